This design comes from an exercise in tuning for small area, a short achievable clock period and few clock cycles per item on the open sky130 flow, not from production work. At most, simulation tests tie the RTL to the original design; equivalence was not proved. Runs are listed by start time; runs that overlapped did not see each other's results, and the first one shown may already differ from the original design. The series may have gaps, and a smaller design here may also do less where the tests do not look. The RTL of runs 2 and 3 was laid out without a check of its function. Power is estimated from default activity; no workload was simulated.

===== flow/config.mk =====
export PLATFORM = sky130hd
export DESIGN_NAME = cmp_coder
export DESIGN_NICKNAME = cmp_coder
export VERILOG_FILES = /design/flow/design.v
export SDC_FILE = /design/flow/constraint.sdc
export NUM_CORES = 4
export LEC_CHECK = 0
export CAP_MARGIN = 20
export CORE_MARGIN = 2
export CORE_UTILIZATION = 40
export PLACE_DENSITY = 0.6
export SLEW_MARGIN = 20

===== flow/constraint.sdc =====
create_clock -name core_clock -period 15.0 [get_ports {clk}]
set_input_delay 3.0000 -clock core_clock [delete_from_list [all_inputs] [get_ports {clk}]]
set_output_delay 3.0000 -clock core_clock [all_outputs]
set_load 0.01 [all_outputs]

===== flow/design.v =====
module cmp_coder (
    input  wire        clk,
    input  wire        rst,           
    input  wire        blk_start,
    input  wire [1:0]  blk_order,     
    input  wire        blk_reset,     
    output wire        idle,
    input  wire        in_valid,
    output wire        in_ready,
    input  wire [31:0] in_data,
    input  wire        in_last,
    output wire        out_valid,
    input  wire        out_ready,
    output wire [31:0] out_data,
    output wire        blk_done,
    output wire [31:0] blk_crc,
    output wire [15:0] blk_len,
    output wire [23:0] st_x1,
    output wire [23:0] st_x2,
    output wire [23:0] st_x3,
    output wire [23:0] st_a
);
    localparam [1:0] S_IDLE = 2'd0, S_RUN = 2'd1, S_DRAIN = 2'd2;
    reg  [1:0]  state;
    reg  [1:0]  order;
    reg  [23:0] x1, x2, x3;       
    reg  [23:0] acc;              
    reg  [83:0] bits;             
    reg  [6:0]  fill;             
    reg  [31:0] crc;
    reg  [15:0] len;
    wire signed [31:0] sx1 = {{8{x1[23]}}, x1};
    wire signed [31:0] sx2 = {{8{x2[23]}}, x2};
    wire signed [31:0] sx3 = {{8{x3[23]}}, x3};
    wire signed [31:0] xin = {{8{in_data[31]}}, in_data[31:8]};
    wire               is_fill = in_data[6];
    reg signed [31:0] pt;
    always @(*) begin
        case (order)
            2'd0: pt = 32'sd0;
            2'd1: pt = sx1;
            2'd2: pt = 2 * sx1 - sx2;
            default: pt = 3 * sx1 - 3 * sx2 + sx3;
        endcase
    end
    wire signed [31:0] res = xin - pt;
    wire [31:0] z = res[31] ? ~(res << 1) : (res << 1);    
    wire [23:0] pt_clamped = (pt >  32'sd8388607) ? 24'h7FFFFF :
                             (pt < -32'sd8388607) ? 24'h800001 : pt[23:0];
    wire [19:0] a4 = acc[23:4];
    reg  [4:0]  k;
    integer i;
    always @(*) begin
        k = 5'd0;
        for (i = 0; i < 20; i = i + 1)
            if (a4[i]) k = i[4:0];
    end
    wire [31:0] q   = z >> k;
    wire        esc = (q >= 32'd24);
    reg  [51:0] code;             
    reg  [5:0]  code_len;
    always @(*) begin
        if (esc) begin
            code     = {24'hFFFFFF, z[27:0]};
            code_len = 6'd52;
        end else begin
            code     = ~({52{1'b1}} >> q[4:0]) |
                       (({20'd0, z} & ~({52{1'b1}} << k)) << (6'd51 - q[5:0] - {1'b0, k}));
            code_len = q[5:0] + 6'd1 + {1'b0, k};
        end
    end
    wire [19:0] zmin     = (z > 32'hFFFFF) ? 20'hFFFFF : z[19:0];
    wire [23:0] acc_next = acc + {4'd0, zmin} - {4'd0, a4};
    function [31:0] crc32c_word;
        input [31:0] c;
        input [31:0] w;
        integer b;
        reg [31:0] t;
        begin
            t = c ^ w;
            for (b = 0; b < 32; b = b + 1)
                t = t[0] ? ((t >> 1) ^ 32'h82F63B78) : (t >> 1);
            crc32c_word = t;
        end
    endfunction
    assign idle      = (state == S_IDLE);
    assign in_ready  = (state == S_RUN) && (fill < 7'd32);
    assign out_valid = (fill >= 7'd32) || ((state == S_DRAIN) && (fill != 7'd0));
    assign out_data  = bits[83:52];
    assign blk_done  = (state == S_DRAIN) && (fill == 7'd0);
    wire take = in_valid && in_ready;
    wire give = out_valid && out_ready;
    always @(posedge clk) begin
        if (rst) begin
            state <= S_IDLE;
            order <= 2'd0;
            x1    <= 24'd0;
            x2    <= 24'd0;
            x3    <= 24'd0;
            acc   <= 24'd128;
            bits  <= 84'd0;
            fill  <= 7'd0;
            crc   <= 32'd0;
            len   <= 16'd0;
        end else begin
            case (state)
                S_IDLE: begin
                    if (blk_start) begin
                        state <= S_RUN;
                        order <= blk_order;
                        crc   <= 32'hFFFFFFFF;
                        len   <= 16'd0;
                        bits  <= 84'd0;
                        fill  <= 7'd0;
                        if (blk_reset) begin
                            x1  <= 24'd0;
                            x2  <= 24'd0;
                            x3  <= 24'd0;
                            acc <= 24'd128;
                        end
                    end
                end
                S_RUN, S_DRAIN: begin
                    if (take) begin
                        crc <= crc32c_word(crc, in_data);
                        x2  <= x1;
                        x3  <= x2;
                        if (is_fill) begin
                            x1 <= pt_clamped;
                        end else begin
                            x1   <= in_data[31:8];
                            acc  <= acc_next;
                            bits <= bits | ({code, 32'd0} >> fill);
                            fill <= fill + {1'b0, code_len};
                        end
                        if (in_last)
                            state <= S_DRAIN;
                    end else if (give) begin
                        bits <= bits << 32;
                        fill <= (fill > 7'd32) ? fill - 7'd32 : 7'd0;
                        len  <= len + 16'd1;
                    end
                    if (blk_done)
                        state <= S_IDLE;
                end
                default: state <= S_IDLE;
            endcase
        end
    end
    assign blk_crc = ~crc;
    assign blk_len = len;
    assign st_x1   = x1;
    assign st_x2   = x2;
    assign st_x3   = x3;
    assign st_a    = acc;
endmodule

===== flow/run.sh =====
#!/bin/bash
# synth_recipe.tcl (not shown) runs the flow's synth.tcl, then flattens the netlist and writes it again
# the make line also repeats each setting of config.mk as NAME=value (left out here)
make -C /OpenROAD-flow-scripts/flow DESIGN_CONFIG=/design/flow/config.mk WORK_HOME=/design/flow/orfs CLKGATE_MAP_FILE= SYNTH_SCRIPT=/design/flow/synth_recipe.tcl finish

==> metrics.md, run 1 <==
| Metric | Value |
|---|---|
| Vias/cell | `6.45` |
| Async SR Flop Fraction | `0` |
| GP Congestion | `between 1 and 1.5` |
| Number of synthesized flops with an enable pin | `0` |
| Pins over their slew limit | `0` |
| Drt drc | `0` |
| Critical path arrival | `14.84 ns` |
| Critical path's slowest cell | `a221oi_1` |
| Reg2reg setup slack | `roughly 0.67 ns` |
| Slowest stage delay, CP | `0.85 ns` |
| Max clock buf depth | `3` |
| Final Hold Violating Endpoints | `0` |
| Gr ovfl total | `0` |
| Place WS | `0.0901 ns` |
| Num rows | `109` |
| Global-route wire length before repair | `about 240000 um` |
| Synth Warn # | `1` |
| Syn Area/Cell | `7.45 sq um` |
| Most frequent cells in the layout | `nand2_1, nor2_1, a21oi_1` |
| Startpoint Class | `flop` |
| Share of cells above drive strength 1 | `0.103` |
| Hold Path Stages | `2` |
| Total wire length | `~160000 um` |
| Critical path endpoint category | `flop` |
| Initial antenna violation count | `2` |
| Rel. slew slack | `0.208` |
| Worst Path Buf+Inv | `8` |
| Largest net degree at the start of global routing | `88` |
| Detailed placement HPWL | `128000 um` |
| Mapped cell area | `35800 sq um` |
| Max FO, Critical Path | `29` |
| I/O pin count | `221` |
| Worst slew pin tran | `1.18 ns` |
| Die footprint | `91900 sq um` |
| Setup Viol. Count Final | `0` |
| Clock Skew | `0.0256 ns` |
| Gate Count Post-Synth | `4808` |
| Vias | `39293` |
| Top_reg_cell synth | `dfxtp_1` |
| TritonCTS clock tree | `built` |
| Setup CP Type | `reg2reg` |
| Reg2Reg Depth | `52` |
| Fmax | `approximately 70 MHz` |
| CTS Buf Count | `30` |
| H-tree levels | `1` |
| Port bufs | `220` |
| Initial Util | `0.405` |
| Vias in the first global route | `36251` |
| Root Driver | `clkbuf_16` |
| Area Overhead vs Synth | `14.1%` |
| Max-cap violations | `0` |
| Hold_sp | `bits[21]` |
| Final Worst Setup Slack | `0.670 ns` |
| FF-to-FF Start | `x2[1]` |
| Post-CTS Hold Buffers | `0` |
| Routed Antenna Nets | `0` |
| Min-delay worst type | `reg2reg` |
| #FFs+latches synth | `239` |
| TNS Setup | `0 ns` |
| Final hold slack | `0.449 ns` |
| CP required | `~16 ns` |
| Tcrit/Tclk final | `0.955` |
| CP top delay family | `compound AO/OA/AOI/OAI gates` |
| Core ar. | `88500 sq um` |
| Outcome | `no timing/DRC/antenna violations` |
| Wire per inst | `27.0 um` |
| Unrepaired setup endpoints after global routing | `false` |
| Worst reg2reg endpoint | `bits[48]` |
| Clk pin slew, worst setup/hold paths | `about 0.060 ns` |
| Hold EP | `bits[21]` |
| Die width | `303 um` |
| Drt first pass iters | `8` |
| Synth cell types | `96` |
| All-Layer GR Usage | `0.348` |
| Clock Latency Late Sink | `~0.65 ns` |
| Die Ht | `303 um` |
| Nets | `5194` |
| Final min period | `14.33 ns` |
| Clock Sinks | `239` |
| Starting DRC count in detailed routing | `5350` |
| Commonest non-fill, non-tap cell in the layout | `nand2_1` |
| Sequential area share after synthesis | `0.134` |
-- cell families after synthesis --
kind of cell,share of synthesized area
AND/OR/NAND/NOR,0.181
buffers and inverters,0.0804
multiplexers,0.0759
adder cells (fa/ha/maj),0.110
XOR/XNOR,0.138
flip-flops,0.134
AO/OA/AOI/OAI,0.281
-- worst min-delay path: stages, from the launching register on --
cell and delay, ns:
dfxtp_1 0.31, nand2_1 0.05, o21ai_1 0.05
-- synth_stat cells, drive strengths merged, types with 26 or more instances --
cell type | instances | area, sq um
a211oi | 67 | 508
a21o | 66 | 495
a21oi | 385 | 1930
a221oi | 60 | 532
a22oi | 76 | 571
a31oi | 53 | 332
and2 | 48 | 300
and3 | 39 | 244
buf | 88 | 482
clkbuf | 259 | 972
dfxtp | 239 | 4780
fa | 100 | 2000
ha | 150 | 1880
inv | 379 | 1420
mux2 | 53 | 597
mux2i | 124 | 1240
mux4 | 39 | 878
nand2 | 421 | 1580
nand2b | 32 | 200
nand3 | 155 | 776
nand4 | 56 | 350
nor2 | 400 | 1500
nor3 | 119 | 596
nor4 | 31 | 194
o211ai | 53 | 398
o21a | 32 | 240
o21ai | 260 | 1300
o21bai | 26 | 195
o221ai | 41 | 359
o22ai | 58 | 363
o31ai | 35 | 263
xnor2 | 375 | 3900
xor2 | 96 | 1010
-- registers in the layout, indices dropped and copies added (netlist names) --
signal and count:
acc 24, crc 32, fill 7, x1 24, order 2, bits 84
len 16, x3 24, x2 24, state 2
-- stage by stage --
step / instances / util / cell area (sq um)
final: 6094 / 0.462 / 40900
after global routing: 6092 / 0.462 / 40800
after CTS: 6086 / 0.460 / 40700
after detailed placement: 6030 / 0.447 / 39600
after global placement: 6030 / 0.447 / 39600
after floorplan: 4808 / - / 35800
-- cell type report --
type / count / area, sq um
Tap cell: 1165 / 1460
Clock inverter: 25 / 323
Timing Repair Buffer: 409 / 3690
Fill cell: 9004 / 47700
Multi-Input combinational cell: 3843 / 28400
Clock buffer: 31 / 764
Antenna cell: 2 / 5.00
Sequential cell: 239 / 4790
Inverter: 380 / 1430
-- worst max-delay path by stage --
stage	to	startpoint	cells past startpoint	slack [ns]
2_1_floorplan	bits[29]	x2[1]	58	1.01
3_3_place_gp	bits[33]	x2[1]	58	-0.03
3_5_place_dp	bits[33]	x2[1]	56	0.09
4_1_cts	bits[33]	x2[1]	57	0.07
5_1_grt	acc[23]	x2[1]	62	0.04
6_report	bits[48]	x2[1]	52	0.67
-- layer usage --
layer,up-vias,global-route usage,wire (um)
li1,17604,-,-
met1,18955,0.505,71800
met2,2341,0.504,67600
met3,391,0.0702,18000
met4,2,0.125,7260
met5,-,0,13
-- timing repair --
item / in CTS / in global routing
setup buffers: 0 / 5
gates resized for setup: 0 / 26
hold endpoints to repair: 0 / 0
setup endpoints to repair: 0 / 87
Testbench counts, summed over its fixed seeds: cycles 37,754, items 29,834.
Power of run 1 is left out: the tool's default activity adds up to more than one toggle a clock period on the data nets, which glitch-free logic cannot reach.
==> run 2, diff against run 1 <==
==> flow/design.v (replaced) <==
module cmp_coder (
    input  wire        clk,
    input  wire        rst,           
    input  wire        blk_start,
    input  wire [1:0]  blk_order,     
    input  wire        blk_reset,     
    output wire        idle,
    input  wire        in_valid,
    output wire        in_ready,
    input  wire [31:0] in_data,
    input  wire        in_last,
    output wire        out_valid,
    input  wire        out_ready,
    output wire [31:0] out_data,
    output wire        blk_done,
    output wire [31:0] blk_crc,
    output wire [15:0] blk_len,
    output wire [23:0] st_x1,
    output wire [23:0] st_x2,
    output wire [23:0] st_x3,
    output wire [23:0] st_a
);
    reg         busy;         
    reg         open;         
    reg  [1:0]  order;
    reg         start_q;      
    reg         init_q;       
    reg         rst_q;
    reg  [83:0] bits;         
    reg  [6:0]  fill;         
    reg         flush;        
    reg  [15:0] len;
    wire        done  = flush && (fill == 7'd0);
    wire        start = blk_start && idle;
    reg         c_v, c_code, c_last, c_esc;
    reg  [27:0] c_z;
    reg  [4:0]  c_k;
    reg  [5:0]  c_len;
    wire        stall = c_v && c_code &&
                        (fill[6] || (fill[5] && (c_len[5] || (c_len[4] && fill[4]))));
    wire        adv   = !stall;
    assign idle     = !busy || done;
    assign in_ready = open && adv;
    wire   take     = in_valid && in_ready;
    always @(posedge clk) begin
        rst_q   <= rst;
        start_q <= start && !rst;
        init_q  <= rst || (start && blk_reset);
        if (rst) begin
            busy <= 1'b0;
            open <= 1'b0;
        end else begin
            if (start)     busy <= 1'b1;
            else if (done) busy <= 1'b0;
            if (start)                open <= 1'b1;
            else if (take && in_last) open <= 1'b0;
        end
        if (start) order <= blk_order;
    end
    reg         in_v, in_l;
    reg  [31:0] in_d;
    always @(posedge clk) begin
        if (rst) in_v <= 1'b0;
        else if (adv) in_v <= take;
        if (adv) begin
            in_d <= in_data;
            in_l <= in_last;
        end
    end
    reg  [23:0] x1, x2, x3;       
    reg  [31:0] crc;
    wire [27:0] sx1 = {{4{x1[23]}}, x1};
    wire [27:0] sx2 = {{4{x2[23]}}, x2};
    wire [27:0] sx3 = {{4{x3[23]}}, x3};
    wire [27:0] xin = {{4{in_d[31]}}, in_d[31:8]};
    wire        is_fill = in_d[6];
    wire o1 = (order == 2'd1), o2 = (order == 2'd2), o3 = (order == 2'd3);
    wire [27:0] t1 = (o1 || o3) ? sx1 : 28'd0;
    wire [27:0] t2 = (o2 || o3) ? {sx1[26:0], 1'b0} : 28'd0;
    wire [27:0] t3 = (o2 || o3) ? ~sx2 : ~28'd0;
    wire [27:0] t4 = o3 ? ~{sx2[26:0], 1'b0} : ~28'd0;
    wire [27:0] t5 = o3 ? sx3 : 28'd0;
    wire [27:0] s1s = t1 ^ t2 ^ t5;
    wire [27:0] s1m = (t1 & t2) | (t1 & t5) | (t2 & t5);
    wire [27:0] s1c = {s1m[26:0], 1'b1};
    wire [27:0] s2s = s1s ^ s1c ^ t3;
    wire [27:0] s2m = (s1s & s1c) | (s1s & t3) | (s1c & t3);
    wire [27:0] s2c = {s2m[26:0], 1'b1};
    wire [27:0] ps  = s2s ^ s2c ^ t4;
    wire [27:0] pm  = (s2s & s2c) | (s2s & t4) | (s2c & t4);
    wire [27:0] pc  = {pm[26:0], 1'b0};
    wire [27:0] pt  = ps + pc;
    wire [27:0] nps = ~ps, npc = ~pc;
    wire [27:0] rs  = xin ^ nps ^ npc;
    wire [27:0] rm  = (xin & nps) | (xin & npc) | (nps & npc);
    wire [27:0] res = rs + {rm[26:0], 1'b1} + 28'd1;
    wire [27:0] z   = {res[26:0], 1'b0} ^ {28{res[27]}};    
    wire        p_hi = !pt[27] && (pt[26:23] != 4'd0);
    wire        p_lo =  pt[27] && ((pt[26:23] != 4'hF) || (pt[22:0] == 23'd0));
    wire [23:0] pt_clamped = p_hi ? 24'h7FFFFF : p_lo ? 24'h800001 : pt[23:0];
    function [31:0] crc32c_word;
        input [31:0] c;
        input [31:0] w;
        integer b;
        reg [31:0] t;
        begin
            t = c ^ w;
            for (b = 0; b < 32; b = b + 1)
                t = t[0] ? ((t >> 1) ^ 32'h82F63B78) : (t >> 1);
            crc32c_word = t;
        end
    endfunction
    reg         s1_v, s1_code, s1_last, s1_sat;
    reg  [27:0] s1_z;
    always @(posedge clk) begin
        if (rst) s1_v <= 1'b0;
        else if (adv) s1_v <= in_v;
        if (adv) begin
            s1_code <= !is_fill;
            s1_last <= in_l;
            s1_z    <= z;
            s1_sat  <= (z[27:20] != 8'd0);
        end
        if (start_q) crc <= 32'hFFFFFFFF;
        else if (adv && in_v) crc <= crc32c_word(crc, in_d);
        if (init_q) begin
            x1 <= 24'd0;
            x2 <= 24'd0;
            x3 <= 24'd0;
        end else if (adv && in_v) begin
            x1 <= is_fill ? pt_clamped : in_d[31:8];
            x2 <= x1;
            x3 <= x2;
        end
    end
    reg  [23:0] acc;              
    reg  [4:0]  k;                
    wire [19:0] zmin     = s1_z[19:0] | {20{s1_sat}};
    wire [23:0] acc_next = acc + {4'd0, zmin} - {4'd0, acc[23:4]};
    reg  [4:0]  k_next;
    integer i;
    always @(*) begin
        k_next = 5'd0;
        for (i = 0; i < 20; i = i + 1)
            if (acc_next[i + 4]) k_next = i[4:0];
    end
    wire [27:0] zq   = s1_z >> k;
    wire [4:0]  q    = zq[4:0];
    wire        esc  = (zq[27:5] != 23'd0) || (q[4] && q[3]);
    wire [5:0]  clen = esc ? 6'd52 : ({1'b0, q} + {1'b0, k} + 6'd1);
    always @(posedge clk) begin
        if (rst) c_v <= 1'b0;
        else if (adv) c_v <= s1_v;
        if (adv) begin
            c_code <= s1_code;
            c_last <= s1_last;
            c_z    <= s1_z;
            c_k    <= k;
            c_esc  <= esc;
            c_len  <= clen;
        end
        if (init_q) begin
            acc <= 24'd128;
            k   <= 5'd3;
        end else if (adv && s1_v && s1_code) begin
            acc <= acc_next;
            k   <= k_next;
        end
    end
    wire [4:0]  fm = c_esc ? 5'd28 : c_k;            
    wire [5:0]  os = {1'b0, fm} + {5'd0, !c_esc};    
    reg  [51:0] code;
    integer b;
    always @(*) begin
        for (b = 0; b < 52; b = b + 1)
            code[b] = (b < 28 && b < fm && c_z[b % 28]) || (b >= os && b < c_len);
    end
    wire        ins    = c_v && c_code && adv;
    wire [6:0]  sh     = 7'd84 - fill - {1'b0, c_len};
    wire [83:0] placed = {32'd0, code} << sh;
    wire [83:0] merged = ins ? (bits | placed) : bits;
    wire [6:0]  fill_i = fill + (ins ? {1'b0, c_len} : 7'd0);
    wire        full   = fill[6] || fill[5];
    assign out_valid = full || (flush && (fill != 7'd0));
    assign out_data  = bits[83:52];
    wire   give      = out_valid && out_ready;
    always @(posedge clk) begin
        if (rst_q) bits <= 84'd0;
        else bits <= give ? {merged[51:0], 32'd0} : merged;
        if (rst) begin
            fill  <= 7'd0;
            flush <= 1'b0;
        end else begin
            fill <= give ? (full ? fill_i - 7'd32 : 7'd0) : fill_i;
            if (c_v && c_last && adv) flush <= 1'b1;
            else if (done)            flush <= 1'b0;
        end
        if (start_q)   len <= 16'd0;
        else if (give) len <= len + 16'd1;
    end
    assign blk_done = done;
    assign blk_crc  = ~crc;
    assign blk_len  = len;
    assign st_x1    = x1;
    assign st_x2    = x2;
    assign st_x3    = x3;
    assign st_a     = acc;
endmodule
==> metrics.md, run 2 <==
| Metric | Value |
|---|---|
| Outcome | `no timing/DRC/antenna violations (unchanged)` |
| Max clock buf depth | `3 (unchanged)` |
| Initial antenna violation count | `0 (was 2)` |
| Post-CTS setup buffers | `0 (unchanged)` |
| #FFs+latches synth | `357 (was 239)` |
| Vias in the first global route | `25645 (was 36251)` |
| Drt first pass iters | `5 (was 8)` |
| Top-area cell type share of the netlist area | `0.159 (was 0.134)` |
| Fmax | `124 MHz (was 69.8 MHz)` |
| Top flop regs | `bits: 84 flops, crc: 32 flops, in_d: 32 flops (was bits: 84 flops, crc: 32 flops)` |
| Share of cells above drive strength 1 | `0.0705 (was 0.103)` |
| Post-CTS sizing | `0 (unchanged)` |
| Number of flip-flops in the largest register | `84 (unchanged)` |
| Largest Register | `bits (unchanged)` |
| Syn Area/Cell | `8.40 sq um (was 7.45 sq um)` |
| Die Ht | `284 um (was 303 um)` |
| Place WS | `7.04 ns (was 0.0901 ns)` |
| Max FO, Critical Path | `57 (was 29)` |
| Gr ovfl total | `0 (unchanged)` |
| Min-delay worst type | `reg2reg (unchanged)` |
| Max-cap violations | `0 (unchanged)` |
| GP Congestion | `0.981 (was 1.01)` |
| Tcrit/Tclk final | `0.537 (was 0.955)` |
| H-tree levels | `2 (was 1)` |
| Nets | `4079 (was 5194)` |
| Routed Antenna Nets | `0 (unchanged)` |
| Reg2reg setup slack | `6.95 ns (was 0.67 ns)` |
| Rel. slew slack | `0.261 (was 0.208)` |
| Post-DP Area | `34300 sq um (was 39600 sq um)` |
| Port bufs | `220 (unchanged)` |
| Setup CP Type | `reg2reg (unchanged)` |
| Startpoint Class | `flop (unchanged)` |
| Largest net degree at the start of global routing | `90 (was 88)` |
| Vias | `26861 (was 39293)` |
| Slowest stage delay, CP | `0.65 ns (was 0.85 ns)` |
| Die footprint | `80800 sq um (was 91900 sq um)` |
| Wire per inst | `19.9 um (was 27.0 um)` |
| Sequential area share after synthesis | `0.262 (was 0.134)` |
| TNS Setup | `0 ns (unchanged)` |
| Critical Path Most Common Cell | `fa_1` |
| I/O pin count | `221 (unchanged)` |
| Vias/cell | `5.50 (was 6.45)` |
| DR top layer | `met4 (was met5)` |
| All-Layer GR Usage | `0.235 (was 0.348)` |
| Starting DRC count in detailed routing | `2473 (was 5350)` |
| Critical path arrival | `8.51 ns (was 14.84 ns)` |
| Area Overhead vs Synth | `13.9% (was 14.1%)` |
| Initial Util | `0.405 (about the same)` |
| Final Hold Violating Endpoints | `0 (unchanged)` |
| DR WL met3 | `5490 um (was 18000 um)` |
| Pins over their slew limit | `0 (unchanged)` |
| Critical path's slowest cell | `nand2b_1 (was a221oi_1)` |
| Num rows | `102 (was 109)` |
| Worst slew pin tran | `1.09 ns (was 1.18 ns)` |
| Clk pin slew, worst setup/hold paths | `0.06 ns (about the same)` |
| Detailed placement HPWL | `74000 um (was 128000 um)` |
| Number of synthesized flops with an enable pin | `108 (was 0)` |
| Final Worst Setup Slack | `6.95 ns (was 0.670 ns)` |
| Global-route wire length before repair | `152000 um (was 244000 um)` |
| CP required | `15.46 ns (was 15.51 ns)` |
| TritonCTS clock tree | `built (unchanged)` |
| Commonest cells post-synth | `nand2_1, nor2_1, a21oi_1 (unchanged)` |
| Largest area contributor in the netlist | `dfxtp_1 (unchanged)` |
| Top post-synthesis cells by area | `dfxtp_1, edfxtp_1, xnor2_1 (was dfxtp_1, xnor2_1, fa_1)` |
| Die width | `284 um (was 303 um)` |
| Most frequent cells in the layout | `nand2_1, nor2_1, a21oi_1 (unchanged)` |
| Unrepaired setup endpoints after global routing | `false (unchanged)` |
| Top_reg_cell synth | `dfxtp_1 (unchanged)` |
| Async SR Flop Fraction | `0 (unchanged)` |
| Total wire length | `96900 um (was 165000 um)` |
| Clock Sinks | `357 (was 239)` |
| Gate Count Post-Synth | `3740 (was 4808)` |
| Root Driver | `clkbuf_16 (unchanged)` |
| Count leader, synth | `nand2_1 (unchanged)` |
| Commonest non-fill, non-tap cell in the layout | `nand2_1 (unchanged)` |
| Antenna Cells | `0 (was 2)` |
| Met2 wire length | `45200 um (was 67600 um)` |
| Post-CTS Hold Buffers | `0 (unchanged)` |
| Final min period | `8.05 ns (was 14.33 ns)` |
| Clock Latency Late Sink | `0.59 ns (was 0.65 ns)` |
| Setup Viol. Count Final | `0 (unchanged)` |
| Synth Warn # | `1 (unchanged)` |
| Critical path endpoint category | `flop (unchanged)` |
| CTS Buf Count | `44 (was 30)` |
| Post-route design area | `35800 sq um (was 40900 sq um)` |
| Core ar. | `77600 sq um (was 88500 sq um)` |
| Mapped cell area | `31400 sq um (was 35800 sq um)` |
| Drt drc | `0 (unchanged)` |
| Clock Skew | `0.0436 ns (was 0.0256 ns)` |
| M1 wire length | `44000 um (was 71800 um)` |
| Synth cell types | `89 (was 96)` |
[run 2: layout make-up]
| class | instances | area (sq um) |
|---|---|---|
| clock buffers | 54 | 1160 |
| clock inverters | 27 | 324 |
| fillers | 7727 | 41800 |
| inverters | 266 | 998 |
| multi-input cells | 2880 | 21200 |
| flip-flops and latches | 357 | 8230 |
| well taps | 1040 | 1300 |
| repair buffers | 259 | 2490 |
[run 2: kinds of logic (layout without fill, tap and decap cells)]
family,Yosys count,count (layout),share of synthesized area
buffers and inverters,503,606,0.0640
adder cells (fa/ha/maj),231,231,0.121
flip-flops,357,357,0.262
AO/OA/AOI/OAI,904,904,0.183
multiplexers,137,137,0.0493
XOR/XNOR,442,442,0.156
AND/OR/NAND/NOR,1166,1166,0.165
[run 2: worst paths after layout]
check / startpoint / end / cells after the start
setup reg to reg: order[1] / x1[20] / 25
setup / recovery: order[1] / x1[20] / 25
hold / removal: in_l / s1_last / 0
hold reg to reg: in_l / s1_last / 0
[run 2: worst max-delay path, delay by kind of cell, from the launching register on]
kind	cells	cell delay [ns]
compound gates	12	2.93
fa+ha+maj	4	1.91
simple gates	5	1.78
buf+inv	4	0.91
flops	1	0.32
[run 2: metrics by stage]
step	hold slack, ns	util	instances
finish	0.419	0.461	4883
global placement	0.403	0.442	4802
detailed placement	0.407	0.442	4802
floorplan	0.400	-	3740
global route	0.427	0.461	4883
CTS	0.421	0.461	4883
[run 2: layer usage]
| metal | up-vias | global-route usage |
|---|---|---|
| li1 | 13031 | - |
| met4 | 0 | 0.0541 |
| met2 | 821 | 0.389 |
| met5 | - | 0 |
| met3 | 123 | 0.0316 |
| met1 | 12886 | 0.326 |
Power of run 2 is left out for the same reason.
==> run 3, diff against run 2 <==
==> flow/design.v (replaced) <==
module cmp_coder (
    input  wire        clk,
    input  wire        rst,           
    input  wire        blk_start,
    input  wire [1:0]  blk_order,     
    input  wire        blk_reset,     
    output wire        idle,
    input  wire        in_valid,
    output wire        in_ready,
    input  wire [31:0] in_data,
    input  wire        in_last,
    output wire        out_valid,
    input  wire        out_ready,
    output wire [31:0] out_data,
    output wire        blk_done,
    output wire [31:0] blk_crc,
    output wire [15:0] blk_len,
    output wire [23:0] st_x1,
    output wire [23:0] st_x2,
    output wire [23:0] st_x3,
    output wire [23:0] st_a
);
    reg         busy;         
    reg         open;         
    reg  [1:0]  order;
    reg  [1:0]  pc;           
    reg         start_q;      
    reg         init_q;       
    reg         rst_q;
    reg         flush;        
    reg  [4:0]  fill;         
    reg         hv, tv;       
    reg         c_v, c_code, c_last, c_long, c_second;
    wire        done  = flush && (fill == 5'd0) && !hv && !tv;
    wire        start = blk_start && idle;
    wire        stall = tv || (c_v && c_code && c_long && !c_second);
    wire        adv   = !stall;
    wire        rep   = (pc != 2'd0);
    wire        in_ld = adv && (!in_v || !rep);
    assign idle     = !busy || done;
    assign in_ready = open && in_ld;
    wire   take     = in_valid && in_ready;
    always @(posedge clk) begin
        rst_q   <= rst;
        start_q <= start && !rst;
        init_q  <= rst || (start && blk_reset);
        if (rst) begin
            busy <= 1'b0;
            open <= 1'b0;
            pc   <= 2'd0;
        end else begin
            if (start)     busy <= 1'b1;
            else if (done) busy <= 1'b0;
            if (start)                open <= 1'b1;
            else if (take && in_last) open <= 1'b0;
            if (start && !blk_reset) pc <= 2'd3;
            else if (rep && adv)     pc <= pc - 2'd1;
        end
        if (start) order <= blk_order;
    end
    reg         in_v, in_l;
    reg  [31:0] in_d;
    always @(posedge clk) begin
        if (rst) in_v <= 1'b0;
        else if (in_ld) in_v <= take;
        if (in_ld) begin
            in_d <= in_data;
            in_l <= in_last;
        end
    end
    reg  [23:0] x1, x2, x3;       
    reg  [26:0] pp, qq;           
    reg  [31:0] crc;
    wire        is_fill = in_d[6];
    wire        go      = adv && !rep && in_v;      
    wire        step    = go || (adv && rep);
    wire        p_hi = !pp[26] && (pp[25:23] != 3'd0);
    wire        p_lo =  pp[26] && ((pp[25:23] != 3'h7) || (pp[22:0] == 23'd0));
    wire [23:0] p_clamped = p_hi ? 24'h7FFFFF : p_lo ? 24'h800001 : pp[23:0];
    wire [23:0] a   = rep ? x3 : is_fill ? p_clamped : in_d[31:8];
    wire [26:0] sa  = {{3{a[23]}}, a};
    wire [26:0] sx1 = {{3{x1[23]}}, x1};
    wire        o3  = (order == 2'd3);
    wire        o23 = order[1];
    wire [26:0] p_next = (order[0] ? sa : 27'd0) + (order[1] ? {sa[25:0], 1'b0} : 27'd0) + qq;
    wire [26:0] q_next = (o3 ? sx1 : 27'd0) - (o23 ? sa : 27'd0) - (o3 ? {sa[25:0], 1'b0} : 27'd0);
    wire [27:0] res = {{4{in_d[31]}}, in_d[31:8]} - {pp[26], pp};
    wire [27:0] z   = {res[26:0], 1'b0} ^ {28{res[27]}};    
    function [31:0] crc32c_word;
        input [31:0] c;
        input [31:0] w;
        integer b;
        reg [31:0] t;
        begin
            t = c ^ w;
            for (b = 0; b < 32; b = b + 1)
                t = t[0] ? ((t >> 1) ^ 32'h82F63B78) : (t >> 1);
            crc32c_word = t;
        end
    endfunction
    reg         s1_v, s1_code, s1_last, s1_sat;
    reg  [27:0] s1_z;
    always @(posedge clk) begin
        if (rst) s1_v <= 1'b0;
        else if (adv) s1_v <= go;
        if (adv) begin
            s1_code <= !is_fill;
            s1_last <= in_l;
            s1_z    <= z;
            s1_sat  <= (z[27:20] != 8'd0);
        end
        if (start_q) crc <= 32'hFFFFFFFF;
        else if (go) crc <= crc32c_word(crc, in_d);
        if (init_q) begin
            x1 <= 24'd0;
            x2 <= 24'd0;
            x3 <= 24'd0;
            pp <= 27'd0;
            qq <= 27'd0;
        end else if (step) begin
            x1 <= a;
            x2 <= x1;
            x3 <= x2;
            pp <= p_next;
            qq <= q_next;
        end
    end
    reg  [23:0] acc;              
    reg  [4:0]  k;                
    wire [19:0] zmin     = s1_z[19:0] | {20{s1_sat}};
    wire [23:0] acc_next = acc + {4'd0, zmin} - {4'd0, acc[23:4]};
    reg  [4:0]  k_next;
    integer i;
    always @(*) begin
        k_next = 5'd0;
        for (i = 0; i < 20; i = i + 1)
            if (acc_next[i + 4]) k_next = i[4:0];
    end
    wire [27:0] zq   = s1_z >> k;
    wire [4:0]  q    = zq[4:0];
    wire        esc  = (zq[27:5] != 23'd0) || (q[4] && q[3]);
    wire [5:0]  clen = esc ? 6'd52 : ({1'b0, q} + {1'b0, k} + 6'd1);
    reg  [27:0] c_z;
    reg  [4:0]  c_k, c_q;
    reg         c_esc;
    reg  [5:0]  c_len;
    always @(posedge clk) begin
        if (rst) c_v <= 1'b0;
        else if (adv) c_v <= s1_v;
        if (adv) begin
            c_code <= s1_code;
            c_last <= s1_last;
            c_z    <= s1_z;
            c_k    <= k;
            c_q    <= q;
            c_esc  <= esc;
            c_len  <= clen;
            c_long <= clen > 6'd32;
        end
        if (init_q) begin
            acc <= 24'd128;
            k   <= 5'd3;
        end else if (adv && s1_v && s1_code) begin
            acc <= acc_next;
            k   <= k_next;
        end
    end
    reg  [4:0]  fm, os;
    reg  [5:0]  oe, plen;
    always @(*) begin
        if (c_second) begin
            fm   = c_esc ? 5'd28 : c_k;
            os   = 5'd0;
            oe   = 6'd0;
            plen = c_esc ? 6'd28 : {1'b0, c_k} + 6'd1;
        end else if (c_long) begin
            fm   = 5'd0;
            os   = 5'd0;
            oe   = c_esc ? 6'd24 : {1'b0, c_q};
            plen = oe;
        end else begin
            fm   = c_k;
            os   = c_k + 5'd1;
            oe   = c_len;
            plen = c_len;
        end
    end
    reg  [31:0] piece;
    integer b;
    always @(*) begin
        for (b = 0; b < 32; b = b + 1)
            piece[b] = (b < 28 && b < fm && c_z[b % 28]) || (b >= os && b < oe);
    end
    reg  [31:0] word;             
    reg  [31:0] hd, tl;           
    reg  [15:0] len;
    wire        act    = c_v && !tv;
    wire        ins    = act && c_code;
    wire [5:0]  tot    = {1'b0, fill} + plen;
    wire [95:0] sh     = {piece, 64'd0} >> tot;
    wire [31:0] w_ins  = word | sh[63:32];
    wire        fpush  = flush && !tv && (fill != 5'd0);
    wire        push   = (ins && tot[5]) || fpush;
    wire [31:0] pdata  = ins ? w_ins : word;
    wire        pop    = hv && out_ready;
    always @(posedge clk) begin
        if (rst) c_second <= 1'b0;
        else if (act && c_code && c_long) c_second <= !c_second;
        if (rst_q) word <= 32'd0;
        else if (ins) word <= tot[5] ? sh[31:0] : w_ins;
        else if (fpush) word <= 32'd0;
        if (rst) begin
            fill  <= 5'd0;
            flush <= 1'b0;
            hv    <= 1'b0;
            tv    <= 1'b0;
        end else begin
            if (ins) fill <= tot[4:0];
            else if (fpush) fill <= 5'd0;
            if (adv && c_v && c_last) flush <= 1'b1;
            else if (done)            flush <= 1'b0;
            hv <= (hv && !pop) || tv || push;
            tv <= hv && !pop && (tv || push);
        end
        if (!hv || pop) hd <= tv ? tl : pdata;
        if (push) tl <= pdata;
        if (start_q)   len <= 16'd0;
        else if (push) len <= len + 16'd1;
    end
    assign out_valid = hv;
    assign out_data  = hd;
    assign blk_done  = done;
    assign blk_crc   = ~crc;
    assign blk_len   = len;
    assign st_x1     = x1;
    assign st_x2     = x2;
    assign st_x3     = x3;
    assign st_a      = acc;
endmodule
==> metrics.md, run 3 <==
| Metric | Value |
|---|---|
| Setup CP Type | `reg2reg (unchanged)` |
| Synth Warn # | `1 (unchanged)` |
| Final Hold Violating Endpoints | `0 (unchanged)` |
| Syn Area/Cell | `8.74 sq um (was 8.40 sq um)` |
| Top-area cell type share of the netlist area | `0.172 (was 0.159)` |
| TritonCTS clock tree | `built (unchanged)` |
| Async SR Flop Fraction | `0 (unchanged)` |
| CTS Buf Count | `51 (was 44)` |
| TNS Setup | `0 ns (unchanged)` |
| Clock Latency Late Sink | `0.61 ns (was 0.59 ns)` |
| Tcrit/Tclk final | `0.436 (was 0.537)` |
| H-tree levels | `2 (unchanged)` |
| Post-CTS Hold Buffers | `0 (unchanged)` |
| Rel. slew slack | `0.325 (was 0.261)` |
| Core ar. | `77200 sq um (was 77600 sq um)` |
| CP required | `15.54 ns (was 15.46 ns)` |
| Clock Sinks | `432 (was 357)` |
| Critical path arrival | `7.07 ns (was 8.51 ns)` |
| Port bufs | `220 (unchanged)` |
| Setup Viol. Count Final | `0 (unchanged)` |
| Gate Count Post-Synth | `3561 (was 3740)` |
| Vias | `25064 (was 26861)` |
| Max clock buf depth | `3 (unchanged)` |
| Worst slew pin tran | `1.01 ns (was 1.09 ns)` |
| Global-route wire length before repair | `141000 um (was 152000 um)` |
| Clk pin slew, worst setup/hold paths | `0.06 ns (about the same)` |
| Gr ovfl total | `0 (unchanged)` |
| GP Congestion | `0.959 (was 0.981)` |
| Drt first pass iters | `5 (unchanged)` |
| Min-delay worst type | `reg2reg (unchanged)` |
| Clock Skew | `0.0174 ns (was 0.0436 ns)` |
| Startpoint Class | `flop (unchanged)` |
| Reg2reg setup slack | `8.47 ns (was 6.95 ns)` |
| Total wire length | `90300 um (was 96900 um)` |
| Final min period | `6.53 ns (was 8.05 ns)` |
| Count leader, synth | `nand2_1 (unchanged)` |
| Num rows | `102 (unchanged)` |
| Area Overhead vs Synth | `16.2% (was 13.9%)` |
| Share of cells above drive strength 1 | `0.0770 (was 0.0705)` |
| Layout fillers | `7520 (was 7727)` |
| Initial Util | `0.403 (was 0.405)` |
| Max FO, Critical Path | `51 (was 57)` |
| Post-CTS setup buffers | `0 (unchanged)` |
| Vias in the first global route | `24131 (was 25645)` |
| Unrepaired setup endpoints after global routing | `false (unchanged)` |
| Initial antenna violation count | `1 (was 0)` |
| Most frequent cells in the layout | `nand2_1, a21oi_1, nor2_1 (was nand2_1, nor2_1, a21oi_1)` |
| Critical path endpoint category | `flop (unchanged)` |
| Wire per inst | `18.9 um (was 19.9 um)` |
| Starting DRC count in detailed routing | `1744 (was 2473)` |
| Nets | `3932 (was 4079)` |
| Reg2Reg Depth | `26 (was 25)` |
| Outcome | `no timing/DRC/antenna violations (unchanged)` |
| Die footprint | `80000 sq um (was 80800 sq um)` |
| Hold_sp | `in_l (unchanged)` |
| Max-cap violations | `0 (unchanged)` |
| Fmax | `153 MHz (was 124 MHz)` |
| Vias/cell | `5.24 (was 5.50)` |
| Sequential area share after synthesis | `0.335 (was 0.262)` |
| Hold Path Stages | `0 (unchanged)` |
| Worst reg2reg endpoint | `qq[25] (was x1[20])` |
| Largest area contributor in the netlist | `edfxtp_1 (was dfxtp_1)` |
| Hold EP | `s1_last (unchanged)` |
| Die Ht | `283 um (was 284 um)` |
| Pins over their slew limit | `0 (unchanged)` |
| Detailed placement HPWL | `67800 um (was 74000 um)` |
| #FFs+latches synth | `432 (was 357)` |
| All-Layer GR Usage | `0.223 (was 0.235)` |
| Synth cell types | `80 (was 89)` |
| Post-CTS sizing | `0 (unchanged)` |
| Drt drc | `0 (unchanged)` |
| Largest net degree at the start of global routing | `86 (was 90)` |
| Top post-synthesis cells by area | `edfxtp_1, dfxtp_1, xnor2_1 (was dfxtp_1, edfxtp_1, xnor2_1)` |
| Commonest non-fill, non-tap cell in the layout | `nand2_1 (unchanged)` |
| Commonest cells post-synth | `nand2_1, a21oi_1, nor2_1 (was nand2_1, nor2_1, a21oi_1)` |
| Top_reg_cell synth | `dfxtp_1 (unchanged)` |
| FF-to-FF Start | `pc[0] (was order[1])` |
| I/O pin count | `221 (unchanged)` |
| Routed Antenna Nets | `0 (unchanged)` |
| Root Driver | `clkbuf_16 (unchanged)` |
| Mapped cell area | `31100 sq um (was 31400 sq um)` |
| Number of synthesized flops with an enable pin | `178 (was 108)` |
| Die width | `283 um (was 284 um)` |
| Antenna Cells | `0 (unchanged)` |
[run 3: cell count changes after synthesis, sizes merged, moves of 33 or more]
cell	delta
edfxtp	+70
a211oi	-53
nand2	+53
xnor2	+51
fa	-47
and2	-46
inv	-39
nor2	-36
a21o	+33
[run 3: cell type report]
cell class / count / area [sq um] / share of cell area
Clock inverter: 20 / 273 / 0.00754
Tap cell: 1040 / 1300 / 0.0360
Inverter: 229 / 861 / 0.0238
Clock buffer: 73 / 1490 / 0.0413
Multi-Input combinational cell: 2722 / 19300 / 0.533
Sequential cell: 432 / 10400 / 0.289
Timing Repair Buffer: 265 / 2540 / 0.0702
[run 3: how the worst max path moves through the flow]
stage | start | endpoint | slack [ns] | cells after the start
2_1_floorplan | c_second | in_ready | 8.84 | 6
3_3_place_gp | pc[0] | qq[25] | 8.66 | 26
3_5_place_dp | pc[0] | pp[26] | 8.55 | 25
4_1_cts | pc[0] | pp[26] | 8.50 | 25
5_1_grt | pc[0] | qq[25] | 7.94 | 26
6_report | pc[0] | qq[25] | 8.47 | 26
[run 3: critical path: stages (launching register included)]
cell       delay [ns]
dfxtp_1          0.35
inv_1            0.05
ha_1             0.33
inv_2            0.77
nor3_1           0.17
a21o_1           0.23
and2_1           0.18
ha_1             0.28
inv_1            0.06
ha_1             0.28
a41o_1           0.23
a21oi_1          0.23
o21bai_1         0.10
a21oi_1          0.24
o21bai_1         0.09
a21oi_1          0.27
o21bai_1         0.09
a21oi_1          0.32
o2111ai_1        0.24
a21o_1           0.22
a211o_1          0.29
a21oi_1          0.29
o21ai_0          0.15
o21a_1           0.20
o21a_1           0.19
o41a_1           0.41
a21oi_1          0.14
[run 3: stage by stage]
step / setup slack (ns) / util / area, sq um / std cells / hold WS [ns]
after global routing: 7.94 / 0.468 / 36200 / 4781 / 0.424
after detailed placement: 8.55 / 0.445 / 34400 / 4688 / 0.408
after floorplan: 8.84 / - / 31100 / 3561 / 0.400
after global placement: 8.66 / 0.445 / 34400 / 4688 / 0.403
after CTS: 8.50 / 0.468 / 36200 / 4781 / 0.422
final: 8.47 / 0.468 / 36200 / 4781 / 0.420
[run 3: layer usage]
layer	up-vias	GRT usage	wire length (um)	share of wire
met5	-	0	0	0
met4	0	0.0597	2180	0.024
met3	101	0.0281	4070	0.045
met2	578	0.364	42200	0.47
met1	11920	0.310	41800	0.46
li1	12465	-	-	-
[run 3: logic make-up (layout without fill, tap and decap cells)]
family,Yosys count,after routing,share of synthesized area
buffers and inverters,407,587,0.0492
AOI/OAI and AO/OA,811,811,0.159
adders and majority gates,190,190,0.0940
DFF,432,432,0.335
and+or+nand+nor,1111,1111,0.155
muxes,136,136,0.0512
xor gates and xnor gates,474,474,0.157
Power of run 3 is left out for the same reason.
==> run 4, diff against run 3 <==
--- a/flow/design.v
+++ b/flow/design.v
@@ -71,3 +71,3 @@
     reg  [23:0] x1, x2, x3;       
-    reg  [26:0] pp, qq;           
+    reg  [26:0] pp, nq;           
     reg  [31:0] crc;
@@ -84,4 +84,14 @@
     wire        o23 = order[1];
-    wire [26:0] p_next = (order[0] ? sa : 27'd0) + (order[1] ? {sa[25:0], 1'b0} : 27'd0) + qq;
-    wire [26:0] q_next = (o3 ? sx1 : 27'd0) - (o23 ? sa : 27'd0) - (o3 ? {sa[25:0], 1'b0} : 27'd0);
+    wire [26:0] pa  = order[0] ? sa : 27'd0;
+    wire [26:0] pb  = order[1] ? {sa[25:0], 1'b0} : 27'd0;
+    wire [26:0] pn  = ~nq;
+    wire [26:0] p_s = pa ^ pb ^ pn;
+    wire [26:0] p_c = (pa & pb) | (pa & pn) | (pb & pn);
+    wire [26:0] p_next = p_s + {p_c[25:0], 1'b1};
+    wire [26:0] na  = o23 ? sa : 27'd0;
+    wire [26:0] nb  = o3 ? {sa[25:0], 1'b0} : 27'd0;
+    wire [26:0] nx  = o3 ? ~sx1 : ~27'd0;
+    wire [26:0] n_s = na ^ nb ^ nx;
+    wire [26:0] n_c = (na & nb) | (na & nx) | (nb & nx);
+    wire [26:0] n_next = n_s + {n_c[25:0], 1'b1};
     wire [27:0] res = {{4{in_d[31]}}, in_d[31:8]} - {pp[26], pp};
@@ -118,3 +128,3 @@
             pp <= 27'd0;
-            qq <= 27'd0;
+            nq <= 27'd0;
         end else if (step) begin
@@ -124,3 +134,3 @@
             pp <= p_next;
-            qq <= q_next;
+            nq <= n_next;
         end
@@ -130,3 +140,7 @@
     wire [19:0] zmin     = s1_z[19:0] | {20{s1_sat}};
-    wire [23:0] acc_next = acc + {4'd0, zmin} - {4'd0, acc[23:4]};
+    wire [23:0] a_z  = {4'd0, zmin};
+    wire [23:0] a_d  = {4'hF, ~acc[23:4]};
+    wire [23:0] a_s  = acc ^ a_z ^ a_d;
+    wire [23:0] a_c  = (acc & a_z) | (acc & a_d) | (a_z & a_d);
+    wire [23:0] acc_next = a_s + {a_c[22:0], 1'b1};
     reg  [4:0]  k_next;
==> metrics.md, run 4 <==
| Metric | Value |
|---|---|
| Outcome | `no timing/DRC/antenna violations (unchanged)` |
| TritonCTS clock tree | `built (unchanged)` |
| Final Hold Violating Endpoints | `0 (unchanged)` |
| Global-route wire length before repair | `144000 um (was 141000 um)` |
| Rel. slew slack | `0.329 (was 0.325)` |
| Top-area cell type share of the netlist area | `0.169 (was 0.172)` |
| Slowest stage delay, CP | `1.00 ns (was 0.77 ns)` |
| Die Ht | `285 um (was 283 um)` |
| FF-to-FF Start | `order[0] (was pc[0])` |
| Async SR Flop Fraction | `0 (unchanged)` |
| Clock Latency Late Sink | `0.60 ns (was 0.61 ns)` |
| Root Driver | `clkbuf_16 (unchanged)` |
| Initial Util | `0.406 (was 0.403)` |
| Gr ovfl total | `0 (unchanged)` |
| Post-CTS Hold Buffers | `0 (unchanged)` |
| Starting DRC count in detailed routing | `1765 (was 1744)` |
| Reg2Reg Depth | `20 (was 26)` |
| Nets | `3934 (was 3932)` |
| Vias/cell | `5.34 (was 5.24)` |
| Clock Sinks | `432 (unchanged)` |
| CP top delay family | `compound AO/OA/AOI/OAI gates (unchanged)` |
| Synth cell types | `78 (was 80)` |
| CTS Buf Count | `50 (was 51)` |
| Crit path from | `order[0] (was pc[0])` |
| Max-cap violations | `0 (unchanged)` |
| Number of synthesized flops with an enable pin | `178 (unchanged)` |
| Fmax | `147 MHz (was 153 MHz)` |
| Wire per inst | `19.2 um (was 18.9 um)` |
| Worst slew pin tran | `1.01 ns (about the same)` |
| Sequential area share after synthesis | `0.331 (was 0.335)` |
| Critical Path Sink | `nq[24] (was qq[25])` |
| Commonest cells post-synth | `nand2_1, a21oi_1, xnor2_1 (was nand2_1, a21oi_1, nor2_1)` |
| Critical Path Most Common Cell | `o21ai_0 (was a21oi_1)` |
| Critical path endpoint category | `flop (unchanged)` |
| Die width | `285 um (was 283 um)` |
| Largest area contributor in the netlist | `edfxtp_1 (unchanged)` |
| H-tree levels | `2 (unchanged)` |
| Clk pin slew, worst setup/hold paths | `0.06 ns (about the same)` |
| Critical path arrival | `7.31 ns (was 7.07 ns)` |
| Unrepaired setup endpoints after global routing | `false (unchanged)` |
| Critical path's slowest cell | `edfxtp_1 (was inv_2)` |
| I/O pin count | `221 (unchanged)` |
| #FFs+latches synth | `432 (unchanged)` |
| Top_reg_cell synth | `dfxtp_1 (unchanged)` |
| Vias in the first global route | `24780 (was 24131)` |
| Worst Path Buf+Inv | `0 (was 3)` |
| Gate Count Post-Synth | `3563 (was 3561)` |
| Max FO, Critical Path | `33 (was 51)` |
| Pins over their slew limit | `0 (unchanged)` |
| Count leader, synth | `nand2_1 (unchanged)` |
| Synth Warn # | `1 (unchanged)` |
| Min-delay worst type | `reg2reg (unchanged)` |
| Total wire length | `92000 um (was 90300 um)` |
| Num rows | `102 (unchanged)` |
| TNS Setup | `0 ns (unchanged)` |
| Final min period | `6.82 ns (was 6.53 ns)` |
| Crit path depth | `20 (was 26)` |
| Top post-synthesis cells by area | `edfxtp_1, dfxtp_1, xnor2_1 (unchanged)` |
| Die footprint | `81100 sq um (was 80000 sq um)` |
| Most frequent cells in the layout | `nand2_1, a21oi_1, xnor2_1 (was nand2_1, a21oi_1, nor2_1)` |
| Share of cells above drive strength 1 | `0.0828 (was 0.0770)` |
| Clock Skew | `0.0194 ns (was 0.0174 ns)` |
| All-Layer GR Usage | `0.222 (was 0.223)` |
| Detailed placement HPWL | `69500 um (was 67800 um)` |
| Setup Viol. Count Final | `0 (unchanged)` |
| Core ar. | `77700 sq um (was 77200 sq um)` |
| CP required | `15.49 ns (was 15.54 ns)` |
| Post-CTS setup buffers | `0 (unchanged)` |
| Routed Antenna Nets | `0 (unchanged)` |
| Startpoint Class | `flop (unchanged)` |
| Post-CTS sizing | `0 (unchanged)` |
| Drt first pass iters | `7 (was 5)` |
| Hold_sp | `s1_last (was in_l)` |
| Max clock buf depth | `3 (unchanged)` |
| Area Overhead vs Synth | `15.8% (was 16.2%)` |
| Drt drc | `0 (unchanged)` |
| Vias | `25562 (was 25064)` |
| Worst reg2reg endpoint | `nq[24] (was qq[25])` |
| Port bufs | `220 (unchanged)` |
| Mapped cell area | `31600 sq um (was 31100 sq um)` |
| Setup CP Type | `reg2reg (unchanged)` |
| Tcrit/Tclk final | `0.455 (was 0.436)` |
| Largest net degree at the start of global routing | `85 (was 86)` |
| Initial antenna violation count | `0 (was 1)` |
| Crit-path cells | `and2_1, nand2_1, fa_1, ha_1, nor2b_1, o21ai_0, a21oi_1, o21ai_0, a21boi_0, o21ai_0, a21oi_1, o21ai_0, a21oi_1, o21ai_0, a21oi_1, o31ai_1, a211oi_1, o31ai_1, o21ai_0, o311ai_0` |
| Antenna Cells | `0 (unchanged)` |
| Syn Area/Cell | `8.85 sq um (was 8.74 sq um)` |
| GP Congestion | `0.939 (was 0.959)` |
| Commonest non-fill, non-tap cell in the layout | `nand2_1 (unchanged)` |
| Reg2reg setup slack | `8.18 ns (was 8.47 ns)` |
[run 4: cell types whose count changed after synthesis, sizes merged, moves of 19 or more]
cell / before / now
nand2: 465 / 434
or3: 14 / 33
xnor2: 364 / 338
nor3: 79 / 59
xnor3: 5 / 25
o21ai: 148 / 186
xor2: 104 / 84
nor2: 339 / 289
o21bai: 43 / 24
and2: 32 / 55
nand3: 38 / 62
[run 4: cells by family after synthesis]
group / synth area share
xor+xnor: 0.157
mux: 0.0523
buf+inv: 0.0497
simple gates: 0.153
fa+ha+maj: 0.0926
flops: 0.331
compound gates: 0.165
[run 4: metal layers]
metal  GRT usage  up-vias  wire length (um)
met2       0.371      665             43400
met4      0.0564        0              2230
met5           0        -                 0
met3      0.0242      125              4160
met1       0.306    12165             42200
li1            -    12607                 -
[run 4: layout make-up]
class                   instances  area, sq um
clock buffers                  71         1420
clock inverters                21          270
fillers                      7486        41200
inverters                     242          910
multi-input cells            2714        19700
flip-flops and latches        432        10400
well taps                    1040         1300
repair buffers                264         2530
[run 4: stage by stage]
step | hold WS [ns] | cell area [sq um] | setup slack [ns] | util | instances
finish | 0.420 | 36500 | 8.18 | 0.470 | 4784
global route | 0.442 | 36500 | 7.55 | 0.470 | 4784
CTS | 0.420 | 36500 | 8.20 | 0.470 | 4784
detailed placement | 0.407 | 34800 | 8.24 | 0.448 | 4692
global placement | 0.403 | 34800 | 8.40 | 0.448 | 4692
floorplan | 0.400 | 31600 | 8.84 | - | 3563
[run 4: worst register-to-register path: cells and delay by family, from the launching register on]
kind	cells	cell delay, ns
compound gates	15	3.70
flops	1	1.00
fa+ha+maj	2	0.79
simple gates	3	1.22
[run 4: worst min path at each step]
stage / end / depth (start not counted)
floorplan: c_last / 0
global placement: c_last / 0
detailed placement: c_last / 0
CTS: c_last / 0
global route: c_last / 0
finish: c_last / 0
Testbench counts for the RTL of run 4, summed over its fixed seeds: cycles 30,277, items 29,834.
Power of run 4 is left out for the same reason.
==> run 5, diff against run 4 <==
==> flow/design.v (replaced) <==
module cmp_coder (
    input  wire        clk,
    input  wire        rst,           
    input  wire        blk_start,
    input  wire [1:0]  blk_order,     
    input  wire        blk_reset,     
    output wire        idle,
    input  wire        in_valid,
    output wire        in_ready,
    input  wire [31:0] in_data,
    input  wire        in_last,
    output wire        out_valid,
    input  wire        out_ready,
    output wire [31:0] out_data,
    output wire        blk_done,
    output wire [31:0] blk_crc,
    output wire [15:0] blk_len,
    output wire [23:0] st_x1,
    output wire [23:0] st_x2,
    output wire [23:0] st_x3,
    output wire [23:0] st_a
);
    reg         busy;         
    reg         open;         
    reg         o_p1, o_p2;   
    reg         o_n1, o_n2;   
    reg  [1:0]  pc;           
    reg         rep;          
    reg         zr;           
    reg         start_q;      
    reg         init_q;       
    reg         rst_q;
    reg         idle_r, ready_r, done_r;
    reg         flush;        
    reg  [4:0]  fill;         
    reg         hv, tv;       
    reg         c_v, c_code, c_last, c_long, c_second;
    reg         l1;           
    wire        done  = done_r;
    wire        start = blk_start && idle_r;
    wire        stall = tv || l1;
    wire        adv   = !stall;
    assign idle     = idle_r;
    assign in_ready = ready_r;
    wire   take     = in_valid && ready_r;
    wire        busy_n = start || (busy && !done);
    wire        open_n = start || (open && !(take && in_last));
    wire [1:0]  pc_n   = start ? 2'd3 : (rep && adv) ? pc - 2'd1 : pc;
    always @(posedge clk) begin
        rst_q   <= rst;
        start_q <= start && !rst;
        init_q  <= rst || (start && blk_reset);
        if (rst) begin
            busy <= 1'b0;
            open <= 1'b0;
            pc   <= 2'd3;
            rep  <= 1'b1;
            zr   <= 1'b1;
        end else begin
            if (start) zr <= blk_reset;
            busy <= busy_n;
            open <= open_n;
            pc   <= pc_n;
            rep  <= (pc_n != 2'd0);
        end
        if (start) begin
            o_p1 <= blk_order[0];
            o_p2 <= blk_order[1];
            o_n1 <= blk_order[1];
            o_n2 <= blk_order[1] && blk_order[0];
        end
    end
    reg         in_v, in_l, in_f;
    reg  [31:0] in_d;
    always @(posedge clk) begin
        if (rst) in_v <= 1'b0;
        else if (adv) in_v <= take;
        if (adv) begin
            in_d <= in_data;
            in_l <= in_last;
            in_f <= in_data[6] && take;    
        end
    end
    reg  [23:0] x1, x2, x3;       
    reg  [26:0] pp, nq;           
    reg  [31:0] crc;
    wire        go   = adv && !rep && in_v;      
    wire        step = go || (adv && rep);
    wire        p_hi = !pp[26] && (pp[25:23] != 3'd0);
    wire        p_lo =  pp[26] && ((pp[25:23] != 3'h7) || (pp[22:0] == 23'd0));
    wire [23:0] p_clamped = p_hi ? 24'h7FFFFF : p_lo ? 24'h800001 : pp[23:0];
    wire [23:0] a_o = rep ? (zr ? 24'd0 : x3) : in_d[31:8];
    wire [23:0] a   = in_f ? p_clamped : a_o;
    wire [26:0] sa  = {{3{a[23]}}, a};
    wire [26:0] sx1 = {{3{x1[23]}}, x1};
    wire [26:0] p_next, n_next;
    cc_add3 #(27) u_padd (
        .x(o_p1 ? sa : 27'd0), .y(o_p2 ? {sa[25:0], 1'b0} : 27'd0), .z(~nq),
        .s(p_next));
    cc_add3 #(27) u_nadd (
        .x(o_n1 ? sa : 27'd0), .y(o_n2 ? {sa[25:0], 1'b0} : 27'd0), .z(o_n2 ? ~sx1 : ~27'd0),
        .s(n_next));
    wire [27:0] res;
    cc_sub #(28) u_res (.a({{4{in_d[31]}}, in_d[31:8]}), .b({pp[26], pp}), .d(res));
    wire [27:0] z = {res[26:0], 1'b0} ^ {28{res[27]}};    
    wire [31:0] crc_next;
    cc_crc u_crc (.c(crc), .w(in_d), .n(crc_next));
    reg         s1_v, s1_code, s1_last, s1_sat;
    reg  [27:0] s1_z;
    always @(posedge clk) begin
        if (rst) s1_v <= 1'b0;
        else if (adv) s1_v <= go;
        if (adv) begin
            s1_code <= !in_d[6];
            s1_last <= in_l;
            s1_z    <= z;
            s1_sat  <= (z[27:20] != 8'd0);
        end
        if (start_q) crc <= 32'hFFFFFFFF;
        else if (go) crc <= crc_next;
        if (step) begin
            x1 <= a;
            x2 <= x1;
            x3 <= x2;
            pp <= p_next;
            nq <= n_next;
        end
    end
    reg  [23:0] acc;              
    reg  [4:0]  k;                
    wire [23:0] acc_next;
    cc_add3 #(24) u_aadd (.x(acc), .y({4'd0, s1_z[19:0] | {20{s1_sat}}}), .z({4'hF, ~acc[23:4]}),
                          .s(acc_next));
    wire [4:0]  k_next;
    cc_log2 u_log2 (.a(acc_next[23:4]), .k(k_next));
    wire [4:0]  q;
    wire        esc, long_c;
    wire [5:0]  plen1;
    wire [4:0]  plen2;
    cc_rice u_rice (.z(s1_z), .k(k), .q(q), .esc(esc), .long_c(long_c),
                    .plen1(plen1), .plen2(plen2));
    reg  [27:0] c_z;
    reg  [4:0]  c_k;
    reg         c_esc;
    reg  [5:0]  c_plen1;
    reg  [4:0]  c_plen2;
    always @(posedge clk) begin
        if (rst) c_v <= 1'b0;
        else if (adv) c_v <= s1_v;
        if (adv) begin
            c_code  <= s1_code;
            c_last  <= s1_last;
            c_z     <= s1_z;
            c_k     <= k;
            c_esc   <= esc;
            c_long  <= long_c;
            c_plen1 <= plen1;
            c_plen2 <= plen2;
        end
        if (init_q) begin
            acc <= 24'd128;
            k   <= 5'd3;
        end else if (adv && s1_v && s1_code) begin
            acc <= acc_next;
            k   <= k_next;
        end
    end
    wire [31:0] piece;
    wire [5:0]  tot;
    cc_piece u_piece (.fill(fill), .z(c_z), .k(c_k), .esc(c_esc), .long_c(c_long),
                      .second(c_second), .plen1(c_plen1), .plen2(c_plen2),
                      .piece(piece), .tot(tot));
    reg         p_v, p_last;
    reg  [31:0] p_piece;
    reg  [5:0]  p_tot;
    reg  [31:0] word;             
    reg  [31:0] hd, tl;           
    reg  [15:0] len;
    wire [31:0] w_ins, w_rest;
    cc_pack u_pack (.word(word), .piece(p_piece), .tot(p_tot), .w_ins(w_ins), .w_rest(w_rest));
    wire        ins   = p_v && !tv;
    wire        fpush = flush && !tv && (fill != 5'd0);
    wire        push  = (ins && p_tot[5]) || fpush;
    wire [31:0] pdata = p_v ? w_ins : word;
    wire        pop   = hv && out_ready;
    wire        hv_n    = (hv && !pop) || tv || push;
    wire        tv_n    = hv && !pop && (tv || push);
    wire        flush_n = (!tv && p_last) || (flush && !done);
    wire        l1_n    = adv ? (s1_v && s1_code && long_c) : (l1 && tv);
    wire        done_n  = flush && !done && (fpush || fill == 5'd0) && !hv_n && !tv_n;
    always @(posedge clk) begin
        if (rst) c_second <= 1'b0;
        else if (l1 && !tv) c_second <= 1'b1;
        else if (adv)       c_second <= 1'b0;
        if (rst) begin
            p_v    <= 1'b0;
            p_last <= 1'b0;
        end else if (!tv) begin
            p_v    <= c_v && c_code;
            p_last <= c_v && c_last && (!c_code || !c_long || c_second);
        end
        if (!tv) begin
            p_piece <= piece;
            p_tot   <= tot;
        end
        if (rst_q) word <= 32'd0;
        else if (ins) word <= p_tot[5] ? w_rest : w_ins;
        else if (fpush) word <= 32'd0;
        if (rst) begin
            fill    <= 5'd0;
            flush   <= 1'b0;
            hv      <= 1'b0;
            tv      <= 1'b0;
            l1      <= 1'b0;
            done_r  <= 1'b0;
            idle_r  <= 1'b0;
            ready_r <= 1'b0;
        end else begin
            if (!tv && c_v && c_code) fill <= tot[4:0];
            else if (fpush)           fill <= 5'd0;
            flush <= flush_n;
            hv    <= hv_n;
            tv    <= tv_n;
            l1    <= l1_n;
            done_r  <= done_n;
            idle_r  <= (!busy_n || done_n) && (pc_n == 2'd0);
            ready_r <= open_n && !(pc_n[1]) && !tv_n && !l1_n;
        end
        if (!hv || pop) hd <= tv ? tl : pdata;
        if (push) tl <= pdata;
        if (start_q)   len <= 16'd0;
        else if (push) len <= len + 16'd1;
    end
    assign out_valid = hv;
    assign out_data  = hd;
    assign blk_done  = done;
    assign blk_crc   = ~crc;
    assign blk_len   = len;
    assign st_x1     = x1;
    assign st_x2     = x2;
    assign st_x3     = x3;
    assign st_a      = acc;
endmodule
module cc_add3 #(parameter W = 27) (
    input  wire [W-1:0] x,
    input  wire [W-1:0] y,
    input  wire [W-1:0] z,
    output wire [W-1:0] s
);
    wire [W-1:0] cs = x ^ y ^ z;
    wire [W-1:0] cc = (x & y) | (x & z) | (y & z);
    assign s = cs + {cc[W-2:0], 1'b1};
endmodule
module cc_sub #(parameter W = 28) (
    input  wire [W-1:0] a,
    input  wire [W-1:0] b,
    output wire [W-1:0] d
);
    assign d = a - b;
endmodule
module cc_log2 (
    input  wire [19:0] a,
    output reg  [4:0]  k
);
    integer i;
    always @(*) begin
        k = 5'd0;
        for (i = 0; i < 20; i = i + 1)
            if (a[i]) k = i[4:0];
    end
endmodule
module cc_rice (
    input  wire [27:0] z,
    input  wire [4:0]  k,
    output wire [4:0]  q,
    output wire        esc,
    output wire        long_c,
    output wire [5:0]  plen1,
    output wire [4:0]  plen2
);
    wire [27:0] zq = z >> k;
    assign q      = zq[4:0];
    assign esc    = (zq[27:5] != 23'd0) || (q[4] && q[3]);
    assign long_c = esc || q[4] || (q[3] && q[2]);
    assign plen1  = esc ? 6'd24 : long_c ? {1'b0, q} : ({1'b0, q} + {1'b0, k} + 6'd1);
    assign plen2  = esc ? 5'd28 : k + 5'd1;
endmodule
module cc_piece (
    input  wire [4:0]  fill,
    input  wire [27:0] z,
    input  wire [4:0]  k,
    input  wire        esc,
    input  wire        long_c,
    input  wire        second,
    input  wire [5:0]  plen1,
    input  wire [4:0]  plen2,
    output reg  [31:0] piece,
    output wire [5:0]  tot
);
    reg  [4:0]  fm, os;
    reg  [5:0]  oe, plen;
    always @(*) begin
        if (second) begin
            fm   = esc ? 5'd28 : k;
            os   = 5'd0;
            oe   = 6'd0;
            plen = {1'b0, plen2};
        end else if (long_c) begin
            fm   = 5'd0;
            os   = 5'd0;
            oe   = plen1;
            plen = plen1;
        end else begin
            fm   = k;
            os   = k + 5'd1;
            oe   = plen1;
            plen = plen1;
        end
    end
    integer b;
    always @(*) begin
        for (b = 0; b < 32; b = b + 1)
            piece[b] = (b < 28 && b < fm && z[b % 28]) || (b >= os && b < oe);
    end
    assign tot = {1'b0, fill} + plen;
endmodule
module cc_pack (
    input  wire [31:0] word,
    input  wire [31:0] piece,
    input  wire [5:0]  tot,
    output wire [31:0] w_ins,
    output wire [31:0] w_rest
);
    wire [95:0] sh = {piece, 64'd0} >> tot;
    assign w_ins  = word | sh[63:32];
    assign w_rest = sh[31:0];
endmodule
module cc_crc (
    input  wire [31:0] c,
    input  wire [31:0] w,
    output wire [31:0] n
);
    wire [31:0] t = c ^ w;
    cc_xor #(32'h1F91CAF6) u_x0 (.t(t), .o(n[0]));
    cc_xor #(32'h3F2395EC) u_x1 (.t(t), .o(n[1]));
    cc_xor #(32'h7E472BD8) u_x2 (.t(t), .o(n[2]));
    cc_xor #(32'hFC8E57B1) u_x3 (.t(t), .o(n[3]));
    cc_xor #(32'hE68D6595) u_x4 (.t(t), .o(n[4]));
    cc_xor #(32'hD28B01DD) u_x5 (.t(t), .o(n[5]));
    cc_xor #(32'hBA87C94C) u_x6 (.t(t), .o(n[6]));
    cc_xor #(32'h6A9E586F) u_x7 (.t(t), .o(n[7]));
    cc_xor #(32'hD53CB0DE) u_x8 (.t(t), .o(n[8]));
    cc_xor #(32'hB5E8AB4B) u_x9 (.t(t), .o(n[9]));
    cc_xor #(32'h74409C60) u_x10 (.t(t), .o(n[10]));
    cc_xor #(32'hE88138C1) u_x11 (.t(t), .o(n[11]));
    cc_xor #(32'hCE93BB74) u_x12 (.t(t), .o(n[12]));
    cc_xor #(32'h82B6BC1F) u_x13 (.t(t), .o(n[13]));
    cc_xor #(32'h1AFCB2C8) u_x14 (.t(t), .o(n[14]));
    cc_xor #(32'h35F96591) u_x15 (.t(t), .o(n[15]));
    cc_xor #(32'h6BF2CB23) u_x16 (.t(t), .o(n[16]));
    cc_xor #(32'hD7E59646) u_x17 (.t(t), .o(n[17]));
    cc_xor #(32'hB05AE67B) u_x18 (.t(t), .o(n[18]));
    cc_xor #(32'h7F240600) u_x19 (.t(t), .o(n[19]));
    cc_xor #(32'hFE480C00) u_x20 (.t(t), .o(n[20]));
    cc_xor #(32'hE301D2F6) u_x21 (.t(t), .o(n[21]));
    cc_xor #(32'hD9926F1B) u_x22 (.t(t), .o(n[22]));
    cc_xor #(32'hACB514C0) u_x23 (.t(t), .o(n[23]));
    cc_xor #(32'h46FBE377) u_x24 (.t(t), .o(n[24]));
    cc_xor #(32'h8DF7C6EE) u_x25 (.t(t), .o(n[25]));
    cc_xor #(32'h047E472B) u_x26 (.t(t), .o(n[26]));
    cc_xor #(32'h08FC8E57) u_x27 (.t(t), .o(n[27]));
    cc_xor #(32'h11F91CAF) u_x28 (.t(t), .o(n[28]));
    cc_xor #(32'h23F2395E) u_x29 (.t(t), .o(n[29]));
    cc_xor #(32'h47E472BD) u_x30 (.t(t), .o(n[30]));
    cc_xor #(32'h8FC8E57B) u_x31 (.t(t), .o(n[31]));
endmodule
module cc_xor #(parameter [31:0] M = 32'd0) (
    input  wire [31:0] t,
    output wire        o
);
    assign o = ^(t & M);
endmodule
--- a/flow/config.mk
+++ b/flow/config.mk
@@ -12 +12,2 @@
 export SLEW_MARGIN = 20
+export SYNTH_HIERARCHICAL = 1
==> metrics.md, run 5 <==
| Metric | Value |
|---|---|
| Syn Area/Cell | `10.3 sq um (was 8.85 sq um)` |
| Fmax | `198 MHz (was 147 MHz)` |
| Most frequent cells in the layout | `xnor2_1, edfxtp_1, nand2_1 (was nand2_1, a21oi_1, xnor2_1)` |
| Rel. slew slack | `0.344 (was 0.329)` |
| Mapped cell area | `37300 sq um (was 31600 sq um)` |
| CTS Buf Count | `59 (was 50)` |
| Gr ovfl total | `0 (unchanged)` |
| Outcome | `no timing/DRC/antenna violations (unchanged)` |
| Pins over their slew limit | `0 (unchanged)` |
| Layout fillers | `8735 (was 7486)` |
| Unrepaired setup endpoints after global routing | `false (unchanged)` |
| Largest net degree at the start of global routing | `82 (was 85)` |
| Max-cap violations | `0 (unchanged)` |
| Worst slew pin tran | `0.984 ns (was 1.01 ns)` |
| Vias/cell | `5.55 (was 5.34)` |
| Drt drc | `0 (unchanged)` |
| Core ar. | `91900 sq um (was 77700 sq um)` |
| Setup Viol. Count Final | `0 (unchanged)` |
| Clock Latency Late Sink | `0.68 ns (was 0.60 ns)` |
| Drt first pass iters | `6 (was 7)` |
| Nets | `4032 (was 3934)` |
| Detailed placement HPWL | `82300 um (was 69500 um)` |
| Reg2Reg Depth | `13 (was 20)` |
| Critical path endpoint category | `flop (unchanged)` |
| Die Ht | `309 um (was 285 um)` |
| Routed Antenna Nets | `0 (unchanged)` |
| Vias in the first global route | `27975 (was 24780)` |
| Post-CTS sizing | `0 (unchanged)` |
| Global-route wire length before repair | `170000 um (was 144000 um)` |
| I/O pin count | `221 (unchanged)` |
| Die width | `309 um (was 285 um)` |
| All-Layer GR Usage | `0.230 (was 0.222)` |
| Leakage | `0.0164 uW` |
| Final hold slack | `0.420 ns (about the same)` |
| TritonCTS clock tree | `built (unchanged)` |
| TNS Setup | `0 ns (unchanged)` |
| Final Hold Violating Endpoints | `0 (unchanged)` |
| Initial antenna violation count | `1 (was 0)` |
| Max clock buf depth | `3 (unchanged)` |
| Die footprint | `95600 sq um (was 81100 sq um)` |
| Peak supply drop | `0.000116 V` |
| Clock Skew | `0.0349 ns (was 0.0194 ns)` |
| Total wire length | `111000 um (was 92000 um)` |
| Min-delay worst type | `reg2reg (unchanged)` |
| Synth Warn # | `9 (was 1)` |
| Hold Path Stages | `0 (unchanged)` |
| Starting DRC count in detailed routing | `2270 (was 1765)` |
| Port bufs | `220 (unchanged)` |
| Gate Count Post-Synth | `3624 (was 3563)` |
| Area Overhead vs Synth | `15.2% (was 15.8%)` |
| Vias | `28250 (was 25562)` |
| H-tree levels | `2 (unchanged)` |
| Post-CTS Hold Buffers | `0 (unchanged)` |
| CP required | `15.40 ns (was 15.49 ns)` |
| Root Driver | `clkbuf_16 (unchanged)` |
| GP Congestion | `0.949 (was 0.939)` |
| Startpoint Class | `flop (unchanged)` |
| Final min period | `5.05 ns (was 6.82 ns)` |
| Max FO, Critical Path | `26 (was 33)` |
| Wire per inst | `21.8 um (was 19.2 um)` |
| Tcrit/Tclk final | `0.337 (was 0.455)` |
| Critical path arrival | `5.45 ns (was 7.31 ns)` |
| Clock Sinks | `480 (was 432)` |
| Share of cells above drive strength 1 | `0.122 (was 0.0828)` |
| PD cells | `around 140 nW/um^2` |
| Post-CTS setup buffers | `0 (unchanged)` |
| Num rows | `111 (was 102)` |
| Setup CP Type | `reg2reg (unchanged)` |
| Clk pin slew, worst setup/hold paths | `0.06 ns (about the same)` |
| Initial Util | `0.405 (was 0.406)` |
| Commonest non-fill, non-tap cell in the layout | `xnor2_1 (was nand2_1)` |
[run 5: worst paths after layout]
kind	start	to	slack, ns
max	in_f	pp[23]	9.95
min	in_l	s1_last	0.42
max reg2reg	in_f	pp[23]	9.95
min reg2reg	in_l	s1_last	0.42
[run 5: area by class of cell]
type                    instances  area, sq um  share of cell area
clock buffers                  70         1570              0.0366
inverters                     186          698              0.0163
clock inverters                42          420             0.00979
multi-input cells            2792        23000               0.535
flip-flops and latches        480        13100               0.304
repair buffers                279         2650              0.0617
diodes                          1         2.50           0.0000583
well taps                    1243         1560              0.0362
[run 5: worst max-delay path, cell delays in order (launching register included)]
cell	delay (ns)
edfxtp_1	0.32
buf_4	0.27
or4b_4	0.55
nand2_2	0.51
a31oi_1	0.34
and2_1	0.30
fa_1	0.48
ha_1	0.36
a21o_1	0.23
a21oi_4	0.22
a31oi_1	0.14
nor3_1	0.62
o221ai_1	0.24
xor2_1	0.19
[run 5: through the flow]
stage	power, uW	worst slack [ns]	util	instance area [sq um]	instances
floorplan	3880	8.05	-	37300	3632
global placement	4610	10.08	0.445	40900	4979
detailed placement	4630	10.03	0.445	40900	4980
CTS	6140	10.02	0.467	42900	5092
global route	6460	9.82	0.467	42900	5092
finish	6090	9.95	0.467	42900	5093
[run 5: routing by layer]
layer	vias up	wire, um	global-route usage
met5	-	0	0
met3	225	5500	0.0290
met4	0	4940	0.0973
met1	13829	48000	0.300
met2	778	52700	0.385
li1	13418	-	-
[run 5: power by group]
| group | total (uW) | internal [uW] | switching [uW] |
|---|---|---|---|
| combinational | 2560 | 1160 | 1400 |
| sequential | 2050 | 1770 | 279 |
| clock | 1480 | 856 | 622 |
Testbench counts for the RTL of run 5, summed over its fixed seeds: cycles 30,381, items 29,834.
==> run 6, diff against run 5 <==
--- a/flow/design.v
+++ b/flow/design.v
@@ -35,3 +35,4 @@
     reg  [4:0]  fill;         
-    reg         hv, tv;       
+    reg         hv;           
+    reg         ov;           
     reg         c_v, c_code, c_last, c_long, c_second;
@@ -40,4 +41,6 @@
     wire        start = blk_start && idle_r;
-    wire        stall = tv || l1;
-    wire        adv   = !stall;
+    reg         p_v, p_last;
+    reg  [5:0]  p_tot;
+    wire        hold  = hv && ((p_v && p_tot[5]) || (flush && fill != 5'd0));
+    wire        adv   = !hold && !l1;
     assign idle     = idle_r;
@@ -85,3 +88,3 @@
     reg  [26:0] pp, nq;           
-    reg  [31:0] crc;
+    reg  [31:0] crc;              
     wire        go   = adv && !rep && in_v;      
@@ -106,3 +109,3 @@
     wire [31:0] crc_next;
-    cc_crc u_crc (.c(crc), .w(in_d), .n(crc_next));
+    cc_crc u_crc (.c(~crc), .w(in_d), .n(crc_next));
     reg         s1_v, s1_code, s1_last, s1_sat;
@@ -118,4 +121,4 @@
         end
-        if (start_q) crc <= 32'hFFFFFFFF;
-        else if (go) crc <= crc_next;
+        if (start_q) crc <= 32'd0;
+        else if (go) crc <= ~crc_next;
         if (step) begin
@@ -172,12 +175,10 @@
                       .piece(piece), .tot(tot));
-    reg         p_v, p_last;
     reg  [31:0] p_piece;
-    reg  [5:0]  p_tot;
     reg  [31:0] word;             
-    reg  [31:0] hd, tl;           
-    reg  [15:0] len;
+    reg  [31:0] hd;               
+    reg  [12:0] len;              
     wire [31:0] w_ins, w_rest;
     cc_pack u_pack (.word(word), .piece(p_piece), .tot(p_tot), .w_ins(w_ins), .w_rest(w_rest));
-    wire        ins   = p_v && !tv;
-    wire        fpush = flush && !tv && (fill != 5'd0);
+    wire        ins   = p_v && !hold;
+    wire        fpush = flush && !hold && (fill != 5'd0);
     wire        push  = (ins && p_tot[5]) || fpush;
@@ -185,10 +186,11 @@
     wire        pop   = hv && out_ready;
-    wire        hv_n    = (hv && !pop) || tv || push;
-    wire        tv_n    = hv && !pop && (tv || push);
-    wire        flush_n = (!tv && p_last) || (flush && !done);
-    wire        l1_n    = adv ? (s1_v && s1_code && long_c) : (l1 && tv);
-    wire        done_n  = flush && !done && (fpush || fill == 5'd0) && !hv_n && !tv_n;
+    wire        hv_n    = (hv && !pop) || push;
+    wire        flush_n = (!hold && p_last) || (flush && !done);
+    wire        l1_n    = adv ? (s1_v && s1_code && long_c) : (l1 && hold);
+    wire        done_n  = flush && !done && (fill == 5'd0) && !hv_n;
+    wire        pv_n    = hold ? p_v : (c_v && c_code);
+    wire        pt5_n   = hold ? p_tot[5] : tot[5];
     always @(posedge clk) begin
         if (rst) c_second <= 1'b0;
-        else if (l1 && !tv) c_second <= 1'b1;
+        else if (l1 && !hold) c_second <= 1'b1;
         else if (adv)       c_second <= 1'b0;
@@ -197,3 +199,3 @@
             p_last <= 1'b0;
-        end else if (!tv) begin
+        end else if (!hold) begin
             p_v    <= c_v && c_code;
@@ -201,3 +203,3 @@
         end
-        if (!tv) begin
+        if (!hold) begin
             p_piece <= piece;
@@ -212,3 +214,3 @@
             hv      <= 1'b0;
-            tv      <= 1'b0;
+            ov      <= 1'b0;
             l1      <= 1'b0;
@@ -218,3 +220,3 @@
         end else begin
-            if (!tv && c_v && c_code) fill <= tot[4:0];
+            if (!hold && c_v && c_code) fill <= tot[4:0];
             else if (fpush)           fill <= 5'd0;
@@ -222,3 +224,3 @@
             hv    <= hv_n;
-            tv    <= tv_n;
+            ov    <= (ov && !out_ready) || push;
             l1    <= l1_n;
@@ -226,14 +228,13 @@
             idle_r  <= (!busy_n || done_n) && (pc_n == 2'd0);
-            ready_r <= open_n && !(pc_n[1]) && !tv_n && !l1_n;
+            ready_r <= open_n && !(pc_n[1]) && !l1_n && !(hv_n && pv_n && pt5_n);
         end
-        if (!hv || pop) hd <= tv ? tl : pdata;
-        if (push) tl <= pdata;
-        if (start_q)   len <= 16'd0;
-        else if (push) len <= len + 16'd1;
+        if (push) hd <= pdata;
+        if (start_q)   len <= 13'd0;
+        else if (push) len <= len + 13'd1;
     end
-    assign out_valid = hv;
+    assign out_valid = ov;
     assign out_data  = hd;
     assign blk_done  = done;
-    assign blk_crc   = ~crc;
-    assign blk_len   = len;
+    assign blk_crc   = crc;
+    assign blk_len   = {3'd0, len};
     assign st_x1     = x1;
@@ -343,40 +344,106 @@
     wire [31:0] t = c ^ w;
-    cc_xor #(32'h1F91CAF6) u_x0 (.t(t), .o(n[0]));
-    cc_xor #(32'h3F2395EC) u_x1 (.t(t), .o(n[1]));
-    cc_xor #(32'h7E472BD8) u_x2 (.t(t), .o(n[2]));
-    cc_xor #(32'hFC8E57B1) u_x3 (.t(t), .o(n[3]));
-    cc_xor #(32'hE68D6595) u_x4 (.t(t), .o(n[4]));
-    cc_xor #(32'hD28B01DD) u_x5 (.t(t), .o(n[5]));
-    cc_xor #(32'hBA87C94C) u_x6 (.t(t), .o(n[6]));
-    cc_xor #(32'h6A9E586F) u_x7 (.t(t), .o(n[7]));
-    cc_xor #(32'hD53CB0DE) u_x8 (.t(t), .o(n[8]));
-    cc_xor #(32'hB5E8AB4B) u_x9 (.t(t), .o(n[9]));
-    cc_xor #(32'h74409C60) u_x10 (.t(t), .o(n[10]));
-    cc_xor #(32'hE88138C1) u_x11 (.t(t), .o(n[11]));
-    cc_xor #(32'hCE93BB74) u_x12 (.t(t), .o(n[12]));
-    cc_xor #(32'h82B6BC1F) u_x13 (.t(t), .o(n[13]));
-    cc_xor #(32'h1AFCB2C8) u_x14 (.t(t), .o(n[14]));
-    cc_xor #(32'h35F96591) u_x15 (.t(t), .o(n[15]));
-    cc_xor #(32'h6BF2CB23) u_x16 (.t(t), .o(n[16]));
-    cc_xor #(32'hD7E59646) u_x17 (.t(t), .o(n[17]));
-    cc_xor #(32'hB05AE67B) u_x18 (.t(t), .o(n[18]));
-    cc_xor #(32'h7F240600) u_x19 (.t(t), .o(n[19]));
-    cc_xor #(32'hFE480C00) u_x20 (.t(t), .o(n[20]));
-    cc_xor #(32'hE301D2F6) u_x21 (.t(t), .o(n[21]));
-    cc_xor #(32'hD9926F1B) u_x22 (.t(t), .o(n[22]));
-    cc_xor #(32'hACB514C0) u_x23 (.t(t), .o(n[23]));
-    cc_xor #(32'h46FBE377) u_x24 (.t(t), .o(n[24]));
-    cc_xor #(32'h8DF7C6EE) u_x25 (.t(t), .o(n[25]));
-    cc_xor #(32'h047E472B) u_x26 (.t(t), .o(n[26]));
-    cc_xor #(32'h08FC8E57) u_x27 (.t(t), .o(n[27]));
-    cc_xor #(32'h11F91CAF) u_x28 (.t(t), .o(n[28]));
-    cc_xor #(32'h23F2395E) u_x29 (.t(t), .o(n[29]));
-    cc_xor #(32'h47E472BD) u_x30 (.t(t), .o(n[30]));
-    cc_xor #(32'h8FC8E57B) u_x31 (.t(t), .o(n[31]));
-endmodule
-module cc_xor #(parameter [31:0] M = 32'd0) (
-    input  wire [31:0] t,
-    output wire        o
-);
-    assign o = ^(t & M);
+    wire s32 = t[6] ^ t[15];
+    wire s33 = t[0] ^ t[23];
+    wire s34 = t[1] ^ t[20];
+    wire s35 = t[2] ^ t[25];
+    wire s36 = t[10] ^ t[26];
+    wire s37 = t[4] ^ t[13];
+    wire s38 = t[21] ^ t[22];
+    wire s39 = t[5] ^ t[14];
+    wire s40 = t[7] ^ t[16];
+    wire s41 = t[3] ^ t[17];
+    wire s42 = t[9] ^ t[27];
+    wire s43 = t[28] ^ t[29];
+    wire s44 = t[19] ^ s33;
+    wire s45 = t[30] ^ t[31];
+    wire s46 = t[11] ^ s34;
+    wire s47 = t[24] ^ s32;
+    wire s48 = t[12] ^ s35;
+    wire s49 = t[8] ^ s37;
+    wire s50 = t[18] ^ s36;
+    wire s51 = t[11] ^ s43;
+    wire s52 = t[9] ^ s38;
+    wire s53 = t[23] ^ s42;
+    wire s54 = s39 ^ s47;
+    wire s55 = t[8] ^ s41;
+    wire s56 = t[6] ^ s40;
+    wire s57 = s44 ^ s49;
+    wire s58 = t[28] ^ s45;
+    wire s59 = t[30] ^ s39;
+    wire s60 = s41 ^ s46;
+    wire s61 = t[24] ^ s38;
+    wire s62 = t[27] ^ s36;
+    wire s63 = t[18] ^ t[26];
+    wire s64 = t[22] ^ t[25];
+    wire s65 = t[4] ^ s44;
+    wire s66 = t[7] ^ t[12];
+    wire s67 = t[29] ^ s45;
+    wire s68 = t[16] ^ s32;
+    wire s69 = t[19] ^ s34;
+    wire s70 = t[4] ^ s40;
+    wire s71 = t[26] ^ s35;
+    wire s72 = t[28] ^ s46;
+    wire s73 = t[5] ^ s40;
+    wire s74 = t[21] ^ s43;
+    wire s75 = s47 ^ s48;
+    wire s76 = t[30] ^ s42;
+    wire s77 = s51 ^ s64;
+    wire s78 = t[8] ^ t[17];
+    wire s79 = s39 ^ s43;
+    wire s80 = s42 ^ s78;
+    wire s81 = t[14] ^ s35;
+    wire s82 = s40 ^ s50;
+    wire s83 = t[18] ^ t[27];
+    wire s84 = t[23] ^ t[31];
+    wire s85 = t[6] ^ t[29];
+    wire s86 = s48 ^ s59;
+    wire s87 = t[2] ^ t[3];
+    wire s88 = t[21] ^ s37;
+    wire s89 = t[1] ^ t[3];
+    wire s90 = t[31] ^ s89;
+    wire s91 = t[22] ^ s32;
+    wire s92 = t[12] ^ t[27];
+    wire s93 = s56 ^ s92;
+    wire s94 = t[17] ^ s68;
+    wire s95 = t[20] ^ s53;
+    wire s96 = s48 ^ s49;
+    wire s97 = t[10] ^ t[18];
+    wire s98 = t[15] ^ s33;
+    wire s99 = s32 ^ s38;
+    wire s100 = s50 ^ s52;
+    wire s101 = t[0] ^ s69;
+    wire s102 = t[31] ^ s41;
+    wire s103 = t[24] ^ s33;
+    assign n[0] = ((s54 ^ s72) ^ (s71 ^ (s53 ^ s70)));
+    assign n[1] = (s75 ^ ((s55 ^ s62) ^ (s73 ^ s74)));
+    assign n[2] = (s77 ^ (((s41 ^ s63) ^ s49) ^ (s56 ^ s76)));
+    assign n[3] = (s65 ^ (((s45 ^ s66) ^ s50) ^ (s79 ^ s80)));
+    assign n[4] = (s82 ^ ((s67 ^ s81) ^ s57));
+    assign n[5] = (s65 ^ ((s35 ^ s55) ^ (s56 ^ s58)));
+    assign n[6] = ((s55 ^ s68) ^ (s81 ^ ((s83 ^ s84) ^ s51)));
+    assign n[7] = (s86 ^ (((s83 ^ s85) ^ s44) ^ s60));
+    assign n[8] = ((s87 ^ (s63 ^ s66)) ^ ((s47 ^ s58) ^ (s69 ^ s88)));
+    assign n[9] = ((s52 ^ s90) ^ (((t[8] ^ (t[13] ^ t[26])) ^ s44) ^ (s47 ^ s51)));
+    assign n[10] = ((s36 ^ (t[5] ^ (t[12] ^ t[30]))) ^ (s51 ^ s91));
+    assign n[11] = ((((t[11] ^ t[13]) ^ s33) ^ s67) ^ s93);
+    assign n[12] = (((s45 ^ (t[5] ^ (t[11] ^ t[26]))) ^ s94) ^ (s95 ^ s96));
+    assign n[13] = (s60 ^ (((t[31] ^ s97) ^ s48) ^ (s88 ^ s98)));
+    assign n[14] = (s95 ^ (s99 ^ (((t[13] ^ t[18]) ^ (t[19] ^ t[25])) ^ ((t[28] ^ t[3]) ^ s66))));
+    assign n[15] = (s57 ^ (s61 ^ (((t[14] ^ t[20]) ^ s36) ^ (s40 ^ s43))));
+    assign n[16] = ((s80 ^ s98) ^ (((t[25] ^ t[29]) ^ s46) ^ (s59 ^ s61)));
+    assign n[17] = (s75 ^ (((t[23] ^ (t[16] ^ t[1])) ^ s58) ^ s100));
+    assign n[18] = (s101 ^ ((((t[10] ^ t[9]) ^ s37) ^ s102) ^ (s79 ^ s91)));
+    assign n[19] = (((t[24] ^ t[25]) ^ s50) ^ (s74 ^ s76));
+    assign n[20] = (((t[19] ^ s45) ^ s62) ^ s77);
+    assign n[21] = (s54 ^ (((t[1] ^ t[9]) ^ s48) ^ (s67 ^ s70)));
+    assign n[22] = (s60 ^ ((((t[10] ^ t[14]) ^ s42) ^ s103) ^ (s49 ^ s58)));
+    assign n[23] = (s93 ^ (s50 ^ (s84 ^ (t[29] ^ (t[20] ^ t[21])))));
+    assign n[24] = (((s34 ^ s52) ^ (s59 ^ s71)) ^ (s57 ^ s94));
+    assign n[25] = (((s102 ^ s53) ^ (s38 ^ (t[2] ^ s34))) ^ (s54 ^ s82));
+    assign n[26] = (s101 ^ ((s39 ^ s55) ^ s100));
+    assign n[27] = (s65 ^ ((s46 ^ s99) ^ (s97 ^ (t[2] ^ s42))));
+    assign n[28] = (s72 ^ ((((t[10] ^ t[12]) ^ s87) ^ s44) ^ (s61 ^ s73)));
+    assign n[29] = (s96 ^ (((t[23] ^ s85) ^ s61) ^ s60));
+    assign n[30] = (s86 ^ ((s103 ^ s52) ^ (s63 ^ ((t[3] ^ t[7]) ^ s37))));
+    assign n[31] = ((s54 ^ s57) ^ (s90 ^ (s64 ^ s62)));
 endmodule
==> metrics.md, run 6 <==
| Metric | Value |
|---|---|
| Leakage | `0.0146 uW (was 0.0164 uW)` |
| Share of cells above drive strength 1 | `0.104 (was 0.122)` |
| Post-CTS sizing | `0 (unchanged)` |
| Final Core Density | `0.463 (was 0.467)` |
| Wire per inst | `22.2 um (was 21.8 um)` |
| Starting DRC count in detailed routing | `2006 (was 2270)` |
| PD cells | `154 nW/um^2 (was 142 nW/um^2)` |
| Root Driver | `clkbuf_16 (unchanged)` |
| Design Power | `5880 uW (was 6090 uW)` |
| Max clock buf depth | `3 (unchanged)` |
| Outcome | `no timing/DRC/antenna violations (unchanged)` |
| Worst slew pin tran | `1.14 ns (was 0.984 ns)` |
| Max FO, Critical Path | `28 (was 26)` |
| Place WS | `9.16 ns (was 10.03 ns)` |
| Setup CP Type | `reg2reg (unchanged)` |
| GP Congestion | `0.966 (was 0.949)` |
| CP required | `15.34 ns (was 15.40 ns)` |
| All-Layer GR Usage | `0.230 (about the same)` |
| Core ar. | `82200 sq um (was 91900 sq um)` |
| Post-DP Area | `36300 sq um (was 40900 sq um)` |
| DR top layer | `met4 (unchanged)` |
| Port bufs | `217 (was 220)` |
| Nets | `3663 (was 4032)` |
| Initial antenna violation count | `0 (was 1)` |
| Syn Area/Cell | `10.1 sq um (was 10.3 sq um)` |
| Tcrit/Tclk final | `0.383 (was 0.337)` |
| Post-route design area | `38100 sq um (was 42900 sq um)` |
| Post-CTS Hold Buffers | `0 (unchanged)` |
| Startpoint Class | `flop (unchanged)` |
| H-tree levels | `2 (unchanged)` |
| Drt first pass iters | `5 (was 6)` |
| Drt drc | `0 (unchanged)` |
| Final min period | `5.75 ns (was 5.05 ns)` |
| DR WL met3 | `5260 um (was 5500 um)` |
| Initial Util | `0.405 (about the same)` |
| Largest net degree at the start of global routing | `83 (was 82)` |
| Pins over their slew limit | `0 (unchanged)` |
| CTS Buf Count | `53 (was 59)` |
| Clk pin slew, worst setup/hold paths | `0.06 ns (about the same)` |
| Fmax | `174 MHz (was 198 MHz)` |
| Synth Warn # | `9 (unchanged)` |
| Most frequent cells in the layout | `edfxtp_1, nor2_1, xnor2_1 (was xnor2_1, edfxtp_1, nand2_1)` |
| Gr ovfl total | `0 (unchanged)` |
| Min-delay worst type | `reg2reg (unchanged)` |
| Area Overhead vs Synth | `14.3% (was 15.2%)` |
| TNS Setup | `0 ns (unchanged)` |
| Die Ht | `293 um (was 309 um)` |
| Commonest non-fill, non-tap cell in the layout | `edfxtp_1 (was xnor2_1)` |
| Setup Viol. Count Final | `0 (unchanged)` |
| Vias in the first global route | `25005 (was 27975)` |
| Critical path's slowest cell | `nor2_2 (was nor3_1)` |
| Critical path endpoint category | `flop (unchanged)` |
| Vias/cell | `5.70 (was 5.55)` |
| Total wire length | `101000 um (was 111000 um)` |
| Met2 wire length | `48400 um (was 52700 um)` |
| Die footprint | `85600 sq um (was 95600 sq um)` |
| Clock Latency Late Sink | `0.64 ns (was 0.68 ns)` |
| Gate Count Post-Synth | `3286 (was 3624)` |
| Clock Skew | `0.0522 ns (was 0.0349 ns)` |
| Vias | `25907 (was 28250)` |
| Final Hold Violating Endpoints | `0 (unchanged)` |
| Detailed placement HPWL | `75800 um (was 82300 um)` |
| Critical path arrival | `6.09 ns (was 5.45 ns)` |
| Rel. slew slack | `0.239 (was 0.344)` |
| Post-CTS setup buffers | `0 (unchanged)` |
| M1 wire length | `43800 um (was 48000 um)` |
| Peak supply drop | `0.000104 V (was 0.000116 V)` |
| Mapped cell area | `33300 sq um (was 37300 sq um)` |
| TritonCTS clock tree | `built (unchanged)` |
| Crit-path cells | `clkinv_1, nor2_2, a221o_1, o21ai_0, nor2_1, fa_1, ha_1, nand2_1, o21ai_1, nand4_1, a2111oi_4, or2_2, a311oi_2 (was buf_4, or4b_4, nand2_2, a31oi_1, and2_1, fa_1, ha_1, a21o_1, a21oi_4, a31oi_1, nor3_1, o221ai_1, xor2_1)` |
| Die width | `293 um (was 309 um)` |
| Unrepaired setup endpoints after global routing | `false (unchanged)` |
| Slowest stage delay, CP | `1.20 ns (was 0.62 ns)` |
| Max-cap violations | `0 (unchanged)` |
| Clock Sinks | `445 (was 480)` |
| Num rows | `105 (was 111)` |
| Global-route wire length before repair | `154000 um (was 170000 um)` |
| I/O pin count | `221 (unchanged)` |
| Routed Antenna Nets | `0 (unchanged)` |
| Final Worst Setup Slack | `9.25 ns (was 9.95 ns)` |
-- run 6: metrics by stage --
stage | std cells | hold slack [ns]
floorplan | 3297 | 0.400
global placement | 4444 | 0.402
detailed placement | 4444 | 0.405
CTS | 4541 | 0.412
global route | 4541 | 0.432
finish | 4543 | 0.416
-- run 6: layout make-up --
type	instances	area, sq um
diodes	2	5.00
repair buffers	248	2400
multi-input cells	2486	19700
flip-flops and latches	445	12000
clock inverters	30	304
fillers	7872	44200
inverters	195	733
clock buffers	67	1510
well taps	1070	1340
-- run 6: final timing paths --
path / from / end / slack (ns) / cells after the start
min: s1_last / c_last / 0.42 / 0
max: rep / nq[26] / 9.25 / 13
min reg2reg: s1_last / c_last / 0.42 / 0
max reg2reg: rep / nq[26] / 9.25 / 13
-- run 6: layer usage --
layer  vias to the layer above  track usage
met5                         -            0
met4                         0       0.0774
met3                       167       0.0263
met2                       844        0.383
met1                     12621        0.312
li1                      12275            -
-- run 6: critical path, delay by kind of cell (launching register included) --
| family | cells | cell delay [ns] |
|---|---|---|
| compound gates | 5 | 1.35 |
| fa+ha+maj | 2 | 0.83 |
| simple gates | 5 | 2.16 |
| buf+inv | 1 | 0.74 |
| flops | 1 | 0.35 |
-- run 6: report_power, final --
group	internal, uW	total [uW]	switching [uW]
Sequential	1640	1910	266
Combinational	1170	2620	1450
Clock	786	1350	561
Testbench counts for the RTL of run 6, summed over its fixed seeds: cycles 30,497, items 29,834.
==> run 7, diff against run 6 <==
--- a/flow/design.v
+++ b/flow/design.v
@@ -26,3 +26,3 @@
     reg         o_n1, o_n2;   
-    reg  [1:0]  pc;           
+    reg  [2:0]  pc;           
     reg         rep;          
@@ -50,3 +50,5 @@
     wire        open_n = start || (open && !(take && in_last));
-    wire [1:0]  pc_n   = start ? 2'd3 : (rep && adv) ? pc - 2'd1 : pc;
+    wire [2:0]  pc_d   = (pc != 3'd0 && adv) ? pc - 3'd1 : pc;
+    wire [2:0]  pc_n   = (rst || start) ? 3'd4 : pc_d;
+    wire        rep_n  = (pc_d != 3'd0) && (pc_d != 3'd4);
     always @(posedge clk) begin
@@ -58,4 +60,4 @@
             open <= 1'b0;
-            pc   <= 2'd3;
-            rep  <= 1'b1;
+            pc   <= 3'd4;
+            rep  <= 1'b0;
             zr   <= 1'b1;
@@ -66,3 +68,3 @@
             pc   <= pc_n;
-            rep  <= (pc_n != 2'd0);
+            rep  <= rep_n && !start;
         end
@@ -77,16 +79,8 @@
     reg  [31:0] in_d;
-    always @(posedge clk) begin
-        if (rst) in_v <= 1'b0;
-        else if (adv) in_v <= take;
-        if (adv) begin
-            in_d <= in_data;
-            in_l <= in_last;
-            in_f <= in_data[6] && take;    
-        end
-    end
     reg  [23:0] x1, x2, x3;       
     reg  [26:0] pp, nq;           
-    reg  [31:0] crc;              
-    wire        go   = adv && !rep && in_v;      
-    wire        step = go || (adv && rep);
+    wire        step;
+    wire [23:0] x3_n = step ? x2 : x3;
+    wire        f1   = in_v && in_f && !rep;       
+    wire        in_ld = adv && !f1;
     wire        p_hi = !pp[26] && (pp[25:23] != 3'd0);
@@ -94,4 +88,25 @@
     wire [23:0] p_clamped = p_hi ? 24'h7FFFFF : p_lo ? 24'h800001 : pp[23:0];
-    wire [23:0] a_o = rep ? (zr ? 24'd0 : x3) : in_d[31:8];
-    wire [23:0] a   = in_f ? p_clamped : a_o;
+    always @(posedge clk) begin
+        if (rst) begin
+            in_v <= 1'b0;
+            in_f <= 1'b0;
+        end else if (adv) begin
+            if (f1) in_f <= 1'b0;
+            else begin
+                in_v <= take;
+                in_f <= in_data[6] && take;    
+            end
+        end
+        if (rst || in_ld) begin
+            in_d[7:0]  <= in_data[7:0];
+            in_l       <= in_last;
+        end
+        if (rst || adv)
+            in_d[31:8] <= f1 ? p_clamped : rep_n ? (zr ? 24'd0 : x3_n) : in_data[31:8];
+    end
+    reg  [31:0] crc;              
+    reg         crc_done;         
+    wire        go   = adv && !rep && in_v && !in_f;    
+    assign      step = go || (adv && rep);
+    wire [23:0] a   = in_d[31:8];
     wire [26:0] sa  = {{3{a[23]}}, a};
@@ -122,3 +137,5 @@
         if (start_q) crc <= 32'd0;
-        else if (go) crc <= ~crc_next;
+        else if ((go && !crc_done) || (adv && f1)) crc <= ~crc_next;
+        if (rst) crc_done <= 1'b0;
+        else if (adv) crc_done <= f1;
         if (step) begin
@@ -227,4 +244,5 @@
             done_r  <= done_n;
-            idle_r  <= (!busy_n || done_n) && (pc_n == 2'd0);
-            ready_r <= open_n && !(pc_n[1]) && !l1_n && !(hv_n && pv_n && pt5_n);
+            idle_r  <= (!busy_n || done_n) && (pc_n == 3'd0);
+            ready_r <= open_n && (pc_n[2:1] == 2'd0) && !l1_n && !(hv_n && pv_n && pt5_n) &&
+                       !(adv ? (!f1 && take && in_data[6]) : f1);
         end
==> metrics.md, run 7 <==
| Metric | Value |
|---|---|
| Outcome | `no timing/DRC/antenna violations (unchanged)` |
| Core ar. | `83700 sq um (was 82200 sq um)` |
| TritonCTS clock tree | `built (unchanged)` |
| H-tree levels | `2 (unchanged)` |
| Rel. slew slack | `0.321 (was 0.239)` |
| Peak supply drop | `0.000131 V (was 0.000104 V)` |
| Psw | `3750 uW (was 2270 uW)` |
| Global-route wire length before repair | `152000 um (was 154000 um)` |
| Drt first pass iters | `5 (unchanged)` |
| TNS Setup | `0 ns (unchanged)` |
| Setup Viol. Count Final | `0 (unchanged)` |
| Clock Sinks | `447 (was 445)` |
| Min-delay worst type | `reg2reg (unchanged)` |
| Final Hold Violating Endpoints | `0 (unchanged)` |
| Area Overhead vs Synth | `14.5% (was 14.3%)` |
| Area occupied by multi-input gates | `20300 sq um (was 19700 sq um)` |
| Clock Skew | `0.0224 ns (was 0.0522 ns)` |
| Fmax | `211 MHz (was 174 MHz)` |
| Clock power share | `0.158 (was 0.229)` |
| Sw Ratio | `0.429 (was 0.387)` |
| Max-cap violations | `0 (unchanged)` |
| Tcrit/Tclk final | `0.316 (was 0.383)` |
| Post-CTS sizing | `0 (unchanged)` |
| GP Congestion | `0.941 (was 0.966)` |
| Post-route design area | `38700 sq um (was 38100 sq um)` |
| Critical path arrival | `1.74 ns (was 6.09 ns)` |
| Die footprint | `86800 sq um (was 85600 sq um)` |
| Post-DP Area | `36800 sq um (was 36300 sq um)` |
| Die Ht | `295 um (was 293 um)` |
| Pins over their slew limit | `0 (unchanged)` |
| Max clock buf depth | `3 (unchanged)` |
| Crit-path cells | `clkdlybuf4s50_1 (was clkinv_1, nor2_2, a221o_1, o21ai_0, nor2_1, fa_1, ha_1, nand2_1, o21ai_1, nand4_1, a2111oi_4, or2_2, a311oi_2)` |
| Critical path's slowest cell | `clkdlybuf4s50_1 (was nor2_2)` |
| Int Power | `4990 uW (was 3600 uW)` |
| Vias/cell | `5.50 (was 5.70)` |
| Final Worst Setup Slack | `10.26 ns (was 9.25 ns)` |
| Die width | `295 um (was 293 um)` |
| Initial Util | `0.404 (was 0.405)` |
| Port bufs | `217 (unchanged)` |
| Reg area | `11800 sq um (was 12000 sq um)` |
| Worst Path Buf+Inv | `1 (unchanged)` |
| Share of cells above drive strength 1 | `0.111 (was 0.104)` |
| Commonest non-fill, non-tap cell in the layout | `edfxtp_1 (unchanged)` |
| Gr ovfl total | `0 (unchanged)` |
| Worst slew pin tran | `1.02 ns (was 1.14 ns)` |
| Routed Antenna Nets | `0 (unchanged)` |
| Comb pwr share | `0.589 (was 0.446)` |
| Initial antenna violation count | `4 (was 0)` |
| Critical path endpoint category | `output pin (was flop)` |
| Most frequent cells in the layout | `edfxtp_1, nand2_1, nor2_1 (was edfxtp_1, nor2_1, xnor2_1)` |
| I/O pin count | `221 (unchanged)` |
| Post-CTS setup buffers | `0 (unchanged)` |
| PD cells | `226 nW/um^2 (was 154 nW/um^2)` |
| Num rows | `106 (was 105)` |
| Sequential share of power | `0.253 (was 0.325)` |
| Starting DRC count in detailed routing | `1823 (was 2006)` |
| Slowest stage delay, CP | `0.61 ns (was 1.20 ns)` |
| CTS Buf Count | `53 (unchanged)` |
| Vias in the first global route | `25199 (was 25005)` |
| Mapped cell area | `33800 sq um (was 33300 sq um)` |
| Antenna Cells | `0 (was 2)` |
| CP top delay family | `buffers and inverters (was simple AND/OR/NAND/NOR gates)` |
| Final min period | `4.74 ns (was 5.75 ns)` |
| Layout fillers | `7909 (was 7872)` |
| Setup CP Type | `reg2out (was reg2reg)` |
| Drt drc | `0 (unchanged)` |
| Synth Warn # | `9 (unchanged)` |
| Clk pin slew, worst setup/hold paths | `0.06 ns (about the same)` |
| Detailed placement HPWL | `74200 um (was 75800 um)` |
| Clock Latency Late Sink | `0.62 ns (was 0.64 ns)` |
| Gate Count Post-Synth | `3385 (was 3286)` |
| Place WS | `10.27 ns (was 9.16 ns)` |
| All-Layer GR Usage | `0.226 (was 0.230)` |
| Total wire length | `99400 um (was 101000 um)` |
| Unrepaired setup endpoints after global routing | `false (unchanged)` |
| Max FO, Critical Path | `4 (was 28)` |
| Wire per inst | `21.1 um (was 22.2 um)` |
| CP required | `12.00 ns (was 15.34 ns)` |
| Post-CTS Hold Buffers | `0 (unchanged)` |
| Startpoint Class | `flop (unchanged)` |
| Nets | `3764 (was 3663)` |
| Root Driver | `clkbuf_16 (unchanged)` |
| Leakage | `0.0148 uW (was 0.0146 uW)` |
| Largest net degree at the start of global routing | `127 (was 83)` |
| Vias | `25900 (was 25907)` |
| Syn Area/Cell | `9.98 sq um (was 10.1 sq um)` |
==> run 7: changes by cell type in the layout (fill, tap and decap cells not counted), sizes merged, moves of 18 or more <==
cell,change
dfxtp,+27
nand2,+28
mux2,+33
a221o,-23
inv,+18
o211ai,+23
and2,+74
edfxtp,-25
nor2,-50
a22oi,+33
o2bb2ai,-32
==> run 7: final timing paths <==
check	slack (ns)	start	end	cells past startpoint
max	10.26	ready_r	in_ready	1
max reg2reg	10.72	s1_sat	k[0]	14
min	0.42	s1_last	c_last	0
min reg2reg	0.42	s1_last	c_last	0
==> run 7: layout make-up <==
cell class | count | share of cell area
Multi-Input combinational cell | 2562 | 0.526
Sequential cell | 447 | 0.306
Timing Repair Buffer | 248 | 0.0625
Clock buffer | 68 | 0.0371
Tap cell | 1134 | 0.0367
Inverter | 216 | 0.0210
Clock inverter | 32 | 0.0106
==> run 7: metal layers <==
layer  GRT usage  vias to the layer above  routed length, um  part of all wire
met2       0.385                      676              48500              0.49
met5           0                        -                 17           0.00017
li1            -                    12518                  -                 -
met1       0.294                    12535              42900              0.43
met3      0.0315                      169               4920             0.050
met4      0.0737                        2               3000             0.030
==> run 7: power by group through the flow <==
stage | clock network, uW | logic, uW | registers (uW)
3_3_place_gp | 0 | 5090 | 2230
2_1_floorplan | 0 | 3920 | 2070
3_5_place_dp | 0 | 5100 | 2230
6_report | 1380 | 5150 | 2210
4_1_cts | 1420 | 5140 | 2210
5_1_grt | 1460 | 5630 | 2240
==> run 7: per-stage QoR <==
stage,hold slack [ns],total power (uW),utilization,cells
6_report,0.419,8740,0.462,4707
5_1_grt,0.425,9340,0.462,4707
4_1_cts,0.421,8760,0.462,4706
3_5_place_dp,0.419,7330,0.440,4606
3_3_place_gp,0.402,7310,0.440,4606
2_1_floorplan,0.400,5990,-,3396
Testbench counts for the RTL of run 7, summed over its fixed seeds: cycles 30,673, items 29,834.
==> run 8, diff against run 7 <==
==> flow/design.v (replaced) <==
module cmp_coder (
    input  wire        clk,
    input  wire        rst,           
    input  wire        blk_start,
    input  wire [1:0]  blk_order,     
    input  wire        blk_reset,     
    output wire        idle,
    input  wire        in_valid,
    output wire        in_ready,
    input  wire [31:0] in_data,
    input  wire        in_last,
    output wire        out_valid,
    input  wire        out_ready,
    output wire [31:0] out_data,
    output wire        blk_done,
    output wire [31:0] blk_crc,
    output wire [15:0] blk_len,
    output wire [23:0] st_x1,
    output wire [23:0] st_x2,
    output wire [23:0] st_x3,
    output wire [23:0] st_a
);
    reg         busy;         
    reg         open;         
    reg         o_p1, o_p2;   
    reg         o_n1, o_n2;   
    reg  [2:0]  pc;           
    reg         rep;          
    reg         zr;           
    reg         start_q;      
    reg         init_q;       
    reg         rst_q;
    reg         idle_r, ready_r, done_r;
    reg         flush;        
    reg  [4:0]  fill;         
    reg         hv;           
    reg         ov;           
    reg         c_v, c_code, c_last, c_long, c_second;
    reg         l1;           
    wire        done  = done_r;
    wire        start = blk_start && idle_r;
    reg         p_v, p_last;
    reg  [5:0]  p_tot;
    reg         hold, adv;
    assign idle     = idle_r;
    assign in_ready = ready_r;
    wire   take     = in_valid && ready_r;
    wire        busy_n = start || (busy && !done);
    wire        open_n = start || (open && !(take && in_last));
    wire [2:0]  pc_d   = (pc != 3'd0 && adv) ? pc - 3'd1 : pc;
    wire [2:0]  pc_n   = (rst || start) ? 3'd4 : pc_d;
    wire        rep_n  = (pc_d != 3'd0) && (pc_d != 3'd4);
    always @(posedge clk) begin
        rst_q   <= rst;
        start_q <= start && !rst;
        init_q  <= rst || (start && blk_reset);
        if (rst) begin
            busy <= 1'b0;
            open <= 1'b0;
            pc   <= 3'd4;
            rep  <= 1'b0;
            zr   <= 1'b1;
        end else begin
            if (start) zr <= blk_reset;
            busy <= busy_n;
            open <= open_n;
            pc   <= pc_n;
            rep  <= rep_n && !start;
        end
        if (start) begin
            o_p1 <= blk_order[0];
            o_p2 <= blk_order[1];
            o_n1 <= blk_order[1];
            o_n2 <= blk_order[1] && blk_order[0];
        end
    end
    reg         in_v, in_l, in_f;
    reg  [31:0] in_d;
    reg  [23:0] x1, x2, x3;       
    reg  [26:0] pp, nq;           
    wire        step;
    wire [23:0] x3_n = step ? x2 : x3;
    wire        f1   = in_v && in_f && !rep;       
    wire        in_ld = adv && !f1;
    wire        p_hi = !pp[26] && (pp[25:23] != 3'd0);
    wire        p_lo =  pp[26] && ((pp[25:23] != 3'h7) || (pp[22:0] == 23'd0));
    wire [23:0] p_clamped = p_hi ? 24'h7FFFFF : p_lo ? 24'h800001 : pp[23:0];
    always @(posedge clk) begin
        if (rst) begin
            in_v <= 1'b0;
            in_f <= 1'b0;
        end else if (adv) begin
            if (f1) in_f <= 1'b0;
            else begin
                in_v <= take;
                in_f <= in_data[6] && take;    
            end
        end
        if (rst || in_ld) begin
            in_d[7:0]  <= in_data[7:0];
            in_l       <= in_last;
        end
        if (rst || adv)
            in_d[31:8] <= f1 ? p_clamped : rep_n ? (zr ? 24'd0 : x3_n) : in_data[31:8];
    end
    reg  [31:0] crc;              
    reg         crc_done;         
    wire        go   = adv && !rep && in_v && !in_f;    
    assign      step = go || (adv && rep);
    wire [23:0] a   = in_d[31:8];
    wire [26:0] sa  = {{3{a[23]}}, a};
    wire [26:0] sx1 = {{3{x1[23]}}, x1};
    wire [26:0] p_next, n_next;
    cc_add3 #(27) u_padd (
        .x(o_p1 ? sa : 27'd0), .y(o_p2 ? {sa[25:0], 1'b0} : 27'd0), .z(~nq),
        .s(p_next));
    cc_add3 #(27) u_nadd (
        .x(o_n1 ? sa : 27'd0), .y(o_n2 ? {sa[25:0], 1'b0} : 27'd0), .z(o_n2 ? ~sx1 : ~27'd0),
        .s(n_next));
    wire [27:0] res = {{4{in_d[31]}}, in_d[31:8]} - {pp[26], pp};
    wire [27:0] z = {res[26:0], 1'b0} ^ {28{res[27]}};    
    wire [31:0] crc_next;
    wire [31:0] t = ~crc ^ in_d;
    wire cs32 = t[6] ^ t[15];
    wire cs33 = t[0] ^ t[23];
    wire cs34 = t[1] ^ t[20];
    wire cs35 = t[2] ^ t[25];
    wire cs36 = t[10] ^ t[26];
    wire cs37 = t[4] ^ t[13];
    wire cs38 = t[21] ^ t[22];
    wire cs39 = t[5] ^ t[14];
    wire cs40 = t[7] ^ t[16];
    wire cs41 = t[3] ^ t[17];
    wire cs42 = t[9] ^ t[27];
    wire cs43 = t[28] ^ t[29];
    wire cs44 = t[19] ^ cs33;
    wire cs45 = t[30] ^ t[31];
    wire cs46 = t[11] ^ cs34;
    wire cs47 = t[24] ^ cs32;
    wire cs48 = t[12] ^ cs35;
    wire cs49 = t[8] ^ cs37;
    wire cs50 = t[18] ^ cs36;
    wire cs51 = t[11] ^ cs43;
    wire cs52 = t[9] ^ cs38;
    wire cs53 = t[23] ^ cs42;
    wire cs54 = cs39 ^ cs47;
    wire cs55 = t[8] ^ cs41;
    wire cs56 = t[6] ^ cs40;
    wire cs57 = cs44 ^ cs49;
    wire cs58 = t[28] ^ cs45;
    wire cs59 = t[30] ^ cs39;
    wire cs60 = cs41 ^ cs46;
    wire cs61 = t[24] ^ cs38;
    wire cs62 = t[27] ^ cs36;
    wire cs63 = t[18] ^ t[26];
    wire cs64 = t[22] ^ t[25];
    wire cs65 = t[4] ^ cs44;
    wire cs66 = t[7] ^ t[12];
    wire cs67 = t[29] ^ cs45;
    wire cs68 = t[16] ^ cs32;
    wire cs69 = t[19] ^ cs34;
    wire cs70 = t[4] ^ cs40;
    wire cs71 = t[26] ^ cs35;
    wire cs72 = t[28] ^ cs46;
    wire cs73 = t[5] ^ cs40;
    wire cs74 = t[21] ^ cs43;
    wire cs75 = cs47 ^ cs48;
    wire cs76 = t[30] ^ cs42;
    wire cs77 = cs51 ^ cs64;
    wire cs78 = t[8] ^ t[17];
    wire cs79 = cs39 ^ cs43;
    wire cs80 = cs42 ^ cs78;
    wire cs81 = t[14] ^ cs35;
    wire cs82 = cs40 ^ cs50;
    wire cs83 = t[18] ^ t[27];
    wire cs84 = t[23] ^ t[31];
    wire cs85 = t[6] ^ t[29];
    wire cs86 = cs48 ^ cs59;
    wire cs87 = t[2] ^ t[3];
    wire cs88 = t[21] ^ cs37;
    wire cs89 = t[1] ^ t[3];
    wire cs90 = t[31] ^ cs89;
    wire cs91 = t[22] ^ cs32;
    wire cs92 = t[12] ^ t[27];
    wire cs93 = cs56 ^ cs92;
    wire cs94 = t[17] ^ cs68;
    wire cs95 = t[20] ^ cs53;
    wire cs96 = cs48 ^ cs49;
    wire cs97 = t[10] ^ t[18];
    wire cs98 = t[15] ^ cs33;
    wire cs99 = cs32 ^ cs38;
    wire cs100 = cs50 ^ cs52;
    wire cs101 = t[0] ^ cs69;
    wire cs102 = t[31] ^ cs41;
    wire cs103 = t[24] ^ cs33;
    assign crc_next[0] = ((cs54 ^ cs72) ^ (cs71 ^ (cs53 ^ cs70)));
    assign crc_next[1] = (cs75 ^ ((cs55 ^ cs62) ^ (cs73 ^ cs74)));
    assign crc_next[2] = (cs77 ^ (((cs41 ^ cs63) ^ cs49) ^ (cs56 ^ cs76)));
    assign crc_next[3] = (cs65 ^ (((cs45 ^ cs66) ^ cs50) ^ (cs79 ^ cs80)));
    assign crc_next[4] = (cs82 ^ ((cs67 ^ cs81) ^ cs57));
    assign crc_next[5] = (cs65 ^ ((cs35 ^ cs55) ^ (cs56 ^ cs58)));
    assign crc_next[6] = ((cs55 ^ cs68) ^ (cs81 ^ ((cs83 ^ cs84) ^ cs51)));
    assign crc_next[7] = (cs86 ^ (((cs83 ^ cs85) ^ cs44) ^ cs60));
    assign crc_next[8] = ((cs87 ^ (cs63 ^ cs66)) ^ ((cs47 ^ cs58) ^ (cs69 ^ cs88)));
    assign crc_next[9] = ((cs52 ^ cs90) ^ (((t[8] ^ (t[13] ^ t[26])) ^ cs44) ^ (cs47 ^ cs51)));
    assign crc_next[10] = ((cs36 ^ (t[5] ^ (t[12] ^ t[30]))) ^ (cs51 ^ cs91));
    assign crc_next[11] = ((((t[11] ^ t[13]) ^ cs33) ^ cs67) ^ cs93);
    assign crc_next[12] = (((cs45 ^ (t[5] ^ (t[11] ^ t[26]))) ^ cs94) ^ (cs95 ^ cs96));
    assign crc_next[13] = (cs60 ^ (((t[31] ^ cs97) ^ cs48) ^ (cs88 ^ cs98)));
    assign crc_next[14] = (cs95 ^ (cs99 ^ (((t[13] ^ t[18]) ^ (t[19] ^ t[25])) ^ ((t[28] ^ t[3]) ^ cs66))));
    assign crc_next[15] = (cs57 ^ (cs61 ^ (((t[14] ^ t[20]) ^ cs36) ^ (cs40 ^ cs43))));
    assign crc_next[16] = ((cs80 ^ cs98) ^ (((t[25] ^ t[29]) ^ cs46) ^ (cs59 ^ cs61)));
    assign crc_next[17] = (cs75 ^ (((t[23] ^ (t[16] ^ t[1])) ^ cs58) ^ cs100));
    assign crc_next[18] = (cs101 ^ ((((t[10] ^ t[9]) ^ cs37) ^ cs102) ^ (cs79 ^ cs91)));
    assign crc_next[19] = (((t[24] ^ t[25]) ^ cs50) ^ (cs74 ^ cs76));
    assign crc_next[20] = (((t[19] ^ cs45) ^ cs62) ^ cs77);
    assign crc_next[21] = (cs54 ^ (((t[1] ^ t[9]) ^ cs48) ^ (cs67 ^ cs70)));
    assign crc_next[22] = (cs60 ^ ((((t[10] ^ t[14]) ^ cs42) ^ cs103) ^ (cs49 ^ cs58)));
    assign crc_next[23] = (cs93 ^ (cs50 ^ (cs84 ^ (t[29] ^ (t[20] ^ t[21])))));
    assign crc_next[24] = (((cs34 ^ cs52) ^ (cs59 ^ cs71)) ^ (cs57 ^ cs94));
    assign crc_next[25] = (((cs102 ^ cs53) ^ (cs38 ^ (t[2] ^ cs34))) ^ (cs54 ^ cs82));
    assign crc_next[26] = (cs101 ^ ((cs39 ^ cs55) ^ cs100));
    assign crc_next[27] = (cs65 ^ ((cs46 ^ cs99) ^ (cs97 ^ (t[2] ^ cs42))));
    assign crc_next[28] = (cs72 ^ ((((t[10] ^ t[12]) ^ cs87) ^ cs44) ^ (cs61 ^ cs73)));
    assign crc_next[29] = (cs96 ^ (((t[23] ^ cs85) ^ cs61) ^ cs60));
    assign crc_next[30] = (cs86 ^ ((cs103 ^ cs52) ^ (cs63 ^ ((t[3] ^ t[7]) ^ cs37))));
    assign crc_next[31] = ((cs54 ^ cs57) ^ (cs90 ^ (cs64 ^ cs62)));
    reg         s1_v, s1_code, s1_last, s1_sat;
    reg  [27:0] s1_z;
    always @(posedge clk) begin
        if (rst) s1_v <= 1'b0;
        else if (adv) s1_v <= go;
        if (adv) begin
            s1_code <= !in_d[6];
            s1_last <= in_l;
            s1_z    <= z;
            s1_sat  <= (z[27:20] != 8'd0);
        end
        if (start_q) crc <= 32'd0;
        else if ((go && !crc_done) || (adv && f1)) crc <= ~crc_next;
        if (rst) crc_done <= 1'b0;
        else if (adv) crc_done <= f1;
        if (step) begin
            x1 <= a;
            x2 <= x1;
            x3 <= x2;
            pp <= p_next;
            nq <= n_next;
        end
    end
    reg  [23:0] acc;              
    reg  [4:0]  k;                
    wire [23:0] acc_next;
    cc_add3 #(24) u_aadd (.x(acc), .y({4'd0, s1_z[19:0] | {20{s1_sat}}}), .z({4'hF, ~acc[23:4]}),
                          .s(acc_next));
    reg  [4:0]  k_next;
    integer i;
    always @(*) begin
        k_next = 5'd0;
        for (i = 0; i < 20; i = i + 1)
            if (acc_next[i + 4]) k_next = i[4:0];
    end
    wire [27:0] zq     = s1_z >> k;
    wire [4:0]  q      = zq[4:0];
    wire        esc    = (zq[27:5] != 23'd0) || (q[4] && q[3]);
    wire        long_c = esc || q[4] || (q[3] && q[2]);
    wire [5:0]  plen1  = esc ? 6'd24 : long_c ? {1'b0, q} : ({1'b0, q} + {1'b0, k} + 6'd1);
    wire [4:0]  plen2  = esc ? 5'd28 : k + 5'd1;
    reg  [27:0] c_z;
    reg  [4:0]  c_k;
    reg         c_esc;
    reg  [5:0]  c_plen1;
    reg  [4:0]  c_plen2;
    always @(posedge clk) begin
        if (rst) c_v <= 1'b0;
        else if (adv) c_v <= s1_v;
        if (adv) begin
            c_code  <= s1_code;
            c_last  <= s1_last;
            c_z     <= s1_z;
            c_k     <= k;
            c_esc   <= esc;
            c_long  <= long_c;
            c_plen1 <= plen1;
            c_plen2 <= plen2;
        end
        if (init_q) begin
            acc <= 24'd128;
            k   <= 5'd3;
        end else if (adv && s1_v && s1_code) begin
            acc <= acc_next;
            k   <= k_next;
        end
    end
    reg  [4:0]  fm, os;
    reg  [5:0]  oe, plen;
    always @(*) begin
        if (c_second) begin
            fm   = c_esc ? 5'd28 : c_k;
            os   = 5'd0;
            oe   = 6'd0;
            plen = {1'b0, c_plen2};
        end else if (c_long) begin
            fm   = 5'd0;
            os   = 5'd0;
            oe   = c_plen1;
            plen = c_plen1;
        end else begin
            fm   = c_k;
            os   = c_k + 5'd1;
            oe   = c_plen1;
            plen = c_plen1;
        end
    end
    reg  [31:0] piece;
    integer b;
    always @(*) begin
        for (b = 0; b < 32; b = b + 1)
            piece[b] = (b < 28 && b < fm && c_z[b % 28]) || (b >= os && b < oe);
    end
    wire [5:0]  tot = {1'b0, fill} + plen;
    reg  [31:0] p_piece;
    reg  [31:0] word;             
    reg  [31:0] hd;               
    reg  [12:0] len;              
    wire [95:0] sh     = {p_piece, 64'd0} >> p_tot;
    wire [31:0] w_ins  = word | sh[63:32];
    wire [31:0] w_rest = sh[31:0];
    wire        ins   = p_v && !hold;
    wire        fpush = flush && !hold && (fill != 5'd0);
    wire        push  = (ins && p_tot[5]) || fpush;
    wire [31:0] pdata = p_v ? w_ins : word;
    wire        pop   = hv && out_ready;
    wire        hv_n    = (hv && !pop) || push;
    wire        flush_n = (!hold && p_last) || (flush && !done);
    wire        l1_n    = adv ? (s1_v && s1_code && long_c) : (l1 && hold);
    wire        done_n  = flush && !done && (fill == 5'd0) && !hv_n;
    wire        pv_n    = hold ? p_v : (c_v && c_code);
    wire        pt5_n   = hold ? p_tot[5] : tot[5];
    wire [4:0]  fill_n  = (!hold && c_v && c_code) ? tot[4:0] : fpush ? 5'd0 : fill;
    wire        hold_n  = hv_n && ((pv_n && pt5_n) || (flush_n && fill_n != 5'd0));
    always @(posedge clk) begin
        if (rst) c_second <= 1'b0;
        else if (l1 && !hold) c_second <= 1'b1;
        else if (adv)       c_second <= 1'b0;
        if (rst) begin
            p_v    <= 1'b0;
            p_last <= 1'b0;
        end else if (!hold) begin
            p_v    <= c_v && c_code;
            p_last <= c_v && c_last && (!c_code || !c_long || c_second);
        end
        if (!hold) begin
            p_piece <= piece;
            p_tot   <= tot;
        end
        if (rst_q) word <= 32'd0;
        else if (ins) word <= p_tot[5] ? w_rest : w_ins;
        else if (fpush) word <= 32'd0;
        if (rst) begin
            fill    <= 5'd0;
            flush   <= 1'b0;
            hv      <= 1'b0;
            ov      <= 1'b0;
            hold    <= 1'b0;
            adv     <= 1'b1;
            l1      <= 1'b0;
            done_r  <= 1'b0;
            idle_r  <= 1'b0;
            ready_r <= 1'b0;
        end else begin
            fill  <= fill_n;
            hold  <= hold_n;
            adv   <= !hold_n && !l1_n;
            flush <= flush_n;
            hv    <= hv_n;
            ov    <= (ov && !out_ready) || push;
            l1    <= l1_n;
            done_r  <= done_n;
            idle_r  <= (!busy_n || done_n) && (pc_n == 3'd0);
            ready_r <= open_n && (pc_n[2:1] == 2'd0) && !l1_n && !(hv_n && pv_n && pt5_n) &&
                       !(adv ? (!f1 && take && in_data[6]) : f1);
        end
        if (push) hd <= pdata;
        if (start_q)   len <= 13'd0;
        else if (push) len <= len + 13'd1;
    end
    assign out_valid = ov;
    assign out_data  = hd;
    assign blk_done  = done;
    assign blk_crc   = crc;
    assign blk_len   = {3'd0, len};
    assign st_x1     = x1;
    assign st_x2     = x2;
    assign st_x3     = x3;
    assign st_a      = acc;
endmodule
module cc_add3 #(parameter W = 27) (
    input  wire [W-1:0] x,
    input  wire [W-1:0] y,
    input  wire [W-1:0] z,
    output wire [W-1:0] s
);
    wire [W-1:0] cs = x ^ y ^ z;
    wire [W-1:0] cc = (x & y) | (x & z) | (y & z);
    assign s = cs + {cc[W-2:0], 1'b1};
endmodule
--- a/flow/config.mk
+++ b/flow/config.mk
@@ -9,4 +9,4 @@
 export CORE_MARGIN = 2
-export CORE_UTILIZATION = 40
-export PLACE_DENSITY = 0.6
+export CORE_UTILIZATION = 60
+export PLACE_DENSITY = 0.75
 export SLEW_MARGIN = 20
==> metrics.md, run 8 <==
| Metric | Value |
|---|---|
| Final Core Density | `0.692 (was 0.462)` |
| Syn Area/Cell | `9.72 sq um (was 9.98 sq um)` |
| Setup CP Type | `in2reg (was reg2out)` |
| Post-DP Area | `33800 sq um (was 36800 sq um)` |
| Clock Skew | `0.0203 ns (was 0.0224 ns)` |
| Num rows | `83 (was 106)` |
| Top post-synthesis cells by area | `edfxtp_1, dfxtp_1, xnor2_1` |
| Place WS | `9.39 ns (was 10.27 ns)` |
| Unrepaired setup endpoints after global routing | `false (unchanged)` |
| Clock Sinks | `449 (was 447)` |
| Max clock buf depth | `3 (unchanged)` |
| Antenna Cells | `0 (unchanged)` |
| Share of cells above drive strength 1 | `0.0846 (was 0.111)` |
| CTS Buf Count | `49 (was 53)` |
| Wire per inst | `22.1 um (was 21.1 um)` |
| Initial antenna violation count | `0 (was 4)` |
| Vias in the first global route | `24436 (was 25199)` |
| Rel. slew slack | `0.240 (was 0.321)` |
| Nets | `3599 (was 3764)` |
| Area Overhead vs Synth | `14.1% (was 14.5%)` |
| Root Driver | `clkbuf_16 (unchanged)` |
| Drt drc | `0 (unchanged)` |
| H-tree levels | `2 (unchanged)` |
| Die Ht | `232 um (was 295 um)` |
| Vias | `25289 (was 25900)` |
| Drt first pass iters | `6 (was 5)` |
| Final min period | `4.80 ns (was 4.74 ns)` |
| Mapped cell area | `31100 sq um (was 33800 sq um)` |
| Detailed placement HPWL | `67900 um (was 74200 um)` |
| Post-CTS sizing | `0 (unchanged)` |
| Simple-gate share of the synthesized area | `0.145` |
| GP Congestion | `0.991 (was 0.941)` |
| Max FO, Critical Path | `21 (was 4)` |
| Initial Util | `0.607 (was 0.404)` |
| Xor and xnor fraction of the mapped netlist area | `0.116` |
| Die footprint | `53600 sq um (was 86800 sq um)` |
| Worst slew pin tran | `1.14 ns (was 1.02 ns)` |
| Global-route wire length before repair | `138000 um (was 152000 um)` |
| Min-delay worst type | `reg2reg (unchanged)` |
| I/O pin count | `221 (unchanged)` |
| Port bufs | `217 (unchanged)` |
| Fmax | `208 MHz (was 211 MHz)` |
| TNS Setup | `0 ns (unchanged)` |
| Clk pin slew, worst setup/hold paths | `0.06 ns (about the same)` |
| Final Hold Violating Endpoints | `0 (unchanged)` |
| Vias/cell | `6.19 (was 5.50)` |
| Starting DRC count in detailed routing | `2623 (was 1823)` |
| Critical path arrival | `5.32 ns (was 1.74 ns)` |
| Most frequent cells in the layout | `nand2_1, xnor2_1, edfxtp_1 (was edfxtp_1, nand2_1, nor2_1)` |
| Post-CTS setup buffers | `0 (unchanged)` |
| Total wire length | `90300 um (was 99400 um)` |
| #FFs+latches synth | `449` |
| Top-area cell type share of the netlist area | `0.277` |
| Mux contribution to synthesized area | `0.0611` |
| Die width | `232 um (was 295 um)` |
| Top_reg_cell synth | `edfxtp_1` |
| Final Worst Setup Slack | `10.20 ns (was 10.26 ns)` |
| Layout fillers | `3945 (was 7909)` |
| Max-cap violations | `0 (unchanged)` |
| Synth Warn # | `7 (was 9)` |
| Critical path endpoint category | `flop (was output pin)` |
| Count leader, synth | `nand2_1` |
| Largest area contributor in the netlist | `edfxtp_1` |
| Largest net degree at the start of global routing | `81 (was 127)` |
| Post-route design area | `35400 sq um (was 38700 sq um)` |
| Combinational family with the most area after synthesis | `compound AO/OA/AOI/OAI gates` |
| Commonest cells post-synth | `nand2_1, xnor2_1, edfxtp_1` |
| Slowest stage delay, CP | `0.82 ns (was 0.61 ns)` |
| Outcome | `no timing/DRC/antenna violations (unchanged)` |
| CP required | `15.53 ns (was 12.00 ns)` |
| Routed Antenna Nets | `0 (unchanged)` |
| All-Layer GR Usage | `0.331 (was 0.226)` |
| Async SR Flop Fraction | `0` |
| TritonCTS clock tree | `built (unchanged)` |
| Adder-cell share of the synthesized area | `0.0981` |
| Gr ovfl total | `0 (unchanged)` |
| Synth cell types | `a little under 100` |
| Post-CTS Hold Buffers | `0 (unchanged)` |
| Core ar. | `51200 sq um (was 83700 sq um)` |
| Setup Viol. Count Final | `0 (unchanged)` |
| Gate Count Post-Synth | `3194 (was 3385)` |
| Commonest non-fill, non-tap cell in the layout | `nand2_1 (was edfxtp_1)` |
| Tcrit/Tclk final | `0.320 (was 0.316)` |
| Crit-path cells | `clkdlybuf4s50_1, inv_1, nand2_1, a211o_1, nor4b_1, o21ai_0, nor3_1 (was clkdlybuf4s50_1)` |
| Pins over their slew limit | `0 (unchanged)` |
| Number of synthesized flops with an enable pin | `287` |
| Sequential area share after synthesis | `0.382` |
| Compound-gate portion of the synthesized area | `0.160` |
| Critical path's slowest cell | `clkdlybuf4s50_1 (unchanged)` |
| Startpoint Class | `input port (was flop)` |
| Clock Latency Late Sink | `0.62 ns (about the same)` |
## run 8: cell types whose count changed in the layout (fill, tap and decap cells not counted), sizes merged, moves of 24 or more
cell	delta
nand2	+121
inv	-65
mux2	-64
xnor2	+53
nor3	-35
a22oi	-33
o21ai	+29
xnor3	-29
o211ai	-28
a21oi	+24
## run 8: layout make-up
| cell class | count | area (sq um) | share of cell area |
|---|---|---|---|
| Sequential cell | 449 | 11900 | 0.335 |
| Clock inverter | 19 | 198 | 0.00558 |
| Timing Repair Buffer | 249 | 2410 | 0.0681 |
| Multi-Input combinational cell | 2465 | 18100 | 0.511 |
| Tap cell | 680 | 851 | 0.0240 |
| Clock buffer | 73 | 1430 | 0.0403 |
| Inverter | 149 | 562 | 0.0159 |
## run 8: per-layer routing
layer	global-route usage	part of all wire	vias to the layer above
met5	0	0	-
met4	0.109	0.035	0
met3	0.0420	0.070	189
met2	0.556	0.48	1145
met1	0.443	0.42	12289
li1	-	-	11666
## run 8: through the flow
stage | hold WS, ns | instances
detailed placement | 0.415 | 3992
floorplan | 0.400 | 3205
CTS | 0.424 | 4084
global route | 0.434 | 4084
global placement | 0.404 | 3992
finish | 0.427 | 4084
## run 8: worst paths after layout
kind                start  endpoint  slack, ns  cells after the start
setup / recovery      rst   ready_r      10.20                      7
hold / removal    s1_last    c_last       0.43                      0
hold reg to reg   s1_last    c_last       0.43                      0
setup reg to reg   s1_sat      k[3]      10.59                     13
## run 8: kinds of logic after synthesis
logic type | after synthesis
other cells | 2
buf+inv | 291
flops | 449
mux | 139
simple gates | 953
fa+ha+maj | 195
xor+xnor | 403
compound gates | 762
## run 8: worst max-delay path, delay by kind of cell
kind / cells / cell delay, ns
AO/OA/AOI/OAI: 2 / 0.44
buffers and inverters: 2 / 1.21
AND/OR/NAND/NOR: 3 / 0.66
Testbench counts for the RTL of run 8, summed over its fixed seeds: cycles 30,673, items 29,834.
Power of run 8 is not shown: the default activity estimate is doubtful for this run.
==> run 9, diff against run 8 <==
==> flow/flow/run.sh (new file) <==
#!/bin/bash
set -euo pipefail
cd "$(dirname "$0")/.."
bash standard.sh SETUP_SLACK_MARGIN=10.8 finish > flow_make.log 2>&1
==> flow/standard.sh (new file) <==
#!/bin/bash
# synth_recipe.tcl (not shown) runs the flow's synth.tcl, then flattens the netlist and writes it again
# the make line also repeats each setting of config.mk as NAME=value (left out here)
make -C /OpenROAD-flow-scripts/flow DESIGN_CONFIG=/design/flow/config.mk WORK_HOME=/design/flow/orfs CLKGATE_MAP_FILE= SYNTH_SCRIPT=/design/flow/synth_recipe.tcl "${@:-finish}"
removed: flow/run.sh
==> metrics.md, run 9 <==
| Metric | Value |
|---|---|
| Starting DRC count in detailed routing | `2552 (was 2623)` |
| Clock Skew | `0.0382 ns (was 0.0203 ns)` |
| Setup CP Type | `reg2out (was in2reg)` |
| #FFs+latches synth | `449 (unchanged)` |
| CTS Buf Count | `49 (unchanged)` |
| Fmax | `231 MHz (was 208 MHz)` |
| Root Driver | `clkbuf_16 (unchanged)` |
| Crit-path cells | `buf_6 (was clkdlybuf4s50_1, inv_1, nand2_1, a211o_1, nor4b_1, o21ai_0, nor3_1)` |
| Share of cells above drive strength 1 | `0.192 (was 0.0846)` |
| Initial antenna violation count | `0 (unchanged)` |
| Critical path arrival | `1.33 ns (was 5.32 ns)` |
| Number of synthesized flops with an enable pin | `287 (unchanged)` |
| I/O pin count | `221 (unchanged)` |
| Largest net degree at the start of global routing | `87 (was 81)` |
| Final hold slack | `0.412 ns (was 0.427 ns)` |
| Routed Antenna Nets | `0 (unchanged)` |
| Wire per inst | `22.1 um (about the same)` |
| Most frequent cells in the layout | `nand2_1, xnor2_1, edfxtp_1 (unchanged)` |
| Critical path's slowest cell | `edfxtp_1 (was clkdlybuf4s50_1)` |
| Worst slew pin tran | `1.08 ns (was 1.14 ns)` |
| Core ar. | `51200 sq um (unchanged)` |
| Gate Count Post-Synth | `3194 (unchanged)` |
| Commonest non-fill, non-tap cell in the layout | `nand2_1 (unchanged)` |
| Die width | `232 um (unchanged)` |
| Rel. slew slack | `0.278 (was 0.240)` |
| CP top delay family | `flip-flops (was buffers and inverters)` |
| Setup Viol. Count Final | `0 (unchanged)` |
| Top_reg_cell synth | `edfxtp_1 (unchanged)` |
| Vias in the first global route | `24905 (was 24436)` |
| All-Layer GR Usage | `0.336 (was 0.331)` |
| Pins over their slew limit | `0 (unchanged)` |
| Total wire length | `92300 um (was 90300 um)` |
| Sequential area share after synthesis | `0.382 (unchanged)` |
| Synth Warn # | `7 (unchanged)` |
| Worst Path Buf+Inv | `1 (was 2)` |
| Detailed placement HPWL | `67300 um (was 67900 um)` |
| Startpoint Class | `flop (was input port)` |
| Syn Area/Cell | `9.72 sq um (unchanged)` |
| Nets | `3696 (was 3599)` |
| Top-area cell type share of the netlist area | `0.277 (unchanged)` |
| Tcrit/Tclk final | `0.289 (was 0.320)` |
| Drt first pass iters | `6 (unchanged)` |
| Layout fillers | `3926 (was 3945)` |
| Global-route wire length before repair | `140000 um (was 138000 um)` |
| Clk pin slew, worst setup/hold paths | `0.07 ns (was 0.06 ns)` |
| Clock Sinks | `449 (unchanged)` |
| Min-delay worst type | `reg2reg (unchanged)` |
| Antenna Cells | `0 (unchanged)` |
| Commonest cells post-synth | `nand2_1, xnor2_1, edfxtp_1 (unchanged)` |
| H-tree levels | `2 (unchanged)` |
| Final Hold Violating Endpoints | `0 (unchanged)` |
| Mapped cell area | `31100 sq um (unchanged)` |
| Async SR Flop Fraction | `0 (unchanged)` |
| Largest area contributor in the netlist | `edfxtp_1 (unchanged)` |
| TNS Setup | `0 ns (unchanged)` |
| Port bufs | `217 (unchanged)` |
| TritonCTS clock tree | `built (unchanged)` |
| Unrepaired setup endpoints after global routing | `true (was false)` |
| Max FO, Critical Path | `2 (was 21)` |
| GP Congestion | `1.02 (was 0.991)` |
| Final Core Density | `0.701 (was 0.692)` |
| Vias | `25993 (was 25289)` |
| Vias/cell | `6.22 (was 6.19)` |
| Initial Util | `0.607 (unchanged)` |
| Die footprint | `53600 sq um (unchanged)` |
| Synth cell types | `98 (unchanged)` |
| CP required | `12.00 ns (was 15.53 ns)` |
| Top post-synthesis cells by area | `edfxtp_1, dfxtp_1, xnor2_1 (unchanged)` |
| Num rows | `83 (unchanged)` |
| Clock Latency Late Sink | `0.63 ns (was 0.62 ns)` |
| Count leader, synth | `nand2_1 (unchanged)` |
| Final min period | `4.33 ns (was 4.80 ns)` |
| Critical path endpoint category | `output pin (was flop)` |
| Outcome | `no timing/DRC/antenna violations (unchanged)` |
| Area Overhead vs Synth | `15.6% (was 14.1%)` |
| Die Ht | `232 um (unchanged)` |
| Drt drc | `0 (unchanged)` |
| Slowest stage delay, CP | `0.53 ns (was 0.82 ns)` |
| Gr ovfl total | `0 (unchanged)` |
| Max clock buf depth | `3 (unchanged)` |
| Max-cap violations | `0 (unchanged)` |
[run 9: cell counts after synthesis]
No cell type changed its count.
[run 9: cell families after synthesis]
logic type / count (synthesis) / share of synthesized area
DFF: 449 / 0.382
muxes: 139 / 0.0611
and+or+nand+nor: 953 / 0.145
other: 2 / 0.000242
buffers and inverters: 291 / 0.0376
AOI/OAI and AO/OA: 762 / 0.160
adders and majority gates: 195 / 0.0981
xor gates and xnor gates: 403 / 0.116
[run 9: stage by stage]
step           instance area [sq um]  instances  setup slack [ns]
3_3_place_gp                   33800       3992              9.49
2_1_floorplan                  31100       3205             10.95
6_report                       35900       4181             10.67
4_1_cts                        35700       4158             10.68
3_5_place_dp                   33800       3992              9.47
5_1_grt                        35900       4181             10.67
[run 9: timing repair]
item / in CTS / in global routing
gates resized for setup: 774 / 54
pin swaps: 5 / 21
hold endpoints to repair: 0 / 0
cloned: 0 / 0
hold buffers: 0 / 0
endpoints found under the setup margin: 217 / 59
setup buffers: 74 / 23
[run 9: path summary, 6_finish.rpt]
| path | start | end | slack, ns | cells after the start |
|---|---|---|---|---|
| max | x1[0] | st_x1[0] | 10.67 | 1 |
| min | in_l | s1_last | 0.41 | 0 |
| max reg2reg | s1_z[4] | k[0] | 10.82 | 16 |
| min reg2reg | in_l | s1_last | 0.41 | 0 |
[run 9: final cells by class]
class	instances	area (sq um)	area share
Timing Repair Buffer	346	2490	0.0694
Tap cell	680	851	0.0237
Inverter	149	562	0.0157
Multi-Input combinational cell	2465	18200	0.508
Sequential cell	449	12100	0.336
Clock buffer	69	1430	0.0398
Clock inverter	23	273	0.00760
[run 9: layer usage]
| layer | vias to the layer above | wire, um | track usage |
|---|---|---|---|
| li1 | 11854 | - | - |
| met1 | 12727 | 37600 | 0.443 |
| met2 | 1192 | 44500 | 0.567 |
| met3 | 220 | 6520 | 0.0438 |
| met4 | 0 | 3650 | 0.125 |
| met5 | - | 0 | 0 |
Power of run 9 is not shown: the default activity estimate is doubtful for this run.
==> run 10, diff against run 9 <==
--- a/flow/design.v
+++ b/flow/design.v
@@ -29,5 +29,6 @@
     reg         zr;           
+    reg         clean;        
     reg         start_q;      
     reg         init_q;       
-    reg         rst_q;
+    reg         rst_q;        
     reg         idle_r, ready_r, done_r;
@@ -50,3 +51,4 @@
     wire [2:0]  pc_d   = (pc != 3'd0 && adv) ? pc - 3'd1 : pc;
-    wire [2:0]  pc_n   = (rst || start) ? 3'd4 : pc_d;
+    wire        skip   = clean || (!blk_reset && blk_order == {o_p2, o_p1});
+    wire [2:0]  pc_n   = rst_q ? 3'd4 : start ? (skip ? 3'd0 : 3'd4) : pc_d;
     wire        rep_n  = (pc_d != 3'd0) && (pc_d != 3'd4);
@@ -56,3 +58,3 @@
         init_q  <= rst || (start && blk_reset);
-        if (rst) begin
+        if (rst_q) begin
             busy <= 1'b0;
@@ -62,4 +64,7 @@
             zr   <= 1'b1;
+            clean <= 1'b0;
         end else begin
             if (start) zr <= blk_reset;
+            if (rep && adv && pc == 3'd1 && zr) clean <= 1'b1;
+            else if (go || (rep && adv))       clean <= 1'b0;
             busy <= busy_n;
@@ -88,3 +93,3 @@
     always @(posedge clk) begin
-        if (rst) begin
+        if (rst_q) begin
             in_v <= 1'b0;
@@ -98,3 +103,3 @@
         end
-        if (rst || in_ld) begin
+        if (rst_q || in_ld) begin
             in_d[7:0]  <= in_data[7:0];
@@ -102,3 +107,3 @@
         end
-        if (rst || adv)
+        if (rst_q || adv)
             in_d[31:8] <= f1 ? p_clamped : rep_n ? (zr ? 24'd0 : x3_n) : in_data[31:8];
@@ -230,3 +235,3 @@
     always @(posedge clk) begin
-        if (rst) s1_v <= 1'b0;
+        if (rst_q) s1_v <= 1'b0;
         else if (adv) s1_v <= go;
@@ -240,3 +245,3 @@
         else if ((go && !crc_done) || (adv && f1)) crc <= ~crc_next;
-        if (rst) crc_done <= 1'b0;
+        if (rst_q) crc_done <= 1'b0;
         else if (adv) crc_done <= f1;
@@ -274,3 +279,3 @@
     always @(posedge clk) begin
-        if (rst) c_v <= 1'b0;
+        if (rst_q) c_v <= 1'b0;
         else if (adv) c_v <= s1_v;
@@ -329,4 +334,5 @@
     wire        ins   = p_v && !hold;
+    wire        lpush = ins && p_last && !p_tot[5];
     wire        fpush = flush && !hold && (fill != 5'd0);
-    wire        push  = (ins && p_tot[5]) || fpush;
+    wire        push  = (ins && (p_tot[5] || p_last)) || fpush;
     wire [31:0] pdata = p_v ? w_ins : word;
@@ -338,10 +344,11 @@
     wire        pv_n    = hold ? p_v : (c_v && c_code);
+    wire        plast_n = hold ? p_last : (c_v && c_last && (!c_code || !c_long || c_second));
     wire        pt5_n   = hold ? p_tot[5] : tot[5];
-    wire [4:0]  fill_n  = (!hold && c_v && c_code) ? tot[4:0] : fpush ? 5'd0 : fill;
-    wire        hold_n  = hv_n && ((pv_n && pt5_n) || (flush_n && fill_n != 5'd0));
+    wire [4:0]  fill_n  = (!hold && c_v && c_code) ? tot[4:0] : (fpush || lpush) ? 5'd0 : fill;
+    wire        hold_n  = hv_n && ((pv_n && (pt5_n || plast_n)) || (flush_n && fill_n != 5'd0));
     always @(posedge clk) begin
-        if (rst) c_second <= 1'b0;
+        if (rst_q) c_second <= 1'b0;
         else if (l1 && !hold) c_second <= 1'b1;
         else if (adv)       c_second <= 1'b0;
-        if (rst) begin
+        if (rst_q) begin
             p_v    <= 1'b0;
@@ -350,3 +357,3 @@
             p_v    <= c_v && c_code;
-            p_last <= c_v && c_last && (!c_code || !c_long || c_second);
+            p_last <= plast_n;
         end
@@ -357,5 +364,5 @@
         if (rst_q) word <= 32'd0;
-        else if (ins) word <= p_tot[5] ? w_rest : w_ins;
+        else if (ins) word <= p_tot[5] ? w_rest : p_last ? 32'd0 : w_ins;
         else if (fpush) word <= 32'd0;
-        if (rst) begin
+        if (rst_q) begin
             fill    <= 5'd0;
@@ -363,3 +370,2 @@
             hv      <= 1'b0;
-            ov      <= 1'b0;
             hold    <= 1'b0;
@@ -367,5 +373,2 @@
             l1      <= 1'b0;
-            done_r  <= 1'b0;
-            idle_r  <= 1'b0;
-            ready_r <= 1'b0;
         end else begin
@@ -376,7 +379,14 @@
             hv    <= hv_n;
-            ov    <= (ov && !out_ready) || push;
             l1    <= l1_n;
+        end
+        if (rst || rst_q) begin
+            ov      <= 1'b0;
+            done_r  <= 1'b0;
+            idle_r  <= 1'b0;
+            ready_r <= 1'b0;
+        end else begin
+            ov      <= (ov && !out_ready) || push;
             done_r  <= done_n;
             idle_r  <= (!busy_n || done_n) && (pc_n == 3'd0);
-            ready_r <= open_n && (pc_n[2:1] == 2'd0) && !l1_n && !(hv_n && pv_n && pt5_n) &&
+            ready_r <= open_n && (pc_n[2:1] == 2'd0) && !l1_n && !(hv_n && pv_n && (pt5_n || plast_n)) &&
                        !(adv ? (!f1 && take && in_data[6]) : f1);
==> metrics.md, run 10 <==
| Metric | Value |
|---|---|
| Clk pin slew, worst setup/hold paths | `0.06 ns (was 0.07 ns)` |
| Share of cells above drive strength 1 | `0.192 (about the same)` |
| Final Hold Violating Endpoints | `0 (unchanged)` |
| Drt drc | `0 (unchanged)` |
| Global-route wire length before repair | `141000 um (was 140000 um)` |
| Number of synthesized flops with an enable pin | `287 (unchanged)` |
| Max-cap violations | `0 (unchanged)` |
| Outcome | `no timing/DRC/antenna violations (unchanged)` |
| Vias/cell | `6.15 (was 6.22)` |
| Vias | `26331 (was 25993)` |
| Synth cell types | `101 (was 98)` |
| Mapped cell area | `31600 sq um (was 31100 sq um)` |
| Slowest stage delay, CP | `0.50 ns (was 0.53 ns)` |
| Commonest cells post-synth | `nand2_1, xnor2_1, edfxtp_1 (unchanged)` |
| Critical path's slowest cell | `edfxtp_1 (unchanged)` |
| Final hold slack | `0.453 ns (was 0.412 ns)` |
| Die Ht | `233 um (was 232 um)` |
| Worst Path Buf+Inv | `1 (unchanged)` |
| Die footprint | `54400 sq um (was 53600 sq um)` |
| Final Core Density | `0.700 (was 0.701)` |
| Most frequent cells in the layout | `nand2_1, xnor2_1, edfxtp_1 (unchanged)` |
| DR WL met3 | `5990 um (was 6520 um)` |
| #FFs+latches synth | `450 (was 449)` |
| Largest net degree at the start of global routing | `81 (was 87)` |
| Area Overhead vs Synth | `15.8% (was 15.6%)` |
| Worst slew pin tran | `1.15 ns (was 1.08 ns)` |
| Synth Warn # | `7 (unchanged)` |
| Clock Latency Late Sink | `0.61 ns (was 0.63 ns)` |
| Final min period | `4.30 ns (was 4.33 ns)` |
| Starting DRC count in detailed routing | `2480 (was 2552)` |
| Count leader, synth | `nand2_1 (unchanged)` |
| Drt first pass iters | `6 (unchanged)` |
| Met2 wire length | `45000 um (was 44500 um)` |
| Tcrit/Tclk final | `0.286 (was 0.289)` |
| M1 wire length | `38800 um (was 37600 um)` |
| Crit-path cells | `buf_2 (was buf_6)` |
| Num rows | `84 (was 83)` |
| Gr ovfl total | `0 (unchanged)` |
| DR top layer | `met4 (unchanged)` |
| I/O pin count | `221 (unchanged)` |
| Post-CTS Hold Buffers | `0 (unchanged)` |
| CP required | `12.00 ns (about the same)` |
| TNS Setup | `0 ns (unchanged)` |
| H-tree levels | `2 (unchanged)` |
| Critical path arrival | `1.30 ns (was 1.33 ns)` |
| Max FO, Critical Path | `2 (unchanged)` |
| Fmax | `233 MHz (was 231 MHz)` |
| GP Congestion | `1.00 (was 1.02)` |
| Rel. slew slack | `0.235 (was 0.278)` |
| Clock Sinks | `450 (was 449)` |
| Initial antenna violation count | `4 (was 0)` |
| Async SR Flop Fraction | `0 (unchanged)` |
| Sequential area share after synthesis | `0.376 (was 0.382)` |
| # placed instances | `4082 (was 3992)` |
| Wire per inst | `21.7 um (was 22.1 um)` |
| Largest area contributor in the netlist | `edfxtp_1 (unchanged)` |
| Commonest non-fill, non-tap cell in the layout | `nand2_1 (unchanged)` |
| Post-route insts no fill | `4282 (was 4181)` |
| Setup Viol. Count Final | `0 (unchanged)` |
| Core ar. | `52200 sq um (was 51200 sq um)` |
| Detailed placement HPWL | `67500 um (was 67300 um)` |
| Top post-synthesis cells by area | `edfxtp_1, dfxtp_1, xnor2_1 (unchanged)` |
| Total wire length | `92900 um (was 92300 um)` |
| Critical path endpoint category | `output pin (unchanged)` |
| TritonCTS clock tree | `built (unchanged)` |
| Die width | `233 um (was 232 um)` |
| CP top delay family | `flip-flops (unchanged)` |
| Startpoint Class | `flop (unchanged)` |
| Max clock buf depth | `3 (unchanged)` |
| Routed Antenna Nets | `0 (unchanged)` |
| Syn Area/Cell | `9.60 sq um (was 9.72 sq um)` |
| Root Driver | `clkbuf_16 (unchanged)` |
| Vias in the first global route | `25220 (was 24905)` |
| Top_reg_cell synth | `edfxtp_1 (unchanged)` |
| Unrepaired setup endpoints after global routing | `true (unchanged)` |
| Clock Skew | `0.0204 ns (was 0.0382 ns)` |
| Nets | `3786 (was 3696)` |
| CTS Buf Count | `50 (was 49)` |
| Min-delay worst type | `reg2reg (unchanged)` |
| Top-area cell type share of the netlist area | `0.273 (was 0.277)` |
| Initial Util | `0.604 (was 0.607)` |
| Gate Count Post-Synth | `3289 (was 3194)` |
| Setup CP Type | `reg2out (unchanged)` |
| All-Layer GR Usage | `0.334 (was 0.336)` |
| Port bufs | `217 (unchanged)` |
| Pins over their slew limit | `0 (unchanged)` |
==> run 10: changes by cell type in the layout (fill, tap and decap cells not counted), moves of 9 or more <==
cell / previous run / this run
a21oi_1: 234 / 216
dfxtp_4: 36 / 25
mux4_2: 37 / 46
o22ai_1: 25 / 37
nand3_1: 37 / 50
xnor2_2: 10 / 1
nor3b_1: 28 / 4
nand2_1: 368 / 403
nand2b_1: 17 / 45
xnor2_1: 293 / 307
o21a_1: 13 / 39
a31oi_1: 12 / 22
==> run 10: routing by layer <==
| metal | global-route usage | vias to the layer above |
|---|---|---|
| met1 | 0.450 | 12834 |
| met4 | 0.119 | 0 |
| met5 | 0 | - |
| li1 | - | 12167 |
| met2 | 0.559 | 1145 |
| met3 | 0.0369 | 185 |
==> run 10: cell families after synthesis <==
family	after synthesis	synth area share
XOR/XNOR	401	0.112
other	2	0.000238
multiplexers	151	0.0676
adder cells (fa/ha/maj)	196	0.0970
flip-flops	450	0.376
AND/OR/NAND/NOR	1027	0.153
AO/OA/AOI/OAI	763	0.156
buffers and inverters	299	0.0375
==> run 10: cell type report <==
cell class | instances | area [sq um]
antenna | 3 | 7.51
fill | 3948 | 15700
inverter | 148 | 562
sequential | 450 | 12000
clock inverter | 31 | 372
clock buffer | 63 | 1400
multi-input combinational | 2551 | 18800
tap | 688 | 861
timing repair buffer | 348 | 2550
==> run 10: worst paths after layout <==
path | end | cells past startpoint | start | slack, ns
max | st_x1[0] | 1 | x1[0] | 10.70
min | c_last | 0 | s1_last | 0.45
max reg2reg | k[0] | 17 | s1_sat | 10.87
min reg2reg | c_last | 0 | s1_last | 0.45
==> run 10: through the flow <==
stage	area (sq um)	setup slack, ns
detailed placement	34300	10.16
CTS	36300	10.71
finish	36600	10.70
global route	36600	10.70
floorplan	31600	10.93
global placement	34300	10.20
==> run 10: what timing repair did <==
item	in CTS	in global routing
cloned	0	0
pin swaps	9	28
gates resized for setup	745	73
hold endpoints to repair	0	0
endpoints found under the setup margin	181	59
setup buffers	78	25
Testbench counts for the RTL of run 10, summed over its fixed seeds: cycles 30,598, items 29,834.
Power of run 10 is not shown: the default activity estimate is doubtful for this run.
==> run 11, diff against run 10 <==
--- a/flow/config.mk
+++ b/flow/config.mk
@@ -12,2 +12 @@
 export SLEW_MARGIN = 20
-export SYNTH_HIERARCHICAL = 1
==> metrics.md, run 11 <==
| Metric | Value |
|---|---|
| Adder-cell share of the synthesized area | `0.0951 (was 0.0970)` |
| Place WS | `10.27 ns (was 10.16 ns)` |
| Async SR Flop Fraction | `0 (unchanged)` |
| Initial Util | `0.609 (was 0.604)` |
| Post-route insts no fill | `4344 (was 4282)` |
| Largest net degree at the start of global routing | `78 (was 81)` |
| Critical path arrival | `1.29 ns (was 1.30 ns)` |
| CTS Buf Count | `49 (was 50)` |
| Clk pin slew, worst setup/hold paths | `0.06 ns (about the same)` |
| Rel. slew slack | `0.163 (was 0.235)` |
| Vias in the first global route | `25886 (was 25220)` |
| Global-route wire length before repair | `142000 um (was 141000 um)` |
| Core ar. | `51400 sq um (was 52200 sq um)` |
| Fmax | `233 MHz (about the same)` |
| Die footprint | `54000 sq um (was 54400 sq um)` |
| Mapped cell area | `31300 sq um (was 31600 sq um)` |
| Area Overhead vs Synth | `16.8% (was 15.8%)` |
| TritonCTS clock tree | `built (unchanged)` |
| Top-area cell type share of the netlist area | `0.275 (was 0.273)` |
| Layout fillers | `3914 (was 3948)` |
| Gr ovfl total | `0 (unchanged)` |
| Synth Warn # | `1 (was 7)` |
| Drt drc | `0 (unchanged)` |
| # placed instances | `4129 (was 4082)` |
| PD cells | `231 nW/um^2` |
| Gate Count Post-Synth | `3344 (was 3289)` |
| GP Congestion | `0.985 (was 1.00)` |
| Post-CTS Hold Buffers | `0 (unchanged)` |
| Vias/cell | `6.11 (was 6.15)` |
| #FFs+latches synth | `450 (unchanged)` |
| Final min period | `4.29 ns (was 4.30 ns)` |
| Top post-synthesis cells by area | `edfxtp_1, dfxtp_1, xnor2_1 (unchanged)` |
| Clock Latency Late Sink | `0.62 ns (was 0.61 ns)` |
| Routed Antenna Nets | `0 (unchanged)` |
| Number of synthesized flops with an enable pin | `287 (unchanged)` |
| Final Worst Setup Slack | `10.71 ns (was 10.70 ns)` |
| CP top delay family | `flip-flops (unchanged)` |
| Reg area | `12100 sq um (was 12000 sq um)` |
| Critical path's slowest cell | `edfxtp_1 (unchanged)` |
| Area occupied by multi-input gates | `18300 sq um (was 18800 sq um)` |
| Xor and xnor fraction of the mapped netlist area | `0.112 (about the same)` |
| Min-delay worst type | `reg2reg (unchanged)` |
| TNS Setup | `0 ns (unchanged)` |
| Synth cell types | `102 (was 101)` |
| Sequential area share after synthesis | `0.379 (was 0.376)` |
| Critical path endpoint category | `output pin (unchanged)` |
| Setup CP Type | `reg2out (unchanged)` |
| Max clock buf depth | `3 (unchanged)` |
| Commonest non-fill, non-tap cell in the layout | `nand2_1 (unchanged)` |
| Compound-gate portion of the synthesized area | `0.156 (about the same)` |
| Count leader, synth | `nand2_1 (unchanged)` |
| Unrepaired setup endpoints after global routing | `true (unchanged)` |
| All-Layer GR Usage | `0.334 (about the same)` |
| Num rows | `83 (was 84)` |
| Nets | `3857 (was 3786)` |
| Worst slew pin tran | `1.25 ns (was 1.15 ns)` |
| Vias | `26527 (was 26331)` |
| Starting DRC count in detailed routing | `2808 (was 2480)` |
| Outcome | `no timing/DRC/antenna violations (unchanged)` |
| Detailed placement HPWL | `66100 um (was 67500 um)` |
| Top_reg_cell synth | `edfxtp_1 (unchanged)` |
| Die Ht | `232 um (was 233 um)` |
| I/O pin count | `221 (unchanged)` |
| Peak supply drop | `between 0.0002 and 0.0003 V` |
| Most frequent cells in the layout | `nand2_1, nor2_1, edfxtp_1 (was nand2_1, xnor2_1, edfxtp_1)` |
| Die width | `232 um (was 233 um)` |
| Setup Viol. Count Final | `0 (unchanged)` |
| Port bufs | `217 (unchanged)` |
| Tcrit/Tclk final | `0.286 (about the same)` |
| Syn Area/Cell | `9.36 sq um (was 9.60 sq um)` |
| Root Driver | `clkbuf_16 (unchanged)` |
| Largest area contributor in the netlist | `edfxtp_1 (unchanged)` |
| Max FO, Critical Path | `2 (unchanged)` |
| Combinational family with the most area after synthesis | `simple AND/OR/NAND/NOR gates (was compound AO/OA/AOI/OAI gates)` |
| Total wire length | `92400 um (was 92900 um)` |
| Clock Sinks | `450 (unchanged)` |
| CP required | `12.00 ns (about the same)` |
| Final Hold Violating Endpoints | `0 (unchanged)` |
| Slowest stage delay, CP | `0.48 ns (was 0.50 ns)` |
| Final Core Density | `0.711 (was 0.700)` |
| Wire per inst | `21.3 um (was 21.7 um)` |
| Worst Path Buf+Inv | `1 (unchanged)` |
| Leakage | `0.0151 uW` |
| Drt first pass iters | `6 (unchanged)` |
| Simple-gate share of the synthesized area | `0.156 (was 0.153)` |
| Pins over their slew limit | `0 (unchanged)` |
| Mux contribution to synthesized area | `0.0539 (was 0.0676)` |
| Clock Skew | `0.0209 ns (was 0.0204 ns)` |
| Startpoint Class | `flop (unchanged)` |
| Crit-path cells | `buf_2 (unchanged)` |
| Share of cells above drive strength 1 | `0.186 (was 0.192)` |
| H-tree levels | `2 (unchanged)` |
| Max-cap violations | `0 (unchanged)` |
| Commonest cells post-synth | `nand2_1, nor2_1, edfxtp_1 (was nand2_1, xnor2_1, edfxtp_1)` |
| Initial antenna violation count | `2 (was 4)` |
## run 11: cell types whose count changed after synthesis, sizes merged, moves of 23 or more
cell    previous run  this run
and2              86        48
nor2             246       313
o21ai            181       139
nand2b            45        22
inv              145       220
a21oi            232       255
## run 11: report_power, final
part | internal, uW | switching, uW
registers | 1840 | 314
logic | 2210 | 2800
clock network | 752 | 523
## run 11: final timing paths
path	startpoint	endpoint	slack, ns	depth (start not counted)
max	x1[23]	st_x1[23]	10.71	1
min	in_l	s1_last	0.41	0
max reg2reg	s1_sat	k[3]	10.71	13
min reg2reg	in_l	s1_last	0.41	0
## run 11: layer usage
metal,global-route usage,part of all wire,vias to the layer above
met5,0,0.00014,-
met4,0.148,0.045,2
met3,0.0425,0.073,190
met2,0.551,0.47,1230
met1,0.442,0.41,12786
li1,-,-,12319
## run 11: cells by family (layout without fill, tap and decap cells)
family                   count (synthesis)  in the layout
AND/OR/NAND/NOR                       1074           1074
AO/OA/AOI/OAI                          756            756
flip-flops                             450            450
XOR/XNOR                               382            382
buffers and inverters                  367            684
adder cells (fa/ha/maj)                193            193
multiplexers                           121            121
other                                    1              4
## run 11: through the flow
stage | hold slack [ns] | cell area [sq um] | power (uW)
after detailed placement | 0.408 | 34000 | 6850
after global placement | 0.411 | 34000 | 6760
after CTS | 0.415 | 36000 | 8200
after floorplan | 0.400 | 31300 | 5640
after global routing | 0.446 | 36600 | 8960
final | 0.413 | 36600 | 8450
## run 11: what timing repair did
| item | 4_1_cts | 5_1_grt |
|---|---|---|
| endpoints found under the hold margin | 0 | 0 |
| gates resized for setup | 780 | 65 |
| setup endpoints to repair | 188 | 65 |
| gates cloned | 1 | 1 |
| setup buffers | 78 | 43 |
| pin swaps | 17 | 31 |
## run 11: area by class of cell
| type | instances | share of cell area |
|---|---|---|
| inverters | 223 | 0.0231 |
| multi-input cells | 2529 | 0.501 |
| flip-flops and latches | 450 | 0.330 |
| clock inverters | 24 | 0.00839 |
| repair buffers | 370 | 0.0765 |
| diodes | 1 | 0.0000685 |
| well taps | 680 | 0.0233 |
| clock buffers | 67 | 0.0379 |
==> run 12, diff against run 11 <==
--- a/flow/design.v
+++ b/flow/design.v
@@ -25,6 +25,8 @@
     reg         o_p1, o_p2;   
-    reg         o_n1, o_n2;   
-    reg  [2:0]  pc;           
+    reg         e_p1, e_p2;   
+    reg         e_n1, e_n2;   
+    reg  [1:0]  pc;           
     reg         rep;          
     reg         zr;           
+    reg         zrr;          
     reg         clean;        
@@ -50,6 +52,8 @@
     wire        open_n = start || (open && !(take && in_last));
-    wire [2:0]  pc_d   = (pc != 3'd0 && adv) ? pc - 3'd1 : pc;
+    wire [1:0]  pc_d   = (pc != 2'd0 && adv) ? pc - 2'd1 : pc;
     wire        skip   = clean || (!blk_reset && blk_order == {o_p2, o_p1});
-    wire [2:0]  pc_n   = rst_q ? 3'd4 : start ? (skip ? 3'd0 : 3'd4) : pc_d;
-    wire        rep_n  = (pc_d != 3'd0) && (pc_d != 3'd4);
+    wire [1:0]  pc_n   = rst_q ? 2'd3 : start ? (skip ? 2'd0 : 2'd3) : pc_d;
+    wire        zr_n   = rst_q || (start ? blk_reset : zr);
+    wire        zrr_n  = (pc_n != 2'd0) && zr_n;
+    wire [1:0]  ord_n  = start ? blk_order : {o_p2, o_p1};
     always @(posedge clk) begin
@@ -61,4 +65,4 @@
             open <= 1'b0;
-            pc   <= 3'd4;
-            rep  <= 1'b0;
+            pc   <= 2'd3;
+            rep  <= 1'b1;
             zr   <= 1'b1;
@@ -66,4 +70,4 @@
         end else begin
-            if (start) zr <= blk_reset;
-            if (rep && adv && pc == 3'd1 && zr) clean <= 1'b1;
+            zr   <= zr_n;
+            if (rep && adv && pc == 2'd1 && zr) clean <= 1'b1;
             else if (go || (rep && adv))       clean <= 1'b0;
@@ -72,3 +76,3 @@
             pc   <= pc_n;
-            rep  <= rep_n && !start;
+            rep  <= (pc_n != 2'd0);
         end
@@ -77,5 +81,8 @@
             o_p2 <= blk_order[1];
-            o_n1 <= blk_order[1];
-            o_n2 <= blk_order[1] && blk_order[0];
         end
+        zrr  <= zrr_n;
+        e_p1 <= ord_n[0] && !zrr_n;
+        e_p2 <= ord_n[1] && !zrr_n;
+        e_n1 <= ord_n[1] && !zrr_n;
+        e_n2 <= ord_n[1] && ord_n[0] && !zrr_n;
     end
@@ -108,3 +115,3 @@
         if (rst_q || adv)
-            in_d[31:8] <= f1 ? p_clamped : rep_n ? (zr ? 24'd0 : x3_n) : in_data[31:8];
+            in_d[31:8] <= f1 ? p_clamped : ready_r ? in_data[31:8] : x3_n;
     end
@@ -119,6 +126,6 @@
     cc_add3 #(27) u_padd (
-        .x(o_p1 ? sa : 27'd0), .y(o_p2 ? {sa[25:0], 1'b0} : 27'd0), .z(~nq),
+        .x(e_p1 ? sa : 27'd0), .y(e_p2 ? {sa[25:0], 1'b0} : 27'd0), .z(~nq),
         .s(p_next));
     cc_add3 #(27) u_nadd (
-        .x(o_n1 ? sa : 27'd0), .y(o_n2 ? {sa[25:0], 1'b0} : 27'd0), .z(o_n2 ? ~sx1 : ~27'd0),
+        .x(e_n1 ? sa : 27'd0), .y(e_n2 ? {sa[25:0], 1'b0} : 27'd0), .z(e_n2 ? ~sx1 : ~27'd0),
         .s(n_next));
@@ -248,3 +255,3 @@
         if (step) begin
-            x1 <= a;
+            x1 <= zrr ? 24'd0 : a;
             x2 <= x1;
@@ -270,4 +277,5 @@
     wire        esc    = (zq[27:5] != 23'd0) || (q[4] && q[3]);
-    wire        long_c = esc || q[4] || (q[3] && q[2]);
-    wire [5:0]  plen1  = esc ? 6'd24 : long_c ? {1'b0, q} : ({1'b0, q} + {1'b0, k} + 6'd1);
+    wire [5:0]  qk1    = {1'b0, q} + {1'b0, k} + 6'd1;
+    wire        long_c = esc || qk1[5];
+    wire [5:0]  plen1  = esc ? 6'd24 : long_c ? {1'b0, q} : qk1;
     wire [4:0]  plen2  = esc ? 5'd28 : k + 5'd1;
@@ -389,4 +397,4 @@
             done_r  <= done_n;
-            idle_r  <= (!busy_n || done_n) && (pc_n == 3'd0);
-            ready_r <= open_n && (pc_n[2:1] == 2'd0) && !l1_n && !(hv_n && pv_n && (pt5_n || plast_n)) &&
+            idle_r  <= (!busy_n || done_n) && (pc_n == 2'd0);
+            ready_r <= open_n && !pc_n[1] && !l1_n && !(hv_n && pv_n && (pt5_n || plast_n)) &&
                        !(adv ? (!f1 && take && in_data[6]) : f1);
--- a/flow/config.mk
+++ b/flow/config.mk
@@ -12 +12,2 @@
 export SLEW_MARGIN = 20
+export SYNTH_HIERARCHICAL = 1
==> metrics.md, run 12 <==
| Metric | Value |
|---|---|
| Outcome | `no timing/DRC/antenna violations (unchanged)` |
| Worst reg2reg endpoint | `k[1] (was k[3])` |
| Critical path endpoint category | `output pin (unchanged)` |
| Worst slew pin tran | `1.17 ns (was 1.25 ns)` |
| Area occupied by multi-input gates | `18500 sq um (was 18300 sq um)` |
| Max clock buf depth | `3 (unchanged)` |
| TNS Setup | `0 ns (unchanged)` |
| Top post-synthesis cells by area | `edfxtp_1, dfxtp_1, xnor2_1 (unchanged)` |
| All-Layer GR Usage | `0.341 (was 0.334)` |
| Largest area contributor in the netlist | `edfxtp_1 (unchanged)` |
| Min-delay worst type | `reg2reg (unchanged)` |
| Reg2reg setup slack | `10.85 ns (was 10.71 ns)` |
| Worst Path Buf+Inv | `1 (unchanged)` |
| Largest net degree at the start of global routing | `92 (was 78)` |
| Syn Area/Cell | `9.73 sq um (was 9.36 sq um)` |
| Leakage | `0.0147 uW (was 0.0151 uW)` |
| Wire per inst | `22.3 um (was 21.3 um)` |
| Die footprint | `53900 sq um (was 54000 sq um)` |
| Final min period | `4.28 ns (was 4.29 ns)` |
| Die width | `232 um (about the same)` |
| Async SR Flop Fraction | `0 (unchanged)` |
| Hold_sp | `in_l (unchanged)` |
| Top_reg_cell synth | `edfxtp_1 (unchanged)` |
| PD cells | `220 nW/um^2 (was 231 nW/um^2)` |
| FF-to-FF Start | `s1_sat (unchanged)` |
| I/O pin count | `221 (unchanged)` |
| Tcrit/Tclk final | `0.285 (was 0.286)` |
| Synth cell types | `100 (was 102)` |
| Detailed placement HPWL | `69600 um (was 66100 um)` |
| Antenna Cells | `0 (was 1)` |
| Layout fillers | `3833 (was 3914)` |
| Gr ovfl total | `0 (unchanged)` |
| CTS Buf Count | `50 (was 49)` |
| Post-route design area | `36300 sq um (was 36600 sq um)` |
| Commonest cells post-synth | `nand2_1, xnor2_1, edfxtp_1 (was nand2_1, nor2_1, edfxtp_1)` |
| Unrepaired setup endpoints after global routing | `true (unchanged)` |
| Max-cap violations | `0 (unchanged)` |
| Vias/cell | `6.13 (was 6.11)` |
| Top-area cell type share of the netlist area | `0.275 (about the same)` |
| Reg area | `12100 sq um (about the same)` |
| Slowest stage delay, CP | `0.49 ns (was 0.48 ns)` |
| Crit-path cells | `buf_2 (unchanged)` |
| #FFs+latches synth | `452 (was 450)` |
| Critical path's slowest cell | `edfxtp_1 (unchanged)` |
| GP Congestion | `1.03 (was 0.985)` |
| Area Overhead vs Synth | `16.2% (was 16.8%)` |
| Starting DRC count in detailed routing | `2640 (was 2808)` |
| Hold Path Stages | `0 (unchanged)` |
| Commonest non-fill, non-tap cell in the layout | `nand2_1 (unchanged)` |
| Setup CP Type | `reg2out (unchanged)` |
| Rel. slew slack | `0.214 (was 0.163)` |
| Routed Antenna Nets | `0 (unchanged)` |
| Sequential area share after synthesis | `0.381 (was 0.379)` |
| Startpoint Class | `flop (unchanged)` |
| Share of cells above drive strength 1 | `0.197 (was 0.186)` |
| Max FO, Critical Path | `3 (was 2)` |
| Critical path arrival | `1.28 ns (was 1.29 ns)` |
| Nets | `3713 (was 3857)` |
| Drt drc | `0 (unchanged)` |
| Clock Skew | `0.0216 ns (was 0.0209 ns)` |
| Initial Util | `0.608 (was 0.609)` |
| Number of synthesized flops with an enable pin | `286 (was 287)` |
| Peak supply drop | `0.000266 V (was 0.000265 V)` |
| Count leader, synth | `nand2_1 (unchanged)` |
| Clock Latency Late Sink | `0.61 ns (was 0.62 ns)` |
| H-tree levels | `2 (unchanged)` |
| Global-route wire length before repair | `142000 um (about the same)` |
| TritonCTS clock tree | `built (unchanged)` |
| Fmax | `234 MHz (was 233 MHz)` |
| Mapped cell area | `31200 sq um (was 31300 sq um)` |
| Die Ht | `232 um (about the same)` |
| Num rows | `83 (unchanged)` |
| Drt first pass iters | `8 (was 6)` |
| Most frequent cells in the layout | `nand2_1, xnor2_1, edfxtp_1 (was nand2_1, nor2_1, edfxtp_1)` |
| Core ar. | `51400 sq um (unchanged)` |
| Root Driver | `clkbuf_16 (unchanged)` |
| Gate Count Post-Synth | `3210 (was 3344)` |
| Final Hold Violating Endpoints | `0 (unchanged)` |
| Initial antenna violation count | `0 (was 2)` |
| Setup Viol. Count Final | `0 (unchanged)` |
| Vias in the first global route | `24752 (was 25886)` |
| Port bufs | `217 (unchanged)` |
| Reg2Reg Depth | `20 (was 13)` |
| Pins over their slew limit | `0 (unchanged)` |
| Vias | `25728 (was 26527)` |
| CP top delay family | `flip-flops (unchanged)` |
| Total wire length | `93600 um (was 92400 um)` |
| Clk pin slew, worst setup/hold paths | `0.06 ns (about the same)` |
| Synth Warn # | `7 (was 1)` |
| Clock Sinks | `452 (was 450)` |
| CP required | `12.00 ns (about the same)` |
| Hold EP | `s1_last (unchanged)` |
| Post-DP Area | `34000 sq um (about the same)` |
run 12: metrics by stage:
stage          hold WS, ns  worst slack [ns]  cells  utilization  total power (uW)
2_1_floorplan        0.400             10.79   3222            -              5440
3_3_place_gp         0.405             10.15   4012        0.661              6440
3_5_place_dp         0.405             10.13   4013        0.661              6510
4_1_cts              0.420             10.68   4167        0.695              7800
5_1_grt              0.434             10.68   4199        0.706              8450
6_report             0.427             10.72   4199        0.706              7990
run 12: worst max-delay path by stage:
stage,cells past startpoint,endpoint,start
floorplan,7,ready_r,blk_order[1]
detailed placement,8,ready_r,blk_order[1]
global route,20,k[1],s1_sat
global placement,8,ready_r,blk_order[1]
CTS,1,st_x2[0],x2[0]
finish,1,st_x1[22],x1[22]
run 12: cells by family after synthesis:
kind of cell / after synthesis / synth area share
compound gates: 728 / 0.149
xor+xnor: 406 / 0.117
fa+ha+maj: 195 / 0.0976
buf+inv: 282 / 0.0359
flops: 452 / 0.381
mux: 150 / 0.0688
other cells: 2 / 0.000240
simple gates: 995 / 0.150
run 12: final cells by class:
type,count,share of cell area
multi-input cells,2488,0.511
clock buffers,65,0.0406
clock inverters,29,0.00658
repair buffers,337,0.0698
well taps,680,0.0234
flip-flops and latches,452,0.333
inverters,148,0.0155
run 12: what timing repair did:
action / 4_1_cts / 5_1_grt
setup buffers: 60 / 30
hold buffers: 0 / 0
resized for setup: 795 / 75
pin swaps: 1 / 35
cloned: 0 / 1
setup endpoints to repair: 185 / 49
run 12: power breakdown:
| group | switching [uW] | internal, uW |
|---|---|---|
| Clock | 525 | 746 |
| Sequential | 340 | 1780 |
| Combinational | 2490 | 2110 |
run 12: metal layers:
| layer | vias up | GRT usage | part of all wire |
|---|---|---|---|
| li1 | 11907 | - | - |
| met1 | 12460 | 0.446 | 0.41 |
| met2 | 1153 | 0.562 | 0.48 |
| met3 | 208 | 0.0448 | 0.067 |
| met4 | 0 | 0.159 | 0.049 |
| met5 | - | 0 | 0 |
Testbench counts for the RTL of run 12, summed over its fixed seeds: cycles 30,562, items 29,834.
==> run 13, diff against run 12 <==
--- a/flow/design.v
+++ b/flow/design.v
@@ -91,3 +91,4 @@
     reg  [23:0] x1, x2, x3;       
-    reg  [26:0] pp, nq;           
+    reg  [26:0] pp;               
+    reg  [25:0] nq;               
     wire        step;
@@ -124,8 +125,9 @@
     wire [26:0] sx1 = {{3{x1[23]}}, x1};
-    wire [26:0] p_next, n_next;
+    wire [26:0] p_next;
+    wire [25:0] n_next;
     cc_add3 #(27) u_padd (
-        .x(e_p1 ? sa : 27'd0), .y(e_p2 ? {sa[25:0], 1'b0} : 27'd0), .z(~nq),
+        .x(e_p1 ? sa : 27'd0), .y(e_p2 ? {sa[25:0], 1'b0} : 27'd0), .z(~{nq[25], nq}),
         .s(p_next));
-    cc_add3 #(27) u_nadd (
-        .x(e_n1 ? sa : 27'd0), .y(e_n2 ? {sa[25:0], 1'b0} : 27'd0), .z(e_n2 ? ~sx1 : ~27'd0),
+    cc_add3 #(26) u_nadd (
+        .x(e_n1 ? sa[25:0] : 26'd0), .y(e_n2 ? {sa[24:0], 1'b0} : 26'd0), .z(e_n2 ? ~sx1[25:0] : ~26'd0),
         .s(n_next));
@@ -280,3 +282,2 @@
     wire [5:0]  plen1  = esc ? 6'd24 : long_c ? {1'b0, q} : qk1;
-    wire [4:0]  plen2  = esc ? 5'd28 : k + 5'd1;
     reg  [27:0] c_z;
@@ -285,3 +286,2 @@
     reg  [5:0]  c_plen1;
-    reg  [4:0]  c_plen2;
     always @(posedge clk) begin
@@ -297,3 +297,2 @@
             c_plen1 <= plen1;
-            c_plen2 <= plen2;
         end
@@ -314,3 +313,3 @@
             oe   = 6'd0;
-            plen = {1'b0, c_plen2};
+            plen = c_esc ? 6'd28 : {1'b0, c_k} + 6'd1;
         end else if (c_long) begin
@@ -334,3 +333,3 @@
     wire [5:0]  tot = {1'b0, fill} + plen;
-    reg  [31:0] p_piece;
+    reg  [30:0] p_piece;          
     reg  [31:0] word;             
@@ -338,3 +337,3 @@
     reg  [12:0] len;              
-    wire [95:0] sh     = {p_piece, 64'd0} >> p_tot;
+    wire [95:0] sh     = {1'b0, p_piece, 64'd0} >> p_tot;
     wire [31:0] w_ins  = word | sh[63:32];
@@ -368,3 +367,3 @@
         if (!hold) begin
-            p_piece <= piece;
+            p_piece <= piece[30:0];
             p_tot   <= tot;
--- a/flow/config.mk
+++ b/flow/config.mk
@@ -12,2 +12 @@
 export SLEW_MARGIN = 20
-export SYNTH_HIERARCHICAL = 1
==> metrics.md, run 13 <==
| Metric | Value |
|---|---|
| Rel. slew slack | `0.235 (was 0.214)` |
| Setup Viol. Count Final | `0 (unchanged)` |
| Comb pwr share | `0.578 (was 0.576)` |
| Top post-synthesis cells by area | `edfxtp_1, dfxtp_1, xnor2_1 (unchanged)` |
| Most frequent cells in the layout | `nand2_1, edfxtp_1, xnor2_1 (was nand2_1, xnor2_1, edfxtp_1)` |
| TNS Setup | `0 ns (unchanged)` |
| Async SR Flop Fraction | `0 (unchanged)` |
| Critical path's slowest cell | `edfxtp_1 (unchanged)` |
| Drt drc | `0 (unchanged)` |
| Crit-path cells | `buf_2 (unchanged)` |
| Reg area | `11900 sq um (was 12100 sq um)` |
| Slowest stage delay, CP | `0.47 ns (was 0.49 ns)` |
| Worst slew pin tran | `1.14 ns (was 1.17 ns)` |
| Vias/cell | `6.11 (was 6.13)` |
| Vias in the first global route | `24660 (was 24752)` |
| Clock Latency Late Sink | `0.60 ns (was 0.61 ns)` |
| Top_reg_cell synth | `edfxtp_1 (unchanged)` |
| Max FO, Critical Path | `2 (was 3)` |
| Crit path from | `x1[0] (was x1[22])` |
| Commonest cells post-synth | `nand2_1, edfxtp_1, xnor2_1 (was nand2_1, xnor2_1, edfxtp_1)` |
| Hold_sp | `s1_last (was in_l)` |
| Die footprint | `53200 sq um (was 53900 sq um)` |
| Sequential share of power | `0.267 (was 0.265)` |
| Leakage | `0.0145 uW (was 0.0147 uW)` |
| Nets | `3682 (was 3713)` |
| Setup CP Type | `reg2out (unchanged)` |
| Final min period | `4.25 ns (was 4.28 ns)` |
| Sw Ratio | `0.423 (was 0.420)` |
| Hold Path Stages | `0 (unchanged)` |
| Top-area cell type share of the netlist area | `0.272 (was 0.275)` |
| Core ar. | `51100 sq um (was 51400 sq um)` |
| Sequential area share after synthesis | `0.380 (was 0.381)` |
| Layout fillers | `3880 (was 3833)` |
| Synth cell types | `102 (was 100)` |
| Unrepaired setup endpoints after global routing | `true (unchanged)` |
| Routed Antenna Nets | `0 (unchanged)` |
| Count leader, synth | `nand2_1 (unchanged)` |
| Initial antenna violation count | `2 (was 0)` |
| Number of synthesized flops with an enable pin | `279 (was 286)` |
| Syn Area/Cell | `9.63 sq um (was 9.73 sq um)` |
| Design Power | `7770 uW (was 7990 uW)` |
| Critical path arrival | `1.25 ns (was 1.28 ns)` |
| Reg2Reg Depth | `12 (was 20)` |
| TritonCTS clock tree | `built (unchanged)` |
| Fmax | `235 MHz (was 234 MHz)` |
| Root Driver | `clkbuf_16 (unchanged)` |
| Starting DRC count in detailed routing | `2577 (was 2640)` |
| Int Power | `4480 uW (was 4630 uW)` |
| Total wire length | `90700 um (was 93600 um)` |
| Gate Count Post-Synth | `3199 (was 3210)` |
| Largest area contributor in the netlist | `edfxtp_1 (unchanged)` |
| Max-cap violations | `0 (unchanged)` |
| Max clock buf depth | `3 (unchanged)` |
| Crit path depth | `1 (unchanged)` |
| Clock Skew | `0.0193 ns (was 0.0216 ns)` |
| Area occupied by multi-input gates | `17900 sq um (was 18500 sq um)` |
| Die Ht | `231 um (was 232 um)` |
| # placed instances | `3983 (was 4013)` |
| Startpoint Class | `flop (unchanged)` |
| #FFs+latches synth | `445 (was 452)` |
| Pins over their slew limit | `0 (unchanged)` |
| Gr ovfl total | `0 (unchanged)` |
| Clk pin slew, worst setup/hold paths | `0.06 ns (about the same)` |
| Num rows | `83 (unchanged)` |
| Clock power share | `0.154 (was 0.159)` |
| Peak supply drop | `0.000315 V (was 0.000266 V)` |
| CTS Buf Count | `49 (was 50)` |
| Die width | `231 um (was 232 um)` |
| FF-to-FF Start | `s1_z[4] (was s1_sat)` |
| Outcome | `no timing/DRC/antenna violations (unchanged)` |
| Synth Warn # | `1 (was 7)` |
| Tcrit/Tclk final | `0.284 (was 0.285)` |
| Area Overhead vs Synth | `16.0% (was 16.2%)` |
| Initial Util | `0.603 (was 0.608)` |
| Wire per inst | `21.7 um (was 22.3 um)` |
| Psw | `3290 uW (was 3350 uW)` |
| Detailed placement HPWL | `65800 um (was 69600 um)` |
| Commonest non-fill, non-tap cell in the layout | `nand2_1 (unchanged)` |
| Port bufs | `217 (unchanged)` |
| Post-route insts no fill | `4175 (was 4199)` |
| Global-route wire length before repair | `139000 um (was 142000 um)` |
| CP top delay family | `flip-flops (unchanged)` |
| Critical path endpoint category | `output pin (unchanged)` |
| I/O pin count | `221 (unchanged)` |
| GP Congestion | `0.987 (was 1.03)` |
| CP required | `12.00 ns (about the same)` |
| Largest net degree at the start of global routing | `91 (was 92)` |
| Worst Path Buf+Inv | `1 (unchanged)` |
| Mapped cell area | `30800 sq um (was 31200 sq um)` |
| All-Layer GR Usage | `0.335 (was 0.341)` |
| PD cells | `217 nW/um^2 (was 220 nW/um^2)` |
| Share of cells above drive strength 1 | `0.188 (was 0.197)` |
| H-tree levels | `2 (unchanged)` |
| Clock Sinks | `445 (was 452)` |
| Final Hold Violating Endpoints | `0 (unchanged)` |
| Final Core Density | `0.700 (was 0.706)` |
| Drt first pass iters | `8 (unchanged)` |
| Vias | `25528 (was 25728)` |
| Min-delay worst type | `reg2reg (unchanged)` |
-- run 13: cell types whose count changed in the layout (fill, tap and decap cells not counted), moves of 19 or more --
| cell | change |
|---|---|
| xnor2_1 | -37 |
| inv_1 | +77 |
| o22ai_1 | -19 |
| o21ai_0 | +23 |
| and2_1 | -43 |
| dfxtp_2 | -22 |
| xnor2_2 | +23 |
| a21oi_1 | -31 |
-- run 13: stage by stage --
step           worst slack, ns  area, sq um  hold WS [ns]
3_5_place_dp             10.17        33400         0.418
6_report                 10.75        35800         0.452
4_1_cts                  10.73        35400         0.450
2_1_floorplan            10.89        30800         0.400
5_1_grt                  10.67        35800         0.451
3_3_place_gp             10.26        33400         0.408
-- run 13: cells by family after synthesis --
group           Yosys count  synth area share
simple gates            960             0.143
compound gates          709             0.148
flops                   445             0.380
xor+xnor                389             0.120
buf+inv                 367            0.0477
fa+ha+maj               189            0.0950
mux                     139            0.0664
other cells               1          0.000122
-- run 13: cell type report --
| type | count | area share |
|---|---|---|
| diodes | 3 | 0.000210 |
| clock buffers | 64 | 0.0370 |
| clock inverters | 27 | 0.00717 |
| inverters | 224 | 0.0236 |
| multi-input cells | 2390 | 0.501 |
| flip-flops and latches | 445 | 0.333 |
| well taps | 680 | 0.0238 |
| repair buffers | 342 | 0.0742 |
-- run 13: worst register-to-register path, stage by stage, from the launching register on --
cell      delay, ns
edfxtp_1       0.54
or2_2          0.36
fa_1           0.49
ha_4           0.31
o21ai_0        0.10
o21ba_2        0.28
a211oi_4       0.27
o21ai_1        0.13
o311a_1        0.38
or3_4          0.42
xnor2_4        0.16
or3_1          0.38
a211oi_1       0.22
-- run 13: timing repair --
item                                    4_1_cts  5_1_grt
setup buffers                                68       29
hold buffers                                  0        0
gates resized for setup                     741       70
endpoints found under the setup margin      187       68
pin swaps                                     3        6
-- run 13: path summary, 6_finish.rpt --
check             slack [ns]        to
hold reg to reg         0.45    c_last
setup / recovery       10.75  st_x1[0]
hold / removal          0.45    c_last
setup reg to reg       10.87      k[2]
-- run 13: power groups by stage --
stage / logic, uW / clock network, uW / registers, uW
after floorplan: 3290 / 0 / 1990
final: 4490 / 1200 / 2080
after detailed placement: 4210 / 0 / 2130
after global placement: 4140 / 0 / 2120
after CTS: 4280 / 1210 / 2090
after global routing: 4830 / 1260 / 2100
-- run 13: routing by layer --
| metal | routed length (um) | share of wire | GRT usage | vias to the layer above |
|---|---|---|---|---|
| met1 | 37200 | 0.41 | 0.442 | 12397 |
| met3 | 6010 | 0.066 | 0.0434 | 214 |
| met4 | 4500 | 0.050 | 0.156 | 0 |
| li1 | - | - | - | 11771 |
| met2 | 43000 | 0.47 | 0.551 | 1146 |
| met5 | 0 | 0 | 0 | - |
Testbench counts for the RTL of run 13, summed over its fixed seeds: cycles 30,562, items 29,834.
==> run 14, diff against run 13 <==
--- a/flow/design.v
+++ b/flow/design.v
@@ -256,3 +256,7 @@
         else if (adv) crc_done <= f1;
-        if (step) begin
+        if (rst_q) begin
+            x1 <= 24'd0;
+            x2 <= 24'd0;
+            x3 <= 24'd0;
+        end else if (step) begin
             x1 <= zrr ? 24'd0 : a;
@@ -260,2 +264,4 @@
             x3 <= x2;
+        end
+        if (step) begin
             pp <= p_next;
==> metrics.md, run 14 <==
| Metric | Value |
|---|---|
| All-Layer GR Usage | `0.346 (was 0.335)` |
| Initial antenna violation count | `5 (was 2)` |
| Peak supply drop | `0.000118 V (was 0.000315 V)` |
| Clk pin slew, worst setup/hold paths | `0.06 ns (about the same)` |
| Die width | `231 um (about the same)` |
| Largest net degree at the start of global routing | `86 (was 91)` |
| Critical path arrival | `4.88 ns (was 1.25 ns)` |
| Max-cap violations | `0 (unchanged)` |
| Crit-path cells | `buf_6, or2_2, fa_1, ha_4, o211ai_1, o211a_1, o211a_4, o21ai_2, a211oi_2, or2_2, a311o_1, or4_4, a221oi_2 (was buf_2)` |
| Outcome | `no timing/DRC/antenna violations (unchanged)` |
| Layout fillers | `3971 (was 3880)` |
| I/O pin count | `221 (unchanged)` |
| Crit path from | `s1_sat (was x1[0])` |
| Most frequent cells in the layout | `nand2_1, a21oi_1, xnor2_1 (was nand2_1, edfxtp_1, xnor2_1)` |
| Core ar. | `51100 sq um (unchanged)` |
| Drt first pass iters | `7 (was 8)` |
| Drt drc | `0 (unchanged)` |
| Setup Viol. Count Final | `0 (unchanged)` |
| GP Congestion | `0.999 (was 0.987)` |
| Final Hold Violating Endpoints | `0 (unchanged)` |
| Max clock buf depth | `3 (unchanged)` |
| Rel. slew slack | `0.176 (was 0.235)` |
| Critical Path Most Common Cell | `or2_2` |
| Synth Warn # | `1 (unchanged)` |
| Die footprint | `53300 sq um (was 53200 sq um)` |
| CP required | `15.50 ns (was 12.00 ns)` |
| Clock Sinks | `445 (unchanged)` |
| Clock Latency Late Sink | `0.61 ns (was 0.60 ns)` |
| #FFs+latches synth | `445 (unchanged)` |
| Commonest non-fill, non-tap cell in the layout | `nand2_1 (unchanged)` |
| Global-route wire length before repair | `145000 um (was 139000 um)` |
| H-tree levels | `2 (unchanged)` |
| Share of cells above drive strength 1 | `0.182 (was 0.188)` |
| Nets | `3862 (was 3682)` |
| Hold_sp | `s1_last (unchanged)` |
| Fmax | `228 MHz (was 235 MHz)` |
| PD cells | `130 nW/um^2 (was 217 nW/um^2)` |
| Async SR Flop Fraction | `0 (unchanged)` |
| Sequential area share after synthesis | `0.364 (was 0.380)` |
| Routed Antenna Nets | `0 (unchanged)` |
| Clock Skew | `0.0235 ns (was 0.0193 ns)` |
| Global route hottest layer | `met2 (unchanged)` |
| Mapped cell area | `30900 sq um (was 30800 sq um)` |
| Post-CTS Hold Buffers | `0 (unchanged)` |
| Unrepaired setup endpoints after global routing | `true (unchanged)` |
| Design Power | `4710 uW (was 7770 uW)` |
| TNS Setup | `0 ns (unchanged)` |
| Critical path endpoint category | `flop (was output pin)` |
| Tcrit/Tclk final | `0.292 (was 0.284)` |
| Vias in the first global route | `25671 (was 24660)` |
| Leakage | `0.0145 uW (about the same)` |
| Top post-synthesis cells by area | `edfxtp_1, dfxtp_1, xnor2_1 (unchanged)` |
| Startpoint Class | `flop (unchanged)` |
| Met2 Use GR | `0.565 (was 0.551)` |
| Met3 Use GR | `0.0515 (was 0.0434)` |
| Count leader, synth | `nand2_1 (unchanged)` |
| Gate Count Post-Synth | `3395 (was 3199)` |
| Vias | `26912 (was 25528)` |
| Commonest cells post-synth | `nand2_1, a21oi_1, xnor2_1 (was nand2_1, edfxtp_1, xnor2_1)` |
| Area Overhead vs Synth | `17.3% (was 16.0%)` |
| TritonCTS clock tree | `built (unchanged)` |
| Detailed placement HPWL | `68200 um (was 65800 um)` |
| Syn Area/Cell | `9.09 sq um (was 9.63 sq um)` |
| Gr ovfl total | `0 (unchanged)` |
| Min-delay worst type | `reg2reg (unchanged)` |
| Total wire length | `94600 um (was 90700 um)` |
| Num rows | `83 (unchanged)` |
| Slowest stage delay, CP | `0.52 ns (was 0.47 ns)` |
| Final min period | `4.38 ns (was 4.25 ns)` |
| Setup CP Type | `reg2reg (was reg2out)` |
| Top-area cell type share of the netlist area | `0.225 (was 0.272)` |
| Initial Util | `0.604 (was 0.603)` |
| Port bufs | `217 (unchanged)` |
| Worst slew pin tran | `1.23 ns (was 1.14 ns)` |
| Max FO, Critical Path | `8 (was 2)` |
| Largest area contributor in the netlist | `edfxtp_1 (unchanged)` |
| Number of synthesized flops with an enable pin | `231 (was 279)` |
| FF-to-FF Start | `s1_sat (was s1_z[4])` |
| Grt met1 use | `0.460 (was 0.442)` |
| Final hold slack | `0.426 ns (was 0.452 ns)` |
| Critical path's slowest cell | `or4_4 (was edfxtp_1)` |
| Die Ht | `231 um (about the same)` |
| Top_reg_cell synth | `edfxtp_1 (unchanged)` |
| Wire per inst | `21.7 um (about the same)` |
| Starting DRC count in detailed routing | `2720 (was 2577)` |
| Pins over their slew limit | `0 (unchanged)` |
| CTS Buf Count | `48 (was 49)` |
| Vias/cell | `6.18 (was 6.11)` |
| Synth cell types | `83 (was 102)` |
| Root Driver | `clkbuf_16 (unchanged)` |
==> run 14: through the flow <==
step	util	cell area, sq um	instances	setup WS, ns
detailed placement	0.657	33600	4168	10.13
global route	0.708	36200	4353	10.57
finish	0.708	36200	4353	10.62
CTS	0.702	35900	4329	10.73
global placement	0.657	33600	4168	10.21
floorplan	-	30900	3398	10.80
==> run 14: area by class of cell <==
class	count	area (sq um)	share of cell area
multi-input cells	2581	18700	0.517
diodes	1	2.50	0.0000692
repair buffers	337	2700	0.0745
flip-flops and latches	445	11500	0.318
inverters	219	827	0.0229
well taps	680	851	0.0235
clock inverters	22	143	0.00394
clock buffers	68	1460	0.0404
==> run 14: layer usage <==
layer,part of all wire,vias up
met3,0.077,262
met1,0.40,12976
met2,0.47,1239
met5,0.00053,-
li1,-,12427
met4,0.048,8
==> run 14: path summary, 6_finish.rpt <==
check             cells after the start  slack [ns]     end
setup reg to reg                     13       10.62    k[2]
hold reg to reg                       0        0.43  c_last
hold / removal                        0        0.43  c_last
setup / recovery                     13       10.62    k[2]
==> run 14: kinds of logic (layout without fill, tap and decap cells) <==
| group | after synthesis | in the layout | synth area share |
|---|---|---|---|
| multiplexers | 135 | 135 | 0.0648 |
| adder cells (fa/ha/maj) | 189 | 189 | 0.0949 |
| XOR/XNOR | 385 | 385 | 0.109 |
| buffers and inverters | 372 | 646 | 0.0462 |
| flip-flops | 445 | 445 | 0.364 |
| AO/OA/AOI/OAI | 797 | 797 | 0.163 |
| other | 1 | 5 | 0.000122 |
| AND/OR/NAND/NOR | 1071 | 1071 | 0.158 |
==> run 14: where the power goes <==
part	switching, uW	internal, uW	total [uW]
Clock	514	696	1210
Sequential	161	1490	1650
Combinational	1050	796	1840
Total	1720	2980	4710
==> run 14: worst max-delay path, delay by kind of cell (launching register included) <==
family / cells / cell delay [ns]
and+or+nand+nor: 3 / 1.15
DFF: 1 / 0.42
buffers and inverters: 1 / 0.16
AOI/OAI and AO/OA: 7 / 1.68
adders and majority gates: 2 / 0.87
==> run 14: what timing repair did <==
item	in CTS	in global routing
resized for setup	808	72
cloned	0	0
setup endpoints to repair	190	45
setup buffers	71	23
pin swaps	19	21
Testbench counts for the RTL of run 14, summed over its fixed seeds: cycles 30,562, items 29,834.
==> run 15, diff against run 14 <==
--- a/flow/config.mk
+++ b/flow/config.mk
@@ -12 +12,2 @@
 export SLEW_MARGIN = 20
+export SYNTH_HIERARCHICAL = 1
==> metrics.md, run 15 <==
| Metric | Value |
|---|---|
| Largest area contributor in the netlist | `edfxtp_1 (unchanged)` |
| Int Power | `3330 uW (was 2980 uW)` |
| Final min period | `4.17 ns (was 4.38 ns)` |
| Die footprint | `54000 sq um (was 53300 sq um)` |
| Final Core Density | `0.697 (was 0.708)` |
| Top_reg_cell synth | `edfxtp_1 (unchanged)` |
| Critical path endpoint category | `output pin (was flop)` |
| Setup CP Type | `reg2out (was reg2reg)` |
| Number of synthesized flops with an enable pin | `231 (unchanged)` |
| Clock Sinks | `445 (unchanged)` |
| Top post-synthesis cells by area | `edfxtp_1, dfxtp_1, xnor2_1 (unchanged)` |
| Psw | `2110 uW (was 1720 uW)` |
| Peak supply drop | `0.000161 V (was 0.000118 V)` |
| Min-delay worst type | `reg2reg (unchanged)` |
| Setup Viol. Count Final | `0 (unchanged)` |
| Reg2Reg Depth | `13 (unchanged)` |
| Area Overhead vs Synth | `14.5% (was 17.3%)` |
| Crit-path cells | `buf_2 (was buf_6, or2_2, fa_1, ha_4, o211ai_1, o211a_1, o211a_4, o21ai_2, a211oi_2, or2_2, a311o_1, or4_4, a221oi_2)` |
| Max FO, Critical Path | `3 (was 8)` |
| GP Congestion | `1.04 (was 0.999)` |
| Max clock buf depth | `3 (unchanged)` |
| Reg area | `11500 sq um (about the same)` |
| Vias/cell | `6.26 (was 6.18)` |
| Async SR Flop Fraction | `0 (unchanged)` |
| Commonest non-fill, non-tap cell in the layout | `nand2_1 (unchanged)` |
| Wire per inst | `22.5 um (was 21.7 um)` |
| Gate Count Post-Synth | `3380 (was 3395)` |
| Routed Antenna Nets | `0 (unchanged)` |
| Worst slew pin tran | `1.13 ns (was 1.23 ns)` |
| All-Layer GR Usage | `0.353 (was 0.346)` |
| Clock power share | `0.227 (was 0.257)` |
| Detailed placement HPWL | `71400 um (was 68200 um)` |
| Drt drc | `0 (unchanged)` |
| CTS Buf Count | `49 (was 48)` |
| I/O pin count | `221 (unchanged)` |
| Rel. slew slack | `0.244 (was 0.176)` |
| Core ar. | `51400 sq um (was 51100 sq um)` |
| Most frequent cells in the layout | `nand2_1, a21oi_1, xnor2_1 (unchanged)` |
| Synth cell types | `104 (was 83)` |
| Num rows | `83 (unchanged)` |
| Largest net degree at the start of global routing | `82 (was 86)` |
| CP top delay family | `flip-flops (was compound AO/OA/AOI/OAI gates)` |
| Fmax | `240 MHz (was 228 MHz)` |
| Max-cap violations | `0 (unchanged)` |
| CP required | `12.00 ns (was 15.50 ns)` |
| Vias in the first global route | `26065 (was 25671)` |
| Initial antenna violation count | `1 (was 5)` |
| Total wire length | `96600 um (was 94600 um)` |
| Area occupied by multi-input gates | `19000 sq um (was 18700 sq um)` |
| Gr ovfl total | `0 (unchanged)` |
| Pins over their slew limit | `0 (unchanged)` |
| Worst reg2reg endpoint | `k[3] (was k[2])` |
| Starting DRC count in detailed routing | `2801 (was 2720)` |
| Unrepaired setup endpoints after global routing | `true (unchanged)` |
| Final Worst Setup Slack | `10.83 ns (was 10.62 ns)` |
| Sequential share of power | `0.308 (was 0.351)` |
| TritonCTS clock tree | `built (unchanged)` |
| Global-route wire length before repair | `149000 um (was 145000 um)` |
| Tcrit/Tclk final | `0.278 (was 0.292)` |
| Sw Ratio | `0.388 (was 0.366)` |
| Drt first pass iters | `6 (was 7)` |
| Commonest cells post-synth | `nand2_1, a21oi_1, xnor2_1 (unchanged)` |
| Port bufs | `217 (unchanged)` |
| Startpoint Class | `flop (unchanged)` |
| Worst Path Buf+Inv | `1 (unchanged)` |
| # placed instances | `4148 (was 4168)` |
| PD cells | `152 nW/um^2 (was 130 nW/um^2)` |
| Post-route insts no fill | `4303 (was 4353)` |
| Die width | `232 um (was 231 um)` |
| Slowest stage delay, CP | `0.37 ns (was 0.52 ns)` |
| Initial Util | `0.609 (was 0.604)` |
| Design Power | `5440 uW (was 4710 uW)` |
| Outcome | `no timing/DRC/antenna violations (unchanged)` |
| Hold_sp | `s1_last (unchanged)` |
| Reg2reg setup slack | `10.96 ns (was 10.62 ns)` |
| Final Hold Violating Endpoints | `0 (unchanged)` |
| Clock Latency Late Sink | `0.61 ns (about the same)` |
| H-tree levels | `2 (unchanged)` |
| Clock Skew | `0.0292 ns (was 0.0235 ns)` |
| Synth Warn # | `7 (was 1)` |
| Count leader, synth | `nand2_1 (unchanged)` |
| Share of cells above drive strength 1 | `0.177 (was 0.182)` |
| Nets | `3815 (was 3862)` |
| Vias | `26932 (was 26912)` |
| Top-area cell type share of the netlist area | `0.222 (was 0.225)` |
| FF-to-FF Start | `s1_z[6] (was s1_sat)` |
| Root Driver | `clkbuf_16 (unchanged)` |
| Sequential area share after synthesis | `0.358 (was 0.364)` |
| Die Ht | `232 um (was 231 um)` |
| Critical path arrival | `1.17 ns (was 4.88 ns)` |
| Critical path's slowest cell | `dfxtp_1 (was or4_4)` |
| Comb pwr share | `0.465 (was 0.392)` |
| TNS Setup | `0 ns (unchanged)` |
| #FFs+latches synth | `445 (unchanged)` |
| Layout fillers | `3986 (was 3971)` |
| Place WS | `10.11 ns (was 10.13 ns)` |
| Clk pin slew, worst setup/hold paths | `0.06 ns (about the same)` |
| Hold EP | `c_last (unchanged)` |
| Mapped cell area | `31300 sq um (was 30900 sq um)` |
| Syn Area/Cell | `9.26 sq um (was 9.09 sq um)` |
| Hold Path Stages | `0 (unchanged)` |
| Leakage | `0.0142 uW (was 0.0145 uW)` |
==> run 15: cell count changes after synthesis, sizes merged, moves of 18 or more <==
| cell | previous run | this run |
|---|---|---|
| nor2 | 240 | 222 |
| buf | 32 | 50 |
| inv | 217 | 157 |
| a21oi | 309 | 336 |
| nand2 | 479 | 422 |
| and2 | 36 | 87 |
| o21ai | 139 | 160 |
| a21o | 49 | 68 |
==> run 15: area by class of cell <==
type                            instances  share of cell area
Inverter                              159              0.0168
Clock inverter                         21             0.00635
Sequential cell                       445               0.320
Antenna cell                            1           0.0000698
Tap cell                              680              0.0237
Timing Repair Buffer                  307              0.0641
Clock buffer                           70              0.0398
Multi-Input combinational cell       2620               0.529
==> run 15: how the worst max path moves through the flow <==
stage / end / startpoint / cells past startpoint / slack [ns]
after global routing: k[0] / s1_sat / 17 / 10.69
after CTS: in_ready / ready_r / 1 / 10.73
after floorplan: ready_r / blk_order[1] / 8 / 10.82
after global placement: ready_r / blk_order[1] / 9 / 10.09
after detailed placement: ready_r / blk_order[1] / 9 / 10.11
final: blk_crc[17] / crc[17] / 1 / 10.83
==> run 15: what timing repair did <==
action	in CTS	in global routing
hold buffers	0	0
setup buffers	47	16
resized for setup	797	62
gates cloned	0	0
endpoints found under the setup margin	185	35
pin swaps	0	11
==> run 15: through the flow <==
stage                     instance area (sq um)  hold WS, ns
after global routing                      35800        0.445
after floorplan                           31400        0.400
final                                     35800        0.433
after detailed placement                  33900        0.420
after global placement                    33900        0.412
after CTS                                 35600        0.436
==> run 15: per-layer routing <==
metal | up-vias | GRT usage | share of wire | wire length, um
met2 | 1282 | 0.594 | 0.48 | 46800
met5 | - | 0 | 0 | 0
li1 | 12366 | - | - | -
met4 | 0 | 0.146 | 0.044 | 4250
met1 | 13046 | 0.454 | 0.40 | 38400
met3 | 238 | 0.0544 | 0.074 | 7150
==> run 15: cells by family (layout without fill, tap and decap cells) <==
kind of cell,after synthesis,in the layout,share of synthesized area
flops,445,445,0.358
simple gates,1038,1038,0.157
other cells,2,15,0.000240
compound gates,834,834,0.168
xor+xnor,391,391,0.110
buf+inv,327,557,0.0433
fa+ha+maj,192,192,0.0959
mux,151,151,0.0670
==> run 15: power by group through the flow <==
stage / logic (uW) / registers, uW / clock network (uW)
detailed placement: 2400 / 1700 / 0
CTS: 2440 / 1670 / 1250
finish: 2530 / 1680 / 1240
floorplan: 1920 / 1600 / 0
global placement: 2390 / 1690 / 0
global route: 2710 / 1690 / 1300

-- re-timing with driven ports --
In the flow no input, the clock included, has a driving cell. The finished layouts below were timed again as built, in two steps.
Step 1 assumes that a clkbuf_16 drives the clock port and a buf_2 every other input.
Step 2 adds t to the input delays and takes it off the output delays; t is the mean of the earliest and latest rising clock arrival at the registers after step 1. Input paths then give back, and output paths get back, about the clock's delay inside the block.
Slacks: ideal / step 1 / step 2; pairs: ideal / step 1.
| run | t (ns) | setup WS [ns] | hold slack, ns | cell pins on the clock port's net |
|---|---|---|---|---|
| run 1 | 0.700 | 0.670 / 0.670 / 0.670 | 0.449 / 0.449 / 0.449 | 1 |
| run 2 | 0.633 | 6.949 / 6.949 / 6.949 | 0.419 / 0.419 / 0.419 | 1 |
| run 3 | 0.669 | 8.465 / 8.465 / 8.465 | 0.420 / 0.420 / 0.420 | 1 |
| run 4 | 0.654 | 8.182 / 8.182 / 8.182 | 0.420 / 0.420 / 0.420 | 1 |
| run 5 | 0.726 | 9.951 / 9.951 / 9.951 | 0.420 / 0.420 / 0.420 | 1 |
| run 6 | 0.678 | 9.248 / 9.248 / 9.248 | 0.416 / 0.416 / 0.416 | 1 |
| run 7 | 0.671 | 10.257 / 10.194 / 10.269 | 0.419 / 0.419 / 0.419 | 1 |
| run 8 | 0.667 | 10.203 / 10.216 / 9.574 | 0.427 / 0.427 / 0.427 | 1 |
| run 9 | 0.671 | 10.669 / 10.608 / 10.253 | 0.412 / 0.412 / 0.412 | 1 |
| run 10 | 0.661 | 10.704 / 10.643 / 10.238 | 0.453 / 0.453 / 0.453 | 1 |
| run 11 | 0.665 | 10.714 / 10.654 / 10.218 | 0.413 / 0.413 / 0.413 | 1 |
| run 12 | 0.655 | 10.721 / 10.663 / 10.306 | 0.427 / 0.427 / 0.427 | 1 |
| run 13 | 0.651 | 10.747 / 10.690 / 10.272 | 0.452 / 0.452 / 0.452 | 1 |
| run 14 | 0.655 | 10.619 / 10.619 / 10.180 | 0.426 / 0.426 / 0.426 | 1 |
| run 15 | 0.659 | 10.826 / 10.765 / 10.291 | 0.433 / 0.433 / 0.433 | 1 |
After both steps every run listed still meets setup and hold. The setup slack of run 8, which loses most, moves by +0.013 ns with the drivers and by -0.629 ns with both steps.
